Context: an optimization exercise on an open-source flow, tuned for small area, a short achievable clock period and few clock cycles per item. The choices shown serve that exercise and are no tape-out recipe.
At most, simulation tests tie the RTL to the original design; equivalence was not proved.
The runs stand in the order in which they began. Some may have run side by side, so a run need not build on the results above it, and the first need not be the original design.
Some runs may be left out. An edit can pass the tests and still lose a function that they never use.
For run 2, only the layout was checked, not whether the RTL still works.
Power figures rest on the tool's default switching activity, not on a simulated workload.

==> design.v <==
module tot_mulr (
    input  wire         clk,
    input  wire         rst,
    input  wire         start,
    input  wire [127:0] opd,
    input  wire [63:0]  opf,
    input  wire [5:0]   mexp,
    input  wire [1:0]   rmode,
    output reg          busy,
    output reg          done,
    output reg          refused,
    output reg  [3:0]   cause,
    output reg  [127:0] res
);
    localparam [3:0] CAUSE_NONE      = 4'd0;
    localparam [3:0] CAUSE_BAD_DIGIT = 4'd2;
    localparam [3:0] CAUSE_OVERFLOW  = 4'd4;
    localparam [1:0] RND_HALF_EVEN = 2'd0;
    localparam [1:0] RND_HALF_AWAY = 2'd1;
    localparam [1:0] ST_IDLE  = 2'd0;
    localparam [1:0] ST_MUL   = 2'd1;
    localparam [1:0] ST_SCALE = 2'd2;
    localparam [1:0] ST_ROUND = 2'd3;
    reg [1:0]   state;
    reg [3:0]   cnt;        
    reg [123:0] a;          
    reg [63:0]  f;          
    reg         neg;        
    reg [5:0]   exp_r;
    reg [1:0]   rnd_r;
    reg [191:0] acc;        
    reg [191:0] q;          
    reg         rup;        
    reg         ovf_s;      
    integer i;
    reg bad_digit;
    always @* begin
        bad_digit = (opd[3:0] != 4'hC) && (opd[3:0] != 4'hD);
        for (i = 1; i < 32; i = i + 1)
            if (opd[4*i +: 4] > 4'd9) bad_digit = 1'b1;
        for (i = 0; i < 16; i = i + 1)
            if (opf[4*i +: 4] > 4'd9) bad_digit = 1'b1;
    end
    wire [3:0] d = f[63:60];
    reg [6:0]   pd;
    reg [191:0] row_u;      
    reg [191:0] row_t;      
    reg [191:0] sum1;
    reg [191:0] sum2;
    reg [4:0]   ds;
    reg         c1;
    reg         c2;
    always @* begin
        row_u = 192'd0;
        row_t = 192'd0;
        for (i = 0; i < 31; i = i + 1) begin
            pd = a[4*i +: 4] * d;
            row_u[4*i +: 4]     = pd % 10;
            row_t[4*i + 4 +: 4] = pd / 10;
        end
        c1 = 1'b0;
        for (i = 0; i < 48; i = i + 1) begin
            if (i == 0)
                ds = {1'b0, row_u[3:0]} + {4'd0, c1};
            else
                ds = {1'b0, acc[4*i - 4 +: 4]} + {1'b0, row_u[4*i +: 4]} + {4'd0, c1};
            if (ds > 5'd9) begin
                ds = ds + 5'd6;
                c1 = 1'b1;
            end else begin
                c1 = 1'b0;
            end
            sum1[4*i +: 4] = ds[3:0];
        end
        c2 = 1'b0;
        for (i = 0; i < 48; i = i + 1) begin
            ds = {1'b0, sum1[4*i +: 4]} + {1'b0, row_t[4*i +: 4]} + {4'd0, c2};
            if (ds > 5'd9) begin
                ds = ds + 5'd6;
                c2 = 1'b1;
            end else begin
                c2 = 1'b0;
            end
            sum2[4*i +: 4] = ds[3:0];
        end
    end
    reg         exp_neg;
    reg [5:0]   k;          
    reg [191:0] q_s;
    reg [191:0] hi_s;
    reg [191:0] low_s;
    reg [3:0]   rdig;
    reg         sticky;
    reg         rup_s;
    reg         ovf_chk;
    always @* begin
        exp_neg = exp_r[5];
        k       = -exp_r;
        q_s     = 192'd0;
        rdig    = 4'd0;
        sticky  = 1'b0;
        rup_s   = 1'b0;
        ovf_chk = 1'b0;
        hi_s    = 192'd0;
        low_s   = 192'd0;
        if (!exp_neg) begin
            q_s     = acc << (4 * exp_r);
            hi_s    = acc >> (4 * (31 - exp_r));
            ovf_chk = (hi_s != 192'd0);
        end else begin
            q_s    = acc >> (4 * k);
            rdig   = acc[4*(k - 1) +: 4];
            low_s  = acc << (4 * (49 - k));
            sticky = (low_s != 192'd0);
            case (rnd_r)
                RND_HALF_EVEN: rup_s = (rdig > 4'd5) ||
                                       ((rdig == 4'd5) && (sticky || q_s[0]));
                RND_HALF_AWAY: rup_s = (rdig >= 4'd5);
                default:       rup_s = 1'b0;
            endcase
        end
    end
    reg [191:0] q_r;
    reg         ovf_r;
    reg         zero_r;
    reg [47:0]  nine;
    reg [47:0]  cin;
    always @* begin
        for (i = 0; i < 48; i = i + 1)
            nine[i] = (q[4*i +: 4] == 4'd9);
        for (i = 0; i < 48; i = i + 1)
            cin[i] = rup && ((nine & ((48'd1 << i) - 48'd1)) == ((48'd1 << i) - 48'd1));
        for (i = 0; i < 48; i = i + 1) begin
            if (!cin[i])
                q_r[4*i +: 4] = q[4*i +: 4];
            else if (nine[i])
                q_r[4*i +: 4] = 4'd0;
            else
                q_r[4*i +: 4] = q[4*i +: 4] + 4'd1;
        end
        ovf_r  = ovf_s || (q_r[191:124] != 68'd0);
        zero_r = (q_r[123:0] == 124'd0);
    end
    always @(posedge clk) begin
        if (rst) begin
            state   <= ST_IDLE;
            busy    <= 1'b0;
            done    <= 1'b0;
            refused <= 1'b0;
            cause   <= CAUSE_NONE;
            res     <= 128'h0000_0000_0000_0000_0000_0000_0000_000C;
            cnt     <= 4'd0;
            a       <= 124'd0;
            f       <= 64'd0;
            neg     <= 1'b0;
            exp_r   <= 6'd0;
            rnd_r   <= 2'd0;
            acc     <= 192'd0;
            q       <= 192'd0;
            rup     <= 1'b0;
            ovf_s   <= 1'b0;
        end else begin
            done <= 1'b0;
            case (state)
                ST_IDLE: begin
                    if (start) begin
                        if (bad_digit) begin
                            done    <= 1'b1;
                            refused <= 1'b1;
                            cause   <= CAUSE_BAD_DIGIT;
                        end else begin
                            busy  <= 1'b1;
                            state <= ST_MUL;
                            a     <= opd[127:4];
                            f     <= opf;
                            neg   <= (opd[3:0] == 4'hD);
                            exp_r <= mexp;
                            rnd_r <= rmode;
                            acc   <= 192'd0;
                            cnt   <= 4'd0;
                        end
                    end
                end
                ST_MUL: begin
                    acc <= sum2;
                    f   <= {f[59:0], 4'd0};
                    cnt <= cnt + 4'd1;
                    if (cnt == 4'd15)
                        state <= ST_SCALE;
                end
                ST_SCALE: begin
                    q     <= q_s;
                    rup   <= rup_s;
                    ovf_s <= ovf_chk;
                    state <= ST_ROUND;
                end
                ST_ROUND: begin
                    state <= ST_IDLE;
                    busy  <= 1'b0;
                    done  <= 1'b1;
                    if (ovf_r) begin
                        refused <= 1'b1;
                        cause   <= CAUSE_OVERFLOW;
                    end else begin
                        refused <= 1'b0;
                        cause   <= CAUSE_NONE;
                        res     <= {q_r[123:0], (neg && !zero_r) ? 4'hD : 4'hC};
                    end
                end
            endcase
        end
    end
endmodule
==> run.sh <==
#!/bin/bash
# synth_recipe.tcl (not shown) runs the flow's synth.tcl, then flattens the netlist and writes it again
# the make line also repeats each setting of config.mk as NAME=value (left out here)
make -C /OpenROAD-flow-scripts/flow DESIGN_CONFIG=/design/flow/config.mk WORK_HOME=/design/flow/orfs CLKGATE_MAP_FILE= SYNTH_SCRIPT=/design/flow/synth_recipe.tcl finish
==> config.mk <==
export PLATFORM = sky130hd
export DESIGN_NAME = tot_mulr
export DESIGN_NICKNAME = tot_mulr
export VERILOG_FILES = /design/flow/design.v
export SDC_FILE = /design/flow/constraint.sdc
export NUM_CORES = 4
export LEC_CHECK = 0
export CAP_MARGIN = 20
export CORE_MARGIN = 2
export CORE_UTILIZATION = 40
export SLEW_MARGIN = 20
==> constraint.sdc <==
create_clock -name core_clock -period 90.0 [get_ports {clk}]
set_input_delay 18.0000 -clock core_clock [delete_from_list [all_inputs] [get_ports {clk}]]
set_output_delay 18.0000 -clock core_clock [all_outputs]
set_load 0.01 [all_outputs]
==> results of run 1 <==
metrics by stage:
step,worst slack (ns),hold WS [ns]
floorplan,20.77,0.428
global placement,14.66,0.441
detailed placement,13.20,0.456
CTS,13.02,0.464
global route,5.94,0.494
finish,12.41,0.462
final cells by class:
| type | instances | share of cell area (%) |
|---|---|---|
| clock buffer | 131 | 2.43 |
| sequential | 719 | 13.2 |
| multi-input combinational | 10900 | 71.8 |
| tap | 3330 | 3.80 |
| antenna | 28 | 0.0640 |
| timing repair buffer | 648 | 5.32 |
| inverter | 821 | 2.83 |
| clock inverter | 43 | 0.623 |
synthesized netlist by cell type, drive strengths merged (34+ instances only):
library cell  number
a22oi             54
or2               44
clkbuf           798
a31oi             94
nor2b            171
nor4              91
and3              67
nor3             347
or4               34
xnor2            515
o31ai             42
a21oi           1118
a21o             177
nand4            125
fa               246
ha               740
buf              213
nand3b            45
o211ai           109
xor2             187
o21ai            780
a221oi            74
maj3              35
nand3            249
mux2i            646
or3               39
mux4             283
and2             440
nor3b             68
o21a              61
nand2b           125
o221ai            64
nor2            1065
mux2             144
a211oi           272
o22ai            148
nand2           1746
inv              818
dfxtp            719
flip-flops by register name (all words and copies together) (netlist names):
name	count
acc	192
q	192
res	125
a	124
f	64
exp_r	6
cnt	4
cause	2
rnd_r	2
state	2
busy	1
done	1
neg	1
ovf_s	1
refused	1
rup	1
how the worst min path moves through the flow:
stage | slack, ns | endpoint | from | cells past startpoint
2_1_floorplan | 0.43 | rnd_r[1] | rnd_r[1] | 2
3_3_place_gp | 0.44 | acc[126] | acc[126] | 2
3_5_place_dp | 0.46 | cause[2] | cause[2] | 2
4_1_cts | 0.46 | cause[2] | cause[2] | 2
5_1_grt | 0.49 | cause[2] | cause[2] | 2
6_report | 0.46 | cause[2] | cause[2] | 2
per-layer routing:
layer / vias up / share of wire [%] / global-route usage, % / routed length, um
li1: 47100 / - / - / -
met1: 48900 / 41 / 48.5 / 200000
met2: 5280 / 41 / 53.7 / 198000
met3: 1250 / 9.5 / 9.07 / 46200
met4: 14 / 8.9 / 27.2 / 43400
met5: - / 0.017 / 0 / 85
worst register-to-register path, delay by kind of cell, from the launching register on:
kind | cells | cell delay (ns)
DFF | 1 | 0.75
buffers and inverters | 32 | 3.34
xor gates and xnor gates | 31 | 7.35
adders and majority gates | 103 | 31.38
and+or+nand+nor | 70 | 11.30
muxes | 2 | 0.42
AOI/OAI and AO/OA | 97 | 22.95
cells in the final DEF, fill, tap and decap left out, types with 271 or more instances in the layout:
cell                n
o21ai_0           747
a211oi_1          271
mux4_2            283
dfxtp_1           707
nor3_1            340
clkdlybuf4s50_1   331
inv_1             813
buf_4             303
ha_1              737
and2_1            439
a21oi_1          1115
nor2_1           1057
nand2_1          1745
xnor2_1           507
mux2i_1           639
cell families (layout without fill, tap and decap cells):
logic type	count (synthesis)	in the layout
simple gates	4732	4732
compound gates	3330	3330
buf+inv	1832	1643
mux	1073	1073
fa+ha+maj	1021	1021
flops	719	719
xor+xnor	707	707
other cells	2	33
==> qor.csv, run 1 <==
stage;metric;value;unit
worst_setup_path;most used cell, CP;ha_1;
floorplanning;Initial Util;40.2;%
placement;PortBufs;332;
clocking;clk sink count;719;
final_layout;Reg area;14400;um2
floorplanning;Chip Height;503;um
worst_setup_path;Worst Setup End Kind;flip-flop;
final_layout;Util after Layout;44.1;%
final_layout;layout cell share with drive strength beyond 1;7.91;%
worst_setup_path;Worst Setup SP;f[62];
clocking;Clock Latency Late Sink;0.80;ns
worst_setup_path;crit path to;acc[190];
worst_setup_path;r2r endpoint;acc[190];
logic_synthesis;EDFF count, synth;0;
timing;RSZ-0062 raised after global routing;no;
clocking;Post-CTS Setup Bufs;0;
worst_setup_path;critical path depth in cells;335;
worst_setup_path;CP required;90.72;ns
clocking;CTS Hold Bufs;0;
global_routing;initial antenna violation count;38;
floorplanning;Rows;183;
flow_run;Max-Cap Viols;0;
logic_synthesis;adder-cell share of the synthesized area;14.6;%
worst_setup_path;FF-to-FF Start;f[62];
timing;Fin Setup TNS;0;ns
route;DRT Wirelength;488;mm
clocking;PostCTS Resize Cnt;0;
final_layout;fin cells;16600;
logic_synthesis;largest cells by area after synthesis;dfxtp_1 14%, ha_1 9.3%, nand2_1 6.6%;
logic_synthesis;complex-gate fraction of the synthesized area;20.7;%
clocking;Max clock buf depth;3;
floorplanning;total die area;253000;um2
logic_synthesis;Seq cells post-synth;719;
logic_synthesis;fraction of the mapped netlist area in simple logic gates;22.4;%
global_routing;GR Overflow Total;0;
timing;Setup Viol. Count Final;0;
logic_synthesis;sequential share of the synthesized area;14.4;%
worst_setup_path;crit-path max FO;74;
worst_setup_path;Critical Path AT;78.31;ns
timing;Final Cycle Share;86.2;%
worst_setup_path;kind of cell adding the most delay to the critical path;adder cells;
global_routing;vias in the first global route;93400;
placement;Post-DP HPWL;376;mm
timing;Final Max Slew Viols;0;
timing;Achievable Freq;12.9;MHz
timing;Worst Clk Skew;0.0586;ns
placement;Cells after DPL;16400;
clocking;Root Buffer;clkbuf_16;
placement;Placed Area;106000;um2
clocking;total CTS buffers;94;
final_layout;multi-input logic area;78600;um2
route;DR pass1 iterations;7;
logic_synthesis;post-synth cell types;104;
timing;final hold vios;0;
route;Vias;102000;
final_layout;nets@finish;14300;
route;Post-route DRC;0;
logic_synthesis;FFs w/ async S/R, synth;0;%
timing;actual slew at the worst max-slew pin;1.39;ns
logic_synthesis;post-synthesis xor/xnor area fraction;6.28;%
placement;Routability Congestion;1.10;
logic_synthesis;post-synthesis cell area;99800;um2
logic_synthesis;average size of a mapped cell;7.44;um2
route;DR iter-0 viols;12200;
timing;Slew HR;6.09;%
floorplanning;core box area;248000;um2
final_layout;design area;110000;um2
global_routing;GR Util All Layers;37.4;%
clocking;H-Tree Depth;3;
logic_synthesis;Synth top area share;14.4;%
clocking;Worst-path clk slew;0.06;ns
floorplanning;IO Count;338;
logic_synthesis;Mapped Cells;13400;
worst_setup_path;FF-to-FF setup slack;12.41;ns
route;Antenna Nets Post-Route;0;
worst_hold_path;class of the worst hold path;flip-flop to flip-flop;
timing;Final Critical Period;77.59;ns
worst_setup_path;FF-to-FF path depth;335;
final_layout;Layout area overhead;9.81;%
global_routing;largest net degree at the start of global routing;174;
worst_setup_path;CP Buf/Inv Count;32;
clocking;TritonCTS clock tree;done;
logic_synthesis;post-synthesis mux area share;14.5;%
worst_setup_path;Worst setup SP type;flip-flop;
route;DR WL/cell;29.4;um
floorplanning;die width;503;um
worst_setup_path;worst setup path class;flip-flop to flip-flop;
logic_synthesis;synth warn;1;
global_routing;first-pass GRT wire length;690;mm
worst_setup_path;CP max-delay cell;dfxtp_4;
route;DR vias/cell;6.18;
final_layout;Layout fillers;25500;
logic_synthesis;Synth Flop Type;dfxtp_1;
logic_synthesis;main combinational cell family by area after synthesis;simple AND/OR/NAND/NOR gates;
status;status;timing/DRC/antenna clean;
logic_synthesis;leading area contributor after synthesis;dfxtp_1;
worst_setup_path;Largest stage delay, worst path;0.75;ns
Testbench counts, summed over its fixed seeds: cycles 60,800, items 3,200.
Power of run 1 is not shown: the default activity estimate is doubtful for this run.
==> run 2, diff against run 1 <==
==> design.v (replaced) <==
module tot_mulr (
    input  wire         clk,
    input  wire         rst,
    input  wire         start,
    input  wire [127:0] opd,
    input  wire [63:0]  opf,
    input  wire [5:0]   mexp,
    input  wire [1:0]   rmode,
    output reg          busy,
    output reg          done,
    output reg          refused,
    output reg  [3:0]   cause,
    output reg  [127:0] res
);
    integer i;
    reg [123:0] a;         
    reg [63:0]  f;         
    reg [123:0] acc;       
    reg [3:0]   sgn;       
    reg [1:0]   rnd;
    reg [5:0]   cnt;       
    reg         sticky;    
    reg         alost;     
    reg         ovf;
    reg         rdef;      
    reg         rtie;      
    reg bad;
    always @* begin
        bad = (sgn[3:1] != 3'b110);
        for (i = 0; i < 31; i = i + 1)
            if (a[4*i+3] & (a[4*i+2] | a[4*i+1])) bad = 1'b1;
        for (i = 0; i < 16; i = i + 1)
            if (f[4*i+3] & (f[4*i+2] | f[4*i+1])) bad = 1'b1;
    end
    wire [3:0] d = f[3:0];
    wire [3:0]  u [0:31];
    wire [3:0]  t [0:31];
    wire [4:0]  y [0:31];    
    genvar g;
    generate
        for (g = 0; g < 31; g = g + 1) begin : dmul
            wire [6:0] pd = a[4*g +: 4] * d;
            assign u[g] = pd % 7'd10;
            assign t[g] = pd / 7'd10;
        end
    endgenerate
    assign u[31] = 4'd0;
    assign t[31] = 4'd0;
    assign y[0]  = {1'b0, acc[3:0]} + {1'b0, u[0]};
    generate
        for (g = 1; g < 31; g = g + 1) begin : ysum
            assign y[g] = {1'b0, acc[4*g +: 4]} + {1'b0, u[g]} + {1'b0, t[g-1]};
        end
    endgenerate
    assign y[31] = {1'b0, t[30]};
    wire        last_frac = (cnt == 6'b111111);
    wire        f_end = (f[63:4] == 60'd0);
    wire        cin0  = rdef | (rtie & y[0][0]);
    wire        c1    = (y[0] >= 5'd10) | ((y[0] == 5'd9) & cin0);
    wire [3:0]  rdig  = c1 ? (y[0][3:0] - 4'd10) : y[0][3:0];
    wire        q0    = y[1][0] ^ c1;
    wire        r_def = (rnd == 2'd0) ? ((rdig > 4'd5) || ((rdig == 4'd5) && sticky)) :
                        (rnd == 2'd1) ? (rdig >= 4'd5) : 1'b0;
    wire        r_tie = (rnd == 2'd0) && (rdig == 4'd5) && !sticky;
    wire        rup   = last_frac & f_end & (r_def | (r_tie & q0));
    wire [32:0]  k1;
    wire [32:0]  k2;
    wire [127:0] sum;
    assign k1[0] = cin0;
    assign k2[0] = 1'b0;
    assign k1[1] = c1 | rup;
    assign k2[1] = c1 & rup;
    generate
        for (g = 1; g < 32; g = g + 1) begin : carry
            assign k1[g+1] = (y[g] >= 5'd10) | ((y[g] == 5'd9) & k1[g]) | ((y[g] == 5'd8) & k2[g]);
            assign k2[g+1] = (y[g] >= 5'd20) | ((y[g] == 5'd19) & k1[g]) | ((y[g] == 5'd18) & k2[g]);
        end
        for (g = 0; g < 32; g = g + 1) begin : digit
            wire [4:0] s = y[g] + {3'd0, k2[g], k1[g] & ~k2[g]};
            assign sum[4*g +: 4] = (s >= 5'd20) ? (s[3:0] - 4'd4) :
                                   (s >= 5'd10) ? (s[3:0] - 4'd10) : s[3:0];
        end
    endgenerate
    wire pre   = !cnt[5] && (cnt != 6'd0);
    wire frac  = cnt[5];
    wire intg  = (cnt == 6'd0);
    wire last  = (intg || last_frac) && f_end;
    wire [123:0] result  = last_frac ? sum[127:4] : sum[123:0];
    wire         ovf_now = last_frac ? k1[32]
                                     : (k1[32] | (sum[127:124] != 4'd0) | (alost & (d != 4'd0)));
    wire         ovf_fin = ovf | ovf_now;
    wire         zero    = (result == 124'd0);
    wire         a_top   = (a[123:120] != 4'd0);
    always @(posedge clk) begin
        if (!busy) begin
            a      <= opd[127:4];
            f      <= opf;
            sgn    <= opd[3:0];
            rnd    <= rmode;
            cnt    <= mexp;
            acc    <= 124'd0;
            sticky <= 1'b0;
            alost  <= 1'b0;
            ovf    <= 1'b0;
            rdef   <= 1'b0;
            rtie   <= 1'b0;
        end else if (pre) begin
            a     <= {a[119:0], 4'd0};
            alost <= alost | a_top;
            cnt   <= cnt - 6'd1;
        end else if (frac) begin
            acc    <= sum[127:4];
            f      <= {4'd0, f[63:4]};
            cnt    <= cnt + 6'd1;
            sticky <= sticky | (rdig != 4'd0);
            rdef   <= last_frac & r_def;
            rtie   <= last_frac & r_tie;
        end else begin
            acc   <= sum[123:0];
            a     <= {a[119:0], 4'd0};
            alost <= alost | a_top;
            ovf   <= ovf_fin;
            rdef  <= 1'b0;
            rtie  <= 1'b0;
            f     <= {4'd0, f[63:4]};
        end
    end
    always @(posedge clk) begin
        if (rst) begin
            busy <= 1'b0;
            done <= 1'b0;
            res  <= 128'h0000_0000_0000_0000_0000_0000_0000_000C;
        end else begin
            done <= 1'b0;
            if (!busy) begin
                if (start)
                    busy <= 1'b1;
            end else if (bad) begin
                busy    <= 1'b0;
                done    <= 1'b1;
                refused <= 1'b1;
                cause   <= 4'd2;
            end else if (last) begin
                busy    <= 1'b0;
                done    <= 1'b1;
                refused <= ovf_fin;
                cause   <= ovf_fin ? 4'd4 : 4'd0;
                if (!ovf_fin)
                    res <= {result, 3'b110, (sgn[0] && !zero)};
            end
        end
    end
endmodule
==> qor.csv, run 2 <==
stage;metric;value;unit;change
final_layout;commonest non-fill, non-tap cells in the layout;887 x nand2_1, 642 x inv_1, 600 x ha_1, 535 x a21oi_1, 506 x nor2_1;;
clocking;TritonCTS clock tree;done;;
clocking;Root Buffer;clkbuf_16;;
worst_setup_path;CP required;72.00;ns;-18.72 ns
clocking;Max clock buf depth;3;;unchanged
route;Antenna Nets Post-Route;0;;unchanged
global_routing;largest net degree at the start of global routing;109;;-37%
clocking;Post-CTS Setup Bufs;0;;unchanged
timing;Setup Viol. Count Final;0;;unchanged
worst_setup_path;FF-to-FF setup slack;70.34;ns;+57.93 ns
logic_synthesis;average size of a mapped cell;8.09;um2;+8.8%
route;DR vias/cell;5.77;;-6.7%
logic_synthesis;sequential share of the synthesized area;19.2;%;+4.8 points
floorplanning;total die area;149000;um2;-41%
clocking;Worst-path clk slew;0.06;ns;about the same
floorplanning;die width;386;um;-23%
logic_synthesis;FFs w/ async S/R, synth;0;%;unchanged
clocking;Clock Latency Late Sink;0.69;ns;-0.11 ns
worst_hold_path;worst hold stages;2;;unchanged
timing;Slew HR;15.8;%;+9.7 points
final_layout;max FFs per register;125;;
placement;Post-DP HPWL;147;mm;-61%
timing;Achievable Freq;49.7;MHz;+290%
floorplanning;IO Count;338;;unchanged
global_routing;first-pass GRT wire length;294;mm;-57%
final_layout;layout cell share with drive strength beyond 1;6.50;%;-1.4 points
worst_hold_path;class of the worst hold path;flip-flop to flip-flop;;
status;status;timing/DRC/antenna clean;;
worst_setup_path;Worst Setup End Kind;primary output;;
worst_hold_path;Hold Path End;sticky;;
worst_setup_path;CP Buf/Inv Count;1;;-97%
logic_synthesis;Commonest cells post-synth;889 x nand2_1, 643 x inv_1, 600 x ha_1;;
logic_synthesis;Mapped Cells;7211;;-46%
route;DR iter-0 viols;5283;;-57%
final_layout;Layout fillers;14200;;-44%
logic_synthesis;synth warn;1;;unchanged
placement;Routability Congestion;0.950;;-14%
worst_setup_path;r2r endpoint;res[64];;
logic_synthesis;Seq cells post-synth;459;;-36%
worst_setup_path;FF-to-FF Start;f[1];;
worst_hold_path;Worst Hold Launch;sticky;;
worst_setup_path;FF-to-FF path depth;73;;-78%
worst_setup_path;CP max-delay cell;dfxtp_4;;
timing;RSZ-0062 raised after global routing;no;;
route;DR WL/cell;20.5;um;-30%
clocking;PostCTS Resize Cnt;0;;unchanged
global_routing;initial antenna violation count;11;;-71%
final_layout;biggest regs;res (125), a (124), acc (124);;
final_layout;Layout area overhead;12.6;%;
logic_synthesis;post-synthesis cell area;58300;um2;-42%
worst_setup_path;Largest stage delay, worst path;0.77;ns;+0.02 ns
timing;final hold vios;0;;unchanged
logic_synthesis;EDFF count, synth;202;;+202
timing;Final Critical Period;20.12;ns;-57.47 ns
logic_synthesis;leading area contributor after synthesis;ha_1;;
floorplanning;core box area;145000;um2;-41%
logic_synthesis;most frequent cell after synthesis;nand2_1;;
clocking;clk sink count;459;;-36%
clocking;total CTS buffers;66;;-30%
route;Post-route DRC;0;;unchanged
clocking;CTS Hold Bufs;0;;unchanged
global_routing;GR Overflow Total;0;;unchanged
logic_synthesis;post-synth cell types;99;;-4.8%
floorplanning;Initial Util;40.2;%;about the same
global_routing;vias in the first global route;50700;;-46%
clocking;H-Tree Depth;3;;unchanged
route;Vias;53800;;-47%
timing;Final Max Slew Viols;0;;unchanged
worst_setup_path;crit-path max FO;39;;-47%
worst_setup_path;worst setup path class;flip-flop to primary output;;
flow_run;Max-Cap Viols;0;;unchanged
global_routing;GR Util All Layers;25.0;%;-12 points
floorplanning;Rows;140;;-23%
worst_setup_path;Critical Path AT;2.12;ns;-76.19 ns
timing;Fin Setup TNS;0;ns;unchanged
final_layout;nets@finish;8470;;-41%
logic_synthesis;largest cells by area after synthesis;ha_1 13%, fa_1 11%, edfxtp_1 10%;;
route;DR pass1 iterations;7;;unchanged
worst_setup_path;kind of cell adding the most delay to the critical path;flip-flops;;
timing;Final Cycle Share;22.4;%;-64 points
logic_synthesis;Synth top area share;12.9;%;-1.6 points
final_layout;most common cell after layout, fill and taps aside;nand2_1;;
worst_setup_path;Worst setup SP type;flip-flop;;
timing;Worst Clk Skew;0.0331;ns;-0.0255 ns
timing;actual slew at the worst max-slew pin;1.25;ns;-0.144 ns
final_layout;Reg with most FFs;res;;
floorplanning;Chip Height;386;um;-23%
worst_setup_path;Critical Path, Cell by Cell;clkdlybuf4s50_1;;
logic_synthesis;Synth Flop Type;dfxtp_1;;
route;DRT Wirelength;191;mm;-61%
placement;PortBufs;332;;unchanged
-- run 2: cell types whose count changed in the layout (fill, tap and decap cells not counted), sizes merged, moves of 171 or more --
cell	delta
o21ai	-358
nand2	-857
a211oi	-209
and2	-171
nor2	-558
nor3	-266
dfxtp	-462
mux4	-278
edfxtp	+202
inv	-173
buf	-216
a21oi	-581
mux2i	-593
-- run 2: metrics by stage --
stage	hold WS (ns)	cells	area, um2	util, %	setup slack, ns
after floorplan	0.426	7214	58300	-	71.08
final	0.451	9332	65700	45.2	69.88
after detailed placement	0.445	9210	63500	43.7	70.03
after global routing	0.476	9330	65700	45.2	68.77
after CTS	0.451	9330	65700	45.2	69.83
after global placement	0.434	9210	63500	43.7	70.05
-- run 2: area by class of cell --
class / count / area [um2] / share of cell area [%]
Antenna cell: 2 / 5.00 / 0.00762
Clock buffer: 86 / 1830 / 2.78
Clock inverter: 34 / 354 / 0.539
Inverter: 645 / 2420 / 3.69
Multi-Input combinational cell: 5759 / 43400 / 66.1
Sequential cell: 459 / 11200 / 17.1
Tap cell: 1917 / 2400 / 3.65
Timing Repair Buffer: 430 / 4070 / 6.19
-- run 2: per-layer routing --
| layer | GRT usage (%) | vias to the layer above | share of wire (%) | routed length [um] |
|---|---|---|---|---|
| li1 | - | 25700 | - | - |
| met1 | 35.7 | 25900 | 45 | 86600 |
| met2 | 37.9 | 1919 | 42 | 80900 |
| met3 | 5.00 | 297 | 9.2 | 17600 |
| met4 | 7.67 | 14 | 3.1 | 5830 |
| met5 | 0 | - | 0.048 | 92 |
-- run 2: how the worst max path moves through the flow --
stage	startpoint	to	slack (ns)	cells after the start
after floorplan	rst	cause[1]	71.08	3
after global placement	rst	cause[1]	70.05	3
after detailed placement	rst	cause[1]	70.03	3
after CTS	busy	busy	69.83	1
after global routing	f[1]	res[64]	68.77	72
final	busy	busy	69.88	1
-- run 2: logic make-up after synthesis --
logic type	after synthesis	synth area share (%)
simple gates	2232	17.7
buf+inv	996	6.57
other cells	2	0.0129
mux	252	4.85
compound gates	1850	20.5
flops	459	19.2
xor+xnor	504	7.58
fa+ha+maj	916	23.5
Power of run 2 is not shown: default switching activity piles up to over one toggle a cycle in this logic, so the estimate is an artifact.
==> run 3, diff against run 2 <==
--- a/design.v
+++ b/design.v
@@ -33,46 +33,71 @@
             if (f[4*i+3] & (f[4*i+2] | f[4*i+1])) bad = 1'b1;
     end
     wire [3:0] d = f[3:0];
-    wire [3:0]  u [0:31];
-    wire [3:0]  t [0:31];
-    wire [4:0]  y [0:31];    
+    wire pre   = !cnt[5] && (cnt != 6'd0);
+    wire       dz = pre;                       
+    wire       x1 = !dz && (d == 4'd3);
+    wire       x4 = !dz && (d == 4'd8);
+    wire       x5 = !dz && (d >= 4'd5) && (d != 4'd8);
+    wire       y1 = !dz && ((d == 4'd1) || (d == 4'd6));
+    wire       y2 = !dz && ((d == 4'd2) || (d == 4'd3) || (d == 4'd7));
+    wire       y4 = !dz && ((d == 4'd4) || (d >= 4'd8));
+    wire [3:0]  ad  [0:33];    
+    wire [3:0]  a2  [0:32];
+    wire [3:0]  a4  [0:31];
+    wire [3:0]  a5  [0:31];
+    wire [4:0]  y   [0:31];    
+    function [2:0] mod5(input [3:0] v);
+        mod5 = (v >= 4'd5) ? (v[2:0] - 3'd5) : v[2:0];
+    endfunction
     genvar g;
     generate
-        for (g = 0; g < 31; g = g + 1) begin : dmul
-            wire [6:0] pd = a[4*g +: 4] * d;
-            assign u[g] = pd % 7'd10;
-            assign t[g] = pd / 7'd10;
+        for (g = 0; g < 34; g = g + 1) begin : dig
+            if (g < 2 || g > 32)
+                assign ad[g] = 4'd0;
+            else
+                assign ad[g] = a[4*(g-2) +: 4];
+        end
+        for (g = 0; g < 32; g = g + 1) begin : m2
+            if (g == 0)
+                assign a2[g] = {mod5(ad[g+2]), 1'b0};
+            else
+                assign a2[g] = {mod5(ad[g+2]), ad[g+1] >= 4'd5};
+        end
+        for (g = 0; g < 32; g = g + 1) begin : m45
+            if (g == 0) begin
+                assign a4[g] = {mod5(a2[g]), 1'b0};
+                assign a5[g] = {1'b0, ad[g+2][0], 1'b0, ad[g+2][0]};
+            end else begin
+                assign a4[g] = {mod5(a2[g]), a2[g-1] >= 4'd5};
+                assign a5[g] = (ad[g+2][0] ? 4'd5 : 4'd0) + {1'b0, ad[g+1][3:1]};
+            end
+            wire [3:0] xd = ({4{x1}} & ad[g+2]) | ({4{x4}} & a4[g]) | ({4{x5}} & a5[g]);
+            wire [3:0] yd = ({4{y1}} & ad[g+2]) | ({4{y2}} & a2[g]) | ({4{y4}} & a4[g]);
+            wire [3:0] cd = (g < 31) ? acc[4*g +: 4] : 4'd0;
+            assign y[g] = {1'b0, cd} + {1'b0, xd} + {1'b0, yd};
         end
     endgenerate
-    assign u[31] = 4'd0;
-    assign t[31] = 4'd0;
-    assign y[0]  = {1'b0, acc[3:0]} + {1'b0, u[0]};
-    generate
-        for (g = 1; g < 31; g = g + 1) begin : ysum
-            assign y[g] = {1'b0, acc[4*g +: 4]} + {1'b0, u[g]} + {1'b0, t[g-1]};
-        end
-    endgenerate
-    assign y[31] = {1'b0, t[30]};
     wire        last_frac = (cnt == 6'b111111);
     wire        f_end = (f[63:4] == 60'd0);
+    wire        d_z   = (d == 4'd0);
     wire        cin0  = rdef | (rtie & y[0][0]);
-    wire        c1    = (y[0] >= 5'd10) | ((y[0] == 5'd9) & cin0);
-    wire [3:0]  rdig  = c1 ? (y[0][3:0] - 4'd10) : y[0][3:0];
-    wire        q0    = y[1][0] ^ c1;
-    wire        r_def = (rnd == 2'd0) ? ((rdig > 4'd5) || ((rdig == 4'd5) && sticky)) :
-                        (rnd == 2'd1) ? (rdig >= 4'd5) : 1'b0;
-    wire        r_tie = (rnd == 2'd0) && (rdig == 4'd5) && !sticky;
-    wire        rup   = last_frac & f_end & (r_def | (r_tie & q0));
+    function rmode_up(input [1:0] m, input [3:0] r, input st, input odd);
+        rmode_up = (m == 2'd0) ? ((r > 4'd5) || ((r == 4'd5) && (st || odd))) :
+                   (m == 2'd1) ? (r >= 4'd5) : 1'b0;
+    endfunction
+    wire        rup   = last_frac & f_end & d_z & rmode_up(rnd, acc[3:0], sticky, acc[4]);
     wire [32:0]  k1;
     wire [32:0]  k2;
     wire [127:0] sum;
     assign k1[0] = cin0;
     assign k2[0] = 1'b0;
-    assign k1[1] = c1 | rup;
-    assign k2[1] = c1 & rup;
     generate
-        for (g = 1; g < 32; g = g + 1) begin : carry
-            assign k1[g+1] = (y[g] >= 5'd10) | ((y[g] == 5'd9) & k1[g]) | ((y[g] == 5'd8) & k2[g]);
+        for (g = 0; g < 32; g = g + 1) begin : carry
+            wire c1 = (y[g] >= 5'd10) | ((y[g] == 5'd9) & k1[g]) | ((y[g] == 5'd8) & k2[g]);
+            if (g == 0)
+                assign k1[g+1] = c1 | rup;      
+            else
+                assign k1[g+1] = c1;
             assign k2[g+1] = (y[g] >= 5'd20) | ((y[g] == 5'd19) & k1[g]) | ((y[g] == 5'd18) & k2[g]);
         end
         for (g = 0; g < 32; g = g + 1) begin : digit
@@ -81,10 +106,12 @@
                                    (s >= 5'd10) ? (s[3:0] - 4'd10) : s[3:0];
         end
     endgenerate
-    wire pre   = !cnt[5] && (cnt != 6'd0);
+    wire [3:0]  rdig  = sum[3:0];
+    wire        r_def = rmode_up(rnd, rdig, sticky, 1'b0);
+    wire        r_tie = (rnd == 2'd0) && (rdig == 4'd5) && !sticky;
     wire frac  = cnt[5];
     wire intg  = (cnt == 6'd0);
-    wire last  = (intg || last_frac) && f_end;
+    wire last  = (intg || (last_frac && d_z)) && f_end;
     wire [123:0] result  = last_frac ? sum[127:4] : sum[123:0];
     wire         ovf_now = last_frac ? k1[32]
                                      : (k1[32] | (sum[127:124] != 4'd0) | (alost & (d != 4'd0)));
==> qor.csv, run 3 <==
stage;metric;value;unit;change
placement;Placed Area;53000;um2;-17%
timing;Slew HR;24.0;%;+8.2 points
timing;PnR worst setup slack;70.16;ns;+0.278 ns
global_routing;GR Util All Layers;27.6;%;+2.5 points
worst_setup_path;FF-to-FF Start;cnt[3];;
final_layout;multi-input logic area;33300;um2;-23%
worst_setup_path;Critical Path AT;1.84;ns;-0.28 ns
worst_setup_path;crit-path max FO;1;;-97%
final_layout;most common cell after layout, fill and taps aside;inv_1;;
status;status;timing/DRC/antenna clean;;
placement;dpl ws;69.96;ns;-0.0658 ns
worst_setup_path;FF-to-FF setup slack;71.08;ns;+0.74 ns
worst_setup_path;Worst setup SP type;flip-flop;;
timing;Setup Viol. Count Final;0;;unchanged
route;M1 WL;63.7;mm;-26%
final_layout;biggest regs;res (125), a (124), acc (124);;
floorplanning;Rows;127;;-9.3%
global_routing;vias in the first global route;43000;;-15%
placement;Post-DP HPWL;131;mm;-11%
final_layout;nets@finish;6684;;-21%
timing;Worst Clk Skew;0.0242;ns;-0.00885 ns
logic_synthesis;Synth top area share;12.6;%;-0.23 points
final_layout;commonest non-fill, non-tap cells in the layout;628 x inv_1, 530 x nand2_1, 468 x ha_1, 398 x nor2_1, 396 x a21oi_1;;
logic_synthesis;average size of a mapped cell;8.56;um2;+5.8%
logic_synthesis;post-synth cell types;109;;+10%
route;Met2 Routed Length;86.9;mm;+7.4%
logic_synthesis;Seq cells post-synth;459;;unchanged
worst_setup_path;CP max-delay cell;clkdlybuf4s50_1;;
timing;Final Critical Period;19.84;ns;-0.278 ns
final_layout;layout cell share with drive strength beyond 1;8.84;%;+2.3 points
logic_synthesis;Synth Flop Type;dfxtp_1;;
route;met3 WL post-DR;11.2;mm;-36%
logic_synthesis;sequential share of the synthesized area;23.4;%;+4.1 points
floorplanning;Initial Util;40.1;%;about the same
route;DR pass1 iterations;10;;+3
global_routing;initial antenna violation count;5;;-6
logic_synthesis;FFs w/ async S/R, synth;0;%;unchanged
flow_run;Max-Cap Viols;0;;unchanged
worst_setup_path;Largest stage delay, worst path;0.64;ns;-0.13 ns
timing;RSZ-0062 raised after global routing;no;;
worst_setup_path;Worst Setup SP;done;;
timing;hold_ws;0.456;ns;+0.00429 ns
placement;Routability Congestion;0.927;;-2.5%
timing;Fin Setup TNS;0;ns;unchanged
route;DR WL/cell;23.0;um;+13%
placement;PortBufs;332;;unchanged
final_layout;max FFs per register;125;;unchanged
clocking;Root Buffer;clkbuf_16;;
clocking;Clock Latency Late Sink;0.69;ns;about the same
worst_setup_path;Worst Setup End Kind;primary output;;
worst_setup_path;r2r endpoint;res[28];;
logic_synthesis;post-synthesis cell area;48000;um2;-18%
clocking;clk sink count;459;;unchanged
logic_synthesis;EDFF count, synth;202;;unchanged
worst_setup_path;worst setup path class;flip-flop to primary output;;
timing;final hold vios;0;;unchanged
global_routing;GR Overflow Total;0;;unchanged
floorplanning;Chip Height;350;um;-9.2%
final_layout;Layout area overhead;14.6;%;
clocking;H-Tree Depth;2;;-1
worst_setup_path;CP Buf/Inv Count;1;;unchanged
global_routing;first-pass GRT wire length;260;mm;-12%
final_layout;Reg with most FFs;res;;
final_layout;Reg area;11200;um2;unchanged
clocking;Worst-path clk slew;0.06;ns;about the same
worst_setup_path;FF-to-FF path depth;55;;-25%
floorplanning;IO Count;338;;unchanged
worst_setup_path;crit path to;done;;
final_layout;Layout fillers;11700;;-17%
logic_synthesis;Commonest cells post-synth;630 x inv_1, 530 x nand2_1, 468 x ha_1;;
worst_setup_path;kind of cell adding the most delay to the critical path;buffers and inverters;;
route;DR vias/cell;5.84;;+1.2%
logic_synthesis;leading area contributor after synthesis;edfxtp_1;;
route;DRT Wirelength;172;mm;-9.7%
logic_synthesis;most frequent cell after synthesis;inv_1;;
logic_synthesis;Mapped Cells;5607;;-22%
floorplanning;total die area;123000;um2;-18%
route;Antenna Nets Post-Route;0;;unchanged
route;DR top layer;met4;;
route;DR iter-0 viols;4589;;-13%
route;Post-route DRC;0;;unchanged
clocking;Max clock buf depth;3;;unchanged
clocking;Post-CTS Setup Bufs;0;;unchanged
global_routing;largest net degree at the start of global routing;126;;+16%
timing;Final Cycle Share;22.0;%;-0.31 points
worst_setup_path;CP required;72.00;ns;about the same
worst_hold_path;class of the worst hold path;flip-flop to flip-flop;;
clocking;TritonCTS clock tree;done;;
timing;Achievable Freq;50.4;MHz;+1.4%
clocking;total CTS buffers;59;;-11%
final_layout;design area;55000;um2;-16%
timing;Final Max Slew Viols;0;;unchanged
timing;actual slew at the worst max-slew pin;1.13;ns;-0.120 ns
clocking;PostCTS Resize Cnt;0;;unchanged
worst_setup_path;critical path depth in cells;1;;unchanged
route;Vias;43700;;-19%
clocking;CTS Hold Bufs;0;;unchanged
logic_synthesis;largest cells by area after synthesis;edfxtp_1 13%, ha_1 12%, dfxtp_1 11%;;
worst_setup_path;Critical Path, Cell by Cell;clkdlybuf4s50_1;;
logic_synthesis;synth warn;1;;unchanged
floorplanning;die width;350;um;-9.2%
floorplanning;core box area;119000;um2;-18%
run 3: final cells by class:
type | count | area share (%)
flip-flops and latches | 459 | 20.4
clock buffers | 75 | 2.98
inverters | 633 | 4.33
multi-input cells | 4245 | 60.5
well taps | 1612 | 3.67
repair buffers | 428 | 7.38
clock inverters | 29 | 0.671
diodes | 2 | 0.00910
run 3: stage by stage:
stage / cells / util, %
finish: 7483 / 46.0
global route: 7482 / 46.0
CTS: 7481 / 46.0
detailed placement: 7377 / 44.3
global placement: 7377 / 44.3
floorplan: 5610 / -
run 3: kinds of logic (layout without fill, tap and decap cells):
group           Yosys count  after routing  share of synthesized area (%)
other cells               2              7                         0.0157
flops                   459            459                           23.4
buf+inv                 906           1165                           7.45
fa+ha+maj               656            656                           20.0
compound gates         1421           1421                           20.8
mux                     377            377                           8.67
simple gates           1491           1491                           14.3
xor+xnor                295            295                           5.40
run 3: per-layer routing:
metal	vias up	global-route usage, %
met2	1572	50.1
met3	364	4.42
met4	0	14.8
met1	21300	30.8
li1	20500	-
met5	-	0
run 3: how the worst min path moves through the flow:
stage	startpoint	endpoint	slack (ns)	cells past startpoint
final	acc[4]	acc[4]	0.46	2
after global routing	acc[12]	acc[12]	0.47	2
after CTS	acc[4]	acc[4]	0.46	2
after detailed placement	acc[100]	acc[100]	0.45	2
after global placement	acc[92]	acc[92]	0.45	2
after floorplan	acc[33]	acc[33]	0.43	2
Testbench counts for the RTL of run 3, summed over its fixed seeds: cycles 53,455, items 3,200.
Power of run 3 is left out for the same reason.
==> run 4, diff against run 3 <==
==> design.v (replaced) <==
module tot_mulr (
    input  wire         clk,
    input  wire         rst,
    input  wire         start,
    input  wire [127:0] opd,
    input  wire [63:0]  opf,
    input  wire [5:0]   mexp,
    input  wire [1:0]   rmode,
    output reg          busy,
    output reg          done,
    output reg          refused,
    output reg  [3:0]   cause,
    output reg  [127:0] res
);
    integer i;
    genvar  g;
    reg [123:0] a;         
    reg [63:0]  f;         
    reg [123:0] acc;       
    reg [3:0]   sgn;       
    reg [1:0]   rnd;
    reg [5:0]   cnt;       
    reg         sticky;    
    reg         alost;     
    reg         ovf;
    reg         rdef;      
    reg         rtie;      
    reg bad;
    always @* begin
        bad = (sgn[3:1] != 3'b110);
        for (i = 0; i < 31; i = i + 1)
            if (a[4*i+3] & (a[4*i+2] | a[4*i+1])) bad = 1'b1;
        for (i = 0; i < 16; i = i + 1)
            if (f[4*i+3] & (f[4*i+2] | f[4*i+1])) bad = 1'b1;
    end
    wire [3:0] d     = f[3:0];
    wire       pre   = !cnt[5] && (cnt != 6'd0);
    wire       pre4  = !cnt[5] && (cnt[4:2] != 3'd0);           
    wire       frac  = cnt[5];
    wire       intg  = (cnt == 6'd0);
    wire       last_frac = (cnt == 6'b111111);
    wire       f_end = (f[63:4] == 60'd0);
    wire       d_z   = (d == 4'd0);
    wire       frac4 = frac && (cnt[4:2] != 3'b111) && f_end && d_z;   
    wire       last  = (intg || (last_frac && d_z)) && f_end;
    wire       dz = pre;                       
    wire       x1 = !dz && (d == 4'd3);
    wire       x4 = !dz && (d == 4'd8);
    wire       x5 = !dz && (d >= 4'd5) && (d != 4'd8);
    wire       y1 = !dz && ((d == 4'd1) || (d == 4'd6));
    wire       y2 = !dz && ((d == 4'd2) || (d == 4'd3) || (d == 4'd7));
    wire       y4 = !dz && ((d == 4'd4) || (d >= 4'd8));
    function [2:0] mod5(input [3:0] v);
        case (v)
            4'd5: mod5 = 3'd0;
            4'd6: mod5 = 3'd1;
            4'd7: mod5 = 3'd2;
            4'd8: mod5 = 3'd3;
            4'd9: mod5 = 3'd4;
            default: mod5 = v[2:0];
        endcase
    endfunction
    function ge5(input [3:0] v);
        ge5 = v[3] | (v[2] & (v[1] | v[0]));
    endfunction
    function [3:0] five(input lo_odd, input [3:0] below);
        case ({lo_odd, below[3:1]})
            4'b1000: five = 4'd5;
            4'b1001: five = 4'd6;
            4'b1010: five = 4'd7;
            4'b1011: five = 4'd8;
            4'b1100: five = 4'd9;
            default: five = {1'b0, below[3:1]};
        endcase
    endfunction
    function [4:0] add3(input [3:0] p, input [3:0] q, input [3:0] r);
        reg [3:0] s;
        reg [4:1] c;
        reg t1, t2, t3;
        begin
            s = p ^ q ^ r;
            c = (p & q) | (p & r) | (q & r);
            add3[0] = s[0];
            add3[1] = s[1] ^ c[1];
            t1      = s[1] & c[1];
            add3[2] = s[2] ^ c[2] ^ t1;
            t2      = (s[2] & c[2]) | (s[2] & t1) | (c[2] & t1);
            add3[3] = s[3] ^ c[3] ^ t2;
            t3      = (s[3] & c[3]) | (s[3] & t2) | (c[3] & t2);
            add3[4] = c[4] | t3;
        end
    endfunction
    function [3:0] dig(input [4:0] v, input c1, input c2);
        reg [4:0] w;
        begin
            case ({c2, c1})
                2'b01:   w = v + 5'd1;
                2'b11:   w = v + 5'd2;
                default: w = v;
            endcase
            if (w >= 5'd20)      dig = w[3:0] - 4'd4;
            else if (w >= 5'd10) dig = w[3:0] - 4'd10;
            else                 dig = w[3:0];
        end
    endfunction
    wire [3:0]  ad [0:33];    
    wire [3:0]  a2 [0:31];
    wire [3:0]  a4 [0:31];
    wire [4:0]  y  [0:31];    
    generate
        for (g = 0; g < 34; g = g + 1) begin : dig_a
            if (g < 2 || g > 32)
                assign ad[g] = 4'd0;
            else
                assign ad[g] = a[4*(g-2) +: 4];
        end
        for (g = 0; g < 32; g = g + 1) begin : mul
            wire [3:0] a5;
            assign a2[g] = {mod5(ad[g+2]), ge5(ad[g+1])};
            if (g == 0)
                assign a4[g] = {mod5(a2[g]), 1'b0};
            else
                assign a4[g] = {mod5(a2[g]), ge5(a2[g-1])};
            assign a5 = five(ad[g+2][0], ad[g+1]);
            wire [3:0] xd = ({4{x1}} & ad[g+2]) | ({4{x4}} & a4[g]) | ({4{x5}} & a5);
            wire [3:0] yd = ({4{y1}} & ad[g+2]) | ({4{y2}} & a2[g]) | ({4{y4}} & a4[g]);
            wire [3:0] cd = (g < 31) ? acc[4*g +: 4] : 4'd0;
            assign y[g] = add3(cd, xd, yd);
        end
    endgenerate
    function rmode_up(input [1:0] m, input [3:0] r, input st, input odd);
        rmode_up = (m == 2'd0) ? ((r > 4'd5) || ((r == 4'd5) && (st || odd))) :
                   (m == 2'd1) ? (r >= 4'd5) : 1'b0;
    endfunction
    wire cin0 = rdef | (rtie & y[0][0]);
    wire rup  = last_frac & f_end & d_z & rmode_up(rnd, acc[3:0], sticky, acc[4]);
    wire [32:0]  k1;
    wire [32:0]  k2;
    wire [127:0] sum;
    assign k1[0] = cin0;
    assign k2[0] = 1'b0;
    generate
        for (g = 0; g < 32; g = g + 1) begin : carry
            wire c1 = (y[g] >= 5'd10) | ((y[g] == 5'd9) & k1[g]) | ((y[g] == 5'd8) & k2[g]);
            if (g == 0)
                assign k1[g+1] = c1 | rup;      
            else
                assign k1[g+1] = c1;
            assign k2[g+1] = (y[g] >= 5'd20) | ((y[g] == 5'd19) & k1[g]) | ((y[g] == 5'd18) & k2[g]);
            assign sum[4*g +: 4] = dig(y[g], k1[g], k2[g]);
        end
    endgenerate
    wire [3:0]  rdig  = sum[3:0];
    wire        r_def = rmode_up(rnd, rdig, sticky, 1'b0);
    wire        r_tie = (rnd == 2'd0) && (rdig == 4'd5) && !sticky;
    wire [123:0] acc_in  = frac4 ? {16'd0, acc[123:16]} :
                           frac  ? sum[127:4] : sum[123:0];
    wire         ovf_now = frac ? k1[32]
                                : (k1[32] | (sum[127:124] != 4'd0) | (alost & !d_z));
    wire         ovf_fin = ovf | ovf_now;
    wire         zero    = (acc_in == 124'd0);
    always @(posedge clk) begin
        if (!busy) begin
            a      <= opd[127:4];
            f      <= opf;
            sgn    <= opd[3:0];
            rnd    <= rmode;
            cnt    <= mexp;
            acc    <= 124'd0;
            sticky <= 1'b0;
            alost  <= 1'b0;
            ovf    <= 1'b0;
            rdef   <= 1'b0;
            rtie   <= 1'b0;
        end else if (pre) begin
            if (pre4) begin
                a     <= {a[107:0], 16'd0};
                alost <= alost | (a[123:108] != 16'd0);
                cnt   <= cnt - 6'd4;
            end else begin
                a     <= {a[119:0], 4'd0};
                alost <= alost | (a[123:120] != 4'd0);
                cnt   <= cnt - 6'd1;
            end
        end else if (frac) begin
            acc <= acc_in;
            if (frac4) begin
                sticky <= sticky | (acc[15:0] != 16'd0);
                cnt    <= cnt + 6'd4;
            end else begin
                f      <= {4'd0, f[63:4]};
                cnt    <= cnt + 6'd1;
                sticky <= sticky | (rdig != 4'd0);
                rdef   <= last_frac & r_def;
                rtie   <= last_frac & r_tie;
            end
        end else begin
            acc   <= acc_in;
            a     <= {a[119:0], 4'd0};
            alost <= alost | (a[123:120] != 4'd0);
            ovf   <= ovf_fin;
            f     <= {4'd0, f[63:4]};
            rdef  <= 1'b0;
            rtie  <= 1'b0;
        end
    end
    always @(posedge clk) begin
        if (rst) begin
            busy <= 1'b0;
            done <= 1'b0;
            res  <= 128'h0000_0000_0000_0000_0000_0000_0000_000C;
        end else begin
            done <= 1'b0;
            if (!busy) begin
                if (start)
                    busy <= 1'b1;
            end else if (bad) begin
                busy    <= 1'b0;
                done    <= 1'b1;
                refused <= 1'b1;
                cause   <= 4'd2;
            end else if (last) begin
                busy    <= 1'b0;
                done    <= 1'b1;
                refused <= ovf_fin;
                cause   <= ovf_fin ? 4'd4 : 4'd0;
                if (!ovf_fin)
                    res <= {acc_in, 3'b110, (sgn[0] && !zero)};
            end
        end
    end
endmodule
==> qor.csv, run 4 <==
stage;metric;value;unit;change
worst_setup_path;crit-path max FO;63;;+62
worst_setup_path;worst setup path class;flip-flop to flip-flop;;
clocking;total CTS buffers;59;;unchanged
worst_hold_path;class of the worst hold path;flip-flop to flip-flop;;
timing;Final Max Slew Viols;0;;unchanged
placement;dpl ws;69.85;ns;-0.108 ns
clocking;PostCTS Resize Cnt;0;;unchanged
global_routing;GR Util All Layers;29.6;%;+2.1 points
global_routing;first-pass GRT wire length;338;mm;+30%
clocking;clk sink count;459;;unchanged
global_routing;GR Overflow Total;0;;unchanged
logic_synthesis;leading area contributor after synthesis;edfxtp_1;;
timing;RSZ-0062 raised after global routing;no;;
final_layout;Layout area overhead;10.9;%;
route;DRT Wirelength;225;mm;+31%
clocking;Clock Latency Late Sink;0.73;ns;+0.04 ns
clocking;H-Tree Depth;2;;unchanged
worst_setup_path;Worst setup SP type;flip-flop;;
floorplanning;Initial Util;40.4;%;+0.22 points
placement;Routability Congestion;0.980;;+5.8%
logic_synthesis;Synth Flop Type;dfxtp_1;;
timing;Worst Clk Skew;0.0779;ns;+0.0536 ns
clocking;TritonCTS clock tree;done;;
logic_synthesis;post-synthesis cell area;56500;um2;+18%
floorplanning;core box area;140000;um2;+17%
logic_synthesis;Synth top area share;10.7;%;-1.9 points
timing;Setup Viol. Count Final;0;;unchanged
logic_synthesis;Mapped Cells;7647;;+36%
clocking;Max clock buf depth;3;;unchanged
timing;Achievable Freq;48.5;MHz;-3.8%
flow_run;Max-Cap Viols;0;;unchanged
timing;Fin Setup TNS;0;ns;unchanged
final_layout;Util after Layout;44.8;%;-1.2 points
floorplanning;Chip Height;380;um;+8.4%
timing;Slew HR;21.6;%;-2.4 points
final_layout;design area;62600;um2;+14%
timing;Final Cycle Share;22.9;%;+0.87 points
route;Post-route DRC;0;;unchanged
floorplanning;IO Count;338;;unchanged
clocking;Root Buffer;clkbuf_16;;
route;Antenna Nets Post-Route;0;;unchanged
power_and_ir_drop;pwr dens;36.1;nW/um2;
route;DR vias/cell;6.26;;+7.2%
logic_synthesis;average size of a mapped cell;7.38;um2;-14%
global_routing;vias in the first global route;54100;;+26%
timing;final hold vios;0;;unchanged
route;DR iter-0 viols;8296;;+81%
floorplanning;total die area;144000;um2;+17%
worst_setup_path;Critical Path AT;21.20;ns;+19.36 ns
global_routing;largest net degree at the start of global routing;131;;+4.0%
final_layout;most common cell after layout, fill and taps aside;nand2_1;;
power_and_ir_drop;Static Leak;23.4;nW;
worst_setup_path;Largest stage delay, worst path;0.76;ns;+0.12 ns
logic_synthesis;sequential share of the synthesized area;19.9;%;-3.5 points
final_layout;max FFs per register;125;;unchanged
timing;actual slew at the worst max-slew pin;1.16;ns;+0.0340 ns
logic_synthesis;EDFF count, synth;202;;unchanged
logic_synthesis;Commonest cells post-synth;903 x nand2_1, 835 x a21oi_1, 775 x nor2_1;;
floorplanning;Rows;137;;+7.9%
placement;Placed Area;60600;um2;+14%
floorplanning;die width;380;um;+8.4%
placement;Post-DP HPWL;169;mm;+29%
route;DR pass1 iterations;10;;unchanged
timing;PnR worst setup slack;69.38;ns;-0.781 ns
final_layout;nets@finish;8300;;+24%
worst_setup_path;CP max-delay cell;and3_2;;
final_layout;commonest non-fill, non-tap cells in the layout;899 x nand2_1, 833 x a21oi_1, 772 x nor2_1, 526 x o21ai_0, 472 x inv_1;;
route;DR WL/cell;23.8;um;+3.2%
final_layout;biggest regs;res (125), a (124), acc (124);;
status;status;timing/DRC/antenna clean;;
final_layout;layout cell share with drive strength beyond 1;5.46;%;-3.4 points
clocking;Worst-path clk slew;0.06;ns;about the same
final_layout;fin cells;9483;;+27%
placement;PortBufs;332;;unchanged
clocking;CTS Hold Bufs;0;;unchanged
logic_synthesis;synth warn;1;;unchanged
logic_synthesis;post-synth cell types;122;;+12%
worst_setup_path;Worst Setup End Kind;flip-flop;;
power_and_ir_drop;Design Power;2.26;mW;
logic_synthesis;most frequent cell after synthesis;nand2_1;;
power_and_ir_drop;maximum VDD drop;0.0000203;V;
logic_synthesis;Seq cells post-synth;459;;unchanged
global_routing;initial antenna violation count;5;;unchanged
worst_setup_path;CP required;90.58;ns;+18.58 ns
logic_synthesis;FFs w/ async S/R, synth;0;%;unchanged
placement;Cells after DPL;9369;;+27%
route;Vias;59400;;+36%
final_layout;Reg with most FFs;res;;
clocking;Post-CTS Setup Bufs;0;;unchanged
logic_synthesis;largest cells by area after synthesis;edfxtp_1 11%, dfxtp_1 9.1%, ha_1 7.9%;;
timing;hold_ws;0.447;ns;-0.00856 ns
timing;Final Critical Period;20.62;ns;+0.781 ns
==> run 4: cell count changes after synthesis, moves of 91 or more <==
cell      before  now
mux2i_1       70  201
mux2_2       249   79
a21oi_1      396  835
a211oi_1      37  161
nor2_1       401  775
o21ai_0      188  526
nand2_1      530  903
inv_1        630  473
o211ai_1      15  106
clkbuf_1     219  478
ha_1         468  355
==> run 4: logic make-up (layout without fill, tap and decap cells) <==
family,after synthesis,count (layout),synth area share [%]
buffers and inverters,1053,1009,7.26
other,2,6,0.0133
AOI/OAI and AO/OA,2578,2578,29.9
xor gates and xnor gates,175,175,2.71
DFF,459,459,19.9
adders and majority gates,542,542,14.5
muxes,280,280,5.14
and+or+nand+nor,2558,2558,20.7
==> run 4: power breakdown <==
part	leakage (nW)	switching (mW)	total (mW)	internal, mW
logic	18.3	1.10	1.70	0.595
clock network	0.967	0.112	0.254	0.142
registers	4.16	0.0649	0.310	0.245
total	23.4	1.28	2.26	0.982
==> run 4: layout make-up <==
type                    count  area (um2)
multi-input cells        6138       41300
flip-flops and latches    459       11200
fillers                 14200       77300
inverters                 485        1830
repair buffers            412        3930
clock buffers              82        1640
well taps                1876        2350
clock inverters            30         345
diodes                      1        2.50
==> run 4: final timing paths <==
path	startpoint	to	slack, ns	cells after the start
max	cnt[2]	res[62]	69.38	58
min reg2reg	res[87]	res[87]	0.45	2
min	res[87]	res[87]	0.45	2
max reg2reg	cnt[2]	res[62]	69.38	58
==> run 4: layer usage <==
layer | part of all wire (%) | GRT usage, % | vias to the layer above
met2 | 44 | 45.5 | 2945
met5 | 0.0040 | 0 | -
met1 | 43 | 41.4 | 28500
li1 | - | - | 27500
met4 | 4.1 | 11.0 | 2
met3 | 9.5 | 5.24 | 446
==> run 4: critical path, delay by kind of cell (launching register included) <==
| kind | cells | cell delay [ns] |
|---|---|---|
| compound gates | 36 | 12.83 |
| flops | 1 | 0.50 |
| simple gates | 12 | 4.21 |
| fa+ha+maj | 6 | 1.69 |
| buf+inv | 4 | 1.05 |
Testbench counts for the RTL of run 4, summed over its fixed seeds: cycles 39,568, items 3,200.
==> run 5, diff against run 4 <==
--- a/design.v
+++ b/design.v
@@ -103,10 +103,17 @@
             else                 dig = w[3:0];
         end
     endfunction
+    function [5:0] split10(input [4:0] v);       
+        split10 = (v >= 5'd20) ? {2'd2, v[3:0] - 4'd4} :
+                  (v >= 5'd10) ? {2'd1, v[3:0] - 4'd10} : {2'd0, v[3:0]};
+    endfunction
     wire [3:0]  ad [0:33];    
     wire [3:0]  a2 [0:31];
     wire [3:0]  a4 [0:31];
+    wire [1:0]  zc [0:31];    
     wire [4:0]  y  [0:31];    
+    wire [31:0] gg;           
+    wire [31:0] pp;           
     generate
         for (g = 0; g < 34; g = g + 1) begin : dig_a
             if (g < 2 || g > 32)
@@ -116,6 +123,8 @@
         end
         for (g = 0; g < 32; g = g + 1) begin : mul
             wire [3:0] a5;
+            wire [4:0] t;
+            wire [5:0] cs;
             assign a2[g] = {mod5(ad[g+2]), ge5(ad[g+1])};
             if (g == 0)
                 assign a4[g] = {mod5(a2[g]), 1'b0};
@@ -125,7 +134,15 @@
             wire [3:0] xd = ({4{x1}} & ad[g+2]) | ({4{x4}} & a4[g]) | ({4{x5}} & a5);
             wire [3:0] yd = ({4{y1}} & ad[g+2]) | ({4{y2}} & a2[g]) | ({4{y4}} & a4[g]);
             wire [3:0] cd = (g < 31) ? acc[4*g +: 4] : 4'd0;
-            assign y[g] = add3(cd, xd, yd);
+            assign t  = {1'b0, cd} + {1'b0, xd} + {1'b0, yd};
+            assign cs = split10(t);
+            assign zc[g] = cs[5:4];
+            if (g == 0)
+                assign y[g] = {1'b0, cs[3:0]};
+            else
+                assign y[g] = {1'b0, cs[3:0]} + {3'd0, zc[g-1]};
+            assign gg[g] = (y[g] >= 5'd10);
+            assign pp[g] = (y[g] == 5'd9);
         end
     endgenerate
     function rmode_up(input [1:0] m, input [3:0] r, input st, input odd);
@@ -134,29 +151,38 @@
     endfunction
     wire cin0 = rdef | (rtie & y[0][0]);
     wire rup  = last_frac & f_end & d_z & rmode_up(rnd, acc[3:0], sticky, acc[4]);
-    wire [32:0]  k1;
-    wire [32:0]  k2;
+    wire [32:0]  cc;
     wire [127:0] sum;
-    assign k1[0] = cin0;
-    assign k2[0] = 1'b0;
+    wire [31:0]  g0 = {gg[31:1], gg[0] | rup};    
+    wire [7:0]   bg;
+    wire [7:0]   bp;
+    wire [8:0]   bc;
+    assign bc[0] = cin0;
     generate
-        for (g = 0; g < 32; g = g + 1) begin : carry
-            wire c1 = (y[g] >= 5'd10) | ((y[g] == 5'd9) & k1[g]) | ((y[g] == 5'd8) & k2[g]);
-            if (g == 0)
-                assign k1[g+1] = c1 | rup;      
-            else
-                assign k1[g+1] = c1;
-            assign k2[g+1] = (y[g] >= 5'd20) | ((y[g] == 5'd19) & k1[g]) | ((y[g] == 5'd18) & k2[g]);
-            assign sum[4*g +: 4] = dig(y[g], k1[g], k2[g]);
+        for (g = 0; g < 8; g = g + 1) begin : blk
+            assign bg[g] = g0[4*g+3] | (pp[4*g+3] & g0[4*g+2]) | (pp[4*g+3] & pp[4*g+2] & g0[4*g+1])
+                         | (pp[4*g+3] & pp[4*g+2] & pp[4*g+1] & g0[4*g]);
+            assign bp[g] = &pp[4*g +: 4];
+            assign bc[g+1] = bg[g] | (bp[g] & bc[g]);
+            assign cc[4*g]   = bc[g];
+            assign cc[4*g+1] = g0[4*g] | (pp[4*g] & bc[g]);
+            assign cc[4*g+2] = g0[4*g+1] | (pp[4*g+1] & g0[4*g]) | (pp[4*g+1] & pp[4*g] & bc[g]);
+            assign cc[4*g+3] = g0[4*g+2] | (pp[4*g+2] & g0[4*g+1]) | (pp[4*g+2] & pp[4*g+1] & g0[4*g])
+                             | (pp[4*g+2] & pp[4*g+1] & pp[4*g] & bc[g]);
+        end
+        for (g = 0; g < 32; g = g + 1) begin : digit
+            wire [4:0] w = y[g] + {4'd0, cc[g]};
+            assign sum[4*g +: 4] = (w >= 5'd10) ? (w[3:0] - 4'd10) : w[3:0];
         end
     endgenerate
+    assign cc[32] = bc[8];
     wire [3:0]  rdig  = sum[3:0];
     wire        r_def = rmode_up(rnd, rdig, sticky, 1'b0);
     wire        r_tie = (rnd == 2'd0) && (rdig == 4'd5) && !sticky;
     wire [123:0] acc_in  = frac4 ? {16'd0, acc[123:16]} :
                            frac  ? sum[127:4] : sum[123:0];
-    wire         ovf_now = frac ? k1[32]
-                                : (k1[32] | (sum[127:124] != 4'd0) | (alost & !d_z));
+    wire         ovf_now = frac ? cc[32]
+                                : (cc[32] | (sum[127:124] != 4'd0) | (alost & !d_z));
     wire         ovf_fin = ovf | ovf_now;
     wire         zero    = (acc_in == 124'd0);
     always @(posedge clk) begin
==> flow/run.sh (new file) <==
#!/bin/bash
# Own flow: the standard layout (standard.sh) with two changes:
#  - synthesis: Yosys's extract_fa/adder-cell mapping is skipped and ABC maps
#    with its default script (the synth wrapper with -nofsm -noshare, flatten
#    and renames is the standard one);
#  - port buffers: every input and output still gets a buffer, but a buf_1
#    instead of the flow's default clkdlybuf4s50_1 delay cell.
# Floorplan, placement, CTS, routing and the constraints are the standard ones.
set -euo pipefail
W=$(pwd)
SCR="$FLOW_HOME/scripts"

# synthesis script: ORFS's synth.tcl without the adder step, plain abc
python3 - "$SCR/synth.tcl" "$W/synth_custom.tcl" > "$W/flow_prep.log" 2>&1 <<'PY'
import sys
s = open(sys.argv[1]).read()
a = s.index("# Technology mapping of adders")
b = s.index("# Technology mapping of latches")
s = s[:a] + s[b:]
old = "  log_cmd abc {*}$abc_args"
assert old in s
s = s.replace(old, "  log_cmd abc {*}$lib_args {*}$lib_dont_use_args")
open(sys.argv[2], "w").write(s)
PY

# the standard wrapper, sourcing the script above
sed "s#source \$::env(SCRIPTS_DIR)/synth.tcl#source $W/synth_custom.tcl#" \
    "$W/synth_recipe.tcl" > "$W/custom_synth.tcl"
grep -q "synth_custom.tcl" "$W/custom_synth.tcl"

# standard.sh with the synthesis script swapped and the port buffer cell set
sed -e "s#SYNTH_SCRIPT=[^ ]*#SYNTH_SCRIPT=$W/custom_synth.tcl#" \
    -e "s#CLKGATE_MAP_FILE= #CLKGATE_MAP_FILE= 'BUFFER_PORTS_ARGS=-buffer_cell sky130_fd_sc_hd__buf_1' #" \
    "$W/standard.sh" > "$W/custom_standard.sh"
grep -q "custom_synth.tcl" "$W/custom_standard.sh"
grep -q "BUFFER_PORTS_ARGS" "$W/custom_standard.sh"

bash "$W/custom_standard.sh" > "$W/flow_make.log" 2>&1
test -f "$W/out/final.def"
==> standard.sh (new file) <==
#!/bin/bash
# synth_recipe.tcl (not shown) runs the flow's synth.tcl, then flattens the netlist and writes it again
# the make line also repeats each setting of config.mk as NAME=value (left out here)
make -C /OpenROAD-flow-scripts/flow DESIGN_CONFIG=/design/flow/config.mk WORK_HOME=/design/flow/orfs CLKGATE_MAP_FILE= SYNTH_SCRIPT=/design/flow/synth_recipe.tcl "${@:-finish}"
removed: run.sh
==> qor.csv, run 5 <==
stage;metric;value;unit;change
timing;Final Critical Period;20.46;ns;-0.159 ns
worst_hold_path;Hold Path End;alost;;
floorplanning;Initial Util;40.5;%;+0.12 points
worst_setup_path;CP required;90.57;ns;about the same
timing;Setup Viol. Count Final;0;;unchanged
final_layout;max FFs per register;125;;unchanged
worst_setup_path;FF-to-FF Start;cnt[2];;
floorplanning;Chip Height;325;um;-14%
global_routing;grt met3 use;7.70;%;+2.5 points
final_layout;Reg with most FFs;res;;
placement;Post-DP HPWL;128;mm;-24%
final_layout;biggest regs;res (125), a (124), acc (124);;
clocking;TritonCTS clock tree;done;;
route;DRT Wirelength;170;mm;-25%
logic_synthesis;EDFF count, synth;202;;unchanged
worst_setup_path;worst setup path class;flip-flop to flip-flop;;
timing;PnR worst setup slack;69.54;ns;+0.159 ns
final_layout;layout cell share with drive strength beyond 1;2.92;%;-2.5 points
flow_run;Max-Cap Viols;0;;unchanged
final_layout;nets@finish;6225;;-25%
worst_setup_path;CP Buf/Inv Count;5;;+1
timing;Final Max Slew Viols;0;;unchanged
clocking;Max clock buf depth;3;;unchanged
placement;Routability Congestion;0.971;;-0.93%
global_routing;GR Overflow Total;0;;unchanged
logic_synthesis;sequential share of the synthesized area;27.1;%;+7.3 points
floorplanning;core box area;102000;um2;-27%
route;Post-route DRC;0;;unchanged
placement;dpl ws;69.93;ns;+0.0802 ns
logic_synthesis;synth warn;1;;unchanged
logic_synthesis;largest cells by area after synthesis;edfxtp_1 15%, dfxtp_1 12%, xnor2_1 8.7%;;
timing;final hold vios;0;;unchanged
clocking;total CTS buffers;56;;-5.1%
logic_synthesis;post-synth cell types;72;;-41%
worst_setup_path;Worst setup SP type;flip-flop;;
logic_synthesis;Synth Flop Type;dfxtp_1;;
logic_synthesis;post-synthesis cell area;41300;um2;-27%
timing;Fin Setup TNS;0;ns;unchanged
logic_synthesis;leading area contributor after synthesis;edfxtp_1;;
worst_hold_path;class of the worst hold path;flip-flop to flip-flop;;
worst_setup_path;most used cell, CP;a31oi_1;;
route;Vias;45200;;-24%
worst_setup_path;CP max-delay cell;a2111oi_1;;
worst_setup_path;FF-to-FF path depth;53;;-8.6%
final_layout;most common cell after layout, fill and taps aside;nor2_1;;
worst_setup_path;FF-to-FF setup slack;69.54;ns;+0.16 ns
logic_synthesis;average size of a mapped cell;7.41;um2;+0.40%
logic_synthesis;FFs w/ async S/R, synth;0;%;unchanged
global_routing;GR Util All Layers;30.7;%;+1.0 points
timing;Achievable Freq;48.9;MHz;+0.78%
timing;Slew HR;12.8;%;-8.7 points
worst_setup_path;Largest stage delay, worst path;0.89;ns;+0.13 ns
placement;PortBufs;332;;unchanged
timing;actual slew at the worst max-slew pin;1.29;ns;+0.130 ns
worst_setup_path;crit-path max FO;195;;+210%
timing;hold_ws;0.474;ns;+0.0270 ns
global_routing;first-pass GRT wire length;253;mm;-25%
logic_synthesis;Commonest cells post-synth;793 x nor2_1, 629 x a21oi_1, 617 x o21ai_0;;
logic_synthesis;most frequent cell after synthesis;nor2_1;;
timing;Worst Clk Skew;0.0248;ns;-0.0531 ns
worst_setup_path;r2r endpoint;res[69];;
global_routing;GR Util met1;41.4;%;about the same
floorplanning;IO Count;338;;unchanged
route;DR vias/cell;6.07;;-3.1%
clocking;Root Buffer;clkbuf_16;;
route;DR iter-0 viols;4808;;-42%
logic_synthesis;Seq cells post-synth;459;;unchanged
clocking;H-Tree Depth;2;;unchanged
logic_synthesis;Mapped Cells;5572;;-27%
final_layout;Layout area overhead;13.2;%;
worst_setup_path;Worst Setup End Kind;flip-flop;;
global_routing;initial antenna violation count;5;;unchanged
global_routing;gr busiest metal;met2;;
timing;RSZ-0062 raised after global routing;no;;
floorplanning;die width;325;um;-14%
worst_hold_path;Worst Hold Launch;alost;;
clocking;Post-CTS Setup Bufs;0;;unchanged
clocking;PostCTS Resize Cnt;0;;unchanged
worst_hold_path;worst hold stages;2;;unchanged
clocking;CTS Hold Bufs;0;;unchanged
clocking;clk sink count;459;;unchanged
clocking;Clock Latency Late Sink;0.68;ns;-0.05 ns
route;DR pass1 iterations;8;;-2
status;status;timing/DRC/antenna clean;;
worst_setup_path;Critical Path AT;21.03;ns;-0.17 ns
logic_synthesis;Synth top area share;14.7;%;+3.9 points
floorplanning;Rows;117;;-15%
global_routing;largest net degree at the start of global routing;196;;+50%
global_routing;met2 Usage GRT;46.5;%;+1.1 points
worst_setup_path;kind of cell adding the most delay to the critical path;compound AO/OA/AOI/OAI gates;;
final_layout;commonest non-fill, non-tap cells in the layout;791 x nor2_1, 628 x a21oi_1, 615 x o21ai_0, 603 x nand2_1, 412 x xnor2_1;;
clocking;Worst-path clk slew;0.06;ns;about the same
route;DR WL/cell;22.8;um;-4.0%
timing;Final Cycle Share;22.7;%;-0.18 points
floorplanning;total die area;106000;um2;-27%
global_routing;vias in the first global route;40900;;-25%
route;Antenna Nets Post-Route;0;;unchanged
-- run 5: kinds of logic (layout without fill, tap and decap cells) --
kind of cell,count (synthesis),count (layout),synth area share [%]
AND/OR/NAND/NOR,2019,2019,21.8
XOR/XNOR,675,675,14.4
other,2,11,0.0182
adder cells (fa/ha/maj),97,97,2.35
buffers and inverters,212,705,1.97
flip-flops,459,459,27.1
AO/OA/AOI/OAI,2013,2013,29.8
multiplexers,95,95,2.49
-- run 5: worst max path at each step --
stage	start	endpoint	slack, ns	cells after the start
global route	cnt[2]	res[76]	68.14	53
CTS	cnt[2]	res[69]	69.85	53
finish	cnt[2]	res[69]	69.54	53
floorplan	cnt[5]	res[0]	51.58	48
detailed placement	cnt[2]	res[0]	69.93	53
global placement	cnt[2]	res[0]	70.45	53
-- run 5: per-layer routing --
| layer | wire length, um | vias up | share of wire (%) |
|---|---|---|---|
| li1 | - | 21400 | - |
| met4 | 7540 | 2 | 4.4 |
| met2 | 71700 | 2253 | 42 |
| met1 | 71800 | 21200 | 42 |
| met5 | 13 | - | 0.0077 |
| met3 | 18700 | 348 | 11 |
-- run 5: metrics by stage --
stage,utilization (%),cells,instance area (um2)
after floorplan,-,5575,41300
after global placement,44.0,7332,44900
after detailed placement,44.0,7332,44900
after CTS,45.8,7436,46700
after global routing,45.8,7436,46700
final,45.8,7442,46800
-- run 5: worst register-to-register path, delay by kind of cell (launching register included) --
kind            cells  cell delay (ns)
buf+inv             5             1.92
compound gates     30            11.48
xor+xnor            5             1.41
simple gates       10             3.98
flops               1             0.48
mux                 1             0.37
fa+ha+maj           2             0.78
-- run 5: final cells by class --
cell class | instances | area, um2
diodes | 6 | 15.0
multi-input cells | 4904 | 29400
fillers | 10500 | 55300
well taps | 1368 | 1710
clock inverters | 24 | 259
repair buffers | 394 | 1740
inverters | 207 | 779
clock buffers | 80 | 1630
flip-flops and latches | 459 | 11200
Testbench counts for the RTL of run 5, summed over its fixed seeds: cycles 39,568, items 3,200.
Power of run 5 is not shown: the default activity estimate is doubtful for this run.
==> run 6, diff against run 5 <==
--- a/design.v
+++ b/design.v
@@ -34,14 +34,15 @@
             if (f[4*i+3] & (f[4*i+2] | f[4*i+1])) bad = 1'b1;
     end
     wire [3:0] d     = f[3:0];
-    wire       pre   = !cnt[5] && (cnt != 6'd0);
-    wire       pre4  = !cnt[5] && (cnt[4:2] != 3'd0);           
-    wire       frac  = cnt[5];
-    wire       intg  = (cnt == 6'd0);
-    wire       last_frac = (cnt == 6'b111111);
+    reg        pre;        
+    reg        pre4;       
+    reg        frac;       
+    reg        frac_m5;    
+    reg        intg;       
+    reg        last_frac;  
     wire       f_end = (f[63:4] == 60'd0);
     wire       d_z   = (d == 4'd0);
-    wire       frac4 = frac && (cnt[4:2] != 3'b111) && f_end && d_z;   
+    wire       frac4 = frac_m5 && f_end && d_z;       
     wire       last  = (intg || (last_frac && d_z)) && f_end;
     wire       dz = pre;                       
     wire       x1 = !dz && (d == 4'd3);
@@ -157,13 +158,32 @@
     wire [7:0]   bg;
     wire [7:0]   bp;
     wire [8:0]   bc;
-    assign bc[0] = cin0;
+    wire [8:0]   lg [0:4];
+    wire [8:0]   lp [0:4];
+    assign lg[0] = {bg, cin0};
+    assign lp[0] = {bp, 1'b0};
     generate
         for (g = 0; g < 8; g = g + 1) begin : blk
             assign bg[g] = g0[4*g+3] | (pp[4*g+3] & g0[4*g+2]) | (pp[4*g+3] & pp[4*g+2] & g0[4*g+1])
                          | (pp[4*g+3] & pp[4*g+2] & pp[4*g+1] & g0[4*g]);
             assign bp[g] = &pp[4*g +: 4];
-            assign bc[g+1] = bg[g] | (bp[g] & bc[g]);
+        end
+        for (g = 0; g < 4; g = g + 1) begin : lvl
+            genvar h;
+            for (h = 0; h < 9; h = h + 1) begin : node
+                if (h >= (1 << g)) begin
+                    assign lg[g+1][h] = lg[g][h] | (lp[g][h] & lg[g][h - (1 << g)]);
+                    assign lp[g+1][h] = lp[g][h] & lp[g][h - (1 << g)];
+                end else begin
+                    assign lg[g+1][h] = lg[g][h];
+                    assign lp[g+1][h] = lp[g][h];
+                end
+            end
+        end
+        for (g = 0; g < 9; g = g + 1) begin : bcar
+            assign bc[g] = lg[4][g];
+        end
+        for (g = 0; g < 8; g = g + 1) begin : inblk
             assign cc[4*g]   = bc[g];
             assign cc[4*g+1] = g0[4*g] | (pp[4*g] & bc[g]);
             assign cc[4*g+2] = g0[4*g+1] | (pp[4*g+1] & g0[4*g]) | (pp[4*g+1] & pp[4*g] & bc[g]);
@@ -185,13 +205,28 @@
                                 : (cc[32] | (sum[127:124] != 4'd0) | (alost & !d_z));
     wire         ovf_fin = ovf | ovf_now;
     wire         zero    = (acc_in == 124'd0);
+    reg [5:0] cnt_nx;
+    always @* begin
+        if (!busy)      cnt_nx = mexp;
+        else if (pre4)  cnt_nx = cnt - 6'd4;
+        else if (pre)   cnt_nx = cnt - 6'd1;
+        else if (frac4) cnt_nx = cnt + 6'd4;
+        else if (frac)  cnt_nx = cnt + 6'd1;
+        else            cnt_nx = cnt;
+    end
     always @(posedge clk) begin
+        cnt       <= cnt_nx;
+        pre       <= !cnt_nx[5] && (cnt_nx != 6'd0);
+        pre4      <= !cnt_nx[5] && (cnt_nx[4:2] != 3'd0);
+        frac      <= cnt_nx[5];
+        frac_m5   <= cnt_nx[5] && (cnt_nx[4:2] != 3'b111);
+        intg      <= (cnt_nx == 6'd0);
+        last_frac <= (cnt_nx == 6'b111111);
         if (!busy) begin
             a      <= opd[127:4];
             f      <= opf;
             sgn    <= opd[3:0];
             rnd    <= rmode;
-            cnt    <= mexp;
             acc    <= 124'd0;
             sticky <= 1'b0;
             alost  <= 1'b0;
@@ -202,20 +237,16 @@
             if (pre4) begin
                 a     <= {a[107:0], 16'd0};
                 alost <= alost | (a[123:108] != 16'd0);
-                cnt   <= cnt - 6'd4;
             end else begin
                 a     <= {a[119:0], 4'd0};
                 alost <= alost | (a[123:120] != 4'd0);
-                cnt   <= cnt - 6'd1;
             end
         end else if (frac) begin
             acc <= acc_in;
             if (frac4) begin
                 sticky <= sticky | (acc[15:0] != 16'd0);
-                cnt    <= cnt + 6'd4;
             end else begin
                 f      <= {4'd0, f[63:4]};
-                cnt    <= cnt + 6'd1;
                 sticky <= sticky | (rdig != 4'd0);
                 rdef   <= last_frac & r_def;
                 rtie   <= last_frac & r_tie;
==> qor.csv, run 6 <==
stage;metric;value;unit;change
final_layout;layout cell share with drive strength beyond 1;3.15;%;+0.23 points
clocking;TritonCTS clock tree;done;;
logic_synthesis;most frequent cell after synthesis;nor2_1;;
clocking;total CTS buffers;59;;+5.4%
timing;Fin Setup TNS;0;ns;unchanged
global_routing;GR Util All Layers;30.1;%;-0.60 points
clocking;H-Tree Depth;2;;unchanged
final_layout;Layout fillers;10600;;+0.89%
logic_synthesis;Commonest cells post-synth;746 x nor2_1, 642 x a21oi_1, 635 x nand2_1;;
timing;final hold vios;0;;unchanged
clocking;Max clock buf depth;3;;unchanged
worst_setup_path;Worst Setup End Kind;primary output;;
global_routing;GR Overflow Total;0;;unchanged
timing;actual slew at the worst max-slew pin;1.25;ns;-0.0420 ns
logic_synthesis;Seq cells post-synth;464;;+1.1%
route;Vias;44800;;-0.79%
worst_setup_path;CP required;72.00;ns;-18.57 ns
global_routing;largest net degree at the start of global routing;184;;-6.1%
logic_synthesis;sequential share of the synthesized area;27.0;%;-0.15 points
clocking;Worst-path clk slew;0.07;ns;about the same
timing;Final Critical Period;19.46;ns;-1.01 ns
floorplanning;Chip Height;327;um;+0.49%
logic_synthesis;FFs w/ async S/R, synth;0;%;unchanged
timing;Setup Viol. Count Final;0;;unchanged
floorplanning;IO Count;338;;unchanged
route;DR pass1 iterations;8;;unchanged
worst_setup_path;Worst setup SP type;flip-flop;;
route;DRT Wirelength;167;mm;-1.4%
clocking;Post-CTS Setup Bufs;0;;unchanged
global_routing;vias in the first global route;40400;;-1.0%
clocking;Clock Latency Late Sink;0.71;ns;+0.03 ns
floorplanning;die width;327;um;+0.49%
clocking;Root Buffer;clkbuf_16;;
timing;RSZ-0062 raised after global routing;no;;
placement;Routability Congestion;0.962;;-0.97%
final_layout;Reg area;11300;um2;+0.45%
route;Antenna Nets Post-Route;0;;unchanged
global_routing;initial antenna violation count;5;;unchanged
clocking;CTS Hold Bufs;0;;unchanged
worst_setup_path;worst setup path class;flip-flop to primary output;;
timing;Worst Clk Skew;0.0463;ns;+0.0215 ns
clocking;PostCTS Resize Cnt;0;;unchanged
logic_synthesis;post-synthesis cell area;41700;um2;+1.0%
worst_hold_path;class of the worst hold path;flip-flop to flip-flop;;
final_layout;most common cell after layout, fill and taps aside;nor2_1;;
flow_run;Max-Cap Viols;0;;unchanged
timing;Final Cycle Share;21.6;%;-1.1 points
final_layout;commonest non-fill, non-tap cells in the layout;743 x nor2_1, 642 x a21oi_1, 632 x nand2_1, 576 x o21ai_0, 431 x xnor2_1;;
floorplanning;total die area;107000;um2;+0.99%
final_layout;biggest regs;res (125), a (124), acc (124);;
floorplanning;Initial Util;40.3;%;-0.17 points
floorplanning;core box area;103000;um2;+1.4%
logic_synthesis;Synth Flop Type;dfxtp_1;;
route;DR vias/cell;6.02;;-0.82%
logic_synthesis;leading area contributor after synthesis;edfxtp_1;;
logic_synthesis;average size of a mapped cell;7.51;um2;+1.3%
logic_synthesis;Synth top area share;14.2;%;-0.51 points
final_layout;max FFs per register;125;;unchanged
route;DR WL/cell;22.5;um;-1.5%
final_layout;Layout area overhead;14.0;%;
logic_synthesis;EDFF count, synth;197;;-2.5%
timing;Final Max Slew Viols;0;;unchanged
clocking;clk sink count;464;;+1.1%
final_layout;Reg with most FFs;res;;
logic_synthesis;Mapped Cells;5553;;-0.34%
status;status;timing/DRC/antenna clean;;
placement;Post-DP HPWL;125;mm;-2.1%
timing;Slew HR;15.7;%;+2.8 points
final_layout;multi-input logic area;29700;um2;+1.0%
worst_setup_path;Critical Path AT;1.46;ns;-19.57 ns
worst_setup_path;CP max-delay cell;buf_1;;
placement;PortBufs;332;;unchanged
worst_setup_path;Largest stage delay, worst path;0.41;ns;-0.48 ns
worst_setup_path;kind of cell adding the most delay to the critical path;buffers and inverters;;
worst_setup_path;Critical Path, Cell by Cell;buf_1;;
floorplanning;Rows;118;;+0.85%
route;Post-route DRC;0;;unchanged
global_routing;first-pass GRT wire length;250;mm;-1.1%
route;DR iter-0 viols;4742;;-1.4%
final_layout;nets@finish;6215;;-0.16%
timing;Achievable Freq;51.4;MHz;+5.2%
logic_synthesis;post-synth cell types;73;;+1.4%
logic_synthesis;synth warn;1;;unchanged
worst_setup_path;CP Buf/Inv Count;1;;-4
worst_setup_path;crit-path max FO;2;;-99%
worst_setup_path;FF-to-FF setup slack;72.70;ns;+3.16 ns
logic_synthesis;largest cells by area after synthesis;edfxtp_1 14%, dfxtp_1 13%, xnor2_1 9.0%;;
run 6: cell types whose count changed after synthesis, moves of 21 or more:
cell,delta
nand2_1,+29
nor2_1,-47
xor2_1,-32
a31oi_1,-23
mux2i_1,+121
o21ai_0,-40
nor3_1,-40
nor2b_1,-21
a211oi_1,-97
run 6: metrics by stage:
| step | area (um2) | hold slack [ns] | worst slack (ns) | util [%] | instances |
|---|---|---|---|---|---|
| after CTS | 47500 | 0.477 | 70.51 | 45.9 | 7443 |
| after global placement | 45300 | 0.465 | 70.27 | 43.8 | 7331 |
| after floorplan | 41700 | 0.440 | 49.62 | - | 5556 |
| after global routing | 47500 | 0.502 | 70.48 | 45.9 | 7443 |
| after detailed placement | 45300 | 0.467 | 70.27 | 43.8 | 7331 |
| final | 47500 | 0.482 | 70.54 | 45.9 | 7444 |
run 6: layout make-up:
type                            count  share of cell area (%)
Inverter                          218                    1.73
Clock buffer                       90                    4.05
Antenna cell                        1                 0.00526
Timing Repair Buffer              400                    3.76
Tap cell                         1380                    3.63
Sequential cell                   464                    23.7
Clock inverter                     22                   0.629
Multi-Input combinational cell   4869                    62.5
run 6: final timing paths:
| kind | endpoint | startpoint | depth (start not counted) |
|---|---|---|---|
| max reg2reg | res[112] | f[3] | 44 |
| max | res[33] | res[33] | 1 |
| min | rtie | rtie | 2 |
| min reg2reg | rtie | rtie | 2 |
run 6: metal layers:
layer  vias to the layer above  share of wire, %  GRT usage [%]
met5                         -             0.014              0
met4                         4               4.0           11.9
met3                       324               9.5           6.37
met2                      2066                43           45.7
met1                     21000                44           41.6
li1                      21400                 -              -
run 6: logic make-up (layout without fill, tap and decap cells):
family | after synthesis | after routing | synth area share (%)
XOR/XNOR | 660 | 660 | 13.9
other | 2 | 6 | 0.0180
flip-flops | 464 | 464 | 27.0
multiplexers | 216 | 216 | 5.37
AND/OR/NAND/NOR | 1956 | 1956 | 20.9
AO/OA/AOI/OAI | 1946 | 1946 | 28.7
buffers and inverters | 223 | 730 | 2.05
adder cells (fa/ha/maj) | 86 | 86 | 2.06
Testbench counts for the RTL of run 6, summed over its fixed seeds: cycles 39,568, items 3,200.
Power of run 6 is not shown: the default activity estimate is doubtful for this run.
==> run 7, diff against run 6 <==
--- a/design.v
+++ b/design.v
@@ -25,6 +25,7 @@
     reg         ovf;
     reg         rdef;      
     reg         rtie;      
+    reg         idle;      
     reg bad;
     always @* begin
         bad = (sgn[3:1] != 3'b110);
@@ -207,7 +208,7 @@
     wire         zero    = (acc_in == 124'd0);
     reg [5:0] cnt_nx;
     always @* begin
-        if (!busy)      cnt_nx = mexp;
+        if (idle)       cnt_nx = mexp;
         else if (pre4)  cnt_nx = cnt - 6'd4;
         else if (pre)   cnt_nx = cnt - 6'd1;
         else if (frac4) cnt_nx = cnt + 6'd4;
@@ -222,7 +223,7 @@
         frac_m5   <= cnt_nx[5] && (cnt_nx[4:2] != 3'b111);
         intg      <= (cnt_nx == 6'd0);
         last_frac <= (cnt_nx == 6'b111111);
-        if (!busy) begin
+        if (idle) begin
             a      <= opd[127:4];
             f      <= opf;
             sgn    <= opd[3:0];
@@ -264,20 +265,25 @@
     always @(posedge clk) begin
         if (rst) begin
             busy <= 1'b0;
+            idle <= 1'b1;
             done <= 1'b0;
             res  <= 128'h0000_0000_0000_0000_0000_0000_0000_000C;
         end else begin
             done <= 1'b0;
-            if (!busy) begin
-                if (start)
+            if (idle) begin
+                if (start) begin
                     busy <= 1'b1;
+                    idle <= 1'b0;
+                end
             end else if (bad) begin
                 busy    <= 1'b0;
+                idle    <= 1'b1;
                 done    <= 1'b1;
                 refused <= 1'b1;
                 cause   <= 4'd2;
             end else if (last) begin
                 busy    <= 1'b0;
+                idle    <= 1'b1;
                 done    <= 1'b1;
                 refused <= ovf_fin;
                 cause   <= ovf_fin ? 4'd4 : 4'd0;
--- a/config.mk
+++ b/config.mk
@@ -7,5 +7,5 @@
 export LEC_CHECK = 0
 export CAP_MARGIN = 20
 export CORE_MARGIN = 2
-export CORE_UTILIZATION = 40
+export CORE_UTILIZATION = 60
 export SLEW_MARGIN = 20
==> qor.csv, run 7 <==
stage;metric;value;unit;change
final_layout;layout cell share with drive strength beyond 1;2.70;%;-0.45 points
final_layout;Reg with most FFs;res;;
global_routing;GR Overflow Total;0;;unchanged
logic_synthesis;post-synth cell types;76;;+4.1%
floorplanning;Chip Height;271;um;-17%
clocking;total CTS buffers;54;;-8.5%
worst_setup_path;crit path to;cause[1];;
logic_synthesis;Seq cells post-synth;465;;+0.22%
timing;Final Cycle Share;21.4;%;-0.26 points
clocking;Clock Latency Late Sink;0.65;ns;-0.06 ns
worst_setup_path;r2r endpoint;res[22];;
logic_synthesis;Synth Flop Type;dfxtp_1;;
logic_synthesis;sequential share of the synthesized area;26.3;%;-0.66 points
logic_synthesis;synth warn;1;;unchanged
logic_synthesis;Commonest cells post-synth;706 x nor2_1, 611 x o21ai_0, 561 x nand2_1;;
final_layout;biggest regs;res (125), a (124), acc (124);;
final_layout;Layout area overhead;11.1;%;
timing;Slew HR;18.5;%;+2.8 points
logic_synthesis;average size of a mapped cell;7.71;um2;+2.6%
worst_setup_path;Critical Path AT;19.56;ns;+18.10 ns
timing;actual slew at the worst max-slew pin;1.21;ns;-0.0422 ns
worst_hold_path;class of the worst hold path;flip-flop to flip-flop;;
worst_setup_path;Worst Setup End Kind;flip-flop;;
final_layout;most common cell after layout, fill and taps aside;nor2_1;;
clocking;Max clock buf depth;3;;unchanged
global_routing;GR Util All Layers;41.1;%;+11 points
clocking;Root Buffer;clkbuf_16;;
route;DRT Wirelength;157;mm;-6.0%
logic_synthesis;leading area contributor after synthesis;edfxtp_1;;
worst_setup_path;crit-path max FO;69;;+67
floorplanning;IO Count;338;;unchanged
timing;Worst Clk Skew;0.0341;ns;-0.0122 ns
floorplanning;Rows;97;;-18%
clocking;clk sink count;465;;+0.22%
placement;Cells after DPL;6882;;-6.1%
timing;RSZ-0062 raised after global routing;no;;
clocking;TritonCTS clock tree;done;;
timing;PnR worst setup slack;70.78;ns;+0.238 ns
worst_setup_path;Worst Setup SP;rst;;
timing;final hold vios;0;;unchanged
final_layout;multi-input logic area;30700;um2;+3.5%
timing;Fin Setup TNS;0;ns;unchanged
worst_hold_path;worst hold stages;2;;unchanged
clocking;PostCTS Resize Cnt;0;;unchanged
worst_setup_path;Worst setup SP type;input pin;;
global_routing;first-pass GRT wire length;239;mm;-4.4%
route;Post-route DRC;0;;unchanged
global_routing;initial antenna violation count;8;;+3
logic_synthesis;EDFF count, synth;197;;unchanged
route;DR iter-0 viols;5673;;+20%
final_layout;fin cells;6993;;-6.1%
logic_synthesis;Mapped Cells;5559;;+0.11%
placement;Post-DP HPWL;116;mm;-7.8%
final_layout;max FFs per register;125;;unchanged
placement;Routability Congestion;1.00;;+4.2%
worst_setup_path;worst setup path class;input pin to flip-flop;;
flow_run;Max-Cap Viols;0;;unchanged
status;status;timing/DRC/antenna clean;;
logic_synthesis;Synth top area share;13.8;%;-0.37 points
floorplanning;die width;271;um;-17%
floorplanning;core box area;70400;um2;-32%
floorplanning;total die area;73600;um2;-31%
timing;Final Max Slew Viols;0;;unchanged
route;DR pass1 iterations;6;;-2
global_routing;vias in the first global route;41400;;+2.4%
final_layout;commonest non-fill, non-tap cells in the layout;704 x nor2_1, 611 x o21ai_0, 559 x nand2_1, 458 x xnor2_1, 432 x a21oi_1;;
logic_synthesis;most frequent cell after synthesis;nor2_1;;
route;DR vias/cell;6.56;;+9.0%
clocking;CTS Hold Bufs;0;;unchanged
worst_setup_path;CP required;90.35;ns;+18.35 ns
clocking;Worst-path clk slew;0.07;ns;about the same
final_layout;Layout fillers;6178;;-42%
floorplanning;Initial Util;60.9;%;+21 points
final_layout;Reg area;11300;um2;+0.21%
clocking;H-Tree Depth;2;;unchanged
final_layout;nets@finish;6201;;-0.23%
global_routing;largest net degree at the start of global routing;106;;-42%
worst_setup_path;FF-to-FF path depth;43;;-2.3%
timing;Final Critical Period;19.22;ns;-0.238 ns
placement;dpl ws;70.15;ns;-0.113 ns
logic_synthesis;FFs w/ async S/R, synth;0;%;unchanged
logic_synthesis;post-synthesis cell area;42800;um2;+2.7%
route;Antenna Nets Post-Route;0;;unchanged
worst_setup_path;FF-to-FF setup slack;73.21;ns;+0.51 ns
clocking;Post-CTS Setup Bufs;0;;unchanged
route;DR WL/cell;22.5;um;+0.11%
logic_synthesis;largest cells by area after synthesis;edfxtp_1 14%, dfxtp_1 13%, xnor2_1 9.4%;;
route;Vias;45900;;+2.4%
placement;PortBufs;332;;unchanged
timing;Achievable Freq;52.0;MHz;+1.2%
worst_setup_path;FF-to-FF Start;a[4];;
timing;Setup Viol. Count Final;0;;unchanged
run 7: metal layers:
layer | global-route usage (%) | wire length (um) | vias up
li1 | - | - | 21500
met1 | 55.4 | 64200 | 21400
met2 | 61.7 | 66200 | 2511
met3 | 9.31 | 17900 | 484
met4 | 20.8 | 8990 | 4
met5 | 0 | 23 | -
run 7: layout make-up:
| type | instances | share of cell area [%] |
|---|---|---|
| Clock inverter | 27 | 0.513 |
| Multi-Input combinational cell | 4860 | 64.6 |
| Antenna cell | 9 | 0.0473 |
| Timing Repair Buffer | 385 | 3.50 |
| Clock buffer | 75 | 3.33 |
| Tap cell | 940 | 2.47 |
| Sequential cell | 465 | 23.7 |
| Inverter | 232 | 1.83 |
run 7: cells by family after synthesis:
| logic type | count (synthesis) | share of synthesized area (%) |
|---|---|---|
| and+or+nand+nor | 1922 | 20.6 |
| AOI/OAI and AO/OA | 1847 | 27.2 |
| xor gates and xnor gates | 679 | 14.0 |
| DFF | 465 | 26.3 |
| muxes | 314 | 7.53 |
| buffers and inverters | 237 | 2.12 |
| adders and majority gates | 93 | 2.17 |
| other | 2 | 0.0175 |
run 7: stage by stage:
step / area, um2 / utilization (%) / hold slack, ns
after floorplan: 42900 / - / 0.420
after CTS: 47600 / 67.6 / 0.460
after global placement: 45700 / 65.0 / 0.448
after detailed placement: 45700 / 65.0 / 0.442
final: 47600 / 67.6 / 0.468
after global routing: 47600 / 67.6 / 0.485
run 7: critical path, cell delays in order:
cell and delay (ns):
clkbuf_4 0.58, buf_4 0.68, nor2b_1 0.20
run 7: worst min-delay path by stage:
| stage | start | endpoint | slack [ns] |
|---|---|---|---|
| after detailed placement | rtie | rtie | 0.44 |
| after CTS | rtie | rtie | 0.46 |
| after floorplan | rtie | rtie | 0.42 |
| after global placement | rtie | rtie | 0.45 |
| final | res[65] | res[65] | 0.47 |
| after global routing | rtie | rtie | 0.48 |
Testbench counts for the RTL of run 7, summed over its fixed seeds: cycles 39,568, items 3,200.
Power of run 7 is not shown: the default activity estimate is doubtful for this run.
==> run 8, diff against run 7 <==
--- a/design.v
+++ b/design.v
@@ -38,12 +38,13 @@
     reg        pre;        
     reg        pre4;       
     reg        frac;       
-    reg        frac_m5;    
+    reg        frac_m4;    
+    reg        frac_e4;    
     reg        intg;       
     reg        last_frac;  
     wire       f_end = (f[63:4] == 60'd0);
     wire       d_z   = (d == 4'd0);
-    wire       frac4 = frac_m5 && f_end && d_z;       
+    wire       frac4 = frac_m4 && f_end && d_z;       
     wire       last  = (intg || (last_frac && d_z)) && f_end;
     wire       dz = pre;                       
     wire       x1 = !dz && (d == 4'd3);
@@ -200,6 +201,10 @@
     wire [3:0]  rdig  = sum[3:0];
     wire        r_def = rmode_up(rnd, rdig, sticky, 1'b0);
     wire        r_tie = (rnd == 2'd0) && (rdig == 4'd5) && !sticky;
+    wire [3:0]  rdig4 = acc[15:12];
+    wire        st4   = sticky | (acc[11:0] != 12'd0);
+    wire        r_def4 = rmode_up(rnd, rdig4, st4, 1'b0);
+    wire        r_tie4 = (rnd == 2'd0) && (rdig4 == 4'd5) && !st4;
     wire [123:0] acc_in  = frac4 ? {16'd0, acc[123:16]} :
                            frac  ? sum[127:4] : sum[123:0];
     wire         ovf_now = frac ? cc[32]
@@ -220,7 +225,8 @@
         pre       <= !cnt_nx[5] && (cnt_nx != 6'd0);
         pre4      <= !cnt_nx[5] && (cnt_nx[4:2] != 3'd0);
         frac      <= cnt_nx[5];
-        frac_m5   <= cnt_nx[5] && (cnt_nx[4:2] != 3'b111);
+        frac_m4   <= cnt_nx[5] && ((cnt_nx[4:2] != 3'b111) || (cnt_nx[1:0] == 2'b00));
+        frac_e4   <= (cnt_nx == 6'b111100);
         intg      <= (cnt_nx == 6'd0);
         last_frac <= (cnt_nx == 6'b111111);
         if (idle) begin
@@ -246,6 +252,8 @@
             acc <= acc_in;
             if (frac4) begin
                 sticky <= sticky | (acc[15:0] != 16'd0);
+                rdef   <= frac_e4 & r_def4;
+                rtie   <= frac_e4 & r_tie4;
             end else begin
                 f      <= {4'd0, f[63:4]};
                 sticky <= sticky | (rdig != 4'd0);
--- a/config.mk
+++ b/config.mk
@@ -7,5 +7,6 @@
 export LEC_CHECK = 0
 export CAP_MARGIN = 20
 export CORE_MARGIN = 2
-export CORE_UTILIZATION = 60
+export CORE_UTILIZATION = 40
+export CTS_BUF_LIST = sky130_fd_sc_hd__clkbuf_4 sky130_fd_sc_hd__clkbuf_8
 export SLEW_MARGIN = 20
==> qor.csv, run 8 <==
stage;metric;value;unit;change
status;status;timing/DRC/antenna clean;;
global_routing;first-pass GRT wire length;250;mm;+4.6%
placement;Routability Congestion;0.974;;-2.8%
timing;Setup Viol. Count Final;0;;unchanged
logic_synthesis;Mapped Cells;5576;;+0.31%
global_routing;vias in the first global route;41300;;-0.14%
timing;Worst Clk Skew;0.0740;ns;+0.0399 ns
final_layout;layout cell share with drive strength beyond 1;3.85;%;+1.2 points
global_routing;GR Overflow Total;0;;unchanged
timing;Fin Setup TNS;0;ns;unchanged
final_layout;max FFs per register;125;;unchanged
clocking;TritonCTS clock tree;done;;
final_layout;Layout fillers;11000;;+77%
worst_hold_path;class of the worst hold path;flip-flop to flip-flop;;
logic_synthesis;sequential share of the synthesized area;26.1;%;-0.21 points
final_layout;Reg with most FFs;res;;
timing;Slew HR;16.2;%;-2.4 points
floorplanning;die width;333;um;+23%
timing;final hold vios;0;;unchanged
final_layout;most common cell after layout, fill and taps aside;nor2_1;;
clocking;Max clock buf depth;3;;unchanged
worst_hold_path;worst hold stages;2;;unchanged
logic_synthesis;leading area contributor after synthesis;edfxtp_1;;
logic_synthesis;Seq cells post-synth;466;;+0.22%
route;DR WL/cell;22.1;um;-1.8%
logic_synthesis;Synth Flop Type;dfxtp_1;;
clocking;CTS Hold Bufs;0;;unchanged
floorplanning;total die area;111000;um2;+51%
timing;Final Cycle Share;21.8;%;+0.43 points
final_layout;commonest non-fill, non-tap cells in the layout;638 x nor2_1, 542 x nand2_1, 498 x o21ai_0, 398 x xnor2_1, 393 x a21oi_1;;
floorplanning;Rows;120;;+24%
worst_setup_path;Critical Path AT;1.61;ns;-17.95 ns
worst_setup_path;worst setup path class;flip-flop to primary output;;
flow_run;Max-Cap Viols;0;;unchanged
floorplanning;core box area;107000;um2;+52%
worst_hold_path;Hold Path End;sticky;;
final_layout;Util after Layout;45.4;%;-22 points
route;DR vias/cell;6.05;;-7.8%
logic_synthesis;FFs w/ async S/R, synth;0;%;unchanged
global_routing;GR Util All Layers;28.8;%;-12 points
placement;Post-DP HPWL;126;mm;+9.0%
worst_setup_path;r2r endpoint;res[112];;
route;DR iter-0 viols;4668;;-18%
placement;PortBufs;332;;unchanged
logic_synthesis;Commonest cells post-synth;641 x nor2_1, 546 x nand2_1, 511 x o21ai_0;;
clocking;Post-CTS Setup Bufs;0;;unchanged
clocking;clk sink count;466;;+0.22%
worst_setup_path;kind of cell adding the most delay to the critical path;buffers and inverters;;
clocking;Worst-path clk slew;0.06;ns;about the same
worst_setup_path;CP required;72.00;ns;-18.35 ns
final_layout;Layout area overhead;12.6;%;
placement;Cells after DPL;7374;;+7.1%
worst_setup_path;CP max-delay cell;buf_1;;
worst_setup_path;FF-to-FF Start;a[2];;
route;Post-route DRC;0;;unchanged
timing;actual slew at the worst max-slew pin;1.25;ns;+0.0398 ns
logic_synthesis;largest cells by area after synthesis;edfxtp_1 14%, dfxtp_1 12%, xnor2_1 8.1%;;
final_layout;nets@finish;6264;;+1.0%
clocking;total CTS buffers;88;;+63%
global_routing;initial antenna violation count;7;;-1
logic_synthesis;most frequent cell after synthesis;nor2_1;;
clocking;PostCTS Resize Cnt;0;;unchanged
worst_setup_path;Critical Path, Cell by Cell;buf_1;;
worst_setup_path;FF-to-FF path depth;39;;-9.3%
clocking;Clock Latency Late Sink;0.81;ns;+0.16 ns
clocking;H-Tree Depth;3;;+1
logic_synthesis;EDFF count, synth;197;;unchanged
clocking;Root Buffer;clkbuf_8;;
route;DRT Wirelength;167;mm;+5.9%
timing;Final Critical Period;19.61;ns;+0.390 ns
floorplanning;Chip Height;333;um;+23%
logic_synthesis;average size of a mapped cell;7.76;um2;+0.67%
global_routing;largest net degree at the start of global routing;193;;+82%
logic_synthesis;synth warn;1;;unchanged
timing;Achievable Freq;51.0;MHz;-2.0%
timing;RSZ-0062 raised after global routing;no;;
logic_synthesis;Synth top area share;13.7;%;-0.13 points
worst_setup_path;Largest stage delay, worst path;0.46;ns;-0.22 ns
route;Antenna Nets Post-Route;0;;unchanged
worst_hold_path;Worst Hold Launch;sticky;;
worst_setup_path;crit-path max FO;2;;-97%
final_layout;fin cells;7540;;+7.8%
route;Vias;45600;;-0.55%
worst_setup_path;Worst Setup End Kind;primary output;;
final_layout;biggest regs;res (125), a (124), acc (124);;
worst_setup_path;FF-to-FF setup slack;75.82;ns;+2.61 ns
logic_synthesis;post-synthesis cell area;43300;um2;+0.98%
floorplanning;Initial Util;40.4;%;-21 points
worst_setup_path;CP Buf/Inv Count;1;;-1
logic_synthesis;post-synth cell types;78;;+2.6%
worst_setup_path;Worst setup SP type;flip-flop;;
route;DR pass1 iterations;8;;+2
floorplanning;IO Count;338;;unchanged
timing;Final Max Slew Viols;0;;unchanged
## run 8: worst max path at each step
stage               startpoint  endpoint  slack [ns]  cells after the start
global placement           rst  res[112]       70.11                      4
floorplan                  pre  res[112]       51.77                     32
finish                 res[31]   res[31]       70.39                      1
CTS                    res[31]   res[31]       70.42                      1
global route           res[56]   res[56]       70.38                      1
detailed placement         rst   res[75]       70.15                      4
## run 8: final cells by class
cell class              count  area (um2)  area share, %
multi-input cells        4909       31300           64.2
flip-flops and latches    466       11300           23.2
well taps                1403        1760           3.60
repair buffers            397        1750           3.59
clock buffers             116        1450           2.97
inverters                 199         752           1.54
clock inverters            45         403          0.827
diodes                      5        12.5         0.0257
## run 8: cells by family after synthesis
| group | share of synthesized area (%) |
|---|---|
| AO/OA/AOI/OAI | 29.4 |
| XOR/XNOR | 12.7 |
| adder cells (fa/ha/maj) | 2.68 |
| buffers and inverters | 1.81 |
| flip-flops | 26.1 |
| multiplexers | 4.76 |
| other | 0.0174 |
| AND/OR/NAND/NOR | 22.4 |
## run 8: metrics by stage
stage	area (um2)	setup slack (ns)	hold slack [ns]
CTS	48700	70.42	0.456
detailed placement	46900	70.15	0.446
floorplan	43300	51.77	0.430
global route	48700	70.38	0.502
finish	48700	70.39	0.460
global placement	46800	70.11	0.445
## run 8: metal layers
metal  vias up  track usage [%]  share of wire [%]
met5         -                0             0.0084
met4         2             11.8                4.3
met3       337             7.21                9.4
met2      1950             44.0                 43
met1     21300             38.5                 44
li1      22100                -                  -
Testbench counts for the RTL of run 8, summed over its fixed seeds: cycles 38,874, items 3,200.
Power of run 8 is not shown: the default activity estimate is doubtful for this run.
==> run 9, diff against run 8 <==
--- a/flow/run.sh
+++ b/flow/run.sh
@@ -1,8 +1,9 @@
 #!/bin/bash
 # Own flow: the standard layout (standard.sh) with two changes:
 #  - synthesis: Yosys's extract_fa/adder-cell mapping is skipped and ABC maps
-#    with its default script (the synth wrapper with -nofsm -noshare, flatten
-#    and renames is the standard one);
+#    for area (two rounds of choice computation and mapping with area
+#    recovery); the synth wrapper (-nofsm -noshare, flatten, renames) is the
+#    standard one;
 #  - port buffers: every input and output still gets a buffer, but a buf_1
 #    instead of the flow's default clkdlybuf4s50_1 delay cell.
 # Floorplan, placement, CTS, routing and the constraints are the standard ones.
@@ -10,7 +11,7 @@
 W=$(pwd)
 SCR="$FLOW_HOME/scripts"
 
-# synthesis script: ORFS's synth.tcl without the adder step, plain abc
+# synthesis script: ORFS's synth.tcl without the adder step, area-oriented abc
 python3 - "$SCR/synth.tcl" "$W/synth_custom.tcl" > "$W/flow_prep.log" 2>&1 <<'PY'
 import sys
 s = open(sys.argv[1]).read()
@@ -19,7 +20,9 @@
 s = s[:a] + s[b:]
 old = "  log_cmd abc {*}$abc_args"
 assert old in s
-s = s.replace(old, "  log_cmd abc {*}$lib_args {*}$lib_dont_use_args")
+script = ("+strash;&get,-n;&fraig,-x;&put;scorr;dc2;dretime;strash;&get,-n;&dch,-f;"
+          "&nf,-R,300;&put;strash;&get,-n;&dch,-f;&nf,-R,300;&put")
+s = s.replace(old, '  log_cmd abc -script {%s} {*}$lib_args {*}$lib_dont_use_args' % script)
 open(sys.argv[2], "w").write(s)
 PY
 
--- a/config.mk
+++ b/config.mk
@@ -8,5 +8,4 @@
 export CAP_MARGIN = 20
 export CORE_MARGIN = 2
 export CORE_UTILIZATION = 40
-export CTS_BUF_LIST = sky130_fd_sc_hd__clkbuf_4 sky130_fd_sc_hd__clkbuf_8
 export SLEW_MARGIN = 20
==> qor.csv, run 9 <==
stage;metric;value;unit;change
global_routing;largest net degree at the start of global routing;200;;+3.6%
clocking;Post-CTS Setup Bufs;0;;unchanged
timing;Final Cycle Share;21.4;%;-0.39 points
clocking;Max clock buf depth;3;;unchanged
worst_setup_path;CP required;72.00;ns;about the same
route;Vias;44900;;-1.5%
global_routing;vias in the first global route;40500;;-2.1%
global_routing;GR Overflow Total;0;;unchanged
placement;Routability Congestion;0.976;;+0.17%
timing;RSZ-0062 raised after global routing;no;;
flow_run;Max-Cap Viols;0;;unchanged
clocking;Worst-path clk slew;0.06;ns;about the same
clocking;TritonCTS clock tree;done;;
timing;Achievable Freq;51.9;MHz;+1.8%
worst_setup_path;FF-to-FF setup slack;72.23;ns;-3.59 ns
logic_synthesis;Commonest cells post-synth;818 x nor2_1, 664 x nand2_1, 652 x o21ai_0;;
timing;final hold vios;0;;unchanged
worst_setup_path;worst setup path class;flip-flop to primary output;;
route;DR iter-0 viols;4748;;+1.7%
timing;Setup Viol. Count Final;0;;unchanged
final_layout;max FFs per register;125;;unchanged
worst_setup_path;Largest stage delay, worst path;0.38;ns;-0.08 ns
worst_setup_path;Critical Path, Cell by Cell;buf_1;;
logic_synthesis;synth warn;1;;unchanged
final_layout;layout cell share with drive strength beyond 1;3.04;%;-0.81 points
worst_setup_path;Worst Setup End Kind;primary output;;
clocking;CTS Hold Bufs;0;;unchanged
logic_synthesis;Synth top area share;14.3;%;+0.58 points
clocking;total CTS buffers;55;;-38%
final_layout;most common cell after layout, fill and taps aside;nor2_1;;
worst_setup_path;FF-to-FF Start;a[6];;
logic_synthesis;post-synthesis cell area;41500;um2;-4.0%
floorplanning;total die area;106000;um2;-4.0%
worst_setup_path;Critical Path AT;1.25;ns;-0.36 ns
clocking;Root Buffer;clkbuf_16;;
final_layout;commonest non-fill, non-tap cells in the layout;816 x nor2_1, 661 x nand2_1, 647 x o21ai_0, 430 x a21oi_1, 404 x xnor2_1;;
floorplanning;Initial Util;40.2;%;-0.13 points
floorplanning;die width;326;um;-2.0%
logic_synthesis;FFs w/ async S/R, synth;0;%;unchanged
logic_synthesis;Mapped Cells;5608;;+0.57%
clocking;H-Tree Depth;2;;-1
floorplanning;Rows;118;;-1.7%
logic_synthesis;most frequent cell after synthesis;nor2_1;;
route;Antenna Nets Post-Route;0;;unchanged
global_routing;GR Util All Layers;30.5;%;+1.7 points
worst_setup_path;Worst setup SP type;flip-flop;;
timing;Final Max Slew Viols;0;;unchanged
logic_synthesis;post-synth cell types;62;;-21%
floorplanning;IO Count;338;;unchanged
route;DR vias/cell;5.99;;-0.99%
logic_synthesis;Synth Flop Type;dfxtp_1;;
status;status;timing/DRC/antenna clean;;
clocking;PostCTS Resize Cnt;0;;unchanged
logic_synthesis;average size of a mapped cell;7.40;um2;-4.6%
final_layout;biggest regs;res (125), a (124), acc (124);;
worst_setup_path;critical path depth in cells;1;;unchanged
placement;Placed Area;45200;um2;-3.6%
logic_synthesis;leading area contributor after synthesis;edfxtp_1;;
timing;Final Critical Period;19.25;ns;-0.354 ns
logic_synthesis;largest cells by area after synthesis;edfxtp_1 14%, dfxtp_1 13%, xnor2_1 8.5%;;
global_routing;initial antenna violation count;11;;+4
placement;PortBufs;332;;unchanged
route;DR WL/cell;22.5;um;+1.6%
timing;Fin Setup TNS;0;ns;unchanged
route;DRT Wirelength;168;mm;+1.1%
worst_setup_path;kind of cell adding the most delay to the critical path;flip-flops;;
timing;Slew HR;25.6;%;+9.4 points
worst_setup_path;CP Buf/Inv Count;1;;unchanged
worst_setup_path;CP max-delay cell;dfxtp_1;;
placement;Post-DP HPWL;127;mm;+0.70%
clocking;clk sink count;466;;unchanged
worst_setup_path;crit-path max FO;2;;unchanged
timing;Worst Clk Skew;0.0514;ns;-0.0226 ns
timing;actual slew at the worst max-slew pin;1.12;ns;-0.133 ns
final_layout;design area;47100;um2;-3.3%
final_layout;nets@finish;6272;;+0.13%
logic_synthesis;EDFF count, synth;197;;unchanged
logic_synthesis;Seq cells post-synth;466;;unchanged
worst_hold_path;class of the worst hold path;flip-flop to flip-flop;;
route;DR pass1 iterations;6;;-2
route;Post-route DRC;0;;unchanged
final_layout;Reg with most FFs;res;;
final_layout;Layout area overhead;13.5;%;
floorplanning;core box area;103000;um2;-3.7%
worst_setup_path;Worst Setup SP;res[19];;
floorplanning;Chip Height;326;um;-2.0%
worst_setup_path;crit path to;res[19];;
worst_setup_path;r2r endpoint;res[81];;
logic_synthesis;sequential share of the synthesized area;27.2;%;+1.1 points
global_routing;first-pass GRT wire length;250;mm;about the same
clocking;Clock Latency Late Sink;0.70;ns;-0.11 ns
final_layout;Layout fillers;10600;;-3.4%
worst_setup_path;FF-to-FF path depth;69;;+77%
## run 9: changes by cell type after synthesis, moves of 36 or more
| cell | delta |
|---|---|
| o21a_1 | -39 |
| nand2_1 | +118 |
| nor3_1 | -43 |
| o21ai_0 | +141 |
| nand2b_1 | +48 |
| a21oi_1 | +37 |
| maj3_1 | -71 |
| nor2b_1 | +49 |
| nor2_1 | +177 |
| a221oi_1 | -36 |
| a21o_1 | -44 |
## run 9: per-layer routing
layer | wire [um] | track usage (%)
met5 | 33 | 0
met4 | 7980 | 13.3
met3 | 17700 | 7.57
met2 | 71500 | 46.2
met1 | 71200 | 40.9
## run 9: worst min-delay path by stage
stage / cells past startpoint / startpoint / to / slack (ns)
after global routing: 2 / res[39] / res[39] / 0.51
after detailed placement: 2 / ovf / ovf / 0.48
final: 2 / res[115] / res[115] / 0.49
after floorplan: 2 / alost / alost / 0.44
after global placement: 2 / ovf / ovf / 0.47
after CTS: 2 / ovf / ovf / 0.49
## run 9: cells by family after synthesis
family	Yosys count	synth area share [%]
xor gates and xnor gates	645	13.6
AOI/OAI and AO/OA	1894	28.2
adders and majority gates	45	1.09
and+or+nand+nor	2150	23.1
DFF	466	27.2
muxes	192	4.81
buffers and inverters	214	1.98
other	2	0.0181
## run 9: final cells by class
type                            count  area [um2]  share of cell area [%]
Timing Repair Buffer              406        1840                    3.91
Inverter                          209         790                    1.68
Sequential cell                   466       11300                    24.0
Clock buffer                       78        1610                    3.41
Antenna cell                        7        17.5                  0.0372
Clock inverter                     24         302                   0.640
Tap cell                         1380        1730                    3.67
Multi-Input combinational cell   4931       29500                    62.7
## run 9: through the flow
step	setup slack, ns	std cells	utilization, %	hold WS (ns)
finish	70.75	7501	45.6	0.493
global route	70.72	7497	45.6	0.510
CTS	70.72	7492	45.6	0.490
detailed placement	70.43	7390	43.8	0.482
global placement	70.45	7390	43.8	0.474
floorplan	50.06	5611	-	0.440
Power of run 9 is not shown: the default activity estimate is doubtful for this run.
==> run 10, diff against run 9 <==
--- a/design.v
+++ b/design.v
@@ -25,7 +25,6 @@
     reg         ovf;
     reg         rdef;      
     reg         rtie;      
-    reg         idle;      
     reg bad;
     always @* begin
         bad = (sgn[3:1] != 3'b110);
@@ -213,7 +212,7 @@
     wire         zero    = (acc_in == 124'd0);
     reg [5:0] cnt_nx;
     always @* begin
-        if (idle)       cnt_nx = mexp;
+        if (!busy)      cnt_nx = mexp;
         else if (pre4)  cnt_nx = cnt - 6'd4;
         else if (pre)   cnt_nx = cnt - 6'd1;
         else if (frac4) cnt_nx = cnt + 6'd4;
@@ -229,7 +228,7 @@
         frac_e4   <= (cnt_nx == 6'b111100);
         intg      <= (cnt_nx == 6'd0);
         last_frac <= (cnt_nx == 6'b111111);
-        if (idle) begin
+        if (!busy) begin
             a      <= opd[127:4];
             f      <= opf;
             sgn    <= opd[3:0];
@@ -273,25 +272,20 @@
     always @(posedge clk) begin
         if (rst) begin
             busy <= 1'b0;
-            idle <= 1'b1;
             done <= 1'b0;
             res  <= 128'h0000_0000_0000_0000_0000_0000_0000_000C;
         end else begin
             done <= 1'b0;
-            if (idle) begin
-                if (start) begin
+            if (!busy) begin
+                if (start)
                     busy <= 1'b1;
-                    idle <= 1'b0;
-                end
             end else if (bad) begin
                 busy    <= 1'b0;
-                idle    <= 1'b1;
                 done    <= 1'b1;
                 refused <= 1'b1;
                 cause   <= 4'd2;
             end else if (last) begin
                 busy    <= 1'b0;
-                idle    <= 1'b1;
                 done    <= 1'b1;
                 refused <= ovf_fin;
                 cause   <= ovf_fin ? 4'd4 : 4'd0;
==> qor.csv, run 10 <==
stage;metric;value;unit;change
status;status;timing/DRC/antenna clean;;
clocking;TritonCTS clock tree;done;;
global_routing;first-pass GRT wire length;249;mm;-0.44%
global_routing;initial antenna violation count;3;;-8
final_layout;layout cell share with drive strength beyond 1;3.26;%;+0.22 points
final_layout;commonest non-fill, non-tap cells in the layout;883 x nand2_1, 836 x a21oi_1, 687 x o21ai_0, 658 x nor2_1, 441 x xnor2_1;;
final_layout;biggest regs;res (125), a (124), acc (124);;
route;DR iter-0 viols;4774;;+0.55%
final_layout;Util after Layout;45.9;%;+0.28 points
timing;Achievable Freq;47.9;MHz;-7.8%
route;DRT Wirelength;165;mm;-1.9%
logic_synthesis;Mapped Cells;5772;;+2.9%
timing;Final Cycle Share;23.2;%;+1.8 points
worst_hold_path;Worst Hold Launch;res[114];;
worst_setup_path;crit-path max FO;72;;+70
worst_setup_path;Critical Path AT;21.48;ns;+20.23 ns
clocking;PostCTS Resize Cnt;0;;unchanged
route;DR top layer;met5;;
timing;Worst Clk Skew;0.0313;ns;-0.0202 ns
route;DR pass1 iterations;6;;unchanged
clocking;Worst-path clk slew;0.07;ns;about the same
floorplanning;Chip Height;324;um;-0.53%
worst_hold_path;Hold Path End;res[114];;
timing;RSZ-0062 raised after global routing;no;;
logic_synthesis;largest cells by area after synthesis;edfxtp_1 14%, dfxtp_1 13%, a21oi_1 10%;;
clocking;Root Buffer;clkbuf_16;;
clocking;Clock Latency Late Sink;0.69;ns;about the same
logic_synthesis;sequential share of the synthesized area;27.5;%;+0.25 points
worst_setup_path;r2r endpoint;res[45];;
placement;Post-DP HPWL;124;mm;-2.5%
placement;Cells after DPL;7548;;+2.1%
timing;Fin Setup TNS;0;ns;unchanged
route;Vias;45300;;+0.73%
logic_synthesis;most frequent cell after synthesis;nand2_1;;
route;DR vias/cell;5.91;;-1.3%
worst_hold_path;class of the worst hold path;flip-flop to flip-flop;;
floorplanning;total die area;105000;um2;-1.1%
worst_setup_path;CP required;90.61;ns;+18.61 ns
logic_synthesis;synth warn;1;;unchanged
clocking;Max clock buf depth;3;;unchanged
route;Met2 Routed Length;72.7;mm;+1.6%
logic_synthesis;Synth Flop Type;dfxtp_1;;
placement;PortBufs;332;;unchanged
worst_setup_path;FF-to-FF path depth;86;;+25%
worst_setup_path;Worst setup SP type;flip-flop;;
global_routing;GR Overflow Total;0;;unchanged
timing;Slew HR;16.9;%;-8.6 points
route;met3 WL post-DR;13.6;mm;-23%
logic_synthesis;post-synthesis cell area;41100;um2;-1.1%
final_layout;nets@finish;6444;;+2.7%
worst_setup_path;CP max-delay cell;o41ai_1;;
timing;Setup Viol. Count Final;0;;unchanged
logic_synthesis;post-synth cell types;63;;+1.6%
clocking;H-Tree Depth;2;;unchanged
global_routing;vias in the first global route;41500;;+2.5%
route;Antenna Nets Post-Route;0;;unchanged
clocking;total CTS buffers;58;;+5.5%
logic_synthesis;Commonest cells post-synth;887 x nand2_1, 836 x a21oi_1, 689 x o21ai_0;;
route;Post-route DRC;0;;unchanged
worst_setup_path;most used cell, CP;and2_0;;
flow_run;Max-Cap Viols;0;;unchanged
worst_setup_path;Largest stage delay, worst path;0.84;ns;+0.46 ns
final_layout;Reg with most FFs;res;;
floorplanning;Rows;117;;-0.85%
clocking;CTS Hold Bufs;0;;unchanged
global_routing;GR Util All Layers;30.0;%;-0.43 points
floorplanning;IO Count;338;;unchanged
clocking;Post-CTS Setup Bufs;0;;unchanged
final_layout;max FFs per register;125;;unchanged
timing;final hold vios;0;;unchanged
final_layout;Layout area overhead;13.8;%;
route;M1 WL;71.2;mm;about the same
timing;Final Max Slew Viols;0;;unchanged
worst_setup_path;FF-to-FF Start;a[4];;
final_layout;most common cell after layout, fill and taps aside;nand2_1;;
worst_setup_path;worst setup path class;flip-flop to flip-flop;;
worst_hold_path;worst hold stages;2;;unchanged
route;DR WL/cell;21.6;um;-3.9%
placement;Routability Congestion;0.944;;-3.3%
final_layout;fin cells;7659;;+2.1%
floorplanning;core box area;102000;um2;-1.4%
logic_synthesis;FFs w/ async S/R, synth;0;%;unchanged
global_routing;largest net degree at the start of global routing;204;;+2.0%
worst_setup_path;Worst Setup End Kind;flip-flop;;
logic_synthesis;Seq cells post-synth;465;;-0.21%
logic_synthesis;Synth top area share;14.4;%;+0.15 points
worst_setup_path;FF-to-FF setup slack;69.13;ns;-3.10 ns
final_layout;Layout fillers;10500;;-0.76%
timing;actual slew at the worst max-slew pin;1.23;ns;+0.118 ns
logic_synthesis;EDFF count, synth;197;;unchanged
floorplanning;die width;324;um;-0.53%
logic_synthesis;average size of a mapped cell;7.11;um2;-3.9%
floorplanning;Initial Util;40.4;%;+0.14 points
timing;Final Critical Period;20.87;ns;+1.62 ns
clocking;clk sink count;465;;-0.21%
logic_synthesis;leading area contributor after synthesis;edfxtp_1;;
-- run 10: routing by layer --
metal / vias up / global-route usage, %
met5: - / 0
met2: 1976 / 47.7
met4: 2 / 13.2
met1: 21200 / 40.5
li1: 21800 / -
met3: 350 / 4.29
-- run 10: how the worst max path moves through the flow --
stage               startpoint        to  slack, ns  cells after the start
floorplan                  pre    res[0]      59.38                     75
global placement           rst  cause[1]      70.11                      3
detailed placement        a[4]   res[45]      69.58                     86
CTS                       a[4]   res[45]      69.53                     86
global route              a[6]   res[51]      67.03                     84
finish                    a[4]   res[45]      69.13                     86
-- run 10: layout make-up --
| cell class | count | area, um2 | area share, % |
|---|---|---|---|
| diodes | 1 | 2.50 | 0.00536 |
| clock buffers | 76 | 1640 | 3.52 |
| clock inverters | 33 | 332 | 0.710 |
| inverters | 282 | 1060 | 2.27 |
| multi-input cells | 5023 | 28800 | 61.7 |
| flip-flops and latches | 465 | 11300 | 24.2 |
| well taps | 1368 | 1710 | 3.66 |
| repair buffers | 411 | 1870 | 4.00 |
-- run 10: cells by family (layout without fill, tap and decap cells) --
logic type      Yosys count  in the layout  synth area share (%)
other cells               2              6                0.0183
mux                      79             79                  2.11
buf+inv                 287            802                  2.67
xor+xnor                640            640                  13.7
simple gates           2086           2086                  22.1
compound gates         2160           2160                  30.7
flops                   465            465                  27.5
fa+ha+maj                53             53                  1.29
-- run 10: metrics by stage --
| stage | worst slack (ns) | cell area [um2] | hold WS (ns) |
|---|---|---|---|
| after floorplan | 59.38 | 41100 | 0.448 |
| after global placement | 70.11 | 44700 | 0.439 |
| after detailed placement | 69.58 | 44700 | 0.445 |
| after CTS | 69.53 | 46700 | 0.451 |
| after global routing | 67.03 | 46700 | 0.465 |
| final | 69.13 | 46700 | 0.447 |
-- run 10: worst max-delay path: cells and delay by family, from the launching register on --
kind / cells / cell delay [ns]
AND/OR/NAND/NOR: 43 / 8.89
multiplexers: 1 / 0.20
buffers and inverters: 10 / 2.10
flip-flops: 1 / 0.57
AO/OA/AOI/OAI: 26 / 7.24
XOR/XNOR: 4 / 0.84
adder cells (fa/ha/maj): 2 / 0.81
Testbench counts for the RTL of run 10, summed over its fixed seeds: cycles 38,874, items 3,200.
Power of run 10 is left out: the tool's default activity adds up to more than one toggle a clock period on the data nets, which glitch-free logic cannot reach.
==> run 11, diff against run 10 <==
--- a/design.v
+++ b/design.v
@@ -46,12 +46,11 @@
     wire       frac4 = frac_m4 && f_end && d_z;       
     wire       last  = (intg || (last_frac && d_z)) && f_end;
     wire       dz = pre;                       
-    wire       x1 = !dz && (d == 4'd3);
-    wire       x4 = !dz && (d == 4'd8);
-    wire       x5 = !dz && (d >= 4'd5) && (d != 4'd8);
-    wire       y1 = !dz && ((d == 4'd1) || (d == 4'd6));
-    wire       y2 = !dz && ((d == 4'd2) || (d == 4'd3) || (d == 4'd7));
-    wire       y4 = !dz && ((d == 4'd4) || (d >= 4'd8));
+    wire       x5  = !dz && (d >= 4'd3) && (d <= 4'd7);
+    wire       x10 = !dz && (d >= 4'd8);
+    wire       y1  = !dz && ((d == 4'd1) || (d == 4'd4) || (d == 4'd6) || (d == 4'd9));
+    wire       y2  = !dz && ((d == 4'd2) || (d == 4'd3) || (d == 4'd7) || (d == 4'd8));
+    wire       yn  = !dz && ((d == 4'd3) || (d == 4'd4) || (d >= 4'd8));
     function [2:0] mod5(input [3:0] v);
         case (v)
             4'd5: mod5 = 3'd0;
@@ -111,7 +110,6 @@
     endfunction
     wire [3:0]  ad [0:33];    
     wire [3:0]  a2 [0:31];
-    wire [3:0]  a4 [0:31];
     wire [1:0]  zc [0:31];    
     wire [4:0]  y  [0:31];    
     wire [31:0] gg;           
@@ -128,15 +126,15 @@
             wire [4:0] t;
             wire [5:0] cs;
             assign a2[g] = {mod5(ad[g+2]), ge5(ad[g+1])};
+            assign a5 = five(ad[g+2][0], ad[g+1]);
+            wire [3:0] xd = ({4{x5}} & a5) | ({4{x10}} & ad[g+1]);
+            wire [3:0] ym = ({4{y1}} & ad[g+2]) | ({4{y2}} & a2[g]);
+            wire [3:0] yd = yn ? {~(ym[3] | ym[2] | ym[1]), ym[2] ^ ym[1], ym[1], ~ym[0]} : ym;
+            wire [3:0] cd = (g < 31) ? acc[4*g +: 4] : 4'd0;
             if (g == 0)
-                assign a4[g] = {mod5(a2[g]), 1'b0};
+                assign t = {1'b0, cd} + {1'b0, xd} + {1'b0, yd} + {4'd0, yn};
             else
-                assign a4[g] = {mod5(a2[g]), ge5(a2[g-1])};
-            assign a5 = five(ad[g+2][0], ad[g+1]);
-            wire [3:0] xd = ({4{x1}} & ad[g+2]) | ({4{x4}} & a4[g]) | ({4{x5}} & a5);
-            wire [3:0] yd = ({4{y1}} & ad[g+2]) | ({4{y2}} & a2[g]) | ({4{y4}} & a4[g]);
-            wire [3:0] cd = (g < 31) ? acc[4*g +: 4] : 4'd0;
-            assign t  = {1'b0, cd} + {1'b0, xd} + {1'b0, yd};
+                assign t = {1'b0, cd} + {1'b0, xd} + {1'b0, yd};
             assign cs = split10(t);
             assign zc[g] = cs[5:4];
             if (g == 0)
@@ -207,7 +205,7 @@
     wire [123:0] acc_in  = frac4 ? {16'd0, acc[123:16]} :
                            frac  ? sum[127:4] : sum[123:0];
     wire         ovf_now = frac ? cc[32]
-                                : (cc[32] | (sum[127:124] != 4'd0) | (alost & !d_z));
+                                : ((cc[32] & !yn) | (sum[127:124] != 4'd0) | (alost & !d_z));
     wire         ovf_fin = ovf | ovf_now;
     wire         zero    = (acc_in == 124'd0);
     reg [5:0] cnt_nx;
--- a/flow/run.sh
+++ b/flow/run.sh
@@ -1,9 +1,8 @@
 #!/bin/bash
 # Own flow: the standard layout (standard.sh) with two changes:
 #  - synthesis: Yosys's extract_fa/adder-cell mapping is skipped and ABC maps
-#    for area (two rounds of choice computation and mapping with area
-#    recovery); the synth wrapper (-nofsm -noshare, flatten, renames) is the
-#    standard one;
+#    with its default script (the synth wrapper with -nofsm -noshare, flatten
+#    and renames is the standard one);
 #  - port buffers: every input and output still gets a buffer, but a buf_1
 #    instead of the flow's default clkdlybuf4s50_1 delay cell.
 # Floorplan, placement, CTS, routing and the constraints are the standard ones.
@@ -11,7 +10,7 @@
 W=$(pwd)
 SCR="$FLOW_HOME/scripts"
 
-# synthesis script: ORFS's synth.tcl without the adder step, area-oriented abc
+# synthesis script: ORFS's synth.tcl without the adder step, plain abc
 python3 - "$SCR/synth.tcl" "$W/synth_custom.tcl" > "$W/flow_prep.log" 2>&1 <<'PY'
 import sys
 s = open(sys.argv[1]).read()
@@ -20,9 +19,7 @@
 s = s[:a] + s[b:]
 old = "  log_cmd abc {*}$abc_args"
 assert old in s
-script = ("+strash;&get,-n;&fraig,-x;&put;scorr;dc2;dretime;strash;&get,-n;&dch,-f;"
-          "&nf,-R,300;&put;strash;&get,-n;&dch,-f;&nf,-R,300;&put")
-s = s.replace(old, '  log_cmd abc -script {%s} {*}$lib_args {*}$lib_dont_use_args' % script)
+s = s.replace(old, "  log_cmd abc {*}$lib_args {*}$lib_dont_use_args")
 open(sys.argv[2], "w").write(s)
 PY
 
==> qor.csv, run 11 <==
stage;metric;value;unit;change
status;status;timing/DRC/antenna clean;;
logic_synthesis;Seq cells post-synth;465;;unchanged
clocking;PostCTS Resize Cnt;0;;unchanged
final_layout;Layout fillers;10000;;-4.8%
timing;Final Max Slew Viols;0;;unchanged
timing;final hold vios;0;;unchanged
worst_setup_path;Critical Path, Cell by Cell;buf_1;;
floorplanning;Chip Height;320;um;-1.3%
timing;Achievable Freq;51.3;MHz;+7.1%
flow_run;Max-Cap Viols;0;;unchanged
worst_setup_path;FF-to-FF setup slack;75.58;ns;+6.45 ns
worst_setup_path;kind of cell adding the most delay to the critical path;flip-flops;;
route;DRT Wirelength;155;mm;-6.2%
timing;actual slew at the worst max-slew pin;1.13;ns;-0.103 ns
logic_synthesis;Synth top area share;14.8;%;+0.39 points
clocking;Max clock buf depth;3;;unchanged
floorplanning;Initial Util;40.5;%;+0.16 points
global_routing;GR Overflow Total;0;;unchanged
logic_synthesis;Synth Flop Type;dfxtp_1;;
clocking;Clock Latency Late Sink;0.68;ns;about the same
worst_setup_path;CP Buf/Inv Count;1;;-9
logic_synthesis;EDFF count, synth;197;;unchanged
worst_setup_path;critical path depth in cells;1;;-99%
route;DR pass1 iterations;6;;unchanged
route;Antenna Nets Post-Route;0;;unchanged
worst_setup_path;r2r endpoint;res[0];;
timing;Slew HR;23.8;%;+6.8 points
final_layout;most common cell after layout, fill and taps aside;nand2_1;;
logic_synthesis;Mapped Cells;5197;;-10%
placement;Placed Area;43400;um2;-3.0%
global_routing;vias in the first global route;37000;;-11%
logic_synthesis;leading area contributor after synthesis;edfxtp_1;;
worst_setup_path;crit-path max FO;32;;-56%
global_routing;initial antenna violation count;4;;+1
final_layout;nets@finish;5848;;-9.2%
floorplanning;total die area;103000;um2;-2.6%
timing;PnR worst setup slack;70.51;ns;+1.38 ns
placement;PortBufs;332;;unchanged
floorplanning;IO Count;338;;unchanged
global_routing;first-pass GRT wire length;231;mm;-7.5%
worst_setup_path;FF-to-FF path depth;37;;-57%
clocking;TritonCTS clock tree;done;;
worst_setup_path;Worst Setup SP;busy;;
final_layout;Layout area overhead;13.3;%;
timing;RSZ-0062 raised after global routing;no;;
floorplanning;Rows;115;;-1.7%
clocking;CTS Hold Bufs;0;;unchanged
worst_setup_path;crit path to;busy;;
clocking;Root Buffer;clkbuf_16;;
clocking;total CTS buffers;57;;-1.7%
placement;Post-DP HPWL;117;mm;-5.2%
global_routing;largest net degree at the start of global routing;74;;-64%
worst_setup_path;Worst Setup End Kind;primary output;;
timing;Setup Viol. Count Final;0;;unchanged
logic_synthesis;Commonest cells post-synth;628 x nand2_1, 613 x nor2_1, 581 x a21oi_1;;
timing;Final Cycle Share;21.7;%;-1.5 points
logic_synthesis;largest cells by area after synthesis;edfxtp_1 15%, dfxtp_1 13%, xnor2_1 11%;;
route;DR vias/cell;5.88;;-0.56%
timing;hold_ws;0.477;ns;+0.0296 ns
logic_synthesis;most frequent cell after synthesis;nand2_1;;
timing;Final Critical Period;19.49;ns;-1.38 ns
floorplanning;die width;320;um;-1.3%
global_routing;GR Util All Layers;29.1;%;-0.89 points
worst_setup_path;Worst setup SP type;flip-flop;;
clocking;H-Tree Depth;2;;unchanged
clocking;Post-CTS Setup Bufs;0;;unchanged
placement;dpl ws;70.62;ns;+1.04 ns
clocking;clk sink count;465;;unchanged
worst_setup_path;Critical Path AT;1.49;ns;-19.99 ns
worst_setup_path;CP required;72.00;ns;-18.61 ns
worst_setup_path;Largest stage delay, worst path;0.62;ns;-0.22 ns
logic_synthesis;sequential share of the synthesized area;28.2;%;+0.73 points
logic_synthesis;average size of a mapped cell;7.70;um2;+8.2%
final_layout;Reg with most FFs;res;;
worst_setup_path;worst setup path class;flip-flop to primary output;;
route;DR iter-0 viols;4097;;-14%
final_layout;max FFs per register;125;;unchanged
logic_synthesis;FFs w/ async S/R, synth;0;%;unchanged
final_layout;biggest regs;res (125), a (124), acc (124);;
final_layout;layout cell share with drive strength beyond 1;3.04;%;-0.22 points
logic_synthesis;post-synth cell types;74;;+17%
route;Vias;41000;;-9.4%
final_layout;Reg area;11300;um2;unchanged
clocking;Worst-path clk slew;0.06;ns;about the same
logic_synthesis;synth warn;1;;unchanged
worst_setup_path;FF-to-FF Start;f[3];;
final_layout;multi-input logic area;27900;um2;-3.0%
timing;Fin Setup TNS;0;ns;unchanged
logic_synthesis;post-synthesis cell area;40000;um2;-2.6%
route;Post-route DRC;0;;unchanged
worst_hold_path;class of the worst hold path;flip-flop to flip-flop;;
final_layout;commonest non-fill, non-tap cells in the layout;624 x nand2_1, 611 x nor2_1, 581 x a21oi_1, 565 x o21ai_0, 517 x xnor2_1;;
worst_setup_path;CP max-delay cell;dfxtp_4;;
floorplanning;core box area;98700;um2;-3.0%
final_layout;design area;45300;um2;-3.0%
route;DR WL/cell;22.2;um;+2.9%
placement;Routability Congestion;0.951;;+0.75%
timing;Worst Clk Skew;0.0217;ns;-0.00957 ns
run 11: worst min-delay path by stage:
stage,from,to,slack (ns),depth (start not counted)
floorplan,alost,alost,0.45,2
global placement,res[9],res[9],0.47,2
detailed placement,res[12],res[12],0.47,2
CTS,res[12],res[12],0.48,2
global route,res[83],res[83],0.51,2
finish,res[12],res[12],0.48,2
run 11: logic make-up (layout without fill, tap and decap cells):
group | after synthesis | in the layout | synth area share [%]
adder cells (fa/ha/maj) | 107 | 107 | 2.68
AND/OR/NAND/NOR | 1744 | 1744 | 19.5
multiplexers | 220 | 220 | 5.71
buffers and inverters | 231 | 721 | 2.21
other | 2 | 8 | 0.0188
AO/OA/AOI/OAI | 1676 | 1676 | 24.9
flip-flops | 465 | 465 | 28.2
XOR/XNOR | 752 | 752 | 16.8
run 11: layer usage:
layer	up-vias	global-route usage [%]	part of all wire [%]
met4	0	11.1	3.8
met1	19300	40.1	43
met3	282	5.34	9.0
met2	1777	45.3	44
met5	-	0	0
li1	19600	-	-
run 11: layout make-up:
class	instances	share of cell area [%]
multi-input combinational	4504	61.7
clock inverter	28	0.599
clock buffer	76	3.62
tap	1287	3.55
sequential	465	24.9
timing repair buffer	391	3.74
antenna	3	0.0166
inverter	226	1.88
run 11: per-stage QoR:
| step | util [%] | cells |
|---|---|---|
| 5_1_grt | 45.9 | 6977 |
| 2_1_floorplan | - | 5200 |
| 6_report | 45.9 | 6980 |
| 3_3_place_gp | 44.0 | 6873 |
| 3_5_place_dp | 44.0 | 6873 |
| 4_1_cts | 45.9 | 6977 |
Testbench counts for the RTL of run 11, summed over its fixed seeds: cycles 38,874, items 3,200.
Power of run 11 is left out for the same reason.
==> run 12, diff against run 11 <==
--- a/flow/run.sh
+++ b/flow/run.sh
@@ -1,8 +1,9 @@
 #!/bin/bash
 # Own flow: the standard layout (standard.sh) with two changes:
 #  - synthesis: Yosys's extract_fa/adder-cell mapping is skipped and ABC maps
-#    with its default script (the synth wrapper with -nofsm -noshare, flatten
-#    and renames is the standard one);
+#    for area (two rounds of choice computation and mapping with area
+#    recovery); the synth wrapper (-nofsm -noshare, flatten, renames) is the
+#    standard one;
 #  - port buffers: every input and output still gets a buffer, but a buf_1
 #    instead of the flow's default clkdlybuf4s50_1 delay cell.
 # Floorplan, placement, CTS, routing and the constraints are the standard ones.
@@ -10,7 +11,7 @@
 W=$(pwd)
 SCR="$FLOW_HOME/scripts"
 
-# synthesis script: ORFS's synth.tcl without the adder step, plain abc
+# synthesis script: ORFS's synth.tcl without the adder step, area-oriented abc
 python3 - "$SCR/synth.tcl" "$W/synth_custom.tcl" > "$W/flow_prep.log" 2>&1 <<'PY'
 import sys
 s = open(sys.argv[1]).read()
@@ -19,7 +20,9 @@
 s = s[:a] + s[b:]
 old = "  log_cmd abc {*}$abc_args"
 assert old in s
-s = s.replace(old, "  log_cmd abc {*}$lib_args {*}$lib_dont_use_args")
+script = ("+strash;&get,-n;&fraig,-x;&put;scorr;dc2;dretime;strash;&get,-n;&dch,-f;"
+          "&nf,-R,300;&put;strash;&get,-n;&dch,-f;&nf,-R,300;&put")
+s = s.replace(old, '  log_cmd abc -script {%s} {*}$lib_args {*}$lib_dont_use_args' % script)
 open(sys.argv[2], "w").write(s)
 PY
 
==> qor.csv, run 12 <==
stage;metric;value;unit;change
clocking;TritonCTS clock tree;done;;
logic_synthesis;most frequent cell after synthesis;nand2_1;;
final_layout;layout cell share with drive strength beyond 1;3.07;%;+0.026 points
status;status;timing/DRC/antenna clean;;
timing;actual slew at the worst max-slew pin;1.09;ns;-0.0375 ns
route;DRT Wirelength;154;mm;-0.55%
timing;final hold vios;0;;unchanged
timing;Slew HR;26.3;%;+2.5 points
clocking;Root Buffer;clkbuf_16;;
route;Post-route DRC;0;;unchanged
route;DR iter-0 viols;4691;;+14%
final_layout;Layout area overhead;14.0;%;
global_routing;vias in the first global route;37800;;+2.0%
timing;Fin Setup TNS;0;ns;unchanged
worst_setup_path;worst setup path class;flip-flop to primary output;;
global_routing;GR Overflow Total;0;;unchanged
logic_synthesis;synth warn;1;;unchanged
logic_synthesis;Synth top area share;15.1;%;+0.30 points
logic_synthesis;Synth Flop Type;dfxtp_1;;
global_routing;initial antenna violation count;5;;+1
final_layout;design area;44700;um2;-1.4%
logic_synthesis;Commonest cells post-synth;787 x nand2_1, 765 x a21oi_1, 753 x nor2_1;;
logic_synthesis;largest cells by area after synthesis;edfxtp_1 15%, dfxtp_1 14%, xnor2_1 10%;;
clocking;total CTS buffers;58;;+1.8%
timing;Final Critical Period;19.51;ns;+0.0201 ns
route;DR pass1 iterations;6;;unchanged
timing;Achievable Freq;51.2;MHz;-0.10%
final_layout;most common cell after layout, fill and taps aside;nand2_1;;
worst_setup_path;kind of cell adding the most delay to the critical path;flip-flops;;
clocking;Clock Latency Late Sink;0.71;ns;+0.03 ns
route;Vias;41700;;+1.7%
flow_run;Max-Cap Viols;0;;unchanged
timing;Final Max Slew Viols;0;;unchanged
worst_setup_path;CP required;72.00;ns;about the same
clocking;H-Tree Depth;2;;unchanged
final_layout;max FFs per register;125;;unchanged
clocking;Worst-path clk slew;0.06;ns;about the same
placement;Placed Area;42600;um2;-1.8%
clocking;PostCTS Resize Cnt;0;;unchanged
worst_setup_path;crit-path max FO;28;;-13%
logic_synthesis;average size of a mapped cell;7.29;um2;-5.2%
floorplanning;total die area;101000;um2;-2.0%
floorplanning;IO Count;338;;unchanged
placement;Routability Congestion;0.941;;-1.0%
clocking;Post-CTS Setup Bufs;0;;unchanged
logic_synthesis;EDFF count, synth;197;;unchanged
timing;RSZ-0062 raised after global routing;no;;
logic_synthesis;FFs w/ async S/R, synth;0;%;unchanged
worst_setup_path;Worst setup SP type;flip-flop;;
clocking;clk sink count;465;;unchanged
floorplanning;Chip Height;317;um;-0.99%
floorplanning;die width;317;um;-0.99%
logic_synthesis;leading area contributor after synthesis;edfxtp_1;;
logic_synthesis;post-synth cell types;63;;-15%
timing;Final Cycle Share;21.7;%;+0.022 points
floorplanning;Rows;114;;-0.87%
clocking;CTS Hold Bufs;0;;unchanged
timing;Worst Clk Skew;0.0479;ns;+0.0262 ns
final_layout;Reg with most FFs;res;;
worst_setup_path;CP Buf/Inv Count;1;;unchanged
global_routing;largest net degree at the start of global routing;88;;+19%
worst_setup_path;CP max-delay cell;dfxtp_4;;
logic_synthesis;Seq cells post-synth;465;;unchanged
logic_synthesis;sequential share of the synthesized area;28.8;%;+0.57 points
route;DR WL/cell;21.6;um;-2.9%
worst_setup_path;Critical Path AT;1.51;ns;+0.02 ns
floorplanning;core box area;96900;um2;-1.9%
placement;PortBufs;332;;unchanged
floorplanning;Initial Util;40.5;%;-0.046 points
route;DR vias/cell;5.84;;-0.67%
route;Antenna Nets Post-Route;0;;unchanged
worst_setup_path;Worst Setup End Kind;primary output;;
worst_setup_path;Critical Path, Cell by Cell;buf_1;;
final_layout;nets@finish;6024;;+3.0%
placement;Post-DP HPWL;115;mm;-2.2%
global_routing;GR Util All Layers;30.0;%;+0.91 points
logic_synthesis;Mapped Cells;5374;;+3.4%
logic_synthesis;post-synthesis cell area;39200;um2;-2.0%
global_routing;first-pass GRT wire length;233;mm;+0.92%
final_layout;commonest non-fill, non-tap cells in the layout;785 x nand2_1, 764 x a21oi_1, 750 x nor2_1, 570 x o21ai_0, 459 x xnor2_1;;
worst_setup_path;Largest stage delay, worst path;0.59;ns;-0.03 ns
clocking;Max clock buf depth;3;;unchanged
worst_hold_path;class of the worst hold path;flip-flop to flip-flop;;
timing;Setup Viol. Count Final;0;;unchanged
final_layout;biggest regs;res (125), a (124), acc (124);;
==> run 12: path summary, 6_finish.rpt <==
| path | startpoint | end | slack, ns | depth (start not counted) |
|---|---|---|---|---|
| max | busy | busy | 70.49 | 1 |
| min | res[74] | res[74] | 0.45 | 2 |
| max reg2reg | pre | res[82] | 71.98 | 65 |
| min reg2reg | res[74] | res[74] | 0.45 | 2 |
==> run 12: per-stage QoR <==
stage | cells | hold slack [ns] | utilization (%) | setup slack [ns]
floorplan | 5377 | 0.440 | - | 66.23
global placement | 7036 | 0.438 | 44.0 | 70.23
detailed placement | 7037 | 0.444 | 44.0 | 70.23
CTS | 7146 | 0.452 | 46.1 | 70.43
global route | 7148 | 0.463 | 46.1 | 70.42
finish | 7148 | 0.447 | 46.1 | 70.49
==> run 12: final cells by class <==
cell class,count,area [um2]
Fill cell,9971,52200
Multi-Input combinational cell,4739,27400
Sequential cell,465,11300
Timing Repair Buffer,389,1690
Clock buffer,74,1620
Tap cell,1276,1600
Inverter,168,636
Clock inverter,35,468
Antenna cell,2,5.00
==> run 12: metal layers <==
layer | global-route usage (%) | up-vias | routed length, um
met5 | 0 | - | 25
met4 | 10.7 | 4 | 5430
met3 | 4.22 | 250 | 13200
met2 | 47.2 | 1802 | 68400
met1 | 42.0 | 19600 | 67100
li1 | - | 20000 | -
==> run 12: cells by family after synthesis <==
group                      synth area share [%]
and+or+nand+nor                            22.7
AOI/OAI and AO/OA                          26.3
xor gates and xnor gates                   16.3
DFF                                        28.8
buffers and inverters                      1.70
muxes                                      2.32
adders and majority gates                  1.86
other                                    0.0192
Power of run 12 is left out for the same reason.
==> run 13, diff against run 12 <==
--- a/design.v
+++ b/design.v
@@ -25,6 +25,7 @@
     reg         ovf;
     reg         rdef;      
     reg         rtie;      
+    reg         idle;      
     reg bad;
     always @* begin
         bad = (sgn[3:1] != 3'b110);
@@ -210,7 +211,7 @@
     wire         zero    = (acc_in == 124'd0);
     reg [5:0] cnt_nx;
     always @* begin
-        if (!busy)      cnt_nx = mexp;
+        if (idle)       cnt_nx = mexp;
         else if (pre4)  cnt_nx = cnt - 6'd4;
         else if (pre)   cnt_nx = cnt - 6'd1;
         else if (frac4) cnt_nx = cnt + 6'd4;
@@ -226,7 +227,7 @@
         frac_e4   <= (cnt_nx == 6'b111100);
         intg      <= (cnt_nx == 6'd0);
         last_frac <= (cnt_nx == 6'b111111);
-        if (!busy) begin
+        if (idle) begin
             a      <= opd[127:4];
             f      <= opf;
             sgn    <= opd[3:0];
@@ -270,20 +271,25 @@
     always @(posedge clk) begin
         if (rst) begin
             busy <= 1'b0;
+            idle <= 1'b1;
             done <= 1'b0;
             res  <= 128'h0000_0000_0000_0000_0000_0000_0000_000C;
         end else begin
             done <= 1'b0;
-            if (!busy) begin
-                if (start)
+            if (idle) begin
+                if (start) begin
                     busy <= 1'b1;
+                    idle <= 1'b0;
+                end
             end else if (bad) begin
                 busy    <= 1'b0;
+                idle    <= 1'b1;
                 done    <= 1'b1;
                 refused <= 1'b1;
                 cause   <= 4'd2;
             end else if (last) begin
                 busy    <= 1'b0;
+                idle    <= 1'b1;
                 done    <= 1'b1;
                 refused <= ovf_fin;
                 cause   <= ovf_fin ? 4'd4 : 4'd0;
==> qor.csv, run 13 <==
stage;metric;value;unit;change
worst_setup_path;Critical Path, Cell by Cell;buf_1;;
clocking;Worst-path clk slew;0.06;ns;about the same
timing;Achievable Freq;51.7;MHz;+0.97%
timing;RSZ-0062 raised after global routing;no;;
logic_synthesis;most frequent cell after synthesis;nand2_1;;
route;DR iter-0 viols;3722;;-21%
global_routing;GR Util All Layers;28.4;%;-1.7 points
logic_synthesis;FFs w/ async S/R, synth;0;%;unchanged
logic_synthesis;EDFF count, synth;197;;unchanged
worst_setup_path;FF-to-FF setup slack;73.53;ns;+1.55 ns
worst_setup_path;FF-to-FF path depth;66;;+1.5%
clocking;CTS Hold Bufs;0;;unchanged
worst_setup_path;CP max-delay cell;dfxtp_1;;
route;Antenna Nets Post-Route;0;;unchanged
route;Vias;40700;;-2.4%
timing;Final Critical Period;19.32;ns;-0.188 ns
worst_setup_path;kind of cell adding the most delay to the critical path;flip-flops;;
placement;Routability Congestion;0.938;;-0.36%
final_layout;Layout area overhead;13.4;%;
logic_synthesis;largest cells by area after synthesis;edfxtp_1 15%, dfxtp_1 13%, xnor2_1 9.0%;;
placement;Post-DP HPWL;114;mm;-0.45%
final_layout;commonest non-fill, non-tap cells in the layout;756 x nand2_1, 663 x nor2_1, 534 x o21ai_0, 410 x xnor2_1, 387 x a21oi_1;;
logic_synthesis;post-synth cell types;69;;+9.5%
clocking;Clock Latency Late Sink;0.69;ns;-0.02 ns
final_layout;layout cell share with drive strength beyond 1;3.04;%;-0.022 points
worst_setup_path;worst setup path class;flip-flop to primary output;;
timing;Final Cycle Share;21.5;%;-0.21 points
logic_synthesis;average size of a mapped cell;7.61;um2;+4.3%
status;status;timing/DRC/antenna clean;;
final_layout;max FFs per register;125;;unchanged
clocking;H-Tree Depth;2;;unchanged
clocking;clk sink count;466;;+0.22%
final_layout;biggest regs;res (125), a (124), acc (124);;
final_layout;Layout fillers;10000;;+0.75%
flow_run;Max-Cap Viols;0;;unchanged
final_layout;nets@finish;5903;;-2.0%
floorplanning;total die area;102000;um2;+1.9%
logic_synthesis;leading area contributor after synthesis;edfxtp_1;;
floorplanning;Initial Util;40.5;%;about the same
floorplanning;core box area;98700;um2;+1.9%
global_routing;largest net degree at the start of global routing;184;;+110%
clocking;Max clock buf depth;3;;unchanged
worst_hold_path;class of the worst hold path;flip-flop to flip-flop;;
placement;PortBufs;332;;unchanged
floorplanning;die width;320;um;+0.97%
worst_setup_path;CP required;72.00;ns;about the same
logic_synthesis;Mapped Cells;5256;;-2.2%
global_routing;initial antenna violation count;9;;+4
worst_hold_path;Hold Path End;res[89];;
worst_setup_path;Worst Setup End Kind;primary output;;
worst_setup_path;Largest stage delay, worst path;0.46;ns;-0.13 ns
worst_hold_path;Worst Hold Launch;res[89];;
clocking;PostCTS Resize Cnt;0;;unchanged
timing;final hold vios;0;;unchanged
timing;Worst Clk Skew;0.0481;ns;+0.000187 ns
floorplanning;Rows;115;;+0.88%
logic_synthesis;post-synthesis cell area;40000;um2;+2.0%
global_routing;first-pass GRT wire length;225;mm;-3.5%
clocking;total CTS buffers;58;;unchanged
global_routing;GR Overflow Total;0;;unchanged
timing;actual slew at the worst max-slew pin;1.29;ns;+0.198 ns
timing;Setup Viol. Count Final;0;;unchanged
floorplanning;Chip Height;320;um;+0.97%
logic_synthesis;Commonest cells post-synth;758 x nand2_1, 665 x nor2_1, 537 x o21ai_0;;
logic_synthesis;Seq cells post-synth;466;;+0.22%
worst_setup_path;CP Buf/Inv Count;1;;unchanged
final_layout;Reg with most FFs;res;;
global_routing;vias in the first global route;36600;;-3.0%
final_layout;most common cell after layout, fill and taps aside;nand2_1;;
worst_hold_path;worst hold stages;1;;-1
logic_synthesis;synth warn;1;;unchanged
worst_setup_path;Critical Path AT;1.32;ns;-0.19 ns
worst_setup_path;crit-path max FO;2;;-93%
worst_setup_path;FF-to-FF Start;pre;;
worst_setup_path;Worst Setup SP;res[24];;
timing;Final Max Slew Viols;0;;unchanged
logic_synthesis;sequential share of the synthesized area;28.3;%;-0.51 points
clocking;Root Buffer;clkbuf_16;;
clocking;TritonCTS clock tree;done;;
route;DRT Wirelength;150;mm;-2.5%
route;DR vias/cell;5.78;;-0.91%
logic_synthesis;Synth top area share;14.8;%;-0.29 points
logic_synthesis;Synth Flop Type;dfxtp_1;;
timing;Fin Setup TNS;0;ns;unchanged
clocking;Post-CTS Setup Bufs;0;;unchanged
worst_setup_path;r2r endpoint;res[0];;
worst_setup_path;Worst setup SP type;flip-flop;;
route;DR pass1 iterations;6;;unchanged
timing;Slew HR;13.8;%;-12 points
floorplanning;IO Count;338;;unchanged
route;DR WL/cell;21.4;um;-0.99%
route;Post-route DRC;0;;unchanged
==> run 13: cell count changes after synthesis, sizes merged, moves of 31 or more <==
cell and delta:
o21ai -35, nor2 -88, xnor2 -49, a211oi +120, a21oi -377, nor3 +38
nand3 +34, xor2 +41, o21a +31, mux2i +157
==> run 13: logic make-up after synthesis <==
group,synth area share [%]
adder cells (fa/ha/maj),1.68
AO/OA/AOI/OAI,23.3
XOR/XNOR,16.0
buffers and inverters,1.86
other,0.0188
multiplexers,6.34
flip-flops,28.3
AND/OR/NAND/NOR,22.5
==> run 13: per-layer routing <==
metal	track usage, %	up-vias	wire (um)
li1	-	19800	-
met1	38.8	19000	65500
met2	43.7	1608	65500
met3	5.18	275	12600
met4	12.1	4	6640
met5	0	-	27
==> run 13: cell type report <==
class	instances	area, um2	area share (%)
Antenna cell	5	12.5	0.0276
Multi-Input combinational cell	4600	28100	61.9
Clock inverter	26	298	0.657
Timing Repair Buffer	386	1670	3.68
Sequential cell	466	11300	24.9
Inverter	188	711	1.57
Tap cell	1287	1610	3.55
Clock buffer	82	1660	3.66
==> run 13: metrics by stage <==
step	utilization (%)	setup WS, ns	area, um2	cells	hold WS (ns)
global placement	43.9	70.06	43400	6926	0.452
global route	45.9	70.59	45300	7040	0.488
detailed placement	43.9	70.02	43400	6926	0.456
finish	45.9	70.68	45300	7040	0.466
floorplan	-	65.90	40000	5259	0.437
CTS	45.9	70.66	45300	7034	0.468
==> run 13: worst max-delay path by stage <==
stage / end / slack [ns] / cells after the start
after CTS: res[10] / 70.66 / 1
after global placement: cause[1] / 70.06 / 3
after floorplan: res[78] / 65.90 / 54
after global routing: cause[1] / 70.59 / 3
final: res[24] / 70.68 / 1
after detailed placement: cause[1] / 70.02 / 3
Testbench counts for the RTL of run 13, summed over its fixed seeds: cycles 38,874, items 3,200.
Power of run 13 is left out for the same reason.
==> run 14, diff against run 13 <==
--- a/flow/run.sh
+++ b/flow/run.sh
@@ -1,9 +1,8 @@
 #!/bin/bash
 # Own flow: the standard layout (standard.sh) with two changes:
 #  - synthesis: Yosys's extract_fa/adder-cell mapping is skipped and ABC maps
-#    for area (two rounds of choice computation and mapping with area
-#    recovery); the synth wrapper (-nofsm -noshare, flatten, renames) is the
-#    standard one;
+#    with its default script (the synth wrapper with -nofsm -noshare, flatten
+#    and renames is the standard one);
 #  - port buffers: every input and output still gets a buffer, but a buf_1
 #    instead of the flow's default clkdlybuf4s50_1 delay cell.
 # Floorplan, placement, CTS, routing and the constraints are the standard ones.
@@ -11,7 +10,7 @@
 W=$(pwd)
 SCR="$FLOW_HOME/scripts"
 
-# synthesis script: ORFS's synth.tcl without the adder step, area-oriented abc
+# synthesis script: ORFS's synth.tcl without the adder step, plain abc
 python3 - "$SCR/synth.tcl" "$W/synth_custom.tcl" > "$W/flow_prep.log" 2>&1 <<'PY'
 import sys
 s = open(sys.argv[1]).read()
@@ -20,9 +19,7 @@
 s = s[:a] + s[b:]
 old = "  log_cmd abc {*}$abc_args"
 assert old in s
-script = ("+strash;&get,-n;&fraig,-x;&put;scorr;dc2;dretime;strash;&get,-n;&dch,-f;"
-          "&nf,-R,300;&put;strash;&get,-n;&dch,-f;&nf,-R,300;&put")
-s = s.replace(old, '  log_cmd abc -script {%s} {*}$lib_args {*}$lib_dont_use_args' % script)
+s = s.replace(old, "  log_cmd abc {*}$lib_args {*}$lib_dont_use_args")
 open(sys.argv[2], "w").write(s)
 PY
 
==> qor.csv, run 14 <==
stage;metric;value;unit;change
status;status;timing/DRC/antenna clean;;
clocking;PostCTS Resize Cnt;0;;unchanged
worst_setup_path;Largest stage delay, worst path;0.51;ns;+0.05 ns
global_routing;GR Util met1;39.5;%;+0.67 points
logic_synthesis;Seq cells post-synth;466;;unchanged
global_routing;met2 Usage GRT;45.7;%;+2.0 points
logic_synthesis;FFs w/ async S/R, synth;0;%;unchanged
placement;PortBufs;332;;unchanged
logic_synthesis;average size of a mapped cell;7.99;um2;+5.0%
global_routing;vias in the first global route;37600;;+2.8%
global_routing;GR Util All Layers;29.0;%;+0.64 points
floorplanning;total die area;104000;um2;+1.7%
floorplanning;Rows;116;;+0.87%
clocking;Root Buffer;clkbuf_16;;
global_routing;GR Overflow Total;0;;unchanged
floorplanning;Chip Height;323;um;+0.87%
logic_synthesis;EDFF count, synth;197;;unchanged
floorplanning;Initial Util;40.5;%;about the same
final_layout;Layout fillers;10300;;+2.1%
final_layout;most common cell after layout, fill and taps aside;nand2_1;;
timing;actual slew at the worst max-slew pin;1.25;ns;-0.0418 ns
worst_setup_path;worst setup path class;flip-flop to primary output;;
clocking;TritonCTS clock tree;done;;
global_routing;largest net degree at the start of global routing;131;;-29%
clocking;clk sink count;466;;unchanged
clocking;total CTS buffers;57;;-1.7%
clocking;Clock Latency Late Sink;0.69;ns;about the same
logic_synthesis;largest cells by area after synthesis;edfxtp_1 15%, dfxtp_1 13%, xnor2_1 10%;;
logic_synthesis;Mapped Cells;5094;;-3.1%
worst_setup_path;Critical Path, Cell by Cell;buf_1;;
global_routing;first-pass GRT wire length;232;mm;+3.5%
clocking;Max clock buf depth;3;;unchanged
final_layout;nets@finish;5758;;-2.5%
logic_synthesis;sequential share of the synthesized area;27.8;%;-0.49 points
worst_setup_path;crit-path max FO;2;;unchanged
timing;hold_ws;0.451;ns;-0.0146 ns
logic_synthesis;Commonest cells post-synth;638 x nand2_1, 512 x o21ai_0, 509 x nor2_1;;
clocking;Post-CTS Setup Bufs;0;;unchanged
timing;RSZ-0062 raised after global routing;no;;
timing;Final Cycle Share;21.5;%;+0.053 points
timing;Setup Viol. Count Final;0;;unchanged
timing;Slew HR;15.9;%;+2.0 points
global_routing;initial antenna violation count;4;;-5
timing;Achievable Freq;51.6;MHz;-0.25%
worst_setup_path;CP Buf/Inv Count;1;;unchanged
worst_setup_path;Worst Setup End Kind;primary output;;
worst_setup_path;kind of cell adding the most delay to the critical path;flip-flops;;
route;DR WL/cell;22.5;um;+5.2%
timing;Final Critical Period;19.37;ns;+0.0475 ns
worst_setup_path;Critical Path AT;1.37;ns;+0.05 ns
route;Antenna Nets Post-Route;0;;unchanged
final_layout;commonest non-fill, non-tap cells in the layout;634 x nand2_1, 506 x nor2_1, 502 x o21ai_0, 463 x xnor2_1, 339 x a21oi_1;;
placement;Post-DP HPWL;117;mm;+2.5%
global_routing;grt met3 use;4.09;%;-1.1 points
floorplanning;core box area;100000;um2;+1.8%
clocking;Worst-path clk slew;0.06;ns;about the same
worst_hold_path;class of the worst hold path;flip-flop to flip-flop;;
logic_synthesis;Synth top area share;14.5;%;-0.26 points
final_layout;Layout area overhead;13.8;%;
flow_run;Max-Cap Viols;0;;unchanged
worst_setup_path;CP required;72.00;ns;about the same
final_layout;biggest regs;res (125), a (124), acc (124);;
placement;Routability Congestion;0.955;;+1.8%
logic_synthesis;leading area contributor after synthesis;edfxtp_1;;
route;DRT Wirelength;156;mm;+4.0%
route;Vias;41400;;+1.5%
final_layout;layout cell share with drive strength beyond 1;3.41;%;+0.36 points
timing;Worst Clk Skew;0.0337;ns;-0.0144 ns
timing;Fin Setup TNS;0;ns;unchanged
floorplanning;die width;323;um;+0.87%
final_layout;Reg with most FFs;res;;
logic_synthesis;post-synthesis cell area;40700;um2;+1.8%
route;DR vias/cell;5.94;;+2.7%
route;DR pass1 iterations;8;;+2
worst_setup_path;Worst setup SP type;flip-flop;;
timing;final hold vios;0;;unchanged
global_routing;gr busiest metal;met2;;
clocking;CTS Hold Bufs;0;;unchanged
route;Post-route DRC;0;;unchanged
final_layout;max FFs per register;125;;unchanged
logic_synthesis;post-synth cell types;78;;+13%
route;DR iter-0 viols;4227;;+14%
timing;Final Max Slew Viols;0;;unchanged
logic_synthesis;most frequent cell after synthesis;nand2_1;;
clocking;H-Tree Depth;2;;unchanged
worst_setup_path;CP max-delay cell;dfxtp_1;;
logic_synthesis;Synth Flop Type;dfxtp_1;;
logic_synthesis;synth warn;1;;unchanged
floorplanning;IO Count;338;;unchanged
## run 14: cell count changes in the layout (fill, tap and decap cells not counted), moves of 35 or more
cell,previous run,this run
a21oi_1,387,339
nand2b_1,110,75
o21a_1,49,87
xnor2_1,410,463
xor2_1,310,256
nor2_1,663,506
nand2_1,756,634
maj3_1,67,121
## run 14: final cells by class
class	count	area, um2	share of cell area [%]
Inverter	163	617	1.33
Clock inverter	31	403	0.870
Multi-Input combinational cell	4463	28800	62.3
Timing Repair Buffer	404	1800	3.89
Tap cell	1357	1700	3.67
Clock buffer	75	1610	3.48
Antenna cell	4	10.0	0.0216
Sequential cell	466	11300	24.4
## run 14: kinds of logic (layout without fill, tap and decap cells)
kind of cell | count (synthesis) | count (layout) | synth area share, %
other | 2 | 9 | 0.0185
multiplexers | 217 | 217 | 5.54
buffers and inverters | 168 | 673 | 1.60
flip-flops | 466 | 466 | 27.8
AND/OR/NAND/NOR | 1771 | 1771 | 20.2
adder cells (fa/ha/maj) | 121 | 121 | 2.98
AO/OA/AOI/OAI | 1607 | 1607 | 25.1
XOR/XNOR | 742 | 742 | 16.8
## run 14: final timing paths
path	end	slack, ns	startpoint	cells past startpoint
min reg2reg	res[4]	0.45	res[4]	2
max	res[41]	70.63	res[41]	1
max reg2reg	res[0]	74.38	f[3]	39
min	res[4]	0.45	res[4]	2
## run 14: worst register-to-register path, delay by kind of cell, from the launching register on
family | cells | cell delay, ns
compound gates | 16 | 5.74
simple gates | 9 | 3.80
buf+inv | 7 | 3.21
xor+xnor | 5 | 1.34
flops | 1 | 0.67
mux | 1 | 0.40
fa+ha+maj | 1 | 0.38
## run 14: layer usage
metal / part of all wire [%] / wire length (um)
met1: 43 / 67300
met2: 44 / 68900
met3: 8.2 / 12800
met4: 4.7 / 7360
met5: 0 / 0
## run 14: metrics by stage
step           worst slack [ns]  cells  area [um2]  util, %
5_1_grt                   70.64   6962       46300     46.1
3_5_place_dp              69.99   6852       44300     44.1
4_1_cts                   70.60   6958       46300     46.1
3_3_place_gp              70.01   6852       44300     44.1
6_report                  70.63   6963       46300     46.1
2_1_floorplan             65.58   5097       40700        -
Power of run 14 is left out for the same reason.
==> run 15, diff against run 14 <==
--- a/design.v
+++ b/design.v
@@ -25,7 +25,6 @@
     reg         ovf;
     reg         rdef;      
     reg         rtie;      
-    reg         idle;      
     reg bad;
     always @* begin
         bad = (sgn[3:1] != 3'b110);
@@ -211,7 +210,7 @@
     wire         zero    = (acc_in == 124'd0);
     reg [5:0] cnt_nx;
     always @* begin
-        if (idle)       cnt_nx = mexp;
+        if (!busy)      cnt_nx = mexp;
         else if (pre4)  cnt_nx = cnt - 6'd4;
         else if (pre)   cnt_nx = cnt - 6'd1;
         else if (frac4) cnt_nx = cnt + 6'd4;
@@ -227,7 +226,7 @@
         frac_e4   <= (cnt_nx == 6'b111100);
         intg      <= (cnt_nx == 6'd0);
         last_frac <= (cnt_nx == 6'b111111);
-        if (idle) begin
+        if (!busy) begin
             a      <= opd[127:4];
             f      <= opf;
             sgn    <= opd[3:0];
@@ -271,25 +270,20 @@
     always @(posedge clk) begin
         if (rst) begin
             busy <= 1'b0;
-            idle <= 1'b1;
             done <= 1'b0;
             res  <= 128'h0000_0000_0000_0000_0000_0000_0000_000C;
         end else begin
             done <= 1'b0;
-            if (idle) begin
-                if (start) begin
+            if (!busy) begin
+                if (start)
                     busy <= 1'b1;
-                    idle <= 1'b0;
-                end
             end else if (bad) begin
                 busy    <= 1'b0;
-                idle    <= 1'b1;
                 done    <= 1'b1;
                 refused <= 1'b1;
                 cause   <= 4'd2;
             end else if (last) begin
                 busy    <= 1'b0;
-                idle    <= 1'b1;
                 done    <= 1'b1;
                 refused <= ovf_fin;
                 cause   <= ovf_fin ? 4'd4 : 4'd0;
--- a/flow/run.sh
+++ b/flow/run.sh
@@ -1,8 +1,9 @@
 #!/bin/bash
 # Own flow: the standard layout (standard.sh) with two changes:
 #  - synthesis: Yosys's extract_fa/adder-cell mapping is skipped and ABC maps
-#    with its default script (the synth wrapper with -nofsm -noshare, flatten
-#    and renames is the standard one);
+#    for area (two rounds of choice computation and mapping with area
+#    recovery); the synth wrapper (-nofsm -noshare, flatten, renames) is the
+#    standard one;
 #  - port buffers: every input and output still gets a buffer, but a buf_1
 #    instead of the flow's default clkdlybuf4s50_1 delay cell.
 # Floorplan, placement, CTS, routing and the constraints are the standard ones.
@@ -10,7 +11,7 @@
 W=$(pwd)
 SCR="$FLOW_HOME/scripts"
 
-# synthesis script: ORFS's synth.tcl without the adder step, plain abc
+# synthesis script: ORFS's synth.tcl without the adder step, area-oriented abc
 python3 - "$SCR/synth.tcl" "$W/synth_custom.tcl" > "$W/flow_prep.log" 2>&1 <<'PY'
 import sys
 s = open(sys.argv[1]).read()
@@ -19,7 +20,9 @@
 s = s[:a] + s[b:]
 old = "  log_cmd abc {*}$abc_args"
 assert old in s
-s = s.replace(old, "  log_cmd abc {*}$lib_args {*}$lib_dont_use_args")
+script = ("+strash;&get,-n;&fraig,-x;&put;scorr;dc2;dretime;strash;&get,-n;&dch,-f;"
+          "&nf,-R,300;&put;strash;&get,-n;&dch,-f;&nf,-R,300;&put")
+s = s.replace(old, '  log_cmd abc -script {%s} {*}$lib_args {*}$lib_dont_use_args' % script)
 open(sys.argv[2], "w").write(s)
 PY
 
--- a/config.mk
+++ b/config.mk
@@ -8,4 +8,6 @@
 export CAP_MARGIN = 20
 export CORE_MARGIN = 2
 export CORE_UTILIZATION = 40
+export CTS_CLUSTER_DIAMETER = 100
+export CTS_CLUSTER_SIZE = 20
 export SLEW_MARGIN = 20
==> qor.csv, run 15 <==
stage;metric;value;unit;change
worst_setup_path;Critical Path, Cell by Cell;buf_1;;
placement;Post-DP HPWL;115;mm;-2.0%
final_layout;layout cell share with drive strength beyond 1;2.44;%;-0.97 points
clocking;CTS Hold Bufs;0;;unchanged
status;status;timing/DRC/antenna clean;;
timing;actual slew at the worst max-slew pin;1.14;ns;-0.110 ns
final_layout;Layout fillers;10000;;-2.1%
logic_synthesis;adder-cell share of the synthesized area;1.86;%;-1.1 points
route;DR WL/cell;21.6;um;-3.6%
clocking;clk sink count;465;;-0.21%
timing;Final Critical Period;19.46;ns;+0.0884 ns
floorplanning;IO Count;338;;unchanged
logic_synthesis;post-synth cell types;63;;-19%
worst_setup_path;CP Buf/Inv Count;1;;unchanged
clocking;TritonCTS clock tree;done;;
logic_synthesis;leading area contributor after synthesis;edfxtp_1;;
timing;Final Cycle Share;21.6;%;+0.098 points
floorplanning;core box area;96900;um2;-3.6%
route;Vias;41500;;+0.37%
final_layout;commonest non-fill, non-tap cells in the layout;785 x nand2_1, 764 x a21oi_1, 750 x nor2_1, 570 x o21ai_0, 459 x xnor2_1;;
route;DRT Wirelength;154;mm;-1.7%
worst_setup_path;Largest stage delay, worst path;0.59;ns;+0.08 ns
final_layout;nets@finish;6002;;+4.2%
logic_synthesis;sequential share of the synthesized area;28.8;%;+1.0 points
timing;Final Max Slew Viols;0;;unchanged
route;DR pass1 iterations;6;;-2
floorplanning;Rows;114;;-1.7%
logic_synthesis;largest cells by area after synthesis;edfxtp_1 15%, dfxtp_1 14%, xnor2_1 10%;;
logic_synthesis;EDFF count, synth;197;;unchanged
logic_synthesis;average size of a mapped cell;7.29;um2;-8.7%
worst_setup_path;kind of cell adding the most delay to the critical path;flip-flops;;
timing;Setup Viol. Count Final;0;;unchanged
final_layout;most common cell after layout, fill and taps aside;nand2_1;;
clocking;Post-CTS Setup Bufs;0;;unchanged
floorplanning;total die area;101000;um2;-3.6%
logic_synthesis;Synth Flop Type;dfxtp_1;;
clocking;total CTS buffers;36;;-37%
clocking;Max clock buf depth;3;;unchanged
logic_synthesis;Mapped Cells;5374;;+5.5%
worst_setup_path;Worst Setup End Kind;primary output;;
worst_setup_path;FF-to-FF setup slack;71.93;ns;-2.45 ns
logic_synthesis;post-synthesis xor/xnor area fraction;16.3;%;-0.46 points
floorplanning;Initial Util;40.5;%;about the same
logic_synthesis;FFs w/ async S/R, synth;0;%;unchanged
logic_synthesis;complex-gate fraction of the synthesized area;26.3;%;+1.2 points
logic_synthesis;Commonest cells post-synth;787 x nand2_1, 765 x a21oi_1, 753 x nor2_1;;
route;Post-route DRC;0;;unchanged
worst_setup_path;CP required;72.00;ns;about the same
route;Antenna Nets Post-Route;0;;unchanged
flow_run;Max-Cap Viols;0;;unchanged
worst_setup_path;Critical Path AT;1.46;ns;+0.09 ns
global_routing;vias in the first global route;37600;;-0.25%
timing;RSZ-0062 raised after global routing;no;;
global_routing;largest net degree at the start of global routing;88;;-33%
worst_setup_path;worst setup path class;flip-flop to primary output;;
floorplanning;Chip Height;317;um;-1.8%
logic_synthesis;post-synthesis cell area;39200;um2;-3.6%
worst_setup_path;crit-path max FO;28;;+26
global_routing;first-pass GRT wire length;232;mm;-0.31%
clocking;Worst-path clk slew;0.09;ns;+0.03 ns
placement;PortBufs;332;;unchanged
logic_synthesis;Seq cells post-synth;465;;-0.21%
timing;Worst Clk Skew;0.0411;ns;+0.00738 ns
global_routing;initial antenna violation count;5;;+1
worst_setup_path;Worst setup SP type;flip-flop;;
logic_synthesis;most frequent cell after synthesis;nand2_1;;
global_routing;GR Overflow Total;0;;unchanged
timing;final hold vios;0;;unchanged
final_layout;Reg with most FFs;res;;
worst_setup_path;CP max-delay cell;dfxtp_4;;
logic_synthesis;Synth top area share;15.1;%;+0.55 points
clocking;PostCTS Resize Cnt;0;;unchanged
logic_synthesis;fraction of the mapped netlist area in simple logic gates;22.7;%;+2.4 points
placement;Routability Congestion;0.941;;-1.4%
floorplanning;die width;317;um;-1.8%
final_layout;max FFs per register;125;;unchanged
global_routing;GR Util All Layers;29.9;%;+0.90 points
clocking;Clock Latency Late Sink;0.66;ns;-0.03 ns
timing;Slew HR;23.2;%;+7.3 points
route;DR vias/cell;5.84;;-1.6%
clocking;Root Buffer;clkbuf_16;;
logic_synthesis;post-synthesis mux area share;2.32;%;-3.2 points
final_layout;biggest regs;res (125), a (124), acc (124);;
route;DR iter-0 viols;4645;;+9.9%
clocking;H-Tree Depth;2;;unchanged
timing;Fin Setup TNS;0;ns;unchanged
timing;Achievable Freq;51.4;MHz;-0.45%
final_layout;Layout area overhead;11.8;%;
logic_synthesis;main combinational cell family by area after synthesis;compound AO/OA/AOI/OAI gates;;
worst_hold_path;class of the worst hold path;flip-flop to flip-flop;;
logic_synthesis;synth warn;1;;unchanged
## run 15: final cells by class
class | count | area (um2) | share of cell area [%]
timing repair buffer | 389 | 1690 | 3.86
tap | 1276 | 1600 | 3.64
antenna | 3 | 7.51 | 0.0171
clock inverter | 20 | 250 | 0.571
clock buffer | 45 | 975 | 2.22
sequential | 465 | 11300 | 25.8
multi-input combinational | 4739 | 27400 | 62.5
inverter | 168 | 636 | 1.45
## run 15: path summary, 6_finish.rpt
path,start,endpoint,depth (start not counted)
setup / recovery,busy,busy,1
hold / removal,res[105],res[105],2
setup reg to reg,pre,res[0],60
hold reg to reg,res[105],res[105],2
## run 15: cells by family after synthesis
group / count (synthesis)
buffers and inverters: 173
AOI/OAI and AO/OA: 1803
xor gates and xnor gates: 729
DFF: 465
and+or+nand+nor: 2046
other: 2
muxes: 83
adders and majority gates: 73
## run 15: per-layer routing
layer | vias up | global-route usage [%] | part of all wire, %
met5 | - | 0 | 0.016
met4 | 4 | 10.8 | 3.7
met3 | 265 | 4.15 | 8.5
met2 | 1799 | 47.0 | 44
met1 | 19500 | 41.8 | 44
li1 | 20000 | - | -
## run 15: stage by stage
stage	utilization (%)	cells	setup slack (ns)	hold slack, ns	instance area (um2)
final	45.2	7105	70.54	0.451	43800
after global routing	45.2	7105	70.49	0.468	43800
after CTS	45.2	7102	70.50	0.455	43800
after detailed placement	44.0	7037	70.23	0.444	42600
after global placement	44.0	7036	70.23	0.438	42600
after floorplan	-	5377	66.23	0.440	39200
Testbench counts for the RTL of run 15, summed over its fixed seeds: cycles 38,874, items 3,200.
Power of run 15 is left out for the same reason.
==> run 16, diff against run 15 <==
--- a/design.v
+++ b/design.v
@@ -25,6 +25,7 @@
     reg         ovf;
     reg         rdef;      
     reg         rtie;      
+    reg         idle;      
     reg bad;
     always @* begin
         bad = (sgn[3:1] != 3'b110);
@@ -210,7 +211,7 @@
     wire         zero    = (acc_in == 124'd0);
     reg [5:0] cnt_nx;
     always @* begin
-        if (!busy)      cnt_nx = mexp;
+        if (idle)       cnt_nx = mexp;
         else if (pre4)  cnt_nx = cnt - 6'd4;
         else if (pre)   cnt_nx = cnt - 6'd1;
         else if (frac4) cnt_nx = cnt + 6'd4;
@@ -226,7 +227,7 @@
         frac_e4   <= (cnt_nx == 6'b111100);
         intg      <= (cnt_nx == 6'd0);
         last_frac <= (cnt_nx == 6'b111111);
-        if (!busy) begin
+        if (idle) begin
             a      <= opd[127:4];
             f      <= opf;
             sgn    <= opd[3:0];
@@ -270,20 +271,25 @@
     always @(posedge clk) begin
         if (rst) begin
             busy <= 1'b0;
+            idle <= 1'b1;
             done <= 1'b0;
             res  <= 128'h0000_0000_0000_0000_0000_0000_0000_000C;
         end else begin
             done <= 1'b0;
-            if (!busy) begin
-                if (start)
+            if (idle) begin
+                if (start) begin
                     busy <= 1'b1;
+                    idle <= 1'b0;
+                end
             end else if (bad) begin
                 busy    <= 1'b0;
+                idle    <= 1'b1;
                 done    <= 1'b1;
                 refused <= 1'b1;
                 cause   <= 4'd2;
             end else if (last) begin
                 busy    <= 1'b0;
+                idle    <= 1'b1;
                 done    <= 1'b1;
                 refused <= ovf_fin;
                 cause   <= ovf_fin ? 4'd4 : 4'd0;
==> qor.csv, run 16 <==
stage;metric;value;unit;change
final_layout;max FFs per register;125;;unchanged
global_routing;first-pass GRT wire length;224;mm;-3.4%
worst_setup_path;Worst setup SP type;flip-flop;;
worst_hold_path;Worst Hold Launch;res[89];;
placement;PortBufs;332;;unchanged
clocking;Worst-path clk slew;0.09;ns;about the same
worst_setup_path;FF-to-FF path depth;66;;+10%
final_layout;biggest regs;res (125), a (124), acc (124);;
timing;Final Max Slew Viols;0;;unchanged
timing;Setup Viol. Count Final;0;;unchanged
floorplanning;total die area;102000;um2;+1.9%
timing;final hold vios;0;;unchanged
route;DR WL/cell;21.5;um;-0.86%
clocking;clk sink count;466;;+0.22%
floorplanning;die width;320;um;+0.97%
logic_synthesis;post-synth cell types;69;;+9.5%
worst_setup_path;Worst Setup SP;res[24];;
timing;actual slew at the worst max-slew pin;1.28;ns;+0.140 ns
worst_setup_path;crit-path max FO;2;;-93%
global_routing;GR Overflow Total;0;;unchanged
final_layout;Layout fillers;10100;;+0.73%
clocking;TritonCTS clock tree;done;;
global_routing;largest net degree at the start of global routing;184;;+110%
worst_hold_path;Hold Path End;res[89];;
global_routing;grt met3 use;4.53;%;+0.38 points
route;Vias;40700;;-2.0%
worst_setup_path;kind of cell adding the most delay to the critical path;flip-flops;;
final_layout;Reg with most FFs;res;;
global_routing;gr busiest metal;met2;;
logic_synthesis;post-synthesis cell area;40000;um2;+2.0%
logic_synthesis;leading area contributor after synthesis;edfxtp_1;;
logic_synthesis;FFs w/ async S/R, synth;0;%;unchanged
global_routing;met2 Usage GRT;43.8;%;-3.2 points
final_layout;commonest non-fill, non-tap cells in the layout;756 x nand2_1, 663 x nor2_1, 534 x o21ai_0, 410 x xnor2_1, 387 x a21oi_1;;
clocking;H-Tree Depth;2;;unchanged
worst_setup_path;CP required;72.00;ns;about the same
clocking;Clock Latency Late Sink;0.64;ns;-0.02 ns
logic_synthesis;sequential share of the synthesized area;28.3;%;-0.51 points
timing;Fin Setup TNS;0;ns;unchanged
worst_hold_path;class of the worst hold path;flip-flop to flip-flop;;
worst_hold_path;worst hold stages;1;;-1
final_layout;fin cells;6994;;-1.6%
status;status;timing/DRC/antenna clean;;
logic_synthesis;Mapped Cells;5256;;-2.2%
route;DRT Wirelength;150;mm;-2.4%
logic_synthesis;Synth Flop Type;dfxtp_1;;
final_layout;layout cell share with drive strength beyond 1;2.25;%;-0.19 points
floorplanning;Rows;115;;+0.88%
worst_setup_path;CP max-delay cell;dfxtp_1;;
worst_setup_path;FF-to-FF setup slack;73.49;ns;+1.56 ns
timing;Worst Clk Skew;0.0516;ns;+0.0105 ns
placement;Routability Congestion;0.938;;-0.36%
worst_setup_path;FF-to-FF Start;pre;;
flow_run;Max-Cap Viols;0;;unchanged
placement;Cells after DPL;6926;;-1.6%
route;DR iter-0 viols;3790;;-18%
logic_synthesis;synth warn;1;;unchanged
global_routing;GR Util All Layers;28.3;%;-1.7 points
logic_synthesis;largest cells by area after synthesis;edfxtp_1 15%, dfxtp_1 13%, xnor2_1 9.0%;;
floorplanning;IO Count;338;;unchanged
worst_setup_path;Critical Path, Cell by Cell;buf_1;;
global_routing;GR Util met1;39.1;%;-2.6 points
clocking;Root Buffer;clkbuf_16;;
logic_synthesis;average size of a mapped cell;7.61;um2;+4.3%
logic_synthesis;EDFF count, synth;197;;unchanged
placement;Post-DP HPWL;114;mm;-0.45%
final_layout;nets@finish;5879;;-2.0%
logic_synthesis;most frequent cell after synthesis;nand2_1;;
final_layout;design area;44500;um2;+1.6%
worst_setup_path;CP Buf/Inv Count;1;;unchanged
global_routing;initial antenna violation count;8;;+3
logic_synthesis;Seq cells post-synth;466;;+0.22%
worst_setup_path;Critical Path AT;1.28;ns;-0.18 ns
final_layout;most common cell after layout, fill and taps aside;nand2_1;;
route;Antenna Nets Post-Route;0;;unchanged
timing;Achievable Freq;51.9;MHz;+0.95%
route;DR vias/cell;5.82;;-0.40%
floorplanning;core box area;98700;um2;+1.9%
logic_synthesis;Commonest cells post-synth;758 x nand2_1, 665 x nor2_1, 537 x o21ai_0;;
clocking;Post-CTS Setup Bufs;0;;unchanged
clocking;PostCTS Resize Cnt;0;;unchanged
floorplanning;Initial Util;40.5;%;about the same
floorplanning;Chip Height;320;um;+0.97%
timing;Final Critical Period;19.28;ns;-0.182 ns
route;DR pass1 iterations;6;;unchanged
clocking;total CTS buffers;34;;-5.6%
placement;Placed Area;43400;um2;+1.8%
global_routing;vias in the first global route;36300;;-3.3%
worst_setup_path;Largest stage delay, worst path;0.46;ns;-0.13 ns
route;Post-route DRC;0;;unchanged
final_layout;Layout area overhead;11.4;%;
worst_setup_path;worst setup path class;flip-flop to primary output;;
worst_setup_path;Worst Setup End Kind;primary output;;
timing;Slew HR;14.6;%;-8.5 points
clocking;CTS Hold Bufs;0;;unchanged
worst_setup_path;r2r endpoint;res[0];;
timing;RSZ-0062 raised after global routing;no;;
logic_synthesis;Synth top area share;14.8;%;-0.29 points
clocking;Max clock buf depth;3;;unchanged
timing;Final Cycle Share;21.4;%;-0.20 points
## run 16: changes by cell type in the layout (fill, tap and decap cells not counted), sizes merged, moves of 41 or more
cell    before  now
xnor2      459  410
a211oi      17  137
mux2i       21  178
nor2       753  665
xor2       269  310
a21oi      765  388
## run 16: layer usage
layer | part of all wire, % | up-vias
li1 | - | 19700
met1 | 43 | 19000
met2 | 44 | 1705
met3 | 8.7 | 236
met4 | 4.0 | 0
met5 | 0 | -
## run 16: per-stage QoR
step | utilization [%] | hold WS (ns) | setup slack, ns
after global placement | 43.9 | 0.452 | 70.06
after global routing | 45.1 | 0.494 | 70.58
after floorplan | - | 0.437 | 65.90
after detailed placement | 43.9 | 0.456 | 70.02
final | 45.1 | 0.471 | 70.72
after CTS | 45.1 | 0.473 | 70.71
## run 16: worst max path at each step
| stage | end | slack, ns | cells past startpoint |
|---|---|---|---|
| floorplan | res[78] | 65.90 | 54 |
| global placement | cause[1] | 70.06 | 3 |
| detailed placement | cause[1] | 70.02 | 3 |
| CTS | res[10] | 70.71 | 1 |
| global route | cause[2] | 70.58 | 3 |
| finish | res[24] | 70.72 | 1 |
## run 16: final cells by class
class	count	area [um2]	area share [%]
Inverter	188	711	1.60
Timing Repair Buffer	386	1670	3.75
Antenna cell	7	17.5	0.0393
Tap cell	1287	1610	3.62
Multi-Input combinational cell	4600	28100	63.0
Clock inverter	12	161	0.362
Sequential cell	466	11300	25.4
Clock buffer	48	987	2.22
## run 16: cells by family after synthesis
| family | count (synthesis) | share of synthesized area (%) |
|---|---|---|
| adder cells (fa/ha/maj) | 67 | 1.68 |
| AO/OA/AOI/OAI | 1533 | 23.3 |
| buffers and inverters | 193 | 1.86 |
| AND/OR/NAND/NOR | 2026 | 22.5 |
| XOR/XNOR | 724 | 16.0 |
| multiplexers | 245 | 6.34 |
| flip-flops | 466 | 28.3 |
| other | 2 | 0.0188 |
Testbench counts for the RTL of run 16, summed over its fixed seeds: cycles 38,874, items 3,200.
Power of run 16 is left out for the same reason.
==> run 17, diff against run 16 <==
--- a/design.v
+++ b/design.v
@@ -25,7 +25,6 @@
     reg         ovf;
     reg         rdef;      
     reg         rtie;      
-    reg         idle;      
     reg bad;
     always @* begin
         bad = (sgn[3:1] != 3'b110);
@@ -211,7 +210,7 @@
     wire         zero    = (acc_in == 124'd0);
     reg [5:0] cnt_nx;
     always @* begin
-        if (idle)       cnt_nx = mexp;
+        if (!busy)      cnt_nx = mexp;
         else if (pre4)  cnt_nx = cnt - 6'd4;
         else if (pre)   cnt_nx = cnt - 6'd1;
         else if (frac4) cnt_nx = cnt + 6'd4;
@@ -227,7 +226,7 @@
         frac_e4   <= (cnt_nx == 6'b111100);
         intg      <= (cnt_nx == 6'd0);
         last_frac <= (cnt_nx == 6'b111111);
-        if (idle) begin
+        if (!busy) begin
             a      <= opd[127:4];
             f      <= opf;
             sgn    <= opd[3:0];
@@ -271,25 +270,20 @@
     always @(posedge clk) begin
         if (rst) begin
             busy <= 1'b0;
-            idle <= 1'b1;
             done <= 1'b0;
             res  <= 128'h0000_0000_0000_0000_0000_0000_0000_000C;
         end else begin
             done <= 1'b0;
-            if (idle) begin
-                if (start) begin
+            if (!busy) begin
+                if (start)
                     busy <= 1'b1;
-                    idle <= 1'b0;
-                end
             end else if (bad) begin
                 busy    <= 1'b0;
-                idle    <= 1'b1;
                 done    <= 1'b1;
                 refused <= 1'b1;
                 cause   <= 4'd2;
             end else if (last) begin
                 busy    <= 1'b0;
-                idle    <= 1'b1;
                 done    <= 1'b1;
                 refused <= ovf_fin;
                 cause   <= ovf_fin ? 4'd4 : 4'd0;
--- a/config.mk
+++ b/config.mk
@@ -8,6 +8,6 @@
 export CAP_MARGIN = 20
 export CORE_MARGIN = 2
 export CORE_UTILIZATION = 40
-export CTS_CLUSTER_DIAMETER = 100
-export CTS_CLUSTER_SIZE = 20
+export CTS_CLUSTER_DIAMETER = 120
+export CTS_CLUSTER_SIZE = 25
 export SLEW_MARGIN = 20
==> qor.csv, run 17 <==
stage;metric;value;unit;change
worst_setup_path;FF-to-FF setup slack;71.98;ns;-1.51 ns
worst_setup_path;worst setup path class;flip-flop to primary output;;
placement;dpl ws;70.23;ns;+0.219 ns
placement;Post-DP HPWL;115;mm;+0.45%
worst_setup_path;r2r endpoint;res[25];;
worst_setup_path;critical path depth in cells;1;;unchanged
worst_setup_path;CP max-delay cell;dfxtp_4;;
clocking;Worst-path clk slew;0.11;ns;+0.02 ns
worst_setup_path;Worst Setup End Kind;primary output;;
worst_hold_path;class of the worst hold path;flip-flop to flip-flop;;
placement;Routability Congestion;0.941;;+0.36%
final_layout;commonest non-fill, non-tap cells in the layout;785 x nand2_1, 764 x a21oi_1, 750 x nor2_1, 570 x o21ai_0, 459 x xnor2_1;;
route;Antenna Nets Post-Route;0;;unchanged
timing;Final Critical Period;19.44;ns;+0.160 ns
route;DR iter-0 viols;4474;;+18%
logic_synthesis;post-synthesis cell area;39200;um2;-1.9%
global_routing;GR Util All Layers;29.6;%;+1.4 points
floorplanning;core box area;96900;um2;-1.9%
route;DR top layer;met5;;
clocking;total CTS buffers;26;;-24%
timing;Final Max Slew Viols;0;;unchanged
final_layout;max FFs per register;125;;unchanged
logic_synthesis;leading area contributor after synthesis;edfxtp_1;;
timing;actual slew at the worst max-slew pin;1.05;ns;-0.233 ns
worst_hold_path;Worst Hold Launch;res[105];;
logic_synthesis;post-synth cell types;63;;-8.7%
route;met3 WL post-DR;12.8;mm;-1.6%
final_layout;Util after Layout;44.9;%;-0.24 points
floorplanning;die width;317;um;-0.96%
route;DRT Wirelength;153;mm;+1.9%
floorplanning;IO Count;338;;unchanged
worst_setup_path;crit-path max FO;28;;+26
final_layout;Reg with most FFs;res;;
clocking;clk sink count;465;;-0.21%
worst_setup_path;crit path to;busy;;
worst_setup_path;FF-to-FF Start;pre;;
clocking;Max clock buf depth;3;;unchanged
logic_synthesis;Synth Flop Type;dfxtp_1;;
clocking;H-Tree Depth;1;;-1
final_layout;most common cell after layout, fill and taps aside;nand2_1;;
timing;final hold vios;0;;unchanged
global_routing;largest net degree at the start of global routing;88;;-52%
clocking;Post-CTS Setup Bufs;0;;unchanged
route;DR WL/cell;21.6;um;+0.55%
timing;Worst Clk Skew;0.0512;ns;-0.000440 ns
worst_setup_path;Worst Setup SP;busy;;
timing;Setup Viol. Count Final;0;;unchanged
status;status;timing/DRC/antenna clean;;
timing;Final Cycle Share;21.6;%;+0.18 points
logic_synthesis;synth warn;1;;unchanged
clocking;CTS Hold Bufs;0;;unchanged
worst_setup_path;kind of cell adding the most delay to the critical path;flip-flops;;
worst_setup_path;Worst setup SP type;flip-flop;;
timing;hold_ws;0.453;ns;-0.0178 ns
clocking;PostCTS Resize Cnt;0;;unchanged
floorplanning;total die area;101000;um2;-1.9%
logic_synthesis;Synth top area share;15.1;%;+0.29 points
timing;RSZ-0062 raised after global routing;no;;
final_layout;layout cell share with drive strength beyond 1;2.12;%;-0.13 points
global_routing;first-pass GRT wire length;231;mm;+3.0%
route;M1 WL;67.0;mm;+2.8%
clocking;Clock Latency Late Sink;0.67;ns;+0.03 ns
logic_synthesis;EDFF count, synth;197;;unchanged
route;Post-route DRC;0;;unchanged
final_layout;nets@finish;5992;;+1.9%
clocking;Root Buffer;clkbuf_16;;
floorplanning;Rows;114;;-0.87%
global_routing;initial antenna violation count;3;;-5
worst_setup_path;Critical Path AT;1.44;ns;+0.16 ns
worst_setup_path;CP Buf/Inv Count;1;;unchanged
route;Met2 Routed Length;67.5;mm;+2.6%
final_layout;biggest regs;res (125), a (124), acc (124);;
timing;Fin Setup TNS;0;ns;unchanged
global_routing;GR Overflow Total;0;;unchanged
logic_synthesis;FFs w/ async S/R, synth;0;%;unchanged
final_layout;Layout area overhead;10.9;%;
floorplanning;Initial Util;40.5;%;about the same
logic_synthesis;largest cells by area after synthesis;edfxtp_1 15%, dfxtp_1 14%, xnor2_1 10%;;
floorplanning;Chip Height;317;um;-0.96%
logic_synthesis;Commonest cells post-synth;787 x nand2_1, 765 x a21oi_1, 753 x nor2_1;;
flow_run;Max-Cap Viols;0;;unchanged
worst_setup_path;Critical Path, Cell by Cell;buf_1;;
worst_setup_path;FF-to-FF path depth;65;;-1.5%
timing;PnR worst setup slack;70.56;ns;-0.160 ns
timing;Slew HR;29.4;%;+15 points
logic_synthesis;Mapped Cells;5374;;+2.2%
logic_synthesis;most frequent cell after synthesis;nand2_1;;
timing;Achievable Freq;51.4;MHz;-0.82%
route;DR pass1 iterations;6;;unchanged
worst_setup_path;Largest stage delay, worst path;0.60;ns;+0.14 ns
placement;PortBufs;332;;unchanged
route;Vias;41400;;+1.7%
logic_synthesis;average size of a mapped cell;7.29;um2;-4.1%
global_routing;vias in the first global route;37300;;+2.7%
worst_setup_path;CP required;72.00;ns;about the same
logic_synthesis;Seq cells post-synth;465;;-0.21%
logic_synthesis;sequential share of the synthesized area;28.8;%;+0.51 points
route;DR vias/cell;5.84;;+0.42%
clocking;TritonCTS clock tree;done;;
run 17: cell types whose count changed after synthesis, moves of 29 or more:
cell	change
a211oi_1	-120
o21ai_0	+35
a21oi_1	+377
xnor2_1	+49
nand2_1	+29
o21a_1	-31
mux2i_1	-157
nor3_1	-38
nand3_1	-34
xor2_1	-41
nor2_1	+88
run 17: logic make-up (layout without fill, tap and decap cells):
| group | after synthesis | count (layout) | share of synthesized area (%) |
|---|---|---|---|
| multiplexers | 83 | 83 | 2.32 |
| other | 2 | 7 | 0.0192 |
| buffers and inverters | 173 | 604 | 1.70 |
| adder cells (fa/ha/maj) | 73 | 73 | 1.86 |
| AO/OA/AOI/OAI | 1803 | 1803 | 26.3 |
| flip-flops | 465 | 465 | 28.8 |
| XOR/XNOR | 729 | 729 | 16.3 |
| AND/OR/NAND/NOR | 2046 | 2046 | 22.7 |
run 17: metal layers:
metal	vias to the layer above	GRT usage, %
li1	19900	-
met1	19400	42.0
met2	1791	46.7
met3	245	3.61
met4	2	9.41
met5	-	0
run 17: stage by stage:
| step | instance area [um2] | std cells |
|---|---|---|
| after floorplan | 39200 | 5377 |
| after global placement | 42600 | 7036 |
| after detailed placement | 42600 | 7037 |
| after CTS | 43400 | 7084 |
| after global routing | 43500 | 7086 |
| final | 43500 | 7086 |
run 17: cell type report:
class | count | area (um2)
Fill cell | 10100 | 53400
Multi-Input combinational cell | 4739 | 27400
Sequential cell | 465 | 11300
Timing Repair Buffer | 389 | 1690
Tap cell | 1276 | 1600
Clock buffer | 34 | 701
Inverter | 168 | 636
Clock inverter | 13 | 161
Antenna cell | 2 | 5.00
run 17: worst min-delay path: stages (launching register included):
cell,delay [ns]
dfxtp_1,0.32
nand2_1,0.05
a21oi_1,0.05
run 17: worst min path at each step:
| stage | endpoint | slack [ns] | cells after the start |
|---|---|---|---|
| after floorplan | alost | 0.44 | 2 |
| after global placement | res[104] | 0.44 | 2 |
| after detailed placement | res[105] | 0.44 | 2 |
| after CTS | res[105] | 0.46 | 2 |
| after global routing | res[74] | 0.47 | 2 |
| final | res[105] | 0.45 | 2 |
Testbench counts for the RTL of run 17, summed over its fixed seeds: cycles 38,874, items 3,200.
Power of run 17 is left out for the same reason.

==> port drivers added, routing unchanged <==
No port has a modelled driver above. Below, the same layouts with a new extraction and two added sets of constraints.
Step 1 assumes that a clkbuf_16 drives the clock port and a buf_2 every other input.
Step 2 moves the port delays by t, midway between the first and last clock arrival at a register: inputs arrive t later, outputs are due t later. That takes back most of the time a late clock gives input paths.
Three values: ideal, step 1, step 2; two values: the first two.
run	t, ns	slack for setup (ns)	clock arrival spread, ns
run 1	0.874	12.412 / 12.412 / 12.412	0.060 / 0.060
run 2	0.755	69.882 / 69.800 / 69.954	0.033 / 0.034
run 3	0.748	70.160 / 70.085 / 69.919	0.025 / 0.025
run 4	0.775	69.379 / 69.379 / 69.379	0.078 / 0.077
run 5	0.736	69.538 / 69.538 / 69.538	0.026 / 0.025
run 6	0.756	70.545 / 70.474 / 70.285	0.046 / 0.047
run 7	0.708	70.783 / 70.779 / 70.122	0.034 / 0.034
run 8	0.844	70.393 / 70.319 / 70.084	0.074 / 0.074
run 9	0.752	70.747 / 70.671 / 70.410	0.051 / 0.051
run 10	0.749	69.126 / 69.126 / 69.126	0.031 / 0.032
run 11	0.734	70.508 / 70.439 / 70.597	0.022 / 0.022
run 12	0.766	70.488 / 70.410 / 70.263	0.048 / 0.048
run 13	0.740	70.675 / 70.602 / 70.080	0.048 / 0.048
run 14	0.740	70.628 / 70.557 / 70.020	0.034 / 0.034
run 15	0.714	70.539 / 70.463 / 70.250	0.041 / 0.041
run 16	0.693	70.721 / 70.647 / 70.107	0.052 / 0.051
run 17	0.713	70.561 / 70.489 / 70.273	0.051 / 0.051
After both steps every run listed still meets setup and hold. The setup slack of run 7, which loses most, moves by -0.004 ns with the drivers and by -0.661 ns with both steps.
